Background: an optimization exercise with open tools, aiming at small area. Do not read the settings as production practice.
Function was checked by simulation only, so behaviour that the tests miss may differ from the original.
Order is by start time. A run may have started before the one above it ended, and the first run may already hold edits.
Some runs may be left out. An edit can pass the tests and still lose a function that they never use.

**design/flow/design.v**
```verilog
module hx_gen_chain (
    input  wire               clk,
    input  wire               rst,           
    input  wire               cfg_load,      
    input  wire [1:0]         cfg_order,     
    input  wire [3:0]         cfg_rate,      
    input  wire               mod_valid,
    input  wire signed [3:0]  mod_in,
    output reg                fine_valid,
    output reg  signed [73:0] fine_data,
    output reg                fine_h,
    output reg                fine_o,
    output reg                coarse_valid,
    output reg  signed [10:0] coarse_data,
    output reg                coarse_o
);
    localparam W   = 74;    
    localparam NST = 5;     
    localparam CW  = 17;    
    reg [1:0] order_q;
    reg [3:0] rate_q;
    wire      cfg_ok = (cfg_order != 2'd3) && (cfg_rate <= 4'd10);
    wire      clear  = rst || (cfg_load && cfg_ok);
    always @(posedge clk) begin
        if (rst) begin
            order_q <= 2'd0;
            rate_q  <= 4'd7;
        end else if (cfg_load && cfg_ok) begin
            order_q <= cfg_order;
            rate_q  <= cfg_rate;
        end
    end
    wire [2:0]  n_ord   = {1'b0, order_q} + 3'd3;
    wire [13:0] r_mask  = (14'd1 << (rate_q + 4'd4)) - 14'd1;           
    wire [CW-1:0] fine_win = n_ord * {3'd0, r_mask} + 1'b1;              
    reg [13:0]   phase;       
    reg [CW-1:0] n_seen;      
    reg [CW-1:0] since_ovl;   
    reg [3:0]    run_len;     
    reg          run_neg;     
    wire is_pos  = (mod_in == 4'sd7);
    wire is_neg  = (mod_in == -4'sd8);
    wire is_ext  = is_pos || is_neg;
    wire [3:0] run_next = !is_ext                          ? 4'd0 :
                          (run_len != 4'd0 && run_neg == is_neg) ?
                              (run_len == 4'd8 ? 4'd8 : run_len + 4'd1) : 4'd1;
    wire [CW-1:0] seen_next = (n_seen == {CW{1'b1}}) ? n_seen : n_seen + 1'b1;
    wire [CW-1:0] ovl_next  = (run_next == 4'd8) ? {CW{1'b0}} :
                              (since_ovl == {CW{1'b1}}) ? since_ovl : since_ovl + 1'b1;
    wire [13:0] phase_next  = phase + 14'd1;
    reg dec_q, dec_h, dec_o;
    always @(posedge clk) begin
        if (clear) begin
            phase     <= 14'd0;
            n_seen    <= {CW{1'b0}};
            since_ovl <= {CW{1'b1}};
            run_len   <= 4'd0;
            run_neg   <= 1'b0;
            dec_q     <= 1'b0;
            dec_h     <= 1'b0;
            dec_o     <= 1'b0;
        end else if (mod_valid) begin
            phase     <= phase_next;
            n_seen    <= seen_next;
            since_ovl <= ovl_next;
            run_len   <= run_next;
            run_neg   <= is_neg;
            dec_q     <= (phase_next & r_mask) == 14'd0;
            dec_h     <= seen_next < fine_win;
            dec_o     <= ovl_next < fine_win;
        end
    end
    reg signed [W-1:0] integ [0:NST-1];
    reg [NST-1:0]      istep;      
    integer i;
    always @(posedge clk) begin
        if (clear) begin
            istep <= {NST{1'b0}};
            for (i = 0; i < NST; i = i + 1)
                integ[i] <= {W{1'b0}};
        end else begin
            istep <= {istep[NST-2:0], mod_valid};
            if (mod_valid)
                integ[0] <= integ[0] + {{(W-4){mod_in[3]}}, mod_in};
            for (i = 1; i < NST; i = i + 1)
                if (istep[i-1])
                    integ[i] <= integ[i] + integ[i-1];
        end
    end
    reg signed [W-1:0] cin;             
    reg signed [W-1:0] cdly [0:NST-1];  
    reg signed [W-1:0] cval [0:NST-1];  
    reg [NST-1:0]      cstep;
    reg                cgo;
    always @(posedge clk) begin
        if (clear) begin
            cgo   <= 1'b0;
            cstep <= {NST{1'b0}};
            cin   <= {W{1'b0}};
            for (i = 0; i < NST; i = i + 1) begin
                cdly[i] <= {W{1'b0}};
                cval[i] <= {W{1'b0}};
            end
        end else begin
            cgo   <= istep[NST-1] && dec_q;
            cstep <= {cstep[NST-2:0], cgo};
            if (istep[NST-1] && dec_q)
                cin <= integ[n_ord-3'd1];
            if (cgo) begin
                cval[0] <= cin - cdly[0];
                cdly[0] <= cin;
            end
            for (i = 1; i < NST; i = i + 1)
                if (cstep[i-1]) begin
                    cval[i] <= cval[i-1] - cdly[i];
                    cdly[i] <= cval[i-1];
                end
        end
    end
    always @(posedge clk) begin
        if (clear) begin
            fine_valid <= 1'b0;
            fine_data  <= {W{1'b0}};
            fine_h     <= 1'b0;
            fine_o     <= 1'b0;
        end else begin
            fine_valid <= cstep[n_ord-3'd1];
            if (cstep[n_ord-3'd1]) begin
                fine_data <= cval[n_ord-3'd1];
                fine_h    <= dec_h;
                fine_o    <= dec_o;
            end
        end
    end
    wire [3:0] cpos   = phase[3:0];
    wire [3:0] weight = cpos[3] ? (4'd15 - cpos) + 4'd1 : cpos + 4'd1;
    wire signed [10:0] wterm = mod_in * $signed({1'b0, weight});
    reg  signed [10:0] cacc;
    always @(posedge clk) begin
        if (clear) begin
            cacc         <= 11'sd0;
            coarse_valid <= 1'b0;
            coarse_data  <= 11'sd0;
            coarse_o     <= 1'b0;
        end else begin
            coarse_valid <= 1'b0;
            if (mod_valid) begin
                if (cpos == 4'd15) begin
                    cacc         <= 11'sd0;
                    coarse_valid <= 1'b1;
                    coarse_data  <= cacc + wterm;
                    coarse_o     <= ovl_next < 17'd16;
                end else begin
                    cacc <= cacc + wterm;
                end
            end
        end
    end
endmodule
```
**design/flow/run.sh**
```bash
#!/bin/bash
# synth_recipe.tcl (not shown) runs the flow's synth.tcl, then flattens the netlist and writes it again
# the make line also repeats each setting of config.mk as NAME=value (left out here)
make -C /OpenROAD-flow-scripts/flow DESIGN_CONFIG=/design/flow/config.mk WORK_HOME=/design/flow/orfs CLKGATE_MAP_FILE= SYNTH_SCRIPT=/design/flow/synth_recipe.tcl finish
```
**design/flow/config.mk**
```make
export PLATFORM = sky130hd
export DESIGN_NAME = hx_gen_chain
export DESIGN_NICKNAME = hx_gen_chain
export VERILOG_FILES = /design/flow/design.v
export SDC_FILE = /design/flow/constraint.sdc
export NUM_CORES = 4
export LEC_CHECK = 0
export CAP_MARGIN = 20
export CORE_MARGIN = 2
export CORE_UTILIZATION = 40
export SLEW_MARGIN = 20
```
**design/flow/constraint.sdc**
```tcl
create_clock -name core_clock -period 10.0 [get_ports {clk}]
set_input_delay 2.0000 -clock core_clock [delete_from_list [all_inputs] [get_ports {clk}]]
set_output_delay 2.0000 -clock core_clock [all_outputs]
set_load 0.01 [all_outputs]
```
==> summary.md, run 1 <==
| Metric | Value |
|---|---|
| Status | `timing/DRC/antenna clean` |
| Highest-count cells in the layout ignoring fill and taps | `nor2_1 (1959), dfxtp_1 (1349), a21oi_1 (1247), mux2i_1 (841), ha_1 (812)` |
| Register Area | `between 20000 and 30000 µm²` |
| Die area | `between 200000 and 250000 µm²` |
| Area occupied by multi-input gates | `between 60000 and 70000 µm²` |
| Critical Path AT | `7.43 ns` |
| Fmax | `about 150 MHz` |
| Slowest library cell on the worst path | `ha_1` |
| GRT Util Overall | `0.262` |
| Most used DFF post-synth | `dfxtp_1` |
| Placed inst area | `about 100000 µm²` |
| Setup crit start kind | `flop` |
| Routed len/inst | `about 22 µm` |
| Tmin final | `about 6.7 ns` |
| Via/cell ratio | `5.77` |
| Sequential area share after synthesis | `0.281` |
| Final Hold Viols | `0` |
| Share of layout cells above drive strength 1 | `0.0393` |
| Final WS setup | `3.30 ns` |
| Post-synth cell types | `110` |
| IO buf count | `about 100` |
| Die width | `about 500 µm` |
| Max Clock Skew | `roughly 0.043 ns` |
| Pin count of the biggest net entering global routing | `about 190` |
| Grt ovf | `0` |
| Initial antenna violation count | `10` |
| Setup slack at placement | `3.38 ns` |
| Final instance area | `around 110000 µm²` |
| # fillers | `about 24000` |
| CTS Buffer Depth | `3` |
| Starting Density | `0.402` |
| Fin. max-slew vios | `0` |
| Residual DRC | `0` |
| Num CTS Buffers | `163` |
| Post-synth EDFFs | `0` |
| Synthesis-to-finish area growth | `9.27%` |
| Count of final setup violators | `0` |
| Critical path class | `reg -> reg` |
| Mapped Nets | `between 10000 and 15000` |
| Setup crit end kind | `flop` |
| GP Congestion | `0.958` |
| First-pass GRT wire length | `around 510000 µm` |
| Routed Antenna Nets | `0` |
| Final Cycle Share | `0.670` |
| Avg Inst Size Synth | `between 7 and 8 µm²` |
| HP Class | `reg -> reg` |
| Final WL | `between 300000 and 400000 µm` |
| Core Area | `240000 µm²` |
| Unrepaired setup endpoints after global routing | `no` |
| Sink Count | `between 1000 and 1500` |
| H-tree level count | `4` |
| Hold Slack | `0.457 ns` |
| Synth Register Bits | `1358` |
| Most common cell after layout, fill and taps aside | `nor2_1` |
| Crit path max fanout | `15` |
| Top cell by count, worst path | `ha_1` |
| # IOs | `104` |
| Root Buffer | `clkbuf_16` |
| Rel. slew slack | `0.217` |
| Mapped cell area | `~97000 µm²` |
| Max incr delay on CP | `0.61 ns` |
| Fin nets | `12883` |
| Post-cts sizing count | `0` |
| Yosys warns | `4` |
| Clock-pin slew of the registers on the worst-case setup and hold paths | `0.06 ns` |
| CTS tree | `done` |
| Max_cap viols | `0` |
| Post-synthesis cell count | `between 10000 and 15000` |
| Transition time of the tightest slew-check pin | `~1.2 ns` |
| Standard-cell row count | `180` |
| Post-CTS Setup Bufs | `0` |
| Vias in the first global route | `85878` |
| CTS Hold Bufs | `0` |
| Setup TNS | `0 ns` |
| Iteration-0 DRC Markers | `about 6600` |
| Clock latency (worst-skew pair) | `~0.84 ns` |
| Post-DP HPWL | `roughly 250000 µm` |
| Die Ht | `roughly 500 µm` |
| FFs w/ async S/R, synth | `0` |
| Vias after detailed routing | `around 89000` |
| Required time of the critical path | `approximately 11 ns` |
| First-pass DRT Iterations | `9` |
-- state kept, by name, indices dropped and copies added (netlist names), 14 cells and up --
signal / count
cdly: 370
phase: 14
cval: 370
fine_data: 74
since_ovl: 17
n_seen: 17
integ: 370
cin: 74
-- final cells by class --
class	instances	share of cell area
Clock buffer	227	0.0443
Antenna cell	6	0.000142
Clock inverter	70	0.00876
Timing Repair Buffer	193	0.0171
Tap cell	3185	0.0378
Inverter	634	0.0225
Multi-Input combinational cell	9669	0.612
Sequential cell	1358	0.258
-- metal layers --
layer | part of all wire | vias up | wire [µm] | global-route usage
met5 | 0.00013 | - | 42 | 0
met4 | 0.053 | 4 | 17600 | 0.128
met3 | 0.047 | 665 | 15500 | 0.0308
met2 | 0.48 | 2432 | 158000 | 0.455
met1 | 0.42 | 42243 | 140000 | 0.319
li1 | - | 43237 | - | -
-- cell usage after synthesis (all sizes together), types with 31 or more instances --
cell type,instances,area (µm²)
buf,67,260
mux2i,841,8420
xnor2,457,4000
a211oi,100,761
nor2b,91,569
dfxtp,1358,27200
nor3,150,756
or2,48,300
and3,96,601
a31oi,100,656
o31ai,49,383
or3,45,282
xor2,281,2460
nor4,39,244
a21o,459,3450
nand3b,31,233
o211ai,72,541
o21a,85,638
fa,34,681
a222oi,148,1480
a21oi,1250,6260
nand4,196,1230
and2,63,394
clkbuf,619,2320
nand2b,97,607
nand3,274,1370
nand2,783,2940
nor2,1960,7360
ha,816,10200
inv,633,2380
o21ai,527,2650
o21bai,144,1080
-- worst max-delay path: cells and delay by family, from the launching register on --
kind                     cells  cell delay [ns]
AND/OR/NAND/NOR              5             1.01
AO/OA/AOI/OAI                9             1.57
adder cells (fa/ha/maj)      7             2.72
flip-flops                   1             0.51
XOR/XNOR                     2             0.44
buffers and inverters        3             0.35
-- worst paths after layout --
| path | from | to | slack, ns | depth (start not counted) |
|---|---|---|---|---|
| worst max-delay path | rate_q[2] | dec_h | 3.30 | 26 |
| worst min-delay path | coarse_data[9] | coarse_data[9] | 0.46 | 2 |
| worst max register to register | rate_q[2] | dec_h | 3.30 | 26 |
| worst min register to register | coarse_data[9] | coarse_data[9] | 0.46 | 2 |
-- stage by stage --
step,utilization,std cells
floorplan,-,12347
global placement,0.416,15038
detailed placement,0.416,15038
CTS,0.439,15335
global route,0.439,15339
finish,0.439,15342
-- cell families (layout without fill, tap and decap cells) --
logic type | after synthesis | after routing | share of synthesized area
compound gates | 3271 | 3271 | 0.217
xor+xnor | 738 | 738 | 0.0669
fa+ha+maj | 853 | 853 | 0.113
buf+inv | 1320 | 1124 | 0.0514
flops | 1358 | 1358 | 0.281
mux | 846 | 846 | 0.0879
other cells | 0 | 6 | 0
simple gates | 3961 | 3961 | 0.183
Power of run 1 is not shown: the default activity estimate is doubtful for this run.
==> inputs of run 2 (changes only) <==
==> design/flow/design.v (replaced) <==
module hx_gen_chain (
    input  wire               clk,
    input  wire               rst,           
    input  wire               cfg_load,      
    input  wire [1:0]         cfg_order,     
    input  wire [3:0]         cfg_rate,      
    input  wire               mod_valid,
    input  wire signed [3:0]  mod_in,
    output wire               fine_valid,
    output wire signed [73:0] fine_data,
    output wire               fine_h,
    output wire               fine_o,
    output wire               coarse_valid,
    output wire signed [10:0] coarse_data,
    output wire               coarse_o
);
    localparam W = 74;
    reg [1:0] order_q;
    reg [3:0] rate_q;
    wire      cfg_ok = (cfg_order != 2'd3) && (cfg_rate <= 4'd10);
    wire      clear  = rst || (cfg_load && cfg_ok);
    always @(posedge clk) begin
        if (rst) begin
            order_q <= 2'd0;
            rate_q  <= 4'd7;
        end else if (cfg_load && cfg_ok) begin
            order_q <= cfg_order;
            rate_q  <= cfg_rate;
        end
    end
    wire [2:0]  n_ord  = {1'b0, order_q} + 3'd3;
    wire [13:0] r_mask = (14'd1 << (rate_q + 4'd4)) - 14'd1;           
    reg [13:0] phase;      
    reg [3:0]  run_len;    
    reg        run_neg;    
    reg [2:0]  age;        
    reg        pos_ok;     
    reg [2:0]  nblk;       
    reg        c_ovl;      
    wire is_pos = (mod_in == 4'sd7);
    wire is_neg = (mod_in == -4'sd8);
    wire is_ext = is_pos || is_neg;
    wire [3:0] run_next = !is_ext                                 ? 4'd0 :
                          (run_len != 4'd0 && run_neg == is_neg) ?
                              (run_len == 4'd8 ? 4'd8 : run_len + 4'd1) : 4'd1;
    wire ovl_now  = run_next[3];
    wire [13:0] pm      = phase & r_mask;        
    wire blk_first      = (pm == 14'd0);
    wire blk_last       = (pm == r_mask);
    wire pos_ge_n       = (pm >= {11'd0, n_ord} - 14'd1);
    wire [3:0] cpos     = phase[3:0];
    always @(posedge clk) begin
        if (clear) begin
            phase   <= 14'd0;
            run_len <= 4'd0;
            run_neg <= 1'b0;
            age     <= 3'd7;
            pos_ok  <= 1'b0;
            nblk    <= 3'd0;
            c_ovl   <= 1'b0;
        end else if (mod_valid) begin
            phase   <= phase + 14'd1;
            run_len <= run_next;
            run_neg <= is_neg;
            if (ovl_now) begin
                age    <= 3'd0;
                pos_ok <= pos_ge_n;
            end else if (blk_first && age != 3'd7) begin
                age    <= age + 3'd1;
            end
            if (blk_last && nblk != 3'd7)
                nblk <= nblk + 3'd1;
            c_ovl   <= ovl_now || (c_ovl && cpos != 4'd0);
        end
    end
    assign fine_h = (nblk < n_ord);
    assign fine_o = (age <= n_ord - 3'd2) || (age == n_ord - 3'd1 && pos_ok);
    assign coarse_o = c_ovl;
    reg [2:0] q;           
    reg [2:0] zcnt;        
    reg [3:0] xr;          
    reg       pend;        
    reg       ip;          
    reg       dp;          
    reg [2:0] cc;          
    wire st1   = pend && (q == 3'd0);
    wire trig  = dp && ip && (q == n_ord - 3'd1);
    wire zero  = (zcnt != 3'd0);
    wire c_act = (cc != 3'd0) && (cc != 3'd6);
    wire s1    = (cc == 3'd1);
    always @(posedge clk) begin
        if (mod_valid)
            xr <= mod_in;
    end
    always @(posedge clk) begin
        if (rst)
            q <= 3'd0;
        else
            q <= (q == 3'd4) ? 3'd0 : q + 3'd1;
    end
    always @(posedge clk) begin
        if (clear) begin
            zcnt <= 3'd5;
            pend <= 1'b0;
            ip   <= 1'b0;
            dp   <= 1'b0;
            cc   <= 3'd0;
        end else begin
            if (zero)
                zcnt <= zcnt - 3'd1;
            pend <= mod_valid || (pend && !st1);
            ip   <= st1 || (ip && q != 3'd4);
            dp   <= mod_valid ? blk_last : (dp && !trig);
            cc   <= trig ? 3'd1 : (cc == 3'd6 || cc == 3'd0) ? 3'd0 : cc + 3'd1;
        end
    end
    assign fine_valid = (cc == n_ord + 3'd1);
    reg [W-1:0] ir0, ir1, ir2, ir3, ir4;
    wire [W-1:0] ib   = st1 ? {{(W-4){xr[3]}}, xr} : (ip ? ir4 : {W{1'b0}});
    wire [W-1:0] isum = (zero ? {W{1'b0}} : ir0) + ib;
    always @(posedge clk) begin
        ir0 <= ir1;
        ir1 <= ir2;
        ir2 <= ir3;
        ir3 <= ir4;
        ir4 <= isum;
    end
    reg [W-1:0] cr0, cr1, cr2, cr3, cr4;
    reg [W-1:0] y;
    wire [W-1:0] ca = s1 ? ir4 : y;
    always @(posedge clk) begin
        y   <= ca - cr0;
        cr0 <= cr1;
        cr1 <= cr2;
        cr2 <= cr3;
        cr3 <= cr4;
        cr4 <= c_act ? ca : (zero ? {W{1'b0}} : cr0);
    end
    assign fine_data = y;
    reg [3:0]  wc;
    reg        cvp;
    reg [10:0] cacc;
    wire [3:0] wgt = (cpos ^ {4{cpos[3]}}) + 4'd1;
    always @(posedge clk) begin
        if (clear) begin
            wc   <= 4'd0;
            cvp  <= 1'b0;
            cacc <= 11'd0;
        end else begin
            if (mod_valid) begin
                wc  <= wgt;
                cvp <= (cpos == 4'd15);
            end else begin
                if (wc != 4'd0)
                    wc <= wc - 4'd1;
                if (wc == 4'd0)
                    cvp <= 1'b0;
            end
            if (coarse_valid)
                cacc <= 11'd0;
            else if (wc != 4'd0)
                cacc <= cacc + {{7{xr[3]}}, xr};
        end
    end
    assign coarse_valid = cvp && (wc == 4'd0);
    assign coarse_data  = cacc;
endmodule
==> run 2 against run 1 <==
Net effect: still clean; fmax grew 24%; synthesized cell count decreased by 75%; non-clock buffer count fell by 81; sequential share of layout area up 21 points; via count down 76%; first-iteration DRC count fell by 82%; register-to-register slack gained 1.4 ns; design area decreased by 64%; final cell count fell by 72%; highest routed layer unchanged.
==> summary.md, run 2 <==
| Metric | Value |
|---|---|
| CP top delay family | `buffers and inverters` |
| IO buf count | `103 (unchanged)` |
| CP Launch Point | `order_q[0]` |
| Yosys warns | `1 (-3)` |
| Mapped cell area | `32900 µm² (-66%)` |
| Adder-cell share of the synthesized area | `0.0790 (-0.0341)` |
| Die Ht | `291 µm (-41%)` |
| Die area | `84600 µm² (-66%)` |
| Highest-count cells in the layout ignoring fill and taps | `dfxtp_1 (875), a21oi_1 (220), ha_1 (203), a21o_1 (178), nand2_1 (177)` |
| Fin nets | `3430 (-73%)` |
| Most common cell after layout, fill and taps aside | `dfxtp_1` |
| Pin count of the biggest net entering global routing | `95 (-49%)` |
| RR Startpoint | `cc[1]` |
| Final WS setup | `4.59 ns (+1.29 ns)` |
| Setup slack at placement | `4.70 ns (+1.33 ns)` |
| Tmin final | `5.41 ns (-1.29 ns)` |
| CTS tree | `done` |
| Compound-Gate Fraction of Synth Area | `0.136 (-0.0802)` |
| Final Cycle Share | `0.541 (-0.129)` |
| Routed Antenna Nets | `0 (unchanged)` |
| Post-synthesis cell count | `3133 (-75%)` |
| First-pass DRT Iterations | `5 (-4)` |
| Num CTS Buffers | `87 (-47%)` |
| Hold Slack | `0.293 ns (-0.164 ns)` |
| Vias after detailed routing | `21224 (-76%)` |
| Count of final setup violators | `0 (unchanged)` |
| Slowest library cell on the worst path | `dfxtp_1` |
| Setup crit start kind | `flop` |
| Critical path class | `reg -> out` |
| CTS Buffer Depth | `3 (unchanged)` |
| Avg Inst Size Synth | `10.5 µm² (+34%)` |
| Critical Path AT | `3.41 ns (-4.02 ns)` |
| Mapped Nets | `3353 (-75%)` |
| Antenna cells | `0 (-6)` |
| Synth Register Bits | `879 (-35%)` |
| Largest family of logic cells by synthesized area | `compound AO/OA/AOI/OAI gates` |
| Vias in the first global route | `20979 (-76%)` |
| Grt ovf | `0 (unchanged)` |
| Stages on the worst setup path | `6 (-77%)` |
| Routed len/inst | `16.0 µm (-26%)` |
| Root Buffer | `clkbuf_16` |
| Synthesis-to-finish area growth | `15.6%` |
| Clock-pin slew of the registers on the worst-case setup and hold paths | `0.06 ns (about the same)` |
| Post-DP HPWL | `49200 µm (-81%)` |
| Status | `timing/DRC/antenna clean` |
| Standard-cell row count | `105 (-42%)` |
| # IOs | `104 (unchanged)` |
| Required time of the critical path | `8.00 ns (-2.73 ns)` |
| Most common cell in the netlist | `dfxtp_1` |
| Share of layout cells above drive strength 1 | `0.103 (+0.0642)` |
| Setup crit end kind | `output port` |
| End of the worst register-to-register path | `y[70]` |
| Final WL | `69500 µm (-79%)` |
| XOR/XNOR Fraction of Synth Area | `0.0468 (-0.0201)` |
| Sequential area share after synthesis | `0.536 (+0.254)` |
| Synth top area cells | `dfxtp_1 (53%), ha_1 (7.7%), mux2_2 (4.9%)` |
| R2R cell count | `16 (-38%)` |
| Residual DRC | `0 (unchanged)` |
| Crit path buffers/inverters | `2 (-1)` |
| Most used DFF post-synth | `dfxtp_1` |
| Cell breakdown of the critical path | `inv_1 -> ha_1 -> xor2_1 -> or3_1 -> a21boi_0 -> clkdlybuf4s50_1` |
| Transition time of the tightest slew-check pin | `0.966 ns (-0.208 ns)` |
| CTS Hold Bufs | `0 (unchanged)` |
| Core Area | `81700 µm² (-66%)` |
| Fin. max-slew vios | `0 (unchanged)` |
| Die width | `291 µm (-41%)` |
| Fmax | `185 MHz (+24%)` |
| GRT Util Overall | `0.163 (-0.0984)` |
| Iteration-0 DRC Markers | `1200 (-82%)` |
| Initial antenna violation count | `1 (-9)` |
| First-pass GRT wire length | `112000 µm (-78%)` |
| Post-synthesis mux area share | `0.0520 (-0.0359)` |
| Starting Density | `0.403 (+0.000850)` |
| Rel. slew slack | `0.352 (+0.134)` |
| Post-layout util | `0.466 (+0.0265)` |
| Max Clock Skew | `0.0455 ns (+0.00298 ns)` |
| H-tree level count | `3 (-1)` |
| Post-synth EDFFs | `4 (+4)` |
| Max incr delay on CP | `0.63 ns (+0.02 ns)` |
| Synth top cells by count | `dfxtp_1 (875), a21oi_1 (220), ha_1 (203), a21o_1 (178), nand2_1 (177)` |
| Final Hold Viols | `0 (unchanged)` |
| R2R Setup Slk | `4.68 ns (+1.38 ns)` |
| Unrepaired setup endpoints after global routing | `no` |
| Synth top area share | `0.532 (+0.251)` |
| Post-CTS Setup Bufs | `0 (unchanged)` |
| Crit path max fanout | `12 (-3)` |
| Max_cap viols | `0 (unchanged)` |
| Sink Count | `879 (-35%)` |
| Worst Setup EP | `fine_valid` |
| HP Class | `reg -> reg` |
| Post-cts sizing count | `0 (unchanged)` |
| Setup TNS | `0 ns (unchanged)` |
| Post-synth cell types | `86 (-22%)` |
| GP Congestion | `0.859 (-10%)` |
| # fillers | `7571 (-68%)` |
| Clock latency (worst-skew pair) | `0.66 ns (-0.18 ns)` |
| Via/cell ratio | `4.88 (-15%)` |
| FFs w/ async S/R, synth | `0 (unchanged)` |
| Area leader, netlist | `dfxtp_1` |
| Simple-gate share of the synthesized area | `0.116 (-0.0668)` |
run 2: per-stage QoR:
step                      cell area (µm²)  cells
after floorplan                     32900   3133
after global placement              34900   4191
after detailed placement            34900   4191
after CTS                           38100   4348
after global routing                38100   4348
final                               38100   4348
run 2: layer usage:
metal	vias up	track usage	share of wire
met5	-	0	0.00016
met1	9926	0.236	0.52
li1	10897	-	-
met2	295	0.248	0.42
met4	2	0.0531	0.022
met3	104	0.0252	0.038
run 2: area by class of cell:
type                    count  area [µm²]  area share
well taps                1070        1340      0.0352
inverters                 165         619      0.0163
flip-flops and latches    879       17600       0.463
clock buffers             116        2470      0.0648
multi-input cells        1965       14200       0.373
repair buffers            112        1100      0.0289
clock inverters            41         717      0.0188
run 2: cells by family (layout without fill, tap and decap cells):
logic type,after synthesis,in the layout
compound gates,687,687
xor+xnor,176,176
fa+ha+maj,206,206
buf+inv,289,434
flops,879,879
mux,153,153
simple gates,743,743
run 2: how the worst min path moves through the flow:
stage	from	endpoint	slack (ns)	cells after the start
finish	ir1[72]	ir0[72]	0.29	0
global route	ir1[72]	ir0[72]	0.31	0
CTS	ir1[72]	ir0[72]	0.29	0
detailed placement	cr1[23]	cr0[23]	0.31	0
global placement	ir3[40]	ir2[40]	0.31	0
floorplan	cr1[0]	cr0[0]	0.31	0
run 2: worst register-to-register path, delay by kind of cell, from the launching register on:
family	cells	cell delay (ns)
buffers and inverters	2	0.72
AND/OR/NAND/NOR	5	1.27
AO/OA/AOI/OAI	6	1.78
flip-flops	1	0.38
adder cells (fa/ha/maj)	2	0.60
multiplexers	1	0.45
Power of run 2 is not shown: the default activity estimate is doubtful for this run.
==> inputs of run 3 (changes only) <==
--- a/design/flow/design.v
+++ b/design/flow/design.v
@@ -14,7 +14,9 @@
     output wire signed [10:0] coarse_data,
     output wire               coarse_o
 );
-    localparam W = 74;
+    localparam W  = 74;
+    localparam ND = 5;                     
+    localparam DW = (W + ND - 1) / ND;     
     reg [1:0] order_q;
     reg [3:0] rate_q;
     wire      cfg_ok = (cfg_order != 2'd3) && (cfg_rate <= 4'd10);
@@ -73,68 +75,148 @@
             c_ovl   <= ovl_now || (c_ovl && cpos != 4'd0);
         end
     end
-    assign fine_h = (nblk < n_ord);
-    assign fine_o = (age <= n_ord - 3'd2) || (age == n_ord - 3'd1 && pos_ok);
+    assign fine_h   = (nblk < n_ord);
+    assign fine_o   = (age <= n_ord - 3'd2) || (age == n_ord - 3'd1 && pos_ok);
     assign coarse_o = c_ovl;
     reg [2:0] q;           
+    reg [1:0] cq;          
     reg [2:0] zcnt;        
     reg [3:0] xr;          
     reg       pend;        
     reg       ip;          
-    reg       dp;          
-    reg [2:0] cc;          
+    reg       dfirst;      
+    reg       dlast;       
+    reg       c_out;       
+    reg [2:0] cm;          
+    reg [2:0] cn;          
+    localparam CM_IDLE = 3'd0, CM_WAIT = 3'd1, CM_UPD = 3'd2, CM_GAP = 3'd3, CM_PRE = 3'd4;
     wire st1   = pend && (q == 3'd0);
-    wire trig  = dp && ip && (q == n_ord - 3'd1);
+    wire at_n  = ip && (q == n_ord - 3'd1);
+    wire trig  = dlast && at_n;
     wire zero  = (zcnt != 3'd0);
-    wire c_act = (cc != 3'd0) && (cc != 3'd6);
-    wire s1    = (cc == 3'd1);
+    wire [1:0] upd_cq = 2'd0 - n_ord[1:0];        
     always @(posedge clk) begin
         if (mod_valid)
             xr <= mod_in;
     end
     always @(posedge clk) begin
-        if (rst)
-            q <= 3'd0;
-        else
-            q <= (q == 3'd4) ? 3'd0 : q + 3'd1;
+        if (rst) begin
+            q  <= 3'd0;
+            cq <= 2'd0;
+        end else begin
+            q  <= (q == 3'd4) ? 3'd0 : q + 3'd1;
+            cq <= cq + 2'd1;
+        end
     end
     always @(posedge clk) begin
         if (clear) begin
-            zcnt <= 3'd5;
-            pend <= 1'b0;
-            ip   <= 1'b0;
-            dp   <= 1'b0;
-            cc   <= 3'd0;
+            zcnt   <= 3'd5;
+            pend   <= 1'b0;
+            ip     <= 1'b0;
+            dfirst <= 1'b0;
+            dlast  <= 1'b0;
+            c_out  <= 1'b0;
+            cm     <= CM_IDLE;
+            cn     <= 3'd0;
         end else begin
             if (zero)
                 zcnt <= zcnt - 3'd1;
-            pend <= mod_valid || (pend && !st1);
-            ip   <= st1 || (ip && q != 3'd4);
-            dp   <= mod_valid ? blk_last : (dp && !trig);
-            cc   <= trig ? 3'd1 : (cc == 3'd6 || cc == 3'd0) ? 3'd0 : cc + 3'd1;
-        end
-    end
-    assign fine_valid = (cc == n_ord + 3'd1);
-    reg [W-1:0] ir0, ir1, ir2, ir3, ir4;
-    wire [W-1:0] ib   = st1 ? {{(W-4){xr[3]}}, xr} : (ip ? ir4 : {W{1'b0}});
-    wire [W-1:0] isum = (zero ? {W{1'b0}} : ir0) + ib;
+            pend   <= mod_valid || (pend && !st1);
+            ip     <= st1 || (ip && q != 3'd4);
+            if (mod_valid) begin
+                dfirst <= blk_first;
+                dlast  <= blk_last;
+            end else if (trig) begin
+                dlast  <= 1'b0;
+            end
+            c_out  <= trig;
+            case (cm)
+                CM_IDLE: if (c_out) begin cm <= CM_WAIT; cn <= ND[2:0]; end
+                CM_WAIT: if (cn != 3'd0) cn <= cn - 3'd1;
+                         else if (cq == upd_cq) begin cm <= CM_UPD; cn <= n_ord - 3'd2; end
+                CM_UPD:  if (cn != 3'd0) cn <= cn - 3'd1;
+                         else begin cm <= CM_GAP; cn <= 3'd2; end
+                CM_GAP:  if (cn != 3'd0) cn <= cn - 3'd1;
+                         else begin cm <= CM_PRE; cn <= 3'd4; end
+                CM_PRE:  if (cn != 3'd0) cn <= cn - 3'd1;
+                         else cm <= CM_IDLE;
+                default: cm <= CM_IDLE;
+            endcase
+        end
+    end
+    wire c_upd = (cm == CM_UPD);
+    wire c_pre = (cm == CM_PRE);
+    localparam NC = 7;
+    wire [NC-1:0] ctl0 = {st1, ip, zero || (at_n && dfirst), c_out, c_upd, c_pre, zero};
+    reg  [NC-1:0] ctl_d [1:ND];
+    integer k;
+    always @(posedge clk) begin
+        ctl_d[1] <= ctl0;
+        for (k = 2; k <= ND; k = k + 1)
+            ctl_d[k] <= ctl_d[k-1];
+        if (clear)                       
+            for (k = 1; k <= ND; k = k + 1)
+                ctl_d[k][3] <= 1'b0;
+    end
+    assign fine_valid = ctl_d[ND][3];
+    reg  [W-1:0] ir0, ir1, ir2, ir3, ir4;      
+    reg  [W-1:0] cr0, cr1, cr2, cr3;           
+    reg  [W-1:0] y;                            
+    wire [W-1:0] isum, csum;
+    wire [W-1:0] cw;                           
+    wire [ND-1:0] ico, cco;                    
+    wire [W-1:0] xs = {{(W-4){xr[3]}}, xr};
+    genvar j, b;
+    generate
+        for (j = 0; j < ND; j = j + 1) begin : dg
+            localparam LO = j * DW;
+            localparam HI = (j == ND - 1) ? W - 1 : j * DW + DW - 1;
+            localparam WD = HI - LO + 1;
+            wire [NC-1:0] ctl = (j == 0) ? ctl0 : ctl_d[j];
+            wire i_x = ctl[6], i_r = ctl[5], i_z = ctl[4];
+            wire o_o = ctl[3], o_u = ctl[2], o_p = ctl[1], o_z = ctl[0];
+            wire [WD-1:0] ia = i_z ? {WD{1'b0}} : ir0[HI:LO];
+            wire [WD-1:0] ib = i_x ? xs[HI:LO] : (i_r ? ir4[HI:LO] : {WD{1'b0}});
+            wire [WD:0]   ic;
+            wire [WD-1:0] ca = o_o ? ir4[HI:LO] :
+                               o_u ? cr0[HI:LO] :
+                               o_p ? ~cr0[HI:LO] : {WD{1'b0}};
+            wire [WD-1:0] cb = o_z ? {WD{1'b0}} : y[HI:LO];
+            wire [WD:0]   cc;
+            if (j == 0) begin : c0
+                assign ic[0] = 1'b0;
+                assign cc[0] = o_p;
+            end else begin : cj
+                reg icr, ccr;
+                always @(posedge clk) begin
+                    icr <= ico[j-1];
+                    ccr <= cco[j-1];
+                end
+                assign ic[0] = icr;
+                assign cc[0] = ccr;
+            end
+            for (b = 0; b < WD; b = b + 1) begin : bt
+                assign isum[LO+b]  = ia[b] ^ ib[b] ^ ic[b];
+                assign ic[b+1]     = (ia[b] & ib[b]) | (ia[b] & ic[b]) | (ib[b] & ic[b]);
+                assign csum[LO+b]  = ca[b] ^ cb[b] ^ cc[b];
+                assign cc[b+1]     = (ca[b] & cb[b]) | (ca[b] & cc[b]) | (cb[b] & cc[b]);
+            end
+            assign ico[j] = ic[WD];
+            assign cco[j] = cc[WD];
+            assign cw[HI:LO] = o_u ? csum[HI:LO] : (o_z ? {WD{1'b0}} : cr0[HI:LO]);
+        end
+    endgenerate
     always @(posedge clk) begin
         ir0 <= ir1;
         ir1 <= ir2;
         ir2 <= ir3;
         ir3 <= ir4;
         ir4 <= isum;
-    end
-    reg [W-1:0] cr0, cr1, cr2, cr3, cr4;
-    reg [W-1:0] y;
-    wire [W-1:0] ca = s1 ? ir4 : y;
-    always @(posedge clk) begin
-        y   <= ca - cr0;
         cr0 <= cr1;
         cr1 <= cr2;
         cr2 <= cr3;
-        cr3 <= cr4;
-        cr4 <= c_act ? ca : (zero ? {W{1'b0}} : cr0);
+        cr3 <= cw;
+        y   <= csum;
     end
     assign fine_data = y;
     reg [3:0]  wc;
==> run 3 against run 2 <==
Net effect: utilization rose by 0.50 points; sequential share of layout area rose by 6.4 points; worst hold slack improved by 0.023 ns; first-iteration DRC count fell by 31%; register-to-register slack got worse by 3.2 ns; count of clock-buffer cells in the layout fell by 7; via count fell by 25%; final cell count fell by 22%; synthesized area fell by 16%; synthesized cell count fell by 27%; setup slack got worse by 3.1 ns; global-route usage fell by 1.1 points.
==> summary.md, run 3 <==
| Metric | Value |
|---|---|
| Post-DP HPWL | `35800 µm (-27%)` |
| Tmin final | `8.53 ns (+3.13 ns)` |
| Status | `timing/DRC/antenna clean` |
| Pin count of the biggest net entering global routing | `47 (-51%)` |
| Synthesis-to-finish area growth | `16.7%` |
| Most common cell after layout, fill and taps aside | `dfxtp_1` |
| GR Layer Usage met1 | `0.201 (-0.0350)` |
| Sink Count | `849 (-3.4%)` |
| Iteration-0 DRC Markers | `830 (-31%)` |
| FFs w/ async S/R, synth | `0 (unchanged)` |
| Transition time of the tightest slew-check pin | `1.05 ns (+0.0884 ns)` |
| Mapped Nets | `2515 (-25%)` |
| Vias in the first global route | `16449 (-22%)` |
| Post-cts sizing count | `0 (unchanged)` |
| Standard-cell row count | `96 (-8.6%)` |
| Synth top cells by count | `dfxtp_1 (845), nand2_1 (160), fa_1 (146), a21oi_1 (134), nor2b_1 (129)` |
| Starting Density | `0.403 (+0.000703)` |
| Fmax | `117 MHz (-37%)` |
| Die width | `267 µm (-8.2%)` |
| Required time of the critical path | `10.58 ns (+2.58 ns)` |
| Post-synthesis cell count | `2300 (-27%)` |
| Root Buffer | `clkbuf_16` |
| Routed len/inst | `15.4 µm (-3.5%)` |
| GP Congestion | `0.843 (-1.8%)` |
| Area leader, netlist | `dfxtp_1` |
| # IOs | `104 (unchanged)` |
| Gr busiest metal | `met2` |
| Share of layout cells above drive strength 1 | `0.0693 (-0.0342)` |
| Fin nets | `2621 (-24%)` |
| Met2 GRT Util | `0.249 (+0.000408)` |
| Critical Path AT | `9.11 ns (+5.70 ns)` |
| Synth Register Bits | `849 (-3.4%)` |
| Final WL | `52400 µm (-25%)` |
| Synth top area share | `0.611 (+0.0791)` |
| Slowest library cell on the worst path | `dfxtp_1` |
| Final Hold Viols | `0 (unchanged)` |
| Core Area | `68600 µm² (-16%)` |
| Max_cap viols | `0 (unchanged)` |
| Met3 Track Usage GR | `0.0322 (+0.00696)` |
| Avg Inst Size Synth | `12.0 µm² (+15%)` |
| Setup crit start kind | `flop` |
| GRT Util Overall | `0.152 (-0.0114)` |
| Highest-count cells in the layout ignoring fill and taps | `dfxtp_1 (845), nand2_1 (160), fa_1 (146), a21oi_1 (134), nor2b_1 (128)` |
| First-pass GRT wire length | `86500 µm (-23%)` |
| Synth top area cells | `dfxtp_1 (61%), fa_1 (11%), nor2b_1 (2.9%)` |
| Count of final setup violators | `0 (unchanged)` |
| Routed Antenna Nets | `0 (unchanged)` |
| HP Class | `reg -> reg` |
| Post-layout util | `0.471 (+0.00503)` |
| Antenna cells | `0 (unchanged)` |
| Sequential area share after synthesis | `0.616 (+0.0798)` |
| Post-synth cell types | `66 (-23%)` |
| Rel. slew slack | `0.294 (-0.0572)` |
| CTS Buffer Depth | `3 (unchanged)` |
| Grt ovf | `0 (unchanged)` |
| Max Clock Skew | `0.0302 ns (-0.0153 ns)` |
| Unrepaired setup endpoints after global routing | `no` |
| Initial antenna violation count | `1 (unchanged)` |
| H-tree level count | `3 (unchanged)` |
| Num CTS Buffers | `82 (-5.7%)` |
| Max incr delay on CP | `0.58 ns (-0.05 ns)` |
| Fin. max-slew vios | `0 (unchanged)` |
| Clock-pin slew of the registers on the worst-case setup and hold paths | `0.06 ns (about the same)` |
| Cell breakdown of the critical path | `inv_1 -> ha_1 -> xnor2_1 -> or3_1 -> a21oi_1 -> a21oi_1 -> and2_1 -> ha_1 -> fa_1 -> fa_1 -> fa_1 -> fa_1 -> fa_1 -> fa_1 -> fa_1 -> fa_1 -> fa_1 -> fa_1 -> fa_1 -> fa_1 -> fa_1 -> inv_1 -> fa_1 -> inv_1` |
| Vias after detailed routing | `15913 (-25%)` |
| IO buf count | `103 (unchanged)` |
| Clock latency (worst-skew pair) | `0.64 ns (-0.02 ns)` |
| Die Ht | `267 µm (-8.2%)` |
| CTS tree | `done` |
| First-pass DRT Iterations | `5 (unchanged)` |
| Critical path class | `reg -> reg` |
| Die area | `71300 µm² (-16%)` |
| CTS Hold Bufs | `0 (unchanged)` |
| Setup TNS | `0 ns (unchanged)` |
| Setup crit end kind | `flop` |
| Most used DFF post-synth | `dfxtp_1` |
| Most common cell in the netlist | `dfxtp_1` |
| Top cell by count, worst path | `fa_1` |
| Crit path max fanout | `16 (+4)` |
| Yosys warns | `2 (+1)` |
| Mapped cell area | `27700 µm² (-16%)` |
| Post-synth EDFFs | `4 (unchanged)` |
| Via/cell ratio | `4.68 (-4.1%)` |
| Post-CTS Setup Bufs | `0 (unchanged)` |
| Residual DRC | `0 (unchanged)` |
| Final Cycle Share | `0.853 (+0.313)` |
## run 3: final timing paths
path                            startpoint      end  slack, ns  cells past startpoint
worst min register to register     cr2[50]  cr1[50]       0.32                      0
worst max-delay path            order_q[0]  ir4[14]       1.47                     24
worst max register to register  order_q[0]  ir4[14]       1.47                     24
worst min-delay path               cr2[50]  cr1[50]       0.32                      0
## run 3: layer usage
metal	vias to the layer above	share of wire
met5	-	0
met4	0	0.024
met3	96	0.043
met2	309	0.46
met1	7639	0.47
li1	7869	-
## run 3: cell families (layout without fill, tap and decap cells)
family	count (synthesis)	after routing	share of synthesized area
flip-flops	849	849	0.616
AND/OR/NAND/NOR	606	606	0.115
AO/OA/AOI/OAI	429	429	0.0983
adder cells (fa/ha/maj)	201	201	0.130
buffers and inverters	168	337	0.0247
XOR/XNOR	36	36	0.0114
multiplexers	11	11	0.00398
## run 3: through the flow
stage               std cells  setup WS (ns)  cell area [µm²]  hold slack (ns)
global placement         3253           1.73            29600            0.310
finish                   3400           1.47            32300            0.316
CTS                      3400           1.48            32300            0.320
floorplan                2300           2.00            27700            0.310
global route             3400           1.06            32300            0.330
detailed placement       3253           1.50            29600            0.312
## run 3: worst max-delay path: cells and delay by family, from the launching register on
kind | cells | cell delay (ns)
AO/OA/AOI/OAI | 2 | 0.61
AND/OR/NAND/NOR | 2 | 0.60
adder cells (fa/ha/maj) | 16 | 6.22
buffers and inverters | 3 | 0.31
flip-flops | 1 | 0.58
XOR/XNOR | 1 | 0.19
## run 3: layout make-up
class,instances,area (µm²)
inverter,70,263
multi-input combinational,1283,9960
timing repair buffer,120,1160
tap,931,1160
clock buffer,109,2300
sequential,849,17000
clock inverter,38,394
fill,6132,36300
Power of run 3 is not shown: the default activity estimate is doubtful for this run.
==> inputs of run 4 (changes only) <==
--- a/design/flow/config.mk
+++ b/design/flow/config.mk
@@ -7,5 +7,7 @@
 export LEC_CHECK = 0
 export CAP_MARGIN = 20
 export CORE_MARGIN = 2
-export CORE_UTILIZATION = 40
+export CORE_UTILIZATION = 60
+export CTS_BUF_LIST = sky130_fd_sc_hd__clkbuf_4 sky130_fd_sc_hd__clkbuf_8
+export PLACE_DENSITY = 0.72
 export SLEW_MARGIN = 20
==> run 4 against run 3 <==
Net effect: count of clock-buffer cells in the layout is 99 higher; global-route usage up 7.3 points; first-iteration DRC count decreased by 7.2%; sequential share of layout area grew 0.49 points; final cell count is 7.2% lower; worst hold slack got worse by 0.0018 ns; largest cell class unchanged; highest routed layer unchanged.
==> summary.md, run 4 <==
| Metric | Value |
|---|---|
| Status | `timing/DRC/antenna clean` |
| Die width | `219 µm (-18%)` |
| Required time of the critical path | `10.68 ns (+0.10 ns)` |
| Fmax | `119 MHz (+1.3%)` |
| Highest-count cells in the layout ignoring fill and taps | `dfxtp_1 (845), clkbuf_8 (166), nand2_1 (160), fa_1 (146), a21oi_1 (134)` |
| Transition time of the tightest slew-check pin | `1.05 ns (-0.00493 ns)` |
| Synthesis-to-finish area growth | `15.6%` |
| Sequential area share after synthesis | `0.616 (unchanged)` |
| Met3 Track Usage GR | `0.0566 (+0.0244)` |
| Final WL | `51100 µm (-2.5%)` |
| Most used DFF post-synth | `dfxtp_1` |
| # IOs | `104 (unchanged)` |
| End of the worst register-to-register path | `ir4[14]` |
| Setup TNS | `0 ns (unchanged)` |
| Critical path class | `reg -> reg` |
| Post-CTS Setup Bufs | `0 (unchanged)` |
| Unrepaired setup endpoints after global routing | `no` |
| Setup crit start kind | `flop` |
| Post-DP HPWL | `34600 µm (-3.2%)` |
| Final Hold Viols | `0 (unchanged)` |
| R2R cell count | `24 (unchanged)` |
| Synth top area share | `0.611 (unchanged)` |
| Max_cap viols | `0 (unchanged)` |
| R2R Setup Slk | `1.57 ns (+0.11 ns)` |
| Vias after detailed routing | `16318 (+2.5%)` |
| Clock latency (worst-skew pair) | `0.74 ns (+0.10 ns)` |
| GRT Util Overall | `0.225 (+0.0730)` |
| Post-layout util | `0.703 (+0.233)` |
| Standard-cell row count | `78 (-19%)` |
| Synth top cells by count | `dfxtp_1 (845), nand2_1 (160), fa_1 (146), a21oi_1 (134), nor2b_1 (129)` |
| Critical Path AT | `9.10 ns (about the same)` |
| Post-synth cell types | `66 (unchanged)` |
| Die Ht | `219 µm (-18%)` |
| Fin nets | `2672 (+1.9%)` |
| Starting Density | `0.608 (+0.205)` |
| Clock-pin slew of the registers on the worst-case setup and hold paths | `0.06 ns (about the same)` |
| Setup crit end kind | `flop` |
| Post-synthesis cell count | `2300 (unchanged)` |
| CTS Buffer Depth | `3 (unchanged)` |
| Met2 GRT Util | `0.364 (+0.115)` |
| Max Clock Skew | `0.0214 ns (-0.00881 ns)` |
| Routed Antenna Nets | `0 (unchanged)` |
| Gr busiest metal | `met2` |
| HP Class | `reg -> reg` |
| CTS tree | `done` |
| Core Area | `45500 µm² (-34%)` |
| Register Area | `17000 µm² (unchanged)` |
| Area leader, netlist | `dfxtp_1` |
| Residual DRC | `0 (unchanged)` |
| GP Congestion | `0.840 (-0.38%)` |
| Count of final setup violators | `0 (unchanged)` |
| Synth Register Bits | `849 (unchanged)` |
| Die area | `47900 µm² (-33%)` |
| Avg Inst Size Synth | `12.0 µm² (unchanged)` |
| Mapped Nets | `2515 (unchanged)` |
| Vias in the first global route | `17053 (+3.7%)` |
| Hold path depth | `0 (unchanged)` |
| Antenna cells | `0 (unchanged)` |
| H-tree level count | `4 (+1)` |
| Num CTS Buffers | `131 (+60%)` |
| Most common cell after layout, fill and taps aside | `dfxtp_1` |
| Tmin final | `8.43 ns (-0.107 ns)` |
| Iteration-0 DRC Markers | `770 (-7.2%)` |
| FFs w/ async S/R, synth | `0 (unchanged)` |
| GR Layer Usage met1 | `0.287 (+0.0858)` |
| Mapped cell area | `27700 µm² (unchanged)` |
| Worst Setup EP | `ir4[14]` |
| Area occupied by multi-input gates | `9960 µm² (unchanged)` |
| Crit path max fanout | `16 (unchanged)` |
| First-pass GRT wire length | `84700 µm (-2.1%)` |
| Share of layout cells above drive strength 1 | `0.105 (+0.0357)` |
| Root Buffer | `clkbuf_8` |
| RR Startpoint | `order_q[0]` |
| Grt ovf | `0 (unchanged)` |
| IO buf count | `103 (unchanged)` |
| Via/cell ratio | `5.17 (+11%)` |
| Initial antenna violation count | `0 (-1)` |
| Most common cell in the netlist | `dfxtp_1` |
| Post-cts sizing count | `0 (unchanged)` |
| Rel. slew slack | `0.298 (+0.00330)` |
| Sink Count | `849 (unchanged)` |
| Setup slack at placement | `1.61 ns (+0.110 ns)` |
| Final Cycle Share | `0.843 (-0.0107)` |
| Final WS setup | `1.57 ns (+0.107 ns)` |
| Post-synth EDFFs | `4 (unchanged)` |
| Routed len/inst | `16.2 µm (+5.1%)` |
| CP Launch Point | `order_q[0]` |
| Pin count of the biggest net entering global routing | `47 (unchanged)` |
| CTS Hold Bufs | `0 (unchanged)` |
| # fillers | `3241 (-47%)` |
| Synth top area cells | `dfxtp_1 (61%), fa_1 (11%), nor2b_1 (2.9%)` |
| Fin. max-slew vios | `0 (unchanged)` |
| Yosys warns | `2 (unchanged)` |
| First-pass DRT Iterations | `5 (unchanged)` |
==> run 4: layout make-up <==
class,instances,area share
Multi-Input combinational cell,1283,0.312
Clock inverter,22,0.00622
Inverter,70,0.00821
Sequential cell,849,0.533
Tap cell,600,0.0235
Timing Repair Buffer,122,0.0367
Clock buffer,208,0.0813
==> run 4: cells by family after synthesis <==
kind of cell / synth area share
xor+xnor: 0.0114
buf+inv: 0.0247
flops: 0.616
simple gates: 0.115
mux: 0.00398
compound gates: 0.0983
fa+ha+maj: 0.130
==> run 4: worst min-delay path by stage <==
stage	slack [ns]	endpoint	start
5_1_grt	0.32	ir0[61]	ir1[61]
6_report	0.31	ir2[13]	ir3[13]
3_5_place_dp	0.31	ir0[12]	ir1[12]
3_3_place_gp	0.31	cr1[18]	cr2[18]
4_1_cts	0.31	ir2[13]	ir3[13]
2_1_floorplan	0.31	cr0[0]	cr1[0]
==> run 4: critical path, cell delays in order, from the launching register on <==
cell     delay (ns)
dfxtp_1        0.55
inv_1          0.14
ha_1           0.44
xnor2_1        0.18
or3_1          0.31
a21oi_1        0.23
a21oi_1        0.32
and2_1         0.28
ha_1           0.21
fa_1           0.38
fa_1           0.40
fa_1           0.40
fa_1           0.38
fa_1           0.39
fa_1           0.42
fa_1           0.40
fa_1           0.38
fa_1           0.39
fa_1           0.40
fa_1           0.41
fa_1           0.40
fa_1           0.38
inv_1          0.09
fa_1           0.41
inv_1          0.06
==> run 4: stage by stage <==
| stage | instance area (µm²) | hold WS (ns) | std cells |
|---|---|---|---|
| floorplan | 27700 | 0.310 | 2300 |
| finish | 32000 | 0.314 | 3154 |
| detailed placement | 29200 | 0.312 | 2924 |
| CTS | 32000 | 0.313 | 3154 |
| global route | 32000 | 0.315 | 3154 |
| global placement | 29200 | 0.310 | 2924 |
==> run 4: layer usage <==
layer	up-vias	routed length, µm
li1	7999	-
met1	7868	23400
met2	347	24200
met3	104	2200
met4	0	1400
met5	-	0
Power of run 4 is not shown: the default activity estimate is doubtful for this run.
==> inputs of run 5 (changes only) <==
==> design/flow/config.mk (replaced) <==
export PLATFORM = sky130hd
export DESIGN_NAME = hx_gen_chain
export DESIGN_NICKNAME = hx_gen_chain
export VERILOG_FILES = /design/flow/design.v
export SDC_FILE = /design/flow/constraint.sdc
export NUM_CORES = 4
export LEC_CHECK = 0
export CAP_MARGIN = 20
export CORE_MARGIN = 2
export CORE_UTILIZATION = 70
export CTS_BUF_LIST = sky130_fd_sc_hd__clkbuf_8
export CTS_CLUSTER_DIAMETER = 50
export CTS_CLUSTER_SIZE = 14
export PLACE_DENSITY = 0.8
export SLEW_MARGIN = 20
==> run 5 against run 4 <==
Net effect: design area down 5.4%; sequential share of layout area increased by 3.1 points; global-route usage rose by 3.2 points; worst hold slack worse by 0.0048 ns; via count decreased by 1.1%; critical path depth down 3; synthesized area unchanged; count of clock-buffer cells in the layout decreased by 130; critical path type unchanged; still clean on timing, DRC and antenna; critical endpoint is now cr3[59]; fmax decreased by 1.3%; routed wire length decreased by 1.2%; synthesized cell count unchanged; sequential cell count unchanged.
==> summary.md, run 5 <==
| Metric | Value |
|---|---|
| Max_cap viols | `0 (unchanged)` |
| Root Buffer | `clkbuf_8` |
| CTS Buffer Depth | `3 (unchanged)` |
| IO buf count | `103 (unchanged)` |
| Routed Antenna Nets | `0 (unchanged)` |
| Mapped Nets | `2515 (unchanged)` |
| Pin count of the biggest net entering global routing | `47 (unchanged)` |
| HP Start | `cr3[71]` |
| Critical path class | `reg -> reg` |
| Synthesis-to-finish area growth | `9.30%` |
| Slowest library cell on the worst path | `dfxtp_1` |
| Cell breakdown of the critical path | `nor3b_1 -> a21oi_1 -> o21ai_0 -> fa_1 -> fa_1 -> fa_1 -> fa_1 -> fa_1 -> fa_1 -> fa_1 -> fa_1 -> fa_1 -> fa_1 -> fa_1 -> fa_1 -> fa_1 -> fa_1 -> inv_1 -> fa_1 -> inv_1 -> a22o_1` |
| GP Congestion | `0.847 (+0.76%)` |
| RR Startpoint | `ctl_d[3][2]` |
| Avg Inst Size Synth | `12.0 µm² (unchanged)` |
| Fin nets | `2614 (-2.2%)` |
| Standard-cell row count | `72 (-7.7%)` |
| Share of layout cells above drive strength 1 | `0.0510 (-0.0539)` |
| Max incr delay on CP | `0.85 ns (+0.30 ns)` |
| Final Cycle Share | `0.854 (+0.0112)` |
| Num CTS Buffers | `73 (-44%)` |
| R2R Setup Slk | `1.46 ns (-0.11 ns)` |
| Residual DRC | `0 (unchanged)` |
| CP top delay family | `adder cells` |
| Post-synth EDFFs | `4 (unchanged)` |
| Antenna cells | `0 (unchanged)` |
| Highest-count cells in the layout ignoring fill and taps | `dfxtp_1 (845), nand2_1 (160), fa_1 (146), a21oi_1 (134), nor2b_1 (128)` |
| R2R cell count | `21 (-13%)` |
| H-tree level count | `3 (-1)` |
| Final Hold Viols | `0 (unchanged)` |
| XOR/XNOR Fraction of Synth Area | `0.0114 (unchanged)` |
| Placed inst area | `29100 µm² (-0.35%)` |
| Stages on the worst setup path | `21 (-13%)` |
| Vias in the first global route | `16829 (-1.3%)` |
| Simple-gate share of the synthesized area | `0.115 (unchanged)` |
| End of the worst register-to-register path | `cr3[59]` |
| Synth top cells by count | `dfxtp_1 (845), nand2_1 (160), fa_1 (146), a21oi_1 (134), nor2b_1 (129)` |
| Sequential area share after synthesis | `0.616 (unchanged)` |
| Sink Count | `849 (unchanged)` |
| Area leader, netlist | `dfxtp_1` |
| Fin. max-slew vios | `0 (unchanged)` |
| Transition time of the tightest slew-check pin | `1.09 ns (+0.0431 ns)` |
| Grt ovf | `0 (unchanged)` |
| Starting Density | `0.713 (+0.104)` |
| Post-synth cell types | `66 (unchanged)` |
| CTS tree | `done` |
| Die Ht | `203 µm (-7.3%)` |
| Unrepaired setup endpoints after global routing | `no` |
| Compound-Gate Fraction of Synth Area | `0.0983 (unchanged)` |
| Setup crit start kind | `flop` |
| # fillers | `2426 (-25%)` |
| Post-synthesis mux area share | `0.00398 (unchanged)` |
| GRT Util Overall | `0.257 (+0.0320)` |
| First-pass GRT wire length | `84700 µm (unchanged)` |
| Most common cell in the netlist | `dfxtp_1` |
| Clock-pin slew of the registers on the worst-case setup and hold paths | `0.09 ns (+0.03 ns)` |
| Synth Register Bits | `849 (unchanged)` |
| Rel. slew slack | `0.269 (-0.0288)` |
| Adder-cell share of the synthesized area | `0.130 (unchanged)` |
| Status | `timing/DRC/antenna clean` |
| Critical Path AT | `9.12 ns (+0.02 ns)` |
| Final instance area | `30200 µm² (-5.4%)` |
| Vias after detailed routing | `16146 (-1.1%)` |
| Crit path buffers/inverters | `2 (-1)` |
| Die width | `203 µm (-7.3%)` |
| Setup TNS | `0 ns (unchanged)` |
| Routed len/inst | `17.2 µm (+6.4%)` |
| Post-cts sizing count | `0 (unchanged)` |
| Post-synthesis cell count | `2300 (unchanged)` |
| Hold Path Sink | `cr2[71]` |
| Synth top area cells | `dfxtp_1 (61%), fa_1 (11%), nor2b_1 (2.9%)` |
| Largest family of logic cells by synthesized area | `adder cells` |
| Post-CTS Setup Bufs | `0 (unchanged)` |
| Count of final setup violators | `0 (unchanged)` |
| Synth top area share | `0.611 (unchanged)` |
| First-pass DRT Iterations | `5 (unchanged)` |
| Max Clock Skew | `0.0210 ns (-0.000361 ns)` |
| FFs w/ async S/R, synth | `0 (unchanged)` |
| Initial antenna violation count | `0 (unchanged)` |
| Clock latency (worst-skew pair) | `0.64 ns (-0.10 ns)` |
| Most used DFF post-synth | `dfxtp_1` |
| Hold path depth | `0 (unchanged)` |
| Setup crit end kind | `flop` |
| Yosys warns | `2 (unchanged)` |
| Required time of the critical path | `10.58 ns (-0.10 ns)` |
| Via/cell ratio | `5.51 (+6.5%)` |
| Core Area | `38800 µm² (-15%)` |
| CTS Hold Bufs | `0 (unchanged)` |
| Most common cell after layout, fill and taps aside | `dfxtp_1` |
| HP Class | `reg -> reg` |
| Die area | `41100 µm² (-14%)` |
| Post-DP HPWL | `35000 µm (+1.0%)` |
| Fmax | `117 MHz (-1.3%)` |
| # IOs | `104 (unchanged)` |
| Final WL | `50500 µm (-1.2%)` |
| Top cell by count, worst path | `fa_1` |
| Mapped cell area | `27700 µm² (unchanged)` |
| Iteration-0 DRC Markers | `1083 (+41%)` |
| Tmin final | `8.54 ns (+0.112 ns)` |
| Crit path max fanout | `23 (+7)` |
-- run 5: worst reg2reg max path: stages (launching register included) --
cell	delay (ns)
dfxtp_1	0.85
nor3b_1	0.15
a21oi_1	0.16
o21ai_0	0.11
fa_1	0.44
fa_1	0.46
fa_1	0.46
fa_1	0.47
fa_1	0.50
fa_1	0.48
fa_1	0.47
fa_1	0.46
fa_1	0.48
fa_1	0.47
fa_1	0.47
fa_1	0.46
fa_1	0.46
fa_1	0.43
inv_1	0.08
fa_1	0.41
inv_1	0.09
a22o_1	0.13
-- run 5: worst max-delay path by stage --
stage	to	startpoint
after global placement	cr3[59]	ctl_d[3][2]
after floorplan	cr3[59]	ctl_d[3][2]
final	cr3[59]	ctl_d[3][2]
after global routing	cr3[59]	ctl_d[3][2]
after CTS	cr3[59]	ctl_d[3][2]
after detailed placement	cr3[59]	ctl_d[3][2]
-- run 5: logic make-up (layout without fill, tap and decap cells) --
logic type               after synthesis  after routing
AND/OR/NAND/NOR                      606            606
AO/OA/AOI/OAI                        429            429
multiplexers                          11             11
XOR/XNOR                              36             36
buffers and inverters                168            280
adder cells (fa/ha/maj)              201            201
flip-flops                           849            849
-- run 5: cell type report --
type / count / area (µm²) / share of cell area
well taps: 518 / 648 / 0.0214
multi-input cells: 1283 / 9960 / 0.329
clock inverters: 10 / 85.1 / 0.00281
flip-flops and latches: 849 / 17000 / 0.563
inverters: 70 / 263 / 0.00869
clock buffers: 78 / 1070 / 0.0355
repair buffers: 122 / 1170 / 0.0388
-- run 5: stage by stage --
step                      hold WS [ns]  worst slack, ns  std cells   util
after floorplan                  0.310             2.00       2300      -
after global placement           0.310             1.75       2842  0.749
after detailed placement         0.312             1.52       2842  0.749
after CTS                        0.315             1.45       2930  0.779
after global routing             0.328             1.12       2930  0.779
final                            0.309             1.46       2930  0.779
-- run 5: routing by layer --
| layer | vias up | global-route usage | wire [µm] |
|---|---|---|---|
| li1 | 7796 | - | - |
| met1 | 7857 | 0.343 | 22600 |
| met2 | 381 | 0.428 | 24400 |
| met3 | 112 | 0.0387 | 1900 |
| met4 | 0 | 0.0991 | 1610 |
| met5 | - | 0 | 0 |
Power of run 5 is not shown: the default activity estimate is doubtful for this run.
==> inputs of run 6 (changes only) <==
--- a/design/flow/config.mk
+++ b/design/flow/config.mk
@@ -8,8 +8,8 @@
 export CAP_MARGIN = 20
 export CORE_MARGIN = 2
 export CORE_UTILIZATION = 70
-export CTS_BUF_LIST = sky130_fd_sc_hd__clkbuf_8
-export CTS_CLUSTER_DIAMETER = 50
-export CTS_CLUSTER_SIZE = 14
+export CTS_BUF_LIST = sky130_fd_sc_hd__clkbuf_16
+export CTS_CLUSTER_DIAMETER = 60
+export CTS_CLUSTER_SIZE = 20
 export PLACE_DENSITY = 0.8
 export SLEW_MARGIN = 20
==> run 6 against run 5 <==
Net effect: sequential cell count stayed put; fmax is 0.73% lower; worst hold slack better by 0.016 ns; sequential share of layout area is 0.58 points lower; count of clock-buffer cells in the layout is 25 lower; via count is 0.31% lower; largest cell class unchanged; highest routed layer unchanged.
==> summary.md, run 6 <==
| Metric | Value |
|---|---|
| Status | `timing/DRC/antenna clean` |
| Transition time of the tightest slew-check pin | `1.08 ns (-0.00895 ns)` |
| Count of final setup violators | `0 (unchanged)` |
| RR Startpoint | `order_q[0]` |
| Starting Density | `0.713 (unchanged)` |
| CTS Hold Bufs | `0 (unchanged)` |
| Antenna cells | `0 (unchanged)` |
| R2R Setup Slk | `1.40 ns (-0.06 ns)` |
| Yosys warns | `2 (unchanged)` |
| HP Class | `reg -> reg` |
| Clock-pin slew of the registers on the worst-case setup and hold paths | `0.08 ns (about the same)` |
| CTS Buffer Depth | `3 (unchanged)` |
| Die width | `203 µm (unchanged)` |
| GRT Util Overall | `0.261 (+0.00437)` |
| Final Cycle Share | `0.860 (+0.00626)` |
| IO buf count | `103 (unchanged)` |
| Setup slack at placement | `1.52 ns (unchanged)` |
| Most common cell after layout, fill and taps aside | `dfxtp_1` |
| End of the worst register-to-register path | `ir4[14]` |
| Area leader, netlist | `dfxtp_1` |
| Critical Path AT | `9.16 ns (+0.04 ns)` |
| Die Ht | `203 µm (unchanged)` |
| Setup crit end kind | `flop` |
| Final WS setup | `1.40 ns (-0.0626 ns)` |
| Hold Path Sink | `ir0[61]` |
| Post-cts sizing count | `0 (unchanged)` |
| Mapped cell area | `27700 µm² (unchanged)` |
| Pin count of the biggest net entering global routing | `47 (unchanged)` |
| Routed len/inst | `17.8 µm (+3.2%)` |
| Max Clock Skew | `0.0112 ns (-0.00981 ns)` |
| Setup crit start kind | `flop` |
| Post-DP HPWL | `35000 µm (unchanged)` |
| Mapped Nets | `2515 (unchanged)` |
| Hold Slack | `0.326 ns (+0.0165 ns)` |
| Synth top cells by count | `dfxtp_1 (845), nand2_1 (160), fa_1 (146), a21oi_1 (134), nor2b_1 (129)` |
| Num CTS Buffers | `51 (-30%)` |
| Root Buffer | `clkbuf_16` |
| Post-synth cell types | `66 (unchanged)` |
| Via/cell ratio | `5.53 (+0.41%)` |
| Fin nets | `2592 (-0.84%)` |
| Fmax | `116 MHz (-0.73%)` |
| Residual DRC | `0 (unchanged)` |
| Most common cell in the netlist | `dfxtp_1` |
| Iteration-0 DRC Markers | `1030 (-4.9%)` |
| Initial antenna violation count | `1 (+1)` |
| Die area | `41100 µm² (unchanged)` |
| Required time of the critical path | `10.56 ns (-0.02 ns)` |
| Vias after detailed routing | `16096 (-0.31%)` |
| Critical path class | `reg -> reg` |
| Post-synthesis cell count | `2300 (unchanged)` |
| First-pass GRT wire length | `86000 µm (+1.6%)` |
| Setup TNS | `0 ns (unchanged)` |
| Grt ovf | `0 (unchanged)` |
| GP Congestion | `0.847 (unchanged)` |
| # fillers | `2342 (-3.5%)` |
| H-tree level count | `2 (-1)` |
| HP Start | `ir1[61]` |
| Standard-cell row count | `72 (unchanged)` |
| Synth top area share | `0.611 (unchanged)` |
| Rel. slew slack | `0.275 (+0.00599)` |
| Max_cap viols | `0 (unchanged)` |
| Synthesis-to-finish area growth | `10.4%` |
| Final WL | `51800 µm (+2.5%)` |
| Share of layout cells above drive strength 1 | `0.0427 (-0.00834)` |
| CTS tree | `done` |
| Fin. max-slew vios | `0 (unchanged)` |
| Post-CTS Setup Bufs | `0 (unchanged)` |
| Routed Antenna Nets | `0 (unchanged)` |
| Synth Register Bits | `849 (unchanged)` |
| Sink Count | `849 (unchanged)` |
| Final Hold Viols | `0 (unchanged)` |
| First-pass DRT Iterations | `5 (unchanged)` |
| FFs w/ async S/R, synth | `0 (unchanged)` |
| Vias in the first global route | `16953 (+0.74%)` |
| Crit path max fanout | `16 (-30%)` |
| Sequential area share after synthesis | `0.616 (unchanged)` |
| Hold path depth | `0 (unchanged)` |
| Tmin final | `8.60 ns (+0.0626 ns)` |
| Avg Inst Size Synth | `12.0 µm² (unchanged)` |
| Most used DFF post-synth | `dfxtp_1` |
| Clock latency (worst-skew pair) | `0.61 ns (-0.03 ns)` |
| Core Area | `38800 µm² (unchanged)` |
| R2R cell count | `24 (+14%)` |
| # IOs | `104 (unchanged)` |
| Unrepaired setup endpoints after global routing | `no` |
| Post-synth EDFFs | `4 (unchanged)` |
| Highest-count cells in the layout ignoring fill and taps | `dfxtp_1 (845), nand2_1 (160), fa_1 (146), a21oi_1 (134), nor2b_1 (128)` |
| Synth top area cells | `dfxtp_1 (61%), fa_1 (11%), nor2b_1 (2.9%)` |
run 6: cell types whose count changed in the layout (fill, tap and decap cells not counted), sizes merged:
cell / previous run / this run
inv: 74 / 77
clkinv: 4 / 5
clkbuf: 78 / 53
run 6: logic make-up after synthesis:
logic type                 Yosys count  synth area share
xor gates and xnor gates            36            0.0114
adders and majority gates          201             0.130
muxes                               11           0.00398
and+or+nand+nor                    606             0.115
AOI/OAI and AO/OA                  429            0.0983
DFF                                849             0.616
buffers and inverters              168            0.0247
run 6: through the flow:
stage / std cells / util / instance area [µm²]
6_report: 2909 / 0.787 / 30600
5_1_grt: 2909 / 0.787 / 30600
4_1_cts: 2909 / 0.787 / 30600
3_5_place_dp: 2842 / 0.749 / 29100
3_3_place_gp: 2842 / 0.749 / 29100
2_1_floorplan: 2300 / - / 27700
run 6: final cells by class:
class / count / area, µm² / area share
multi-input combinational: 1283 / 9960 / 0.326
clock inverter: 14 / 146 / 0.00479
timing repair buffer: 122 / 1170 / 0.0384
sequential: 849 / 17000 / 0.558
tap: 518 / 648 / 0.0212
clock buffer: 53 / 1330 / 0.0434
inverter: 70 / 263 / 0.00860
run 6: worst max-delay path, cell delays in order (launching register included):
cell     delay (ns)
dfxtp_1        0.57
inv_1          0.15
ha_1           0.45
xnor2_1        0.19
or3_1          0.31
a21oi_1        0.21
a21oi_1        0.35
and2_1         0.30
ha_1           0.21
fa_1           0.38
fa_1           0.40
fa_1           0.40
fa_1           0.42
fa_1           0.41
fa_1           0.40
fa_1           0.41
fa_1           0.39
fa_1           0.42
fa_1           0.42
fa_1           0.41
fa_1           0.42
fa_1           0.39
inv_1          0.09
fa_1           0.41
inv_1          0.06
run 6: layer usage:
layer / vias up / track usage / part of all wire
met4: 0 / 0.0897 / 0.031
met3: 112 / 0.0393 / 0.041
li1: 7762 / - / -
met2: 393 / 0.446 / 0.49
met5: - / 0 / 0
met1: 7829 / 0.343 / 0.44
run 6: how the worst max path moves through the flow:
stage / start / end / slack, ns / cells after the start
floorplan: ctl_d[3][2] / cr3[59] / 2.00 / 23
global placement: ctl_d[3][2] / cr3[59] / 1.75 / 21
detailed placement: ctl_d[3][2] / cr3[59] / 1.52 / 21
CTS: order_q[0] / ir4[14] / 1.41 / 24
global route: order_q[0] / ir4[14] / 1.06 / 24
finish: order_q[0] / ir4[14] / 1.40 / 24
Power of run 6 is not shown: the default activity estimate is doubtful for this run.
==> inputs of run 7 (changes only) <==
==> design/flow/config.mk (replaced) <==
export PLATFORM = sky130hd
export DESIGN_NAME = hx_gen_chain
export DESIGN_NICKNAME = hx_gen_chain
export VERILOG_FILES = /design/flow/design.v
export SDC_FILE = /design/flow/constraint.sdc
export NUM_CORES = 4
export LEC_CHECK = 0
export CAP_MARGIN = 20
export CORE_MARGIN = 2
export CORE_UTILIZATION = 80
export CTS_BUF_LIST = sky130_fd_sc_hd__clkbuf_8
export CTS_CLUSTER_DIAMETER = 60
export CTS_CLUSTER_SIZE = 18
export PLACE_DENSITY = 0.88
export SLEW_MARGIN = 20
==> run 7 against run 6 <==
Net effect: still clean on timing, DRC and antenna; design area down 2.4%; clock skew grew 0.017 ns; synthesized area is the same; sequential share of layout area rose by 1.4 points; critical endpoint is now cr3[44]; largest cell class unchanged.
==> summary.md, run 7 <==
| Metric | Value |
|---|---|
| GRT Util Overall | `0.330 (+0.0687)` |
| Unrepaired setup endpoints after global routing | `no` |
| Mapped cell area | `27700 µm² (unchanged)` |
| Highest-count cells in the layout ignoring fill and taps | `dfxtp_1 (845), nand2_1 (160), fa_1 (146), a21oi_1 (133), nor2b_1 (128)` |
| Routed Antenna Nets | `0 (unchanged)` |
| Setup crit start kind | `flop` |
| Most common cell in the netlist | `dfxtp_1` |
| Synth Register Bits | `849 (unchanged)` |
| Post-DP HPWL | `38800 µm (+11%)` |
| Avg Inst Size Synth | `12.0 µm² (unchanged)` |
| Critical path class | `reg -> reg` |
| XOR/XNOR Fraction of Synth Area | `0.0114 (unchanged)` |
| Max incr delay on CP | `0.48 ns (-0.09 ns)` |
| Die area | `36100 µm² (-12%)` |
| HP Start | `cr1[41]` |
| First-pass DRT Iterations | `7 (+2)` |
| # IOs | `104 (unchanged)` |
| Synthesis-to-finish area growth | `7.79%` |
| Simple-gate share of the synthesized area | `0.115 (unchanged)` |
| Clock-pin slew of the registers on the worst-case setup and hold paths | `0.11 ns (+0.03 ns)` |
| Most used DFF post-synth | `dfxtp_1` |
| Synth top area cells | `dfxtp_1 (61%), fa_1 (11%), nor2b_1 (2.9%)` |
| Synth top area share | `0.611 (unchanged)` |
| Adder-cell share of the synthesized area | `0.130 (unchanged)` |
| Crit path buffers/inverters | `3 (unchanged)` |
| H-tree level count | `2 (unchanged)` |
| Post-synth EDFFs | `4 (unchanged)` |
| R2R cell count | `23 (-4.2%)` |
| Initial antenna violation count | `1 (unchanged)` |
| RR Startpoint | `ctl_d[2][2]` |
| Hold path depth | `0 (unchanged)` |
| Root Buffer | `clkbuf_8` |
| Top cell by count, worst path | `fa_1` |
| Yosys warns | `2 (unchanged)` |
| Standard-cell row count | `68 (-5.6%)` |
| Transition time of the tightest slew-check pin | `1.08 ns (-0.00580 ns)` |
| HP Class | `reg -> reg` |
| Most common cell after layout, fill and taps aside | `dfxtp_1` |
| Synth top cells by count | `dfxtp_1 (845), nand2_1 (160), fa_1 (146), a21oi_1 (134), nor2b_1 (129)` |
| Post-synthesis cell count | `2300 (unchanged)` |
| Tmin final | `8.72 ns (+0.117 ns)` |
| Num CTS Buffers | `53 (+3.9%)` |
| Hold Path Sink | `cr0[41]` |
| Die width | `190 µm (-6.3%)` |
| End of the worst register-to-register path | `cr3[44]` |
| Vias after detailed routing | `16800 (+4.4%)` |
| Clock latency (worst-skew pair) | `0.69 ns (+0.08 ns)` |
| Fin nets | `2593 (+0.039%)` |
| Post-synthesis mux area share | `0.00398 (unchanged)` |
| Vias in the first global route | `17499 (+3.2%)` |
| Iteration-0 DRC Markers | `1138 (+10%)` |
| CTS Hold Bufs | `0 (unchanged)` |
| Post-CTS Setup Bufs | `0 (unchanged)` |
| Fmax | `115 MHz (-1.3%)` |
| Sink Count | `849 (unchanged)` |
| Fin. max-slew vios | `0 (unchanged)` |
| Sequential area share after synthesis | `0.616 (unchanged)` |
| Share of layout cells above drive strength 1 | `0.0411 (-0.00155)` |
| Status | `timing/DRC/antenna clean` |
| Die Ht | `190 µm (-6.3%)` |
| Starting Density | `0.807 (+0.0944)` |
| CTS tree | `done` |
| # fillers | `1541 (-34%)` |
| Pin count of the biggest net entering global routing | `50 (+6.4%)` |
| Required time of the critical path | `10.63 ns (+0.07 ns)` |
| Core Area | `34300 µm² (-12%)` |
| Cell breakdown of the critical path | `buf_4 -> nand2b_1 -> nor2_1 -> a21oi_1 -> o21ai_0 -> fa_1 -> fa_1 -> fa_1 -> fa_1 -> fa_1 -> fa_1 -> fa_1 -> fa_1 -> fa_1 -> fa_1 -> fa_1 -> fa_1 -> fa_1 -> fa_1 -> inv_1 -> fa_1 -> inv_1 -> a22o_1` |
| CP top delay family | `adder cells` |
| Mapped Nets | `2515 (unchanged)` |
| Setup crit end kind | `flop` |
| Routed len/inst | `20.4 µm (+15%)` |
| Final Cycle Share | `0.872 (+0.0117)` |
| Slowest library cell on the worst path | `fa_1` |
| Critical Path AT | `9.35 ns (+0.19 ns)` |
| Setup TNS | `0 ns (unchanged)` |
| Largest family of logic cells by synthesized area | `adder cells` |
| Residual DRC | `0 (unchanged)` |
| Area leader, netlist | `dfxtp_1` |
| Antenna cells | `0 (unchanged)` |
| Rel. slew slack | `0.279 (+0.00388)` |
| Final Hold Viols | `0 (unchanged)` |
| Crit path max fanout | `40 (+24)` |
| GP Congestion | `0.865 (+2.2%)` |
| Via/cell ratio | `5.92 (+6.9%)` |
| Post-cts sizing count | `0 (unchanged)` |
| Max Clock Skew | `0.0282 ns (+0.0170 ns)` |
| FFs w/ async S/R, synth | `0 (unchanged)` |
| CTS Buffer Depth | `3 (unchanged)` |
| Compound-Gate Fraction of Synth Area | `0.0983 (unchanged)` |
| R2R Setup Slk | `1.28 ns (-0.12 ns)` |
| Count of final setup violators | `0 (unchanged)` |
| Max_cap viols | `0 (unchanged)` |
| Final WL | `57900 µm (+12%)` |
| Post-synth cell types | `66 (unchanged)` |
| IO buf count | `103 (unchanged)` |
| Grt ovf | `0 (unchanged)` |
| First-pass GRT wire length | `92400 µm (+7.4%)` |
[run 7: cell count changes in the layout (fill, tap and decap cells not counted), sizes merged]
cell / previous run / this run
clkinv: 5 / 3
inv: 77 / 72
clkbuf: 53 / 55
buf: 19 / 18
clkinvlp: 1 / 0
[run 7: cells by family (layout without fill, tap and decap cells)]
group | Yosys count | count (layout)
AO/OA/AOI/OAI | 429 | 429
multiplexers | 11 | 11
buffers and inverters | 168 | 252
AND/OR/NAND/NOR | 606 | 606
flip-flops | 849 | 849
XOR/XNOR | 36 | 36
adder cells (fa/ha/maj) | 201 | 201
[run 7: worst max-delay path by stage]
stage	start	end	slack, ns	depth (start not counted)
after global placement	ctl_d[2][2]	cr3[44]	1.58	23
after CTS	ctl_d[2][2]	cr3[44]	1.33	23
final	ctl_d[2][2]	cr3[44]	1.28	23
after global routing	ctl_d[2][2]	cr3[44]	1.0	23
after floorplan	ctl_d[3][2]	cr3[59]	2.00	23
after detailed placement	ctl_d[2][2]	cr3[44]	1.36	23
[run 7: per-layer routing]
layer	wire length [µm]	global-route usage
met1	23100	0.415
met2	29500	0.573
met3	3150	0.0552
met4	2100	0.132
met5	0	0
[run 7: layout make-up]
type | instances | area [µm²] | share of cell area
Clock inverter | 6 | 67.6 | 0.00227
Tap cell | 455 | 569 | 0.0191
Sequential cell | 849 | 17000 | 0.571
Timing Repair Buffer | 121 | 1170 | 0.0391
Clock buffer | 55 | 757 | 0.0254
Multi-Input combinational cell | 1283 | 9970 | 0.334
Inverter | 70 | 263 | 0.00881
[run 7: worst register-to-register path, stage by stage, from the launching register on]
cell	delay (ns)
dfxtp_1	0.34
buf_4	0.36
nand2b_1	0.41
nor2_1	0.12
a21oi_1	0.14
o21ai_0	0.11
fa_1	0.44
fa_1	0.48
fa_1	0.46
fa_1	0.47
fa_1	0.46
fa_1	0.46
fa_1	0.48
fa_1	0.46
fa_1	0.46
fa_1	0.46
fa_1	0.46
fa_1	0.47
fa_1	0.47
fa_1	0.44
inv_1	0.08
fa_1	0.40
inv_1	0.08
a22o_1	0.14
[run 7: stage by stage]
stage	cell area, µm²	instances	hold WS (ns)	utilization	setup WS (ns)
floorplan	27700	2300	0.310	-	2.00
global placement	29000	2778	0.310	0.846	1.58
detailed placement	29000	2778	0.312	0.846	1.36
CTS	29800	2839	0.318	0.870	1.33
global route	29800	2839	0.327	0.870	0.998
finish	29800	2839	0.317	0.870	1.28
Power of run 7 is not shown: the default activity estimate is doubtful for this run.
==> inputs of run 8 (changes only) <==
--- a/design/flow/config.mk
+++ b/design/flow/config.mk
@@ -7,9 +7,9 @@
 export LEC_CHECK = 0
 export CAP_MARGIN = 20
 export CORE_MARGIN = 2
-export CORE_UTILIZATION = 80
+export CORE_UTILIZATION = 75
 export CTS_BUF_LIST = sky130_fd_sc_hd__clkbuf_8
-export CTS_CLUSTER_DIAMETER = 60
-export CTS_CLUSTER_SIZE = 18
-export PLACE_DENSITY = 0.88
+export CTS_CLUSTER_DIAMETER = 55
+export CTS_CLUSTER_SIZE = 16
+export PLACE_DENSITY = 0.85
 export SLEW_MARGIN = 20
==> run 8 against run 7 <==
Net effect: routed wire length down 12%; global-route usage decreased by 5.8 points; clock skew shrank 0.0066 ns; register-to-register slack better by 0.23 ns; setup slack gained 0.23 ns; sequential share of layout area decreased by 0.25 points.
==> summary.md, run 8 <==
| Metric | Value |
|---|---|
| Critical Path AT | `9.12 ns (-0.23 ns)` |
| Mapped Nets | `2515 (unchanged)` |
| Max Clock Skew | `0.0216 ns (-0.00664 ns)` |
| Sink Count | `849 (unchanged)` |
| Synth top area share | `0.611 (unchanged)` |
| R2R cell count | `24 (+4.3%)` |
| Standard-cell row count | `70 (+2.9%)` |
| Synth top cells by count | `dfxtp_1 (845), nand2_1 (160), fa_1 (146), a21oi_1 (134), nor2b_1 (129)` |
| Max_cap viols | `0 (unchanged)` |
| Post-synth EDFFs | `4 (unchanged)` |
| CTS Buffer Depth | `3 (unchanged)` |
| Critical path class | `reg -> reg` |
| Fin nets | `2600 (+0.27%)` |
| IO buf count | `103 (unchanged)` |
| Most common cell in the netlist | `dfxtp_1` |
| Most used DFF post-synth | `dfxtp_1` |
| Post-synthesis cell count | `2300 (unchanged)` |
| Mapped cell area | `27700 µm² (unchanged)` |
| First-pass GRT wire length | `82800 µm (-10%)` |
| Clock latency (worst-skew pair) | `0.68 ns (about the same)` |
| R2R Setup Slk | `1.51 ns (+0.23 ns)` |
| Pin count of the biggest net entering global routing | `47 (-6.0%)` |
| # IOs | `104 (unchanged)` |
| Avg Inst Size Synth | `12.0 µm² (unchanged)` |
| Area leader, netlist | `dfxtp_1` |
| Sequential area share after synthesis | `0.616 (unchanged)` |
| Hold Path Sink | `ir2[47]` |
| Die width | `196 µm (+3.2%)` |
| CTS tree | `done` |
| Rel. slew slack | `0.304 (+0.0250)` |
| Placed inst area | `29000 µm² (about the same)` |
| Initial antenna violation count | `0 (-1)` |
| Placed insts | `2791 (+0.47%)` |
| Hold path depth | `0 (unchanged)` |
| RR Startpoint | `order_q[0]` |
| First-pass DRT Iterations | `8 (+1)` |
| FFs w/ async S/R, synth | `0 (unchanged)` |
| Fmax | `118 MHz (+2.7%)` |
| GRT Util Overall | `0.272 (-0.0585)` |
| Post-CTS Setup Bufs | `0 (unchanged)` |
| Routed Antenna Nets | `0 (unchanged)` |
| Clock-pin slew of the registers on the worst-case setup and hold paths | `0.10 ns (about the same)` |
| Post-synth cell types | `66 (unchanged)` |
| Highest-count cells in the layout ignoring fill and taps | `dfxtp_1 (845), nand2_1 (160), fa_1 (146), a21oi_1 (134), nor2b_1 (128)` |
| Final Hold Viols | `0 (unchanged)` |
| Core Area | `36400 µm² (+6.3%)` |
| Synth top area cells | `dfxtp_1 (61%), fa_1 (11%), nor2b_1 (2.9%)` |
| Root Buffer | `clkbuf_8` |
| Residual DRC | `0 (unchanged)` |
| Die Ht | `196 µm (+3.2%)` |
| Fin. max-slew vios | `0 (unchanged)` |
| Iteration-0 DRC Markers | `814 (-28%)` |
| GP Congestion | `0.886 (+2.4%)` |
| Starting Density | `0.759 (-0.0476)` |
| H-tree level count | `2 (unchanged)` |
| Setup crit end kind | `flop` |
| Crit path max fanout | `16 (-60%)` |
| Status | `timing/DRC/antenna clean` |
| Antenna cells | `0 (unchanged)` |
| CTS Hold Bufs | `0 (unchanged)` |
| Die area | `38400 µm² (+6.5%)` |
| Synth Register Bits | `849 (unchanged)` |
| Num CTS Buffers | `60 (+13%)` |
| Count of final setup violators | `0 (unchanged)` |
| Via/cell ratio | `5.62 (-5.0%)` |
| Vias after detailed routing | `16088 (-4.2%)` |
| Yosys warns | `2 (unchanged)` |
| Required time of the critical path | `10.63 ns (about the same)` |
| Share of layout cells above drive strength 1 | `0.0443 (+0.00317)` |
| Setup TNS | `0 ns (unchanged)` |
| Setup crit start kind | `flop` |
| Most common cell after layout, fill and taps aside | `dfxtp_1` |
| Final WL | `50600 µm (-12%)` |
| Synthesis-to-finish area growth | `8.27%` |
| Transition time of the tightest slew-check pin | `1.04 ns (-0.0374 ns)` |
| HP Start | `ir3[47]` |
| Post-cts sizing count | `0 (unchanged)` |
| Final instance area | `30000 µm² (+0.44%)` |
| Routed len/inst | `17.7 µm (-13%)` |
| Post-Layout Cell Count | `2862 (+0.81%)` |
| HP Class | `reg -> reg` |
| Vias in the first global route | `16418 (-6.2%)` |
| Final Cycle Share | `0.849 (-0.0225)` |
| Unrepaired setup endpoints after global routing | `no` |
| Grt ovf | `0 (unchanged)` |
| Tmin final | `8.49 ns (-0.225 ns)` |
| End of the worst register-to-register path | `ir4[14]` |
| Post-DP HPWL | `34900 µm (-9.9%)` |
==> run 8: cells by family (layout without fill, tap and decap cells) <==
family | after synthesis | after routing | synth area share
flops | 849 | 849 | 0.616
simple gates | 606 | 606 | 0.115
compound gates | 429 | 429 | 0.0983
fa+ha+maj | 201 | 201 | 0.130
buf+inv | 168 | 262 | 0.0247
xor+xnor | 36 | 36 | 0.0114
mux | 11 | 11 | 0.00398
==> run 8: worst max path at each step <==
stage | startpoint | to | slack (ns) | cells after the start
6_report | order_q[0] | ir4[14] | 1.51 | 24
5_1_grt | order_q[0] | ir4[14] | 1.16 | 24
4_1_cts | order_q[0] | ir4[14] | 1.49 | 24
3_5_place_dp | order_q[0] | ir4[14] | 1.54 | 24
3_3_place_gp | order_q[0] | ir4[14] | 1.80 | 24
2_1_floorplan | ctl_d[3][2] | cr3[59] | 2.00 | 23
==> run 8: critical path: stages (launching register included) <==
cell	delay, ns
dfxtp_1	0.58
inv_1	0.15
ha_1	0.44
xnor2_1	0.19
or3_1	0.31
a21oi_1	0.23
a21oi_1	0.34
and2_1	0.29
ha_1	0.20
fa_1	0.39
fa_1	0.39
fa_1	0.39
fa_1	0.38
fa_1	0.39
fa_1	0.39
fa_1	0.41
fa_1	0.41
fa_1	0.39
fa_1	0.39
fa_1	0.42
fa_1	0.40
fa_1	0.40
inv_1	0.09
fa_1	0.40
inv_1	0.06
==> run 8: area by class of cell <==
class	count	area [µm²]
Clock buffer	63	867
Multi-Input combinational cell	1283	9960
Inverter	70	263
Timing Repair Buffer	121	1170
Clock inverter	8	77.6
Sequential cell	849	17000
Fill cell	2065	6470
Tap cell	468	586
==> run 8: per-stage QoR <==
step	worst slack [ns]	util	hold slack (ns)
final	1.51	0.822	0.320
after global routing	1.16	0.822	0.331
after CTS	1.49	0.822	0.320
after detailed placement	1.54	0.796	0.312
after global placement	1.80	0.796	0.310
after floorplan	2.00	-	0.310
==> run 8: per-layer routing <==
metal / GRT usage / part of all wire
met1: 0.362 / 0.44
met2: 0.455 / 0.48
met3: 0.0397 / 0.046
met4: 0.106 / 0.034
met5: 0 / 0
Power of run 8 is not shown: the default activity estimate is doubtful for this run.
==> inputs of run 9 (changes only) <==
==> design/flow/flow/run.sh (new file) <==
#!/bin/bash
# The standard layout (standard.sh), with one change: the buffers that
# buffer_ports puts on every input and output port are the platform's smallest
# buffer cell instead of the one buffer_ports picks by default.
set -euo pipefail
export BUFFER_PORTS_ARGS="-buffer_cell sky130_fd_sc_hd__buf_1"
bash standard.sh > standard_flow.log 2>&1
==> design/flow/standard.sh (new file) <==
#!/bin/bash
# synth_recipe.tcl (not shown) runs the flow's synth.tcl, then flattens the netlist and writes it again
# the make line also repeats each setting of config.mk as NAME=value (left out here)
make -C /OpenROAD-flow-scripts/flow DESIGN_CONFIG=/design/flow/config.mk WORK_HOME=/design/flow/orfs CLKGATE_MAP_FILE= SYNTH_SCRIPT=/design/flow/synth_recipe.tcl "${@:-finish}"
--- a/design/flow/config.mk
+++ b/design/flow/config.mk
@@ -7,9 +7,9 @@
 export LEC_CHECK = 0
 export CAP_MARGIN = 20
 export CORE_MARGIN = 2
-export CORE_UTILIZATION = 75
+export CORE_UTILIZATION = 80
 export CTS_BUF_LIST = sky130_fd_sc_hd__clkbuf_8
-export CTS_CLUSTER_DIAMETER = 55
-export CTS_CLUSTER_SIZE = 16
-export PLACE_DENSITY = 0.85
+export CTS_CLUSTER_DIAMETER = 60
+export CTS_CLUSTER_SIZE = 18
+export PLACE_DENSITY = 0.88
 export SLEW_MARGIN = 20
removed: design/flow/run.sh
==> run 9 against run 8 <==
Net effect: still clean; critical path depth down 1; highest routed layer unchanged; synthesized area unchanged; critical endpoint is now cr3[44]; non-clock buffer count unchanged; synthesized cell count unchanged; design area down 2.4%; utilization up 3.1 points.
==> summary.md, run 9 <==
| Metric | Value |
|---|---|
| Final Cycle Share | `0.867 (+0.0181)` |
| Die area | `36100 µm² (-6.1%)` |
| R2R Setup Slk | `1.33 ns (-0.18 ns)` |
| Max_cap viols | `0 (unchanged)` |
| Fmax | `115 MHz (-2.1%)` |
| Crit path max fanout | `40 (+24)` |
| Sink Count | `849 (unchanged)` |
| Clock-pin slew of the registers on the worst-case setup and hold paths | `0.11 ns (about the same)` |
| Tmin final | `8.67 ns (+0.181 ns)` |
| Routed Antenna Nets | `0 (unchanged)` |
| Count of final setup violators | `0 (unchanged)` |
| CTS tree | `done` |
| Setup TNS | `0 ns (unchanged)` |
| Met2 WL | `26600 µm (+8.9%)` |
| Highest-count cells in the layout ignoring fill and taps | `dfxtp_1 (845), nand2_1 (160), fa_1 (146), a21oi_1 (134), nor2b_1 (128)` |
| Most used DFF post-synth | `dfxtp_1` |
| Pin count of the biggest net entering global routing | `46 (-2.1%)` |
| Unrepaired setup endpoints after global routing | `no` |
| Setup crit end kind | `flop` |
| Cell breakdown of the critical path | `buf_4 -> nand2b_1 -> nor2_1 -> a21oi_1 -> o21ai_0 -> fa_1 -> fa_1 -> fa_1 -> fa_1 -> fa_1 -> fa_1 -> fa_1 -> fa_1 -> fa_1 -> fa_1 -> fa_1 -> fa_1 -> fa_1 -> fa_1 -> inv_1 -> fa_1 -> inv_1 -> a22o_1` |
| Fin nets | `2595 (-0.19%)` |
| Rel. slew slack | `0.264 (-0.0398)` |
| IO buf count | `103 (unchanged)` |
| First-pass DRT Iterations | `7 (-1)` |
| End of the worst register-to-register path | `cr3[44]` |
| Grt ovf | `0 (unchanged)` |
| Synth Register Bits | `849 (unchanged)` |
| Avg Inst Size Synth | `12.0 µm² (unchanged)` |
| Mapped Nets | `2515 (unchanged)` |
| CTS Buffer Depth | `3 (unchanged)` |
| Initial antenna violation count | `1 (+1)` |
| Post-synth cell types | `66 (unchanged)` |
| H-tree level count | `2 (unchanged)` |
| Residual DRC | `0 (unchanged)` |
| WL met3 | `3240 µm (+40%)` |
| Top cell by count, worst path | `fa_1` |
| FFs w/ async S/R, synth | `0 (unchanged)` |
| Slowest library cell on the worst path | `fa_1` |
| Setup crit start kind | `flop` |
| Top sig layer | `met4` |
| Routed len/inst | `19.1 µm (+8.1%)` |
| Critical path class | `reg -> reg` |
| Die Ht | `190 µm (-3.1%)` |
| Yosys warns | `2 (unchanged)` |
| Core Area | `34300 µm² (-5.9%)` |
| Max incr delay on CP | `0.48 ns (-0.10 ns)` |
| Mapped cell area | `27700 µm² (unchanged)` |
| Synthesis-to-finish area growth | `5.69%` |
| Transition time of the tightest slew-check pin | `1.10 ns (+0.0595 ns)` |
| Vias in the first global route | `16983 (+3.4%)` |
| Stages on the worst setup path | `23 (-4.2%)` |
| Num CTS Buffers | `55 (-8.3%)` |
| Post-synth EDFFs | `4 (unchanged)` |
| Synth top area cells | `dfxtp_1 (61%), fa_1 (11%), nor2b_1 (2.9%)` |
| Clock latency (worst-skew pair) | `0.69 ns (about the same)` |
| Synth top cells by count | `dfxtp_1 (845), nand2_1 (160), fa_1 (146), a21oi_1 (134), nor2b_1 (129)` |
| CP Launch Point | `ctl_d[2][2]` |
| Post-CTS Setup Bufs | `0 (unchanged)` |
| R2R cell count | `23 (-4.2%)` |
| Sequential area share after synthesis | `0.616 (unchanged)` |
| GRT Util Overall | `0.309 (+0.0371)` |
| HP Class | `reg -> reg` |
| Crit path buffers/inverters | `3 (unchanged)` |
| Post-DP HPWL | `37300 µm (+6.8%)` |
| Post-synthesis cell count | `2300 (unchanged)` |
| Starting Density | `0.807 (+0.0476)` |
| Most common cell in the netlist | `dfxtp_1` |
| Fin. max-slew vios | `0 (unchanged)` |
| Max Clock Skew | `0.0311 ns (+0.00952 ns)` |
| Post-cts sizing count | `0 (unchanged)` |
| CP top delay family | `adder cells` |
| First-pass GRT wire length | `87200 µm (+5.4%)` |
| Synth top area share | `0.611 (unchanged)` |
| Final WL | `54400 µm (+7.4%)` |
| Most common cell after layout, fill and taps aside | `dfxtp_1` |
| Die width | `190 µm (-3.1%)` |
| Status | `timing/DRC/antenna clean` |
| Worst Setup EP | `cr3[44]` |
| GP Congestion | `0.898 (+1.4%)` |
| Share of layout cells above drive strength 1 | `0.0423 (-0.00200)` |
| WL met1 | `22600 µm (+1.6%)` |
| CTS Hold Bufs | `0 (unchanged)` |
| Required time of the critical path | `10.64 ns (about the same)` |
| Vias after detailed routing | `16438 (+2.2%)` |
| Iteration-0 DRC Markers | `1157 (+42%)` |
| Antenna cells | `0 (unchanged)` |
| RR Startpoint | `ctl_d[2][2]` |
| Root Buffer | `clkbuf_8` |
| Via/cell ratio | `5.78 (+2.8%)` |
| Standard-cell row count | `68 (-2.9%)` |
| Area leader, netlist | `dfxtp_1` |
| Final Hold Viols | `0 (unchanged)` |
| Critical Path AT | `9.32 ns (+0.20 ns)` |
| # IOs | `104 (unchanged)` |
-- run 9: cell counts after synthesis --
No cell type changed its count.
-- run 9: cell families (layout without fill, tap and decap cells) --
group | Yosys count | count (layout) | synth area share
DFF | 849 | 849 | 0.616
and+or+nand+nor | 606 | 606 | 0.115
AOI/OAI and AO/OA | 429 | 429 | 0.0983
adders and majority gates | 201 | 201 | 0.130
buffers and inverters | 168 | 257 | 0.0247
xor gates and xnor gates | 36 | 36 | 0.0114
muxes | 11 | 11 | 0.00398
-- run 9: final cells by class --
type                            count  area (µm²)
Clock inverter                      9         106
Timing Repair Buffer              121         522
Inverter                           70         263
Fill cell                        1686        5040
Sequential cell                   849       17000
Multi-Input combinational cell   1283        9960
Clock buffer                       57         785
Tap cell                          455         569
-- run 9: layer usage --
metal  vias up  GRT usage
li1       7735          -
met1      7962      0.404
met2       579      0.516
met3       162     0.0592
met4         0      0.118
met5         -          0
-- run 9: worst min path at each step --
stage | startpoint | end | cells after the start
3_5_place_dp | cr2[31] | cr1[31] | 0
6_report | cr1[41] | cr0[41] | 0
2_1_floorplan | cr1[0] | cr0[0] | 0
5_1_grt | cr3[34] | cr2[34] | 0
4_1_cts | cr1[41] | cr0[41] | 0
3_3_place_gp | cr2[43] | cr1[43] | 0
-- run 9: stage by stage --
stage | instance area (µm²) | utilization | hold WS (ns) | setup slack, ns | cells
floorplan | 27700 | - | 0.310 | 2.00 | 2300
finish | 29200 | 0.853 | 0.314 | 1.33 | 2844
global route | 29200 | 0.853 | 0.328 | 0.927 | 2844
global placement | 28400 | 0.827 | 0.310 | 1.55 | 2778
CTS | 29200 | 0.853 | 0.320 | 1.30 | 2844
detailed placement | 28400 | 0.827 | 0.312 | 1.35 | 2778
Power of run 9 is not shown: the default activity estimate is doubtful for this run.
==> inputs of run 10 (changes only) <==
--- a/design/flow/config.mk
+++ b/design/flow/config.mk
@@ -7,9 +7,9 @@
 export LEC_CHECK = 0
 export CAP_MARGIN = 20
 export CORE_MARGIN = 2
-export CORE_UTILIZATION = 80
+export CORE_UTILIZATION = 75
 export CTS_BUF_LIST = sky130_fd_sc_hd__clkbuf_8
-export CTS_CLUSTER_DIAMETER = 60
-export CTS_CLUSTER_SIZE = 18
-export PLACE_DENSITY = 0.88
+export CTS_CLUSTER_DIAMETER = 55
+export CTS_CLUSTER_SIZE = 16
+export PLACE_DENSITY = 0.85
 export SLEW_MARGIN = 20
==> run 10 against run 9 <==
Net effect: routed wire length shrank 7.3%; final cell count is 0.56% higher; sequential cell count stayed put; design area is essentially flat; sequential share of layout area hardly changed; setup slack got worse by 0.049 ns; critical path depth stayed put; first-iteration DRC count fell by 20%.
==> summary.md, run 10 <==
| Metric | Value |
|---|---|
| Status | `timing/DRC/antenna clean` |
| Fin nets | `2600 (+0.19%)` |
| CTS Hold Bufs | `0 (unchanged)` |
| Pin count of the biggest net entering global routing | `47 (+2.2%)` |
| Via/cell ratio | `5.62 (-2.8%)` |
| Setup crit end kind | `flop` |
| Share of layout cells above drive strength 1 | `0.0431 (+0.000783)` |
| Final Cycle Share | `0.872 (+0.00494)` |
| HP Start | `ir3[38]` |
| # IOs | `104 (unchanged)` |
| HP Class | `reg -> reg` |
| Most common cell in the netlist | `dfxtp_1` |
| Routed len/inst | `17.6 µm (-7.8%)` |
| Sink Count | `849 (unchanged)` |
| Rel. slew slack | `0.252 (-0.0122)` |
| Num CTS Buffers | `60 (+9.1%)` |
| Synth top area cells | `dfxtp_1 (61%), fa_1 (11%), nor2b_1 (2.9%)` |
| Setup crit start kind | `flop` |
| Max Clock Skew | `0.0246 ns (-0.00648 ns)` |
| CTS tree | `done` |
| Fin. max-slew vios | `0 (unchanged)` |
| Root Buffer | `clkbuf_8` |
| Synth top area share | `0.611 (unchanged)` |
| Synth Register Bits | `849 (unchanged)` |
| Vias in the first global route | `16396 (-3.5%)` |
| Highest-count cells in the layout ignoring fill and taps | `dfxtp_1 (845), nand2_1 (160), fa_1 (146), a21oi_1 (134), nor2b_1 (128)` |
| Starting Density | `0.759 (-0.0476)` |
| Post-CTS Setup Bufs | `0 (unchanged)` |
| Standard-cell row count | `70 (+2.9%)` |
| Required time of the critical path | `10.61 ns (-0.03 ns)` |
| Unrepaired setup endpoints after global routing | `no` |
| Routed Antenna Nets | `0 (unchanged)` |
| Mapped cell area | `27700 µm² (unchanged)` |
| Most used DFF post-synth | `dfxtp_1` |
| Post-synth EDFFs | `4 (unchanged)` |
| IO buf count | `103 (unchanged)` |
| Tmin final | `8.72 ns (+0.0494 ns)` |
| Residual DRC | `0 (unchanged)` |
| Count of final setup violators | `0 (unchanged)` |
| Post-synthesis cell count | `2300 (unchanged)` |
| Crit path max fanout | `40 (unchanged)` |
| R2R cell count | `23 (unchanged)` |
| Critical path class | `reg -> reg` |
| Die width | `196 µm (+3.2%)` |
| Max_cap viols | `0 (unchanged)` |
| Clock latency (worst-skew pair) | `0.68 ns (about the same)` |
| Final instance area | `29300 µm² (about the same)` |
| Die area | `38400 µm² (+6.5%)` |
| Core Area | `36400 µm² (+6.3%)` |
| CTS Buffer Depth | `3 (unchanged)` |
| Most common cell after layout, fill and taps aside | `dfxtp_1` |
| GRT Util Overall | `0.270 (-0.0387)` |
| Die Ht | `196 µm (+3.2%)` |
| Clock-pin slew of the registers on the worst-case setup and hold paths | `0.10 ns (about the same)` |
| Critical Path AT | `9.34 ns (+0.02 ns)` |
| RR Startpoint | `ctl_d[2][2]` |
| Mapped Nets | `2515 (unchanged)` |
| First-pass DRT Iterations | `5 (-2)` |
| Final Hold Viols | `0 (unchanged)` |
| Area leader, netlist | `dfxtp_1` |
| Post-DP HPWL | `34600 µm (-7.3%)` |
| Avg Inst Size Synth | `12.0 µm² (unchanged)` |
| Fmax | `115 MHz (-0.57%)` |
| Sequential area share after synthesis | `0.616 (unchanged)` |
| H-tree level count | `2 (unchanged)` |
| Grt ovf | `0 (unchanged)` |
| FFs w/ async S/R, synth | `0 (unchanged)` |
| Post-synth cell types | `66 (unchanged)` |
| GP Congestion | `0.884 (-1.5%)` |
| Hold Path Sink | `ir2[38]` |
| Synthesis-to-finish area growth | `5.76% (about the same)` |
| Antenna cells | `0 (unchanged)` |
| Synth top cells by count | `dfxtp_1 (845), nand2_1 (160), fa_1 (146), a21oi_1 (134), nor2b_1 (129)` |
| Setup slack at placement | `1.35 ns (+0.00118 ns)` |
| Final WL | `50400 µm (-7.3%)` |
| End of the worst register-to-register path | `cr3[44]` |
| Transition time of the tightest slew-check pin | `1.12 ns (+0.0182 ns)` |
| Vias after detailed routing | `16075 (-2.2%)` |
| Hold path depth | `0 (unchanged)` |
| Initial antenna violation count | `0 (-1)` |
| Yosys warns | `2 (unchanged)` |
| Iteration-0 DRC Markers | `920 (-20%)` |
| Post-cts sizing count | `0 (unchanged)` |
| Setup TNS | `0 ns (unchanged)` |
| R2R Setup Slk | `1.28 ns (-0.05 ns)` |
| Final WS setup | `1.28 ns (-0.0494 ns)` |
| First-pass GRT wire length | `82800 µm (-5.1%)` |
| Placed inst area | `28400 µm² (about the same)` |
==> run 10: cell counts after synthesis <==
No cell type changed its count.
==> run 10: cell type report <==
cell class / count / area (µm²)
clock buffer: 61 / 840
clock inverter: 8 / 56.3
fill: 2130 / 7170
inverter: 70 / 263
multi-input combinational: 1283 / 9960
sequential: 849 / 17000
tap: 468 / 586
timing repair buffer: 121 / 522
==> run 10: cells by family (layout without fill, tap and decap cells) <==
family / Yosys count / count (layout) / synth area share
AOI/OAI and AO/OA: 429 / 429 / 0.0983
xor gates and xnor gates: 36 / 36 / 0.0114
adders and majority gates: 201 / 201 / 0.130
buffers and inverters: 168 / 260 / 0.0247
DFF: 849 / 849 / 0.616
muxes: 11 / 11 / 0.00398
and+or+nand+nor: 606 / 606 / 0.115
==> run 10: layer usage <==
metal	part of all wire	global-route usage	up-vias
met1	0.44	0.363	7819
met3	0.047	0.0462	114
li1	-	-	7751
met5	0	0	-
met4	0.028	0.0889	0
met2	0.49	0.452	391
==> run 10: worst max-delay path: stages (launching register included) <==
cell      delay [ns]
dfxtp_1         0.32
buf_4           0.34
nand2b_1        0.44
nor2_1          0.08
a21oi_1         0.11
o21ai_0         0.12
fa_1            0.48
fa_1            0.47
fa_1            0.46
fa_1            0.46
fa_1            0.48
fa_1            0.46
fa_1            0.48
fa_1            0.48
fa_1            0.46
fa_1            0.46
fa_1            0.47
fa_1            0.47
fa_1            0.46
fa_1            0.44
inv_1           0.09
fa_1            0.42
inv_1           0.09
a22o_1          0.13
==> run 10: metrics by stage <==
| stage | std cells | hold slack (ns) | util |
|---|---|---|---|
| final | 2860 | 0.318 | 0.803 |
| after global routing | 2860 | 0.321 | 0.803 |
| after CTS | 2860 | 0.322 | 0.803 |
| after detailed placement | 2791 | 0.312 | 0.779 |
| after global placement | 2791 | 0.310 | 0.779 |
| after floorplan | 2300 | 0.310 | - |
==> run 10: worst max-delay path by stage <==
stage | startpoint | endpoint
after floorplan | ctl_d[3][2] | cr3[59]
after global placement | ctl_d[2][2] | cr3[44]
after detailed placement | ctl_d[2][2] | cr3[44]
after CTS | ctl_d[2][2] | cr3[44]
after global routing | ctl_d[2][2] | cr3[44]
final | ctl_d[2][2] | cr3[44]
Power of run 10 is not shown: the default activity estimate is doubtful for this run.
==> inputs of run 11 (changes only) <==
--- a/design/flow/design.v
+++ b/design/flow/design.v
@@ -16,7 +16,7 @@
 );
     localparam W  = 74;
     localparam ND = 5;                     
-    localparam DW = (W + ND - 1) / ND;     
+    localparam DW = 15;                    
     reg [1:0] order_q;
     reg [3:0] rate_q;
     wire      cfg_ok = (cfg_order != 2'd3) && (cfg_rate <= 4'd10);
@@ -86,18 +86,27 @@
     reg       ip;          
     reg       dfirst;      
     reg       dlast;       
-    reg       c_out;       
-    reg [2:0] cm;          
-    reg [2:0] cn;          
-    localparam CM_IDLE = 3'd0, CM_WAIT = 3'd1, CM_UPD = 3'd2, CM_GAP = 3'd3, CM_PRE = 3'd4;
-    wire st1   = pend && (q == 3'd0);
-    wire at_n  = ip && (q == n_ord - 3'd1);
-    wire trig  = dlast && at_n;
+    reg       pfirst;      
+    reg       plast;       
+    reg       yhold;       
+    reg [1:0] ucnt;        
+    reg [3:0] idone;       
     wire zero  = (zcnt != 3'd0);
-    wire [1:0] upd_cq = 2'd0 - n_ord[1:0];        
+    wire q_n1  = (q == n_ord - 3'd1);                         
+    wire q_n   = (q == ((n_ord == 3'd5) ? 3'd0 : n_ord));     
+    wire st1   = pend && !yhold && (q == 3'd0);
+    wire at_n  = ip && q_n1;
+    wire trig  = plast && at_n;
+    wire dump  = pfirst && at_n;
+    wire ustart = yhold && q_n && (cq == 2'd1 - n_ord[1:0]);  
+    wire urest = (ucnt != 2'd0);
+    wire inj   = !ip && q_n1 && !idone[cq];
+    reg       xsg;         
     always @(posedge clk) begin
         if (mod_valid)
             xr <= mod_in;
+        if (st1)
+            xsg <= xr[3];
     end
     always @(posedge clk) begin
         if (rst) begin
@@ -115,9 +124,11 @@
             ip     <= 1'b0;
             dfirst <= 1'b0;
             dlast  <= 1'b0;
-            c_out  <= 1'b0;
-            cm     <= CM_IDLE;
-            cn     <= 3'd0;
+            pfirst <= 1'b0;
+            plast  <= 1'b0;
+            yhold  <= 1'b0;
+            ucnt   <= 2'd0;
+            idone  <= 4'hf;
         end else begin
             if (zero)
                 zcnt <= zcnt - 3'd1;
@@ -126,28 +137,23 @@
             if (mod_valid) begin
                 dfirst <= blk_first;
                 dlast  <= blk_last;
+            end
+            if (st1) begin
+                pfirst <= dfirst;
+                plast  <= dlast;
             end else if (trig) begin
-                dlast  <= 1'b0;
-            end
-            c_out  <= trig;
-            case (cm)
-                CM_IDLE: if (c_out) begin cm <= CM_WAIT; cn <= ND[2:0]; end
-                CM_WAIT: if (cn != 3'd0) cn <= cn - 3'd1;
-                         else if (cq == upd_cq) begin cm <= CM_UPD; cn <= n_ord - 3'd2; end
-                CM_UPD:  if (cn != 3'd0) cn <= cn - 3'd1;
-                         else begin cm <= CM_GAP; cn <= 3'd2; end
-                CM_GAP:  if (cn != 3'd0) cn <= cn - 3'd1;
-                         else begin cm <= CM_PRE; cn <= 3'd4; end
-                CM_PRE:  if (cn != 3'd0) cn <= cn - 3'd1;
-                         else cm <= CM_IDLE;
-                default: cm <= CM_IDLE;
-            endcase
-        end
-    end
-    wire c_upd = (cm == CM_UPD);
-    wire c_pre = (cm == CM_PRE);
-    localparam NC = 7;
-    wire [NC-1:0] ctl0 = {st1, ip, zero || (at_n && dfirst), c_out, c_upd, c_pre, zero};
+                plast  <= 1'b0;
+            end
+            yhold  <= trig || (yhold && !ustart);
+            ucnt   <= ustart ? n_ord[1:0] - 2'd2 : (urest ? ucnt - 2'd1 : 2'd0);
+            if (dump)
+                idone <= 4'h0;
+            else if (inj)
+                idone[cq] <= 1'b1;
+        end
+    end
+    localparam NC = 8;
+    wire [NC-1:0] ctl0 = {st1, ip, inj, zero || dump, ustart, urest, zero, trig};
     reg  [NC-1:0] ctl_d [1:ND];
     integer k;
     always @(posedge clk) begin
@@ -156,16 +162,14 @@
             ctl_d[k] <= ctl_d[k-1];
         if (clear)                       
             for (k = 1; k <= ND; k = k + 1)
-                ctl_d[k][3] <= 1'b0;
-    end
-    assign fine_valid = ctl_d[ND][3];
+                ctl_d[k][0] <= 1'b0;
+    end
+    assign fine_valid = ctl_d[ND][0];
     reg  [W-1:0] ir0, ir1, ir2, ir3, ir4;      
     reg  [W-1:0] cr0, cr1, cr2, cr3;           
-    reg  [W-1:0] y;                            
     wire [W-1:0] isum, csum;
-    wire [W-1:0] cw;                           
     wire [ND-1:0] ico, cco;                    
-    wire [W-1:0] xs = {{(W-4){xr[3]}}, xr};
+    wire [W-1:0] xs = {{(W-DW){xsg}}, {(DW-4){xr[3]}}, xr};
     genvar j, b;
     generate
         for (j = 0; j < ND; j = j + 1) begin : dg
@@ -173,19 +177,19 @@
             localparam HI = (j == ND - 1) ? W - 1 : j * DW + DW - 1;
             localparam WD = HI - LO + 1;
             wire [NC-1:0] ctl = (j == 0) ? ctl0 : ctl_d[j];
-            wire i_x = ctl[6], i_r = ctl[5], i_z = ctl[4];
-            wire o_o = ctl[3], o_u = ctl[2], o_p = ctl[1], o_z = ctl[0];
+            wire i_x = ctl[7], i_r = ctl[6], i_c = ctl[5], i_z = ctl[4];
+            wire c_f = ctl[3], c_r = ctl[2], c_z = ctl[1];
             wire [WD-1:0] ia = i_z ? {WD{1'b0}} : ir0[HI:LO];
-            wire [WD-1:0] ib = i_x ? xs[HI:LO] : (i_r ? ir4[HI:LO] : {WD{1'b0}});
+            wire [WD-1:0] ib = i_x ? xs[HI:LO] :
+                               i_r ? ir4[HI:LO] :
+                               i_c ? ~cr0[HI:LO] : {WD{1'b0}};
             wire [WD:0]   ic;
-            wire [WD-1:0] ca = o_o ? ir4[HI:LO] :
-                               o_u ? cr0[HI:LO] :
-                               o_p ? ~cr0[HI:LO] : {WD{1'b0}};
-            wire [WD-1:0] cb = o_z ? {WD{1'b0}} : y[HI:LO];
+            wire [WD-1:0] ca = c_z ? {WD{1'b0}} : cr0[HI:LO];
+            wire [WD-1:0] cb = c_f ? ir4[HI:LO] : (c_r ? cr3[HI:LO] : {WD{1'b0}});
             wire [WD:0]   cc;
             if (j == 0) begin : c0
-                assign ic[0] = 1'b0;
-                assign cc[0] = o_p;
+                assign ic[0] = i_c;
+                assign cc[0] = 1'b0;
             end else begin : cj
                 reg icr, ccr;
                 always @(posedge clk) begin
@@ -203,7 +207,6 @@
             end
             assign ico[j] = ic[WD];
             assign cco[j] = cc[WD];
-            assign cw[HI:LO] = o_u ? csum[HI:LO] : (o_z ? {WD{1'b0}} : cr0[HI:LO]);
         end
     endgenerate
     always @(posedge clk) begin
@@ -215,10 +218,9 @@
         cr0 <= cr1;
         cr1 <= cr2;
         cr2 <= cr3;
-        cr3 <= cw;
-        y   <= csum;
-    end
-    assign fine_data = y;
+        cr3 <= csum;
+    end
+    assign fine_data = {ir4[73:60], ir3[59:45], ir2[44:30], ir1[29:15], ir0[14:0]};
     reg [3:0]  wc;
     reg        cvp;
     reg [10:0] cacc;
==> run 11 against run 10 <==
Net effect: fmax is 0.17% lower; first-iteration DRC count is 2.1% lower; still clean; non-clock buffer count is 3 lower; via count is 9.6% lower; final cell count is 9.3% lower; utilization is 0.46 points lower.
==> summary.md, run 11 <==
| Metric | Value |
|---|---|
| Status | `timing/DRC/antenna clean` |
| Final Cycle Share | `0.874 (+0.00147)` |
| Tmin final | `8.74 ns (+0.0147 ns)` |
| Initial antenna violation count | `0 (unchanged)` |
| Post-CTS Setup Bufs | `0 (unchanged)` |
| R2R cell count | `25 (+8.7%)` |
| Sequential area share after synthesis | `0.608 (-0.00782)` |
| Core Area | `33700 µm² (-7.5%)` |
| Grt ovf | `0 (unchanged)` |
| First-pass GRT wire length | `76700 µm (-7.4%)` |
| H-tree level count | `2 (unchanged)` |
| FFs w/ async S/R, synth | `0 (unchanged)` |
| Fmax | `114 MHz (-0.17%)` |
| Slowest library cell on the worst path | `dfxtp_1` |
| Most common cell after layout, fill and taps aside | `dfxtp_1` |
| Die area | `36000 µm² (-6.5%)` |
| Max Clock Skew | `0.0192 ns (-0.00538 ns)` |
| Standard-cell row count | `67 (-4.3%)` |
| First-pass DRT Iterations | `6 (+1)` |
| HP Class | `reg -> reg` |
| Critical Path AT | `9.37 ns (+0.03 ns)` |
| Critical path class | `reg -> reg` |
| Clock latency (worst-skew pair) | `0.69 ns (about the same)` |
| Required time of the critical path | `10.63 ns (+0.02 ns)` |
| Setup crit end kind | `flop` |
| Unrepaired setup endpoints after global routing | `no` |
| Max_cap viols | `0 (unchanged)` |
| Transition time of the tightest slew-check pin | `0.876 ns (-0.242 ns)` |
| Synth top cells by count | `dfxtp_1 (777), nor2_1 (169), fa_1 (146), nor2b_1 (129), a21oi_1 (88)` |
| Setup TNS | `0 ns (unchanged)` |
| Pin count of the biggest net entering global routing | `49 (+4.3%)` |
| Synth top area cells | `dfxtp_1 (60%), fa_1 (11%), nor2b_1 (3.1%)` |
| IO buf count | `103 (unchanged)` |
| # fillers | `1994 (-6.4%)` |
| Synthesis-to-finish area growth | `4.16%` |
| Rel. slew slack | `0.414 (+0.162)` |
| GP Congestion | `0.897 (+1.4%)` |
| Met2 WL | `22700 µm (-7.4%)` |
| Mapped Nets | `2328 (-7.4%)` |
| Post-synthesis cell count | `2113 (-8.1%)` |
| Synth Register Bits | `782 (-7.9%)` |
| Post-cts sizing count | `0 (unchanged)` |
| Post-synth EDFFs | `5 (+1)` |
| Max incr delay on CP | `0.61 ns (+0.13 ns)` |
| Root Buffer | `clkbuf_8` |
| Top cell by count, worst path | `fa_1` |
| Antenna cells | `0 (unchanged)` |
| Hold path depth | `0 (unchanged)` |
| Die width | `190 µm (-3.3%)` |
| Sink Count | `782 (-7.9%)` |
| Top sig layer | `met4` |
| Yosys warns | `2 (unchanged)` |
| Area leader, netlist | `dfxtp_1` |
| CTS tree | `done` |
| Clock-pin slew of the registers on the worst-case setup and hold paths | `0.10 ns (about the same)` |
| CTS Buffer Depth | `3 (unchanged)` |
| Setup crit start kind | `flop` |
| CTS Hold Bufs | `0 (unchanged)` |
| Routed len/inst | `17.9 µm (+1.4%)` |
| Iteration-0 DRC Markers | `901 (-2.1%)` |
| Synth top area share | `0.602 (-0.00929)` |
| Num CTS Buffers | `56 (-6.7%)` |
| Post-synth cell types | `69 (+4.5%)` |
| Share of layout cells above drive strength 1 | `0.0476 (+0.00449)` |
| Starting Density | `0.767 (+0.00721)` |
| Post-DP HPWL | `31600 µm (-8.5%)` |
| Final Hold Viols | `0 (unchanged)` |
| Most used DFF post-synth | `dfxtp_1` |
| WL met3 | `2160 µm (-9.3%)` |
| Count of final setup violators | `0 (unchanged)` |
| Routed Antenna Nets | `0 (unchanged)` |
| Via/cell ratio | `5.60 (-0.31%)` |
| Highest-count cells in the layout ignoring fill and taps | `dfxtp_1 (777), nor2_1 (169), fa_1 (146), nor2b_1 (129), buf_1 (103)` |
| Vias after detailed routing | `14529 (-9.6%)` |
| WL met1 | `20200 µm (-8.4%)` |
| Crit path max fanout | `16 (-60%)` |
| Fin nets | `2350 (-9.6%)` |
| GRT Util Overall | `0.268 (-0.00191)` |
| Most common cell in the netlist | `dfxtp_1` |
| Mapped cell area | `25800 µm² (-6.6%)` |
| Final WL | `46400 µm (-8.1%)` |
| Residual DRC | `0 (unchanged)` |
| Avg Inst Size Synth | `12.2 µm² (+1.6%)` |
| Vias in the first global route | `15077 (-8.0%)` |
| Die Ht | `190 µm (-3.3%)` |
| Fin. max-slew vios | `0 (unchanged)` |
| # IOs | `104 (unchanged)` |
[run 11: cell count changes after synthesis, moves of 6 or more]
cell and change:
nand2b_1 +15, o21ai_0 -67, clkbuf_1 -15, nand2_1 -83
nor2_1 +53, a21oi_1 -46, nor3b_1 -41, buf_4 +72
dfxtp_1 -68, nand3_1 -8, a211oi_1 +54, a21o_1 -61
mux2i_1 -6
[run 11: final cells by class]
type / count / area (µm²) / area share
clock buffers: 58 / 798 / 0.0297
clock inverters: 10 / 68.8 / 0.00256
inverters: 73 / 274 / 0.0102
multi-input cells: 1104 / 9010 / 0.335
flip-flops and latches: 782 / 15700 / 0.584
well taps: 448 / 561 / 0.0208
repair buffers: 118 / 499 / 0.0185
[run 11: cells by family after synthesis]
kind of cell    share of synthesized area
simple gates                        0.111
buf+inv                            0.0441
mux                               0.00368
compound gates                     0.0826
flops                               0.608
fa+ha+maj                           0.140
xor+xnor                           0.0112
[run 11: final timing paths]
check        startpoint       to  slack, ns
max          order_q[0]  ir4[14]       1.26
min              cr1[2]   cr0[2]       0.33
max reg2reg  order_q[0]  ir4[14]       1.26
min reg2reg      cr1[2]   cr0[2]       0.33
[run 11: critical path, delay by kind of cell (launching register included)]
| family | cells | cell delay [ns] |
|---|---|---|
| xor+xnor | 1 | 0.25 |
| fa+ha+maj | 16 | 6.43 |
| compound gates | 1 | 0.21 |
| buf+inv | 3 | 0.26 |
| flops | 1 | 0.61 |
| simple gates | 4 | 0.90 |
[run 11: metrics by stage]
| stage | hold WS [ns] | std cells | instance area (µm²) | utilization | worst slack, ns |
|---|---|---|---|---|---|
| floorplan | 0.310 | 2113 | 25800 | - | 1.90 |
| global placement | 0.310 | 2525 | 26000 | 0.773 | 1.61 |
| detailed placement | 0.312 | 2525 | 26000 | 0.773 | 1.39 |
| CTS | 0.323 | 2593 | 26900 | 0.798 | 1.35 |
| global route | 0.330 | 2593 | 26900 | 0.799 | 0.924 |
| finish | 0.326 | 2593 | 26900 | 0.799 | 1.26 |
[run 11: metal layers]
layer  vias to the layer above  global-route usage
met4                         0              0.0868
met2                       371               0.454
met5                         -                   0
met1                      7172               0.355
met3                        94              0.0463
li1                       6892                   -
Power of run 11 is not shown: the default activity estimate is doubtful for this run.
==> inputs of run 12 (changes only) <==
--- a/design/flow/design.v
+++ b/design/flow/design.v
@@ -31,7 +31,17 @@
         end
     end
     wire [2:0]  n_ord  = {1'b0, order_q} + 3'd3;
-    wire [13:0] r_mask = (14'd1 << (rate_q + 4'd4)) - 14'd1;           
+    wire [13:0] r_mask;                                                  
+    genvar mb;
+    generate
+        for (mb = 0; mb < 14; mb = mb + 1) begin : msk
+            if (mb < 4) begin : lo
+                assign r_mask[mb] = 1'b1;
+            end else begin : hi
+                assign r_mask[mb] = (rate_q >= mb - 3);
+            end
+        end
+    endgenerate
     reg [13:0] phase;      
     reg [3:0]  run_len;    
     reg        run_neg;    
@@ -47,9 +57,9 @@
                               (run_len == 4'd8 ? 4'd8 : run_len + 4'd1) : 4'd1;
     wire ovl_now  = run_next[3];
     wire [13:0] pm      = phase & r_mask;        
-    wire blk_first      = (pm == 14'd0);
-    wire blk_last       = (pm == r_mask);
-    wire pos_ge_n       = (pm >= {11'd0, n_ord} - 14'd1);
+    wire blk_first      = ~|pm;
+    wire blk_last       = &(phase | ~r_mask);
+    wire pos_ge_n       = (|pm[13:3]) || (pm[2:0] >= n_ord - 3'd1);
     wire [3:0] cpos     = phase[3:0];
     always @(posedge clk) begin
         if (clear) begin
==> run 12 against run 11 <==
Net effect: still clean; sequential cell count did not move; utilization shrank 0.86 points; critical path depth is 2 lower; sequential share of layout area up 1.4 points; die area fell by 2.5%; register-to-register slack improved by 0.48 ns; synthesized area down 2.5%; critical endpoint is now cr3[14]; largest cell class unchanged.
==> summary.md, run 12 <==
| Metric | Value |
|---|---|
| Status | `timing/DRC/antenna clean` |
| CTS tree | `done` |
| Core Area | `33300 µm² (-1.2%)` |
| Root Buffer | `clkbuf_8` |
| Standard-cell row count | `67 (unchanged)` |
| Cell breakdown of the critical path | `inv_1 -> ha_1 -> nor2_1 -> xor2_1 -> nor4b_4 -> o21ai_0 -> ha_1 -> fa_1 -> fa_1 -> fa_1 -> fa_1 -> fa_1 -> fa_1 -> fa_1 -> fa_1 -> fa_1 -> fa_1 -> fa_1 -> fa_1 -> fa_1 -> inv_1 -> fa_1 -> inv_1` |
| Pin count of the biggest net entering global routing | `53 (+8.2%)` |
| Die area | `35100 µm² (-2.5%)` |
| # IOs | `104 (unchanged)` |
| Sequential area share after synthesis | `0.623 (+0.0156)` |
| Routed len/inst | `17.7 µm (-1.0%)` |
| Count of final setup violators | `0 (unchanged)` |
| CP top delay family | `adder cells` |
| Grt ovf | `0 (unchanged)` |
| Transition time of the tightest slew-check pin | `1.10 ns (+0.224 ns)` |
| Most common cell after layout, fill and taps aside | `dfxtp_1` |
| Yosys warns | `2 (unchanged)` |
| Post-cts sizing count | `0 (unchanged)` |
| Via/cell ratio | `5.48 (-2.2%)` |
| Avg Inst Size Synth | `12.4 µm² (+1.7%)` |
| Final Hold Viols | `0 (unchanged)` |
| Highest-count cells in the layout ignoring fill and taps | `dfxtp_1 (777), nor2_1 (211), fa_1 (146), nor2b_1 (129), buf_1 (103)` |
| Max incr delay on CP | `0.76 ns (+0.15 ns)` |
| Die width | `187 µm (-1.2%)` |
| Top sig layer | `met5` |
| Post-synth cell types | `58 (-16%)` |
| Post-DP HPWL | `30600 µm (-3.2%)` |
| Die Ht | `187 µm (-1.2%)` |
| Adder-cell share of the synthesized area | `0.138 (-0.00187)` |
| Iteration-0 DRC Markers | `733 (-19%)` |
| Vias after detailed routing | `13736 (-5.5%)` |
| Synth top cells by count | `dfxtp_1 (777), nor2_1 (211), fa_1 (146), nor2b_1 (129), buf_4 (75)` |
| XOR/XNOR Fraction of Synth Area | `0.0129 (+0.00168)` |
| WL met1 | `19200 µm (-5.1%)` |
| Met2 WL | `21900 µm (-3.8%)` |
| GP Congestion | `0.932 (+3.9%)` |
| Routed Antenna Nets | `0 (unchanged)` |
| Post-synthesis mux area share | `0.00492 (+0.00124)` |
| R2R Setup Slk | `1.75 ns (+0.48 ns)` |
| Antenna cells | `0 (unchanged)` |
| Placed insts | `2438 (-3.4%)` |
| First-pass DRT Iterations | `5 (-1)` |
| Most common cell in the netlist | `dfxtp_1` |
| Residual DRC | `0 (unchanged)` |
| Sink Count | `782 (unchanged)` |
| Clock latency (worst-skew pair) | `0.64 ns (-0.05 ns)` |
| Fmax | `121 MHz (+5.9%)` |
| Synth top area share | `0.618 (+0.0155)` |
| Share of layout cells above drive strength 1 | `0.0442 (-0.00336)` |
| Crit path buffers/inverters | `3 (unchanged)` |
| Mapped cell area | `25200 µm² (-2.5%)` |
| WL met3 | `2040 µm (-5.6%)` |
| Fin. max-slew vios | `0 (unchanged)` |
| Synth Register Bits | `782 (unchanged)` |
| Simple-gate share of the synthesized area | `0.102 (-0.00902)` |
| GRT Util Overall | `0.261 (-0.00744)` |
| Initial antenna violation count | `1 (+1)` |
| CTS Hold Bufs | `0 (unchanged)` |
| Rel. slew slack | `0.265 (-0.148)` |
| Post-Layout Cell Count | `2507 (-3.3%)` |
| Crit path max fanout | `18 (+2)` |
| Setup crit start kind | `flop` |
| H-tree level count | `2 (unchanged)` |
| Post-synth EDFFs | `5 (unchanged)` |
| IO buf count | `103 (unchanged)` |
| Final WL | `44400 µm (-4.3%)` |
| Max_cap viols | `0 (unchanged)` |
| Unrepaired setup endpoints after global routing | `no` |
| Num CTS Buffers | `56 (unchanged)` |
| Critical path class | `reg -> reg` |
| Synth top area cells | `dfxtp_1 (62%), fa_1 (12%), nor2b_1 (3.2%)` |
| Max Clock Skew | `0.0215 ns (+0.00227 ns)` |
| Mapped Nets | `2229 (-4.3%)` |
| Largest family of logic cells by synthesized area | `adder cells` |
| First-pass GRT wire length | `73000 µm (-4.9%)` |
| Final Cycle Share | `0.825 (-0.0485)` |
| Setup TNS | `0 ns (unchanged)` |
| Synthesis-to-finish area growth | `4.38%` |
| Most used DFF post-synth | `dfxtp_1` |
| CTS Buffer Depth | `3 (unchanged)` |
| Post-CTS Setup Bufs | `0 (unchanged)` |
| Starting Density | `0.757 (-0.00982)` |
| Vias in the first global route | `14318 (-5.0%)` |
| HP Class | `reg -> reg` |
| FFs w/ async S/R, synth | `0 (unchanged)` |
| Slowest library cell on the worst path | `nor4b_4` |
| Setup crit end kind | `flop` |
| Required time of the critical path | `10.57 ns (-0.06 ns)` |
| Area leader, netlist | `dfxtp_1` |
| Tmin final | `8.25 ns (-0.485 ns)` |
| Compound-Gate Fraction of Synth Area | `0.0747 (-0.00791)` |
| Fin nets | `2252 (-4.2%)` |
| Critical Path AT | `8.83 ns (-0.54 ns)` |
| Clock-pin slew of the registers on the worst-case setup and hold paths | `0.10 ns (about the same)` |
| Post-synthesis cell count | `2025 (-4.2%)` |
| Top cell by count, worst path | `fa_1` |
-- run 12: changes by cell type after synthesis, moves of 7 or more --
| cell | delta |
|---|---|
| ha_1 | -11 |
| nand2b_1 | -10 |
| a21oi_1 | -34 |
| nand4_1 | -7 |
| nor3_1 | -7 |
| a221oi_1 | +11 |
| and2_1 | -17 |
| nor2_1 | +42 |
| nand2_1 | -10 |
| o21ai_0 | -7 |
| clkbuf_1 | -9 |
-- run 12: worst paths after layout --
path / from / end / cells after the start
worst max-delay path: order_q[0] / cr3[14] / 23
worst min-delay path: ir1[31] / ir0[31] / 0
worst max register to register: order_q[0] / cr3[14] / 23
worst min register to register: ir1[31] / ir0[31] / 0
-- run 12: routing by layer --
metal / vias up / global-route usage
met5: - / 0
met4: 2 / 0.0940
met3: 90 / 0.0402
met2: 361 / 0.440
met1: 6743 / 0.346
li1: 6540 / -
-- run 12: area by class of cell --
cell class	count	area [µm²]
sequential	782	15700
multi-input combinational	1025	8400
fill	1984	6990
clock buffer	57	785
tap	448	561
timing repair buffer	114	469
inverter	69	259
clock inverter	12	119
-- run 12: logic make-up after synthesis --
kind of cell             after synthesis
adder cells (fa/ha/maj)              190
buffers and inverters                218
AND/OR/NAND/NOR                      518
AO/OA/AOI/OAI                        269
flip-flops                           782
multiplexers                          11
XOR/XNOR                              37
-- run 12: through the flow --
stage	worst slack, ns	cell area, µm²	utilization	hold WS [ns]
6_report	1.75	26300	0.790	0.314
2_1_floorplan	2.36	25200	-	0.310
3_5_place_dp	1.75	25400	0.763	0.312
3_3_place_gp	2.08	25400	0.763	0.310
5_1_grt	1.39	26300	0.790	0.317
4_1_cts	1.77	26300	0.790	0.320
Power of run 12 is not shown: the default activity estimate is doubtful for this run.
==> inputs of run 13 (changes only) <==
--- a/design/flow/design.v
+++ b/design/flow/design.v
@@ -57,7 +57,9 @@
                               (run_len == 4'd8 ? 4'd8 : run_len + 4'd1) : 4'd1;
     wire ovl_now  = run_next[3];
     wire [13:0] pm      = phase & r_mask;        
-    wire blk_first      = ~|pm;
+    wire pm_hi0         = ~|pm[13:1];
+    wire blk_first      = pm_hi0 & ~pm[0];
+    wire pm_one         = pm_hi0 & pm[0];
     wire blk_last       = &(phase | ~r_mask);
     wire pos_ge_n       = (|pm[13:3]) || (pm[2:0] >= n_ord - 3'd1);
     wire [3:0] cpos     = phase[3:0];
@@ -90,18 +92,16 @@
     assign coarse_o = c_ovl;
     reg [2:0] q;           
     reg [1:0] cq;          
-    reg [2:0] zcnt;        
+    reg       zf;          
     reg [3:0] xr;          
     reg       pend;        
     reg       ip;          
-    reg       dfirst;      
-    reg       dlast;       
     reg       pfirst;      
     reg       plast;       
     reg       yhold;       
     reg [1:0] ucnt;        
     reg [3:0] idone;       
-    wire zero  = (zcnt != 3'd0);
+    wire zero  = zf;
     wire q_n1  = (q == n_ord - 3'd1);                         
     wire q_n   = (q == ((n_ord == 3'd5) ? 3'd0 : n_ord));     
     wire st1   = pend && !yhold && (q == 3'd0);
@@ -119,38 +119,33 @@
             xsg <= xr[3];
     end
     always @(posedge clk) begin
-        if (rst) begin
+        if (clear)
             q  <= 3'd0;
+        else
+            q  <= (q == 3'd4) ? 3'd0 : q + 3'd1;
+        if (rst)
             cq <= 2'd0;
-        end else begin
-            q  <= (q == 3'd4) ? 3'd0 : q + 3'd1;
+        else
             cq <= cq + 2'd1;
-        end
     end
     always @(posedge clk) begin
         if (clear) begin
-            zcnt   <= 3'd5;
+            zf     <= 1'b1;
             pend   <= 1'b0;
             ip     <= 1'b0;
-            dfirst <= 1'b0;
-            dlast  <= 1'b0;
             pfirst <= 1'b0;
             plast  <= 1'b0;
             yhold  <= 1'b0;
             ucnt   <= 2'd0;
             idone  <= 4'hf;
         end else begin
-            if (zero)
-                zcnt <= zcnt - 3'd1;
+            if (q == 3'd4)
+                zf <= 1'b0;
             pend   <= mod_valid || (pend && !st1);
             ip     <= st1 || (ip && q != 3'd4);
-            if (mod_valid) begin
-                dfirst <= blk_first;
-                dlast  <= blk_last;
-            end
             if (st1) begin
-                pfirst <= dfirst;
-                plast  <= dlast;
+                pfirst <= pm_one;
+                plast  <= blk_first;
             end else if (trig) begin
                 plast  <= 1'b0;
             end
@@ -162,8 +157,10 @@
                 idone[cq] <= 1'b1;
         end
     end
-    localparam NC = 8;
-    wire [NC-1:0] ctl0 = {st1, ip, inj, zero || dump, ustart, urest, zero, trig};
+    localparam NC = 6;
+    wire [1:0] iop = st1 ? 2'd3 : ip ? 2'd2 : inj ? 2'd1 : 2'd0;
+    wire [1:0] cop = zero ? 2'd3 : ustart ? 2'd2 : urest ? 2'd1 : 2'd0;
+    wire [NC-1:0] ctl0 = {iop, dump, cop, trig};
     reg  [NC-1:0] ctl_d [1:ND];
     integer k;
     always @(posedge clk) begin
@@ -187,8 +184,9 @@
             localparam HI = (j == ND - 1) ? W - 1 : j * DW + DW - 1;
             localparam WD = HI - LO + 1;
             wire [NC-1:0] ctl = (j == 0) ? ctl0 : ctl_d[j];
-            wire i_x = ctl[7], i_r = ctl[6], i_c = ctl[5], i_z = ctl[4];
-            wire c_f = ctl[3], c_r = ctl[2], c_z = ctl[1];
+            wire i_x = (ctl[5:4] == 2'd3), i_r = (ctl[5:4] == 2'd2), i_c = (ctl[5:4] == 2'd1);
+            wire c_f = (ctl[2:1] == 2'd2), c_r = (ctl[2:1] == 2'd1), c_z = (ctl[2:1] == 2'd3);
+            wire i_z = c_z | ctl[3];
             wire [WD-1:0] ia = i_z ? {WD{1'b0}} : ir0[HI:LO];
             wire [WD-1:0] ib = i_x ? xs[HI:LO] :
                                i_r ? ir4[HI:LO] :
==> run 13 against run 12 <==
Net effect: design area shrank 1.6%; fmax decreased by 7.1%; still clean; highest routed layer is now met4; non-clock buffer count is 7 higher; largest cell class unchanged.
==> summary.md, run 13 <==
| Metric | Value |
|---|---|
| Status | `timing/DRC/antenna clean` |
| Die width | `186 µm (-0.76%)` |
| Mapped Nets | `2132 (-4.4%)` |
| Area leader, netlist | `dfxtp_1` |
| Final Cycle Share | `0.888 (+0.0630)` |
| Hold Path Sink | `cr0[3]` |
| Root Buffer | `clkbuf_8` |
| GP Congestion | `0.855 (-8.3%)` |
| Most common cell in the netlist | `dfxtp_1` |
| Yosys warns | `2 (unchanged)` |
| Initial antenna violation count | `0 (-1)` |
| Synth Register Bits | `770 (-1.5%)` |
| Share of layout cells above drive strength 1 | `0.0442 (about the same)` |
| Tmin final | `8.88 ns (+0.630 ns)` |
| Final instance area | `25900 µm² (-1.6%)` |
| Mapped cell area | `24800 µm² (-1.5%)` |
| Routed Antenna Nets | `0 (unchanged)` |
| R2R cell count | `25 (+8.7%)` |
| HP Class | `reg -> reg` |
| Post-CTS Setup Bufs | `0 (unchanged)` |
| Setup crit start kind | `flop` |
| Count of final setup violators | `0 (unchanged)` |
| R2R Setup Slk | `1.12 ns (-0.63 ns)` |
| Clock-pin slew of the registers on the worst-case setup and hold paths | `0.10 ns (about the same)` |
| H-tree level count | `2 (unchanged)` |
| Synthesis-to-finish area growth | `4.31% (about the same)` |
| Grt ovf | `0 (unchanged)` |
| Post-synthesis cell count | `1931 (-4.6%)` |
| # fillers | `1906 (-3.9%)` |
| Synth top area cells | `dfxtp_1 (62%), fa_1 (12%), a22o_1 (3.9%)` |
| Core Area | `32500 µm² (-2.2%)` |
| Residual DRC | `0 (unchanged)` |
| Post-synth EDFFs | `5 (unchanged)` |
| RR Startpoint | `order_q[0]` |
| Most used DFF post-synth | `dfxtp_1` |
| Placed inst area | `25000 µm² (-1.4%)` |
| Crit path max fanout | `15 (-3)` |
| Setup crit end kind | `flop` |
| Vias in the first global route | `13965 (-2.5%)` |
| Slowest library cell on the worst path | `dfxtp_1` |
| Fin nets | `2165 (-3.9%)` |
| Post-Layout Cell Count | `2412 (-3.8%)` |
| Antenna cells | `0 (unchanged)` |
| IO buf count | `103 (unchanged)` |
| Pin count of the biggest net entering global routing | `50 (-5.7%)` |
| Post-cts sizing count | `0 (unchanged)` |
| Vias after detailed routing | `13463 (-2.0%)` |
| Post-synth cell types | `61 (+5.2%)` |
| Fin. max-slew vios | `0 (unchanged)` |
| Top cell by count, worst path | `fa_1` |
| Rel. slew slack | `0.341 (+0.0750)` |
| Synth top area share | `0.617 (about the same)` |
| Synth top cells by count | `dfxtp_1 (765), fa_1 (146), and2_1 (132), a22o_1 (110), o21ai_0 (100)` |
| Placed insts | `2350 (-3.6%)` |
| Routed len/inst | `18.0 µm (+1.9%)` |
| Fmax | `113 MHz (-7.1%)` |
| Required time of the critical path | `10.61 ns (+0.04 ns)` |
| Critical Path AT | `9.49 ns (+0.66 ns)` |
| Clock latency (worst-skew pair) | `0.67 ns (+0.03 ns)` |
| Sequential area share after synthesis | `0.624 (about the same)` |
| Num CTS Buffers | `54 (-3.6%)` |
| Final WL | `43500 µm (-2.0%)` |
| Max incr delay on CP | `0.55 ns (-0.21 ns)` |
| Critical path class | `reg -> reg` |
| First-pass DRT Iterations | `5 (unchanged)` |
| Highest-count cells in the layout ignoring fill and taps | `dfxtp_1 (765), fa_1 (146), and2_1 (132), a22o_1 (110), buf_1 (103)` |
| Max Clock Skew | `0.0180 ns (-0.00350 ns)` |
| Final Hold Viols | `0 (unchanged)` |
| Die Ht | `186 µm (-0.76%)` |
| Max_cap viols | `0 (unchanged)` |
| HP Start | `cr1[3]` |
| CTS Buffer Depth | `3 (unchanged)` |
| Sink Count | `770 (-1.5%)` |
| Standard-cell row count | `66 (-1.5%)` |
| Via/cell ratio | `5.58 (+1.9%)` |
| First-pass GRT wire length | `71300 µm (-2.3%)` |
| Hold path depth | `0 (unchanged)` |
| Starting Density | `0.762 (+0.00540)` |
| Most common cell after layout, fill and taps aside | `dfxtp_1` |
| GRT Util Overall | `0.265 (+0.00404)` |
| Post-layout util | `0.795 (+0.00508)` |
| Die area | `34500 µm² (-1.5%)` |
| Setup TNS | `0 ns (unchanged)` |
| Iteration-0 DRC Markers | `920 (+26%)` |
| Transition time of the tightest slew-check pin | `0.989 ns (-0.110 ns)` |
| FFs w/ async S/R, synth | `0 (unchanged)` |
| CTS Hold Bufs | `0 (unchanged)` |
| End of the worst register-to-register path | `ir4[14]` |
| Avg Inst Size Synth | `12.8 µm² (+3.3%)` |
| Unrepaired setup endpoints after global routing | `no` |
| Post-DP HPWL | `29400 µm (-3.8%)` |
| CTS tree | `done` |
| # IOs | `104 (unchanged)` |
-- run 13: worst max path at each step --
stage | from | end | cells past startpoint
6_report | order_q[0] | ir4[14] | 25
5_1_grt | order_q[0] | ir4[14] | 25
4_1_cts | order_q[0] | ir4[14] | 25
3_5_place_dp | order_q[0] | ir4[14] | 25
3_3_place_gp | order_q[0] | ir4[14] | 25
2_1_floorplan | order_q[0] | ir4[14] | 26
-- run 13: layout make-up --
cell class,instances,area [µm²],area share
flip-flops and latches,770,15500,0.598
multi-input cells,958,8280,0.320
clock buffers,55,757,0.0293
well taps,442,553,0.0214
repair buffers,121,522,0.0202
inverters,59,221,0.00856
clock inverters,7,71.3,0.00276
-- run 13: worst max-delay path: cells and delay by family (launching register included) --
| kind | cells | cell delay, ns |
|---|---|---|
| xor gates and xnor gates | 1 | 0.21 |
| and+or+nand+nor | 4 | 1.11 |
| buffers and inverters | 3 | 0.31 |
| adders and majority gates | 16 | 6.49 |
| muxes | 1 | 0.15 |
| DFF | 1 | 0.55 |
-- run 13: kinds of logic (layout without fill, tap and decap cells) --
kind of cell	after synthesis	count (layout)	share of synthesized area
DFF	770	770	0.624
and+or+nand+nor	392	392	0.0867
AOI/OAI and AO/OA	337	337	0.0922
buffers and inverters	203	242	0.0428
adders and majority gates	187	187	0.139
xor gates and xnor gates	33	33	0.0120
muxes	9	9	0.00424
-- run 13: per-stage QoR --
stage | setup WS (ns) | hold slack [ns]
3_5_place_dp | 1.21 | 0.312
5_1_grt | 0.760 | 0.332
4_1_cts | 1.15 | 0.321
6_report | 1.12 | 0.318
2_1_floorplan | 2.02 | 0.310
3_3_place_gp | 1.54 | 0.310
-- run 13: routing by layer --
layer	global-route usage	up-vias	wire length, µm
li1	-	6365	-
met1	0.356	6676	19100
met2	0.449	342	21400
met3	0.0444	80	2070
met4	0.0715	0	944
met5	0	-	0
Power of run 13 is not shown: the default activity estimate is doubtful for this run.
==> inputs of run 14 (changes only) <==
--- a/design/flow/config.mk
+++ b/design/flow/config.mk
@@ -7,7 +7,7 @@
 export LEC_CHECK = 0
 export CAP_MARGIN = 20
 export CORE_MARGIN = 2
-export CORE_UTILIZATION = 75
+export CORE_UTILIZATION = 80
 export CTS_BUF_LIST = sky130_fd_sc_hd__clkbuf_8
 export CTS_CLUSTER_DIAMETER = 55
 export CTS_CLUSTER_SIZE = 16
==> run 14 against run 13 <==
Net effect: still clean on timing, DRC and antenna; non-clock buffer count is the same; first-iteration DRC count down 5.2%; critical path depth is the same; global-route usage up 2.0 points; count of clock-buffer cells in the layout is 2 higher; critical endpoint unchanged; highest routed layer unchanged.
==> summary.md, run 14 <==
| Metric | Value |
|---|---|
| Yosys warns | `2 (unchanged)` |
| Max Clock Skew | `0.0398 ns (+0.0218 ns)` |
| Unrepaired setup endpoints after global routing | `no` |
| Required time of the critical path | `10.57 ns (-0.04 ns)` |
| Routed Antenna Nets | `0 (unchanged)` |
| Most used DFF post-synth | `dfxtp_1` |
| Final Hold Viols | `0 (unchanged)` |
| Pin count of the biggest net entering global routing | `50 (unchanged)` |
| Antenna cells | `0 (unchanged)` |
| Fin nets | `2166 (+0.046%)` |
| Share of layout cells above drive strength 1 | `0.0456 (+0.00148)` |
| Final WL | `45000 µm (+3.4%)` |
| # fillers | `1601 (-16%)` |
| Setup slack at placement | `1.38 ns (+0.176 ns)` |
| GR Layer Usage met1 | `0.391 (+0.0355)` |
| Most common cell in the netlist | `dfxtp_1` |
| Final WS setup | `1.27 ns (+0.154 ns)` |
| Vias in the first global route | `14252 (+2.1%)` |
| Area occupied by multi-input gates | `8280 µm² (about the same)` |
| Grt ovf | `0 (unchanged)` |
| Sequential area share after synthesis | `0.624 (unchanged)` |
| Final instance area | `25800 µm² (-0.15%)` |
| Count of final setup violators | `0 (unchanged)` |
| Post-synth cell types | `61 (unchanged)` |
| # IOs | `104 (unchanged)` |
| Core Area | `30600 µm² (-6.0%)` |
| Rel. slew slack | `0.352 (+0.0112)` |
| Via/cell ratio | `5.69 (+2.0%)` |
| Setup TNS | `0 ns (unchanged)` |
| Starting Density | `0.811 (+0.0485)` |
| Clock-pin slew of the registers on the worst-case setup and hold paths | `0.10 ns (about the same)` |
| Die Ht | `180 µm (-3.1%)` |
| Max_cap viols | `0 (unchanged)` |
| Fin. max-slew vios | `0 (unchanged)` |
| Crit path max fanout | `15 (unchanged)` |
| Critical Path AT | `9.30 ns (-0.19 ns)` |
| Gr busiest metal | `met2` |
| Synth Register Bits | `770 (unchanged)` |
| Register Area | `15500 µm² (unchanged)` |
| Post-synth EDFFs | `5 (unchanged)` |
| Placed inst area | `25000 µm² (-0.22%)` |
| Synth top area cells | `dfxtp_1 (62%), fa_1 (12%), a22o_1 (3.9%)` |
| Die area | `32400 µm² (-6.1%)` |
| Routed len/inst | `19.0 µm (+5.3%)` |
| Vias after detailed routing | `13477 (+0.10%)` |
| Post-CTS Setup Bufs | `0 (unchanged)` |
| Avg Inst Size Synth | `12.8 µm² (unchanged)` |
| H-tree level count | `2 (unchanged)` |
| Standard-cell row count | `64 (-3.0%)` |
| GRT Util Overall | `0.285 (+0.0202)` |
| Iteration-0 DRC Markers | `872 (-5.2%)` |
| GP Congestion | `0.859 (+0.51%)` |
| Final Cycle Share | `0.873 (-0.0154)` |
| Die width | `180 µm (-3.1%)` |
| Tmin final | `8.73 ns (-0.154 ns)` |
| Transition time of the tightest slew-check pin | `0.972 ns (-0.0168 ns)` |
| Synthesis-to-finish area growth | `4.15%` |
| Fmax | `115 MHz (+1.8%)` |
| HP Class | `reg -> reg` |
| First-pass DRT Iterations | `5 (unchanged)` |
| First-pass GRT wire length | `74500 µm (+4.5%)` |
| CTS Buffer Depth | `3 (unchanged)` |
| Initial antenna violation count | `0 (unchanged)` |
| Post-DP HPWL | `29700 µm (+1.0%)` |
| Highest-count cells in the layout ignoring fill and taps | `dfxtp_1 (765), fa_1 (146), and2_1 (132), a22o_1 (110), buf_1 (103)` |
| Setup crit start kind | `flop` |
| Met2 GRT Util | `0.484 (+0.0345)` |
| CTS tree | `done` |
| Met3 Track Usage GR | `0.0394 (-0.00500)` |
| Residual DRC | `0 (unchanged)` |
| Post-cts sizing count | `0 (unchanged)` |
| Mapped cell area | `24800 µm² (unchanged)` |
| Num CTS Buffers | `55 (+1.9%)` |
| CTS Hold Bufs | `0 (unchanged)` |
| Critical path class | `reg -> reg` |
| Synth top cells by count | `dfxtp_1 (765), fa_1 (146), and2_1 (132), a22o_1 (110), o21ai_0 (100)` |
| Area leader, netlist | `dfxtp_1` |
| IO buf count | `103 (unchanged)` |
| FFs w/ async S/R, synth | `0 (unchanged)` |
| Clock latency (worst-skew pair) | `0.63 ns (-0.04 ns)` |
| Root Buffer | `clkbuf_8` |
| R2R Setup Slk | `1.27 ns (+0.15 ns)` |
| Most common cell after layout, fill and taps aside | `dfxtp_1` |
| Setup crit end kind | `flop` |
| Mapped Nets | `2132 (unchanged)` |
| Synth top area share | `0.617 (unchanged)` |
| Sink Count | `770 (unchanged)` |
| Post-synthesis cell count | `1931 (unchanged)` |
| Status | `timing/DRC/antenna clean` |
## run 14: changes by cell type in the layout (fill, tap and decap cells not counted)
| cell | change |
|---|---|
| clkinv_2 | +1 |
| clkinv_8 | +1 |
| nor2_1 | -1 |
| clkinvlp_4 | -2 |
| inv_8 | +1 |
| nor2_2 | +1 |
| clkbuf_8 | +2 |
| bufinv_16 | -1 |
## run 14: path summary, 6_finish.rpt
| check | endpoint | cells past startpoint | start |
|---|---|---|---|
| min | cr0[15] | 0 | cr1[15] |
| max reg2reg | ir4[14] | 25 | order_q[0] |
| max | ir4[14] | 25 | order_q[0] |
| min reg2reg | cr0[15] | 0 | cr1[15] |
## run 14: through the flow
step,util,hold slack (ns),std cells
after global placement,0.817,0.309,2304
after CTS,0.844,0.311,2368
after detailed placement,0.817,0.312,2304
final,0.844,0.297,2368
after global routing,0.844,0.316,2368
after floorplan,-,0.310,1931
## run 14: critical path, stage by stage, from the launching register on
cell	delay [ns]
dfxtp_1	0.55
inv_1	0.17
ha_1	0.45
xor2_1	0.21
mux2i_1	0.14
nor3b_1	0.28
and2_1	0.29
nor2_1	0.22
and2_1	0.29
fa_1	0.41
fa_1	0.40
fa_1	0.39
fa_1	0.41
fa_1	0.40
fa_1	0.39
fa_1	0.40
fa_1	0.40
fa_1	0.40
fa_1	0.41
fa_1	0.40
fa_1	0.39
fa_1	0.38
fa_1	0.37
inv_1	0.07
fa_1	0.40
inv_1	0.07
## run 14: kinds of logic after synthesis
group,Yosys count,share of synthesized area
mux,9,0.00424
flops,770,0.624
xor+xnor,33,0.0120
compound gates,337,0.0922
simple gates,392,0.0867
fa+ha+maj,187,0.139
buf+inv,203,0.0428
## run 14: layout make-up
type                       count  area share
multi-input combinational    958       0.321
sequential                   770       0.599
inverter                      59     0.00857
tap                          396      0.0192
clock buffer                  57      0.0304
clock inverter                 7     0.00228
timing repair buffer         121      0.0202
## run 14: routing by layer
layer | vias to the layer above | routed length, µm
li1 | 6363 | -
met1 | 6618 | 19400
met2 | 389 | 22200
met3 | 107 | 2210
met4 | 0 | 1120
met5 | - | 0
Power of run 14 is not shown: the default activity estimate is doubtful for this run.
==> inputs of run 15 (changes only) <==
--- a/design/flow/design.v
+++ b/design/flow/design.v
@@ -99,18 +99,22 @@
     reg       pfirst;      
     reg       plast;       
     reg       yhold;       
-    reg [1:0] ucnt;        
+    reg       uact;        
     reg [3:0] idone;       
+    reg       rpend;       
+    reg       dstep;       
     wire zero  = zf;
     wire q_n1  = (q == n_ord - 3'd1);                         
     wire q_n   = (q == ((n_ord == 3'd5) ? 3'd0 : n_ord));     
     wire st1   = pend && !yhold && (q == 3'd0);
-    wire at_n  = ip && q_n1;
+    wire slot  = !idone[cq];                                   
+    wire defer = ip && q_n1 && slot && !plast && !dstep;
+    wire at_n  = q_n1 && ((ip && !defer) || dstep);           
     wire trig  = plast && at_n;
     wire dump  = pfirst && at_n;
     wire ustart = yhold && q_n && (cq == 2'd1 - n_ord[1:0]);  
-    wire urest = (ucnt != 2'd0);
-    wire inj   = !ip && q_n1 && !idone[cq];
+    wire urest = uact;
+    wire inj   = q_n1 && slot && !at_n;
     reg       xsg;         
     always @(posedge clk) begin
         if (mod_valid)
@@ -136,8 +140,10 @@
             pfirst <= 1'b0;
             plast  <= 1'b0;
             yhold  <= 1'b0;
-            ucnt   <= 2'd0;
+            uact   <= 1'b0;
             idone  <= 4'hf;
+            rpend  <= 1'b0;
+            dstep  <= 1'b0;
         end else begin
             if (q == 3'd4)
                 zf <= 1'b0;
@@ -150,28 +156,27 @@
                 plast  <= 1'b0;
             end
             yhold  <= trig || (yhold && !ustart);
-            ucnt   <= ustart ? n_ord[1:0] - 2'd2 : (urest ? ucnt - 2'd1 : 2'd0);
+            uact   <= (ustart || uact) && (cq != 2'd3);           
+            rpend  <= trig || (rpend && !q_n1);
+            dstep  <= defer || (dstep && !q_n1);
             if (dump)
                 idone <= 4'h0;
             else if (inj)
                 idone[cq] <= 1'b1;
         end
     end
-    localparam NC = 6;
-    wire [1:0] iop = st1 ? 2'd3 : ip ? 2'd2 : inj ? 2'd1 : 2'd0;
+    localparam NC = 5;
+    wire [1:0] iop = st1 ? 2'd3 : ((ip && !defer) || at_n) ? 2'd2 : inj ? 2'd1 : 2'd0;
     wire [1:0] cop = zero ? 2'd3 : ustart ? 2'd2 : urest ? 2'd1 : 2'd0;
-    wire [NC-1:0] ctl0 = {iop, dump, cop, trig};
-    reg  [NC-1:0] ctl_d [1:ND];
+    wire [NC-1:0] ctl0 = {iop, dump, cop};
+    reg  [NC-1:0] ctl_d [1:ND-1];
     integer k;
     always @(posedge clk) begin
         ctl_d[1] <= ctl0;
-        for (k = 2; k <= ND; k = k + 1)
+        for (k = 2; k <= ND - 1; k = k + 1)
             ctl_d[k] <= ctl_d[k-1];
-        if (clear)                       
-            for (k = 1; k <= ND; k = k + 1)
-                ctl_d[k][0] <= 1'b0;
-    end
-    assign fine_valid = ctl_d[ND][0];
+    end
+    assign fine_valid = rpend && q_n1;
     reg  [W-1:0] ir0, ir1, ir2, ir3, ir4;      
     reg  [W-1:0] cr0, cr1, cr2, cr3;           
     wire [W-1:0] isum, csum;
@@ -184,9 +189,9 @@
             localparam HI = (j == ND - 1) ? W - 1 : j * DW + DW - 1;
             localparam WD = HI - LO + 1;
             wire [NC-1:0] ctl = (j == 0) ? ctl0 : ctl_d[j];
-            wire i_x = (ctl[5:4] == 2'd3), i_r = (ctl[5:4] == 2'd2), i_c = (ctl[5:4] == 2'd1);
-            wire c_f = (ctl[2:1] == 2'd2), c_r = (ctl[2:1] == 2'd1), c_z = (ctl[2:1] == 2'd3);
-            wire i_z = c_z | ctl[3];
+            wire i_x = (ctl[4:3] == 2'd3), i_r = (ctl[4:3] == 2'd2), i_c = (ctl[4:3] == 2'd1);
+            wire c_f = (ctl[1:0] == 2'd2), c_r = (ctl[1:0] == 2'd1), c_z = (ctl[1:0] == 2'd3);
+            wire i_z = c_z | ctl[2];
             wire [WD-1:0] ia = i_z ? {WD{1'b0}} : ir0[HI:LO];
             wire [WD-1:0] ib = i_x ? xs[HI:LO] :
                                i_r ? ir4[HI:LO] :
--- a/design/flow/config.mk
+++ b/design/flow/config.mk
@@ -7,7 +7,7 @@
 export LEC_CHECK = 0
 export CAP_MARGIN = 20
 export CORE_MARGIN = 2
-export CORE_UTILIZATION = 80
+export CORE_UTILIZATION = 75
 export CTS_BUF_LIST = sky130_fd_sc_hd__clkbuf_8
 export CTS_CLUSTER_DIAMETER = 55
 export CTS_CLUSTER_SIZE = 16
==> run 15 against run 14 <==
Net effect: still clean; design area rose by 0.45%; die area rose by 6.4%; count of clock-buffer cells in the layout rose by 2; clock skew down 0.017 ns; final cell count up 2.4%; first-iteration DRC count grew 1.1%; setup slack improved by 0.082 ns; utilization fell by 4.7 points; synthesized area barely moved; largest cell class unchanged.
==> summary.md, run 15 <==
| Metric | Value |
|---|---|
| Status | `timing/DRC/antenna clean` |
| FFs w/ async S/R, synth | `0 (unchanged)` |
| Simple-gate share of the synthesized area | `0.0867 (about the same)` |
| Iteration-0 DRC Markers | `882 (+1.1%)` |
| Synth top area cells | `dfxtp_1 (61%), fa_1 (12%), a22o_1 (3.5%)` |
| Via/cell ratio | `5.55 (-2.5%)` |
| Most used DFF post-synth | `dfxtp_1` |
| XOR/XNOR Fraction of Synth Area | `0.0120 (about the same)` |
| Fmax | `116 MHz (+0.94%)` |
| Critical path class | `reg -> reg` |
| Synth top area share | `0.615 (-0.00283)` |
| Final Cycle Share | `0.865 (-0.00816)` |
| Sink Count | `766 (-0.52%)` |
| Core Area | `32500 µm² (+6.4%)` |
| Synthesis-to-finish area growth | `4.68%` |
| Pin count of the biggest net entering global routing | `44 (-12%)` |
| Vias in the first global route | `13870 (-2.7%)` |
| Top sig layer | `met4` |
| Grt ovf | `0 (unchanged)` |
| IO buf count | `103 (unchanged)` |
| Avg Inst Size Synth | `12.8 µm² (about the same)` |
| CTS Hold Bufs | `0 (unchanged)` |
| Fin. max-slew vios | `0 (unchanged)` |
| HP Class | `reg -> reg` |
| H-tree level count | `2 (unchanged)` |
| Clock latency (worst-skew pair) | `0.64 ns (about the same)` |
| Hold Slack | `0.325 ns (+0.0273 ns)` |
| Routed Antenna Nets | `0 (unchanged)` |
| Mapped cell area | `24800 µm² (about the same)` |
| Required time of the critical path | `10.59 ns (+0.02 ns)` |
| Critical Path AT | `9.23 ns (-0.07 ns)` |
| Transition time of the tightest slew-check pin | `1.04 ns (+0.0632 ns)` |
| Synth Register Bits | `766 (-0.52%)` |
| Post-cts sizing count | `0 (unchanged)` |
| # fillers | `1885 (+18%)` |
| WL met3 | `2320 µm (+5.3%)` |
| Post-synthesis cell count | `1931 (unchanged)` |
| CTS tree | `done` |
| Met2 WL | `21000 µm (-5.3%)` |
| Synth top cells by count | `dfxtp_1 (761), fa_1 (146), and2_1 (129), a22o_1 (99), o21ai_0 (99)` |
| # IOs | `104 (unchanged)` |
| Setup slack at placement | `1.36 ns (-0.0240 ns)` |
| Post-synthesis mux area share | `0.00414 (-0.0000982)` |
| Clock-pin slew of the registers on the worst-case setup and hold paths | `0.10 ns (about the same)` |
| WL met1 | `18700 µm (-3.7%)` |
| GRT Util Overall | `0.262 (-0.0234)` |
| Sequential area share after synthesis | `0.621 (-0.00282)` |
| Adder-cell share of the synthesized area | `0.139 (about the same)` |
| Die width | `186 µm (+3.2%)` |
| Final Hold Viols | `0 (unchanged)` |
| Post-CTS Setup Bufs | `0 (unchanged)` |
| CTS Buffer Depth | `3 (unchanged)` |
| Unrepaired setup endpoints after global routing | `no` |
| Post-layout util | `0.797 (-0.0470)` |
| Compound-Gate Fraction of Synth Area | `0.0931 (+0.000969)` |
| Highest-count cells in the layout ignoring fill and taps | `dfxtp_1 (761), fa_1 (146), and2_1 (129), buf_1 (103)` |
| Fin nets | `2174 (+0.37%)` |
| GP Congestion | `0.878 (+2.2%)` |
| Tmin final | `8.65 ns (-0.0816 ns)` |
| Root Buffer | `clkbuf_8` |
| Standard-cell row count | `66 (+3.1%)` |
| Final WL | `43200 µm (-3.9%)` |
| Num CTS Buffers | `56 (+1.8%)` |
| Share of layout cells above drive strength 1 | `0.0529 (+0.00728)` |
| Starting Density | `0.762 (-0.0490)` |
| Setup crit start kind | `flop` |
| Residual DRC | `0 (unchanged)` |
| First-pass GRT wire length | `70500 µm (-5.4%)` |
| Max_cap viols | `0 (unchanged)` |
| Die Ht | `186 µm (+3.2%)` |
| Setup TNS | `0 ns (unchanged)` |
| Mapped Nets | `2132 (unchanged)` |
| Area leader, netlist | `dfxtp_1` |
| Most common cell in the netlist | `dfxtp_1` |
| First-pass DRT Iterations | `5 (unchanged)` |
| Initial antenna violation count | `0 (unchanged)` |
| Largest family of logic cells by synthesized area | `adder cells` |
| Final WS setup | `1.35 ns (+0.0816 ns)` |
| Antenna cells | `0 (unchanged)` |
| Count of final setup violators | `0 (unchanged)` |
| Most common cell after layout, fill and taps aside | `dfxtp_1` |
| Routed len/inst | `17.8 µm (-6.2%)` |
| Post-DP HPWL | `29300 µm (-1.4%)` |
| Rel. slew slack | `0.307 (-0.0452)` |
| Max Clock Skew | `0.0232 ns (-0.0166 ns)` |
| Yosys warns | `2 (unchanged)` |
| Die area | `34500 µm² (+6.4%)` |
| Post-synth cell types | `66 (+8.2%)` |
| Crit path max fanout | `15 (unchanged)` |
| Post-synth EDFFs | `5 (unchanged)` |
| Setup crit end kind | `flop` |
| Vias after detailed routing | `13460 (-0.13%)` |
[run 15: changes by cell type in the layout (fill, tap and decap cells not counted), sizes merged, moves of 12 or more]
cell / previous run / this run
a21oi: 64 / 48
a22oi: 8 / 21
inv: 63 / 77
nand2: 54 / 66
nor2b: 45 / 33
o211ai: 5 / 20
[run 15: path summary, 6_finish.rpt]
check / startpoint / endpoint / slack [ns] / cells after the start
min: cr1[38] / cr0[38] / 0.32 / 0
max: order_q[0] / ir4[14] / 1.35 / 25
min reg2reg: cr1[38] / cr0[38] / 0.32 / 0
max reg2reg: order_q[0] / ir4[14] / 1.35 / 25
[run 15: per-layer routing]
metal / GRT usage / vias up
li1: - / 6379
met5: 0 / -
met1: 0.348 / 6640
met2: 0.439 / 336
met3: 0.0491 / 105
met4: 0.0806 / 0
[run 15: cells by family after synthesis]
logic type / count (synthesis)
AOI/OAI and AO/OA: 331
and+or+nand+nor: 394
xor gates and xnor gates: 33
adders and majority gates: 187
buffers and inverters: 211
DFF: 766
muxes: 9
[run 15: cell type report]
cell class	instances	area, µm²	area share
timing repair buffer	123	537	0.0207
multi-input combinational	954	8290	0.320
inverter	72	270	0.0104
tap	442	553	0.0213
sequential	766	15400	0.593
clock inverter	10	97.6	0.00376
clock buffer	59	812	0.0313
[run 15: per-stage QoR]
| step | cell area [µm²] | instances |
|---|---|---|
| 2_1_floorplan | 24800 | 1931 |
| 3_3_place_gp | 25000 | 2356 |
| 3_5_place_dp | 25000 | 2356 |
| 4_1_cts | 25900 | 2425 |
| 5_1_grt | 25900 | 2426 |
| 6_report | 25900 | 2426 |
[run 15: worst max-delay path, stage by stage, from the launching register on]
cell	delay, ns
dfxtp_1	0.51
inv_1	0.13
ha_1	0.41
xor2_1	0.22
mux2i_1	0.40
and2_4	0.24
o211a_4	0.21
nor2_4	0.08
and2_1	0.25
fa_1	0.41
fa_1	0.38
fa_1	0.40
fa_1	0.42
fa_1	0.40
fa_1	0.38
fa_1	0.39
fa_1	0.39
fa_1	0.39
fa_1	0.39
fa_1	0.39
fa_1	0.41
fa_1	0.40
fa_1	0.38
inv_1	0.10
fa_1	0.43
inv_1	0.07
Power of run 15 is not shown: the default activity estimate is doubtful for this run.
==> inputs of run 16 (changes only) <==
--- a/design/flow/config.mk
+++ b/design/flow/config.mk
@@ -8,8 +8,8 @@
 export CAP_MARGIN = 20
 export CORE_MARGIN = 2
 export CORE_UTILIZATION = 75
-export CTS_BUF_LIST = sky130_fd_sc_hd__clkbuf_8
-export CTS_CLUSTER_DIAMETER = 55
-export CTS_CLUSTER_SIZE = 16
+export CTS_BUF_LIST = sky130_fd_sc_hd__clkbuf_4 sky130_fd_sc_hd__clkbuf_8
+export CTS_CLUSTER_DIAMETER = 45
+export CTS_CLUSTER_SIZE = 12
 export PLACE_DENSITY = 0.85
 export SLEW_MARGIN = 20
==> run 16 against run 15 <==
Net effect: die area stayed put; global-route usage is 0.95 points higher; sequential share of layout area is 0.63 points lower; setup slack worse by 0.019 ns; first-iteration DRC count is 13% higher; final cell count is 0.70% higher; count of clock-buffer cells in the layout is 20 higher; register-to-register slack worse by 0.02 ns; routed wire length is 3.4% higher; via count is 1.2% higher; synthesized area stayed put.
==> summary.md, run 16 <==
| Metric | Value |
|---|---|
| Status | `timing/DRC/antenna clean` |
| FFs w/ async S/R, synth | `0 (unchanged)` |
| Area leader, netlist | `dfxtp_1` |
| Highest-count cells in the layout ignoring fill and taps | `dfxtp_1 (761), fa_1 (146), and2_1 (129), buf_1 (103)` |
| Root Buffer | `clkbuf_8` |
| # IOs | `104 (unchanged)` |
| Crit path max fanout | `15 (unchanged)` |
| Met3 Track Usage GR | `0.0472 (-0.00196)` |
| Standard-cell row count | `66 (unchanged)` |
| Critical path class | `reg -> reg` |
| Post-synth EDFFs | `5 (unchanged)` |
| Share of layout cells above drive strength 1 | `0.0620 (+0.00905)` |
| Max Clock Skew | `0.0202 ns (-0.00301 ns)` |
| Fmax | `115 MHz (-0.22%)` |
| Antenna cells | `0 (unchanged)` |
| Hold path depth | `0 (unchanged)` |
| Mapped Nets | `2132 (unchanged)` |
| First-pass GRT wire length | `72700 µm (+3.1%)` |
| Tmin final | `8.67 ns (+0.0193 ns)` |
| Synth top area share | `0.615 (unchanged)` |
| Iteration-0 DRC Markers | `998 (+13%)` |
| Routed Antenna Nets | `0 (unchanged)` |
| Most common cell after layout, fill and taps aside | `dfxtp_1` |
| Residual DRC | `0 (unchanged)` |
| CTS Buffer Depth | `3 (unchanged)` |
| Synth top cells by count | `dfxtp_1 (761), fa_1 (146), and2_1 (129), a22o_1 (99), o21ai_0 (99)` |
| Post-cts sizing count | `0 (unchanged)` |
| Core Area | `32500 µm² (unchanged)` |
| RR Startpoint | `order_q[0]` |
| Clock-pin slew of the registers on the worst-case setup and hold paths | `0.08 ns (-0.02 ns)` |
| Placed inst area | `25000 µm² (unchanged)` |
| Max_cap viols | `0 (unchanged)` |
| Critical Path AT | `9.13 ns (-0.10 ns)` |
| Avg Inst Size Synth | `12.8 µm² (unchanged)` |
| Fin. max-slew vios | `0 (unchanged)` |
| Synthesis-to-finish area growth | `5.81%` |
| Gr busiest metal | `met2` |
| First-pass DRT Iterations | `5 (unchanged)` |
| Mapped cell area | `24800 µm² (unchanged)` |
| Die width | `186 µm (unchanged)` |
| Synth Register Bits | `766 (unchanged)` |
| HP Class | `reg -> reg` |
| R2R Setup Slk | `1.33 ns (-0.02 ns)` |
| End of the worst register-to-register path | `cr3[14]` |
| Die Ht | `186 µm (unchanged)` |
| CTS tree | `done` |
| GP Congestion | `0.878 (unchanged)` |
| Post-DP HPWL | `29300 µm (unchanged)` |
| Vias in the first global route | `14035 (+1.2%)` |
| Final instance area | `26200 µm² (+1.1%)` |
| CTS Hold Bufs | `0 (unchanged)` |
| R2R cell count | `25 (unchanged)` |
| Vias after detailed routing | `13625 (+1.2%)` |
| Sequential area share after synthesis | `0.621 (unchanged)` |
| Worst Setup EP | `cr3[14]` |
| Die area | `34500 µm² (unchanged)` |
| Sink Count | `766 (unchanged)` |
| Via/cell ratio | `5.58 (+0.52%)` |
| IO buf count | `103 (unchanged)` |
| Hold Slack | `0.314 ns (-0.0108 ns)` |
| Met2 GRT Util | `0.455 (+0.0165)` |
| Setup crit end kind | `flop` |
| Most common cell in the netlist | `dfxtp_1` |
| Clock latency (worst-skew pair) | `0.59 ns (-0.05 ns)` |
| Setup crit start kind | `flop` |
| Rel. slew slack | `0.325 (+0.0186)` |
| Required time of the critical path | `10.46 ns (-0.13 ns)` |
| Grt ovf | `0 (unchanged)` |
| Placed insts | `2356 (unchanged)` |
| Final Hold Viols | `0 (unchanged)` |
| GR Layer Usage met1 | `0.362 (+0.0138)` |
| Most used DFF post-synth | `dfxtp_1` |
| Count of final setup violators | `0 (unchanged)` |
| Setup TNS | `0 ns (unchanged)` |
| Starting Density | `0.762 (unchanged)` |
| Post-CTS Setup Bufs | `0 (unchanged)` |
| Fin nets | `2192 (+0.83%)` |
| H-tree level count | `3 (+1)` |
| Post-synth cell types | `66 (unchanged)` |
| Pin count of the biggest net entering global routing | `44 (unchanged)` |
| Synth top area cells | `dfxtp_1 (61%), fa_1 (12%), a22o_1 (3.5%)` |
| Routed len/inst | `18.3 µm (+2.7%)` |
| Yosys warns | `2 (unchanged)` |
| Final WL | `44700 µm (+3.4%)` |
| CP Launch Point | `order_q[0]` |
| Post-synthesis cell count | `1931 (unchanged)` |
| Final Cycle Share | `0.867 (+0.00193)` |
| Post-Layout Cell Count | `2443 (+0.70%)` |
| Unrepaired setup endpoints after global routing | `no` |
| GRT Util Overall | `0.271 (+0.00948)` |
| Initial antenna violation count | `0 (unchanged)` |
| Num CTS Buffers | `75 (+34%)` |
| Transition time of the tightest slew-check pin | `1.01 ns (-0.0277 ns)` |
## run 16: changes by cell type in the layout (fill, tap and decap cells not counted), sizes merged
cell,change
inv,-5
buf,-1
clkinvlp,-1
clkbuf,+20
clkinv,+2
bufinv,+2
## run 16: metrics by stage
step / setup slack [ns] / util
floorplan: 2.05 / -
global placement: 1.64 / 0.769
detailed placement: 1.36 / 0.769
CTS: 1.26 / 0.806
global route: 0.862 / 0.806
finish: 1.33 / 0.806
## run 16: cell type report
| type | instances | area, µm² |
|---|---|---|
| fillers | 1823 | 6310 |
| multi-input cells | 954 | 8290 |
| flip-flops and latches | 766 | 15400 |
| inverters | 72 | 270 |
| clock inverters | 8 | 125 |
| well taps | 442 | 553 |
| clock buffers | 79 | 1070 |
| repair buffers | 122 | 529 |
## run 16: worst min path at each step
stage              end     from  slack (ns)
6_report       ir0[38]  ir1[38]        0.31
5_1_grt        ir0[38]  ir1[38]        0.32
4_1_cts        ir1[69]  ir2[69]        0.31
3_5_place_dp   cr0[19]  cr1[19]        0.31
3_3_place_gp   ir2[65]  ir3[65]        0.31
2_1_floorplan   cr0[0]   cr1[0]        0.31
## run 16: cell families (layout without fill, tap and decap cells)
| logic type | Yosys count | after routing | synth area share |
|---|---|---|---|
| xor+xnor | 33 | 33 | 0.0120 |
| fa+ha+maj | 187 | 187 | 0.139 |
| buf+inv | 211 | 281 | 0.0447 |
| simple gates | 394 | 394 | 0.0867 |
| flops | 766 | 766 | 0.621 |
| compound gates | 331 | 331 | 0.0931 |
| mux | 9 | 9 | 0.00414 |
## run 16: layer usage
layer,share of wire,vias up
met3,0.052,107
met1,0.43,6721
li1,-,6417
met4,0.027,0
met5,0,-
met2,0.50,380
## run 16: critical path: stages (launching register included)
cell	delay, ns
dfxtp_1	0.52
inv_1	0.13
ha_1	0.41
nor3b_1	0.18
a21oi_1	0.12
a21oi_1	0.05
nand3_1	0.21
nor3b_2	0.87
a22o_1	0.28
ha_1	0.15
inv_1	0.05
fa_1	0.39
fa_1	0.41
fa_1	0.40
fa_1	0.39
fa_1	0.39
fa_1	0.39
fa_1	0.38
fa_1	0.39
fa_1	0.38
fa_1	0.38
fa_1	0.38
fa_1	0.40
fa_1	0.38
inv_1	0.07
fa_1	0.41
Power of run 16 is not shown: the default activity estimate is doubtful for this run.
==> inputs of run 17 (changes only) <==
--- a/design/flow/config.mk
+++ b/design/flow/config.mk
@@ -8,8 +8,8 @@
 export CAP_MARGIN = 20
 export CORE_MARGIN = 2
 export CORE_UTILIZATION = 75
-export CTS_BUF_LIST = sky130_fd_sc_hd__clkbuf_4 sky130_fd_sc_hd__clkbuf_8
+export CTS_BUF_LIST = sky130_fd_sc_hd__clkbuf_8
 export CTS_CLUSTER_DIAMETER = 45
-export CTS_CLUSTER_SIZE = 12
+export CTS_CLUSTER_SIZE = 20
 export PLACE_DENSITY = 0.85
 export SLEW_MARGIN = 20
==> run 17 against run 16 <==
Net effect: critical path depth did not move; register-to-register slack about the same; non-clock buffer count stayed put; critical endpoint is now ir4[14]; final cell count is 0.16% lower; clock skew hardly changed; global-route usage is 0.51 points lower; synthesized area did not move.
==> summary.md, run 17 <==
| Metric | Value |
|---|---|
| Pin count of the biggest net entering global routing | `44 (unchanged)` |
| Vias after detailed routing | `13515 (-0.81%)` |
| First-pass GRT wire length | `71700 µm (-1.4%)` |
| Initial antenna violation count | `0 (unchanged)` |
| Die area | `34500 µm² (unchanged)` |
| # fillers | `1873 (+2.7%)` |
| GRT Util Overall | `0.266 (-0.00506)` |
| Fin nets | `2169 (-1.0%)` |
| Residual DRC | `0 (unchanged)` |
| First-pass DRT Iterations | `6 (+1)` |
| Avg Inst Size Synth | `12.8 µm² (unchanged)` |
| # IOs | `104 (unchanged)` |
| Setup TNS | `0 ns (unchanged)` |
| Fin. max-slew vios | `0 (unchanged)` |
| Max Clock Skew | `0.0198 ns (-0.000362 ns)` |
| Critical Path AT | `9.27 ns (+0.14 ns)` |
| Most used DFF post-synth | `dfxtp_1` |
| Grt ovf | `0 (unchanged)` |
| Post-synthesis cell count | `1931 (unchanged)` |
| Rel. slew slack | `0.313 (-0.0120)` |
| Final Hold Viols | `0 (unchanged)` |
| Via/cell ratio | `5.54 (-0.64%)` |
| HP Start | `ir1[1]` |
| IO buf count | `103 (unchanged)` |
| Crit path buffers/inverters | `3 (unchanged)` |
| Clock latency (worst-skew pair) | `0.65 ns (+0.06 ns)` |
| Slowest library cell on the worst path | `dfxtp_1` |
| Sequential area share after synthesis | `0.621 (unchanged)` |
| Die Ht | `186 µm (unchanged)` |
| Critical path class | `reg -> reg` |
| Synth top area share | `0.615 (unchanged)` |
| Max incr delay on CP | `0.53 ns (-0.34 ns)` |
| Routed len/inst | `18.1 µm (-1.1%)` |
| Crit path max fanout | `15 (unchanged)` |
| CTS tree | `done` |
| CP top delay family | `adder cells` |
| Share of layout cells above drive strength 1 | `0.0591 (-0.00288)` |
| Starting Density | `0.762 (unchanged)` |
| Yosys warns | `2 (unchanged)` |
| CTS Hold Bufs | `0 (unchanged)` |
| Synth top area cells | `dfxtp_1 (61%), fa_1 (12%), a22o_1 (3.5%)` |
| Post-cts sizing count | `0 (unchanged)` |
| Transition time of the tightest slew-check pin | `1.03 ns (+0.0179 ns)` |
| CTS Buffer Depth | `3 (unchanged)` |
| RR Startpoint | `order_q[0]` |
| Most common cell in the netlist | `dfxtp_1` |
| CP Launch Point | `order_q[0]` |
| Unrepaired setup endpoints after global routing | `no` |
| GP Congestion | `0.878 (unchanged)` |
| Top cell by count, worst path | `fa_1` |
| Tmin final | `8.67 ns (+0.00440 ns)` |
| Most common cell after layout, fill and taps aside | `dfxtp_1` |
| Antenna cells | `0 (unchanged)` |
| FFs w/ async S/R, synth | `0 (unchanged)` |
| Mapped Nets | `2132 (unchanged)` |
| Root Buffer | `clkbuf_8` |
| H-tree level count | `2 (-1)` |
| Post-synth EDFFs | `5 (unchanged)` |
| Iteration-0 DRC Markers | `1039 (+4.1%)` |
| Setup crit start kind | `flop` |
| Die width | `186 µm (unchanged)` |
| Status | `timing/DRC/antenna clean` |
| Post-synth cell types | `66 (unchanged)` |
| Required time of the critical path | `10.59 ns (+0.13 ns)` |
| Setup crit end kind | `flop` |
| HP Class | `reg -> reg` |
| Max_cap viols | `0 (unchanged)` |
| Area leader, netlist | `dfxtp_1` |
| Post-CTS Setup Bufs | `0 (unchanged)` |
| Sink Count | `766 (unchanged)` |
| Routed Antenna Nets | `0 (unchanged)` |
| Core Area | `32500 µm² (unchanged)` |
| Mapped cell area | `24800 µm² (unchanged)` |
| Synthesis-to-finish area growth | `5.37%` |
| Fmax | `115 MHz (about the same)` |
| Post-DP HPWL | `29300 µm (unchanged)` |
| Standard-cell row count | `66 (unchanged)` |
| Clock-pin slew of the registers on the worst-case setup and hold paths | `0.11 ns (+0.03 ns)` |
| Synth top cells by count | `dfxtp_1 (761), fa_1 (146), and2_1 (129), a22o_1 (99), o21ai_0 (99)` |
| Num CTS Buffers | `52 (-31%)` |
| Count of final setup violators | `0 (unchanged)` |
| Synth Register Bits | `766 (unchanged)` |
| Highest-count cells in the layout ignoring fill and taps | `dfxtp_1 (761), fa_1 (146), and2_1 (129), buf_1 (103)` |
| Final Cycle Share | `0.867 (about the same)` |
| Final WL | `44100 µm (-1.3%)` |
| Vias in the first global route | `13826 (-1.5%)` |
run 17: cell count changes in the layout (fill, tap and decap cells not counted), sizes merged:
cell | before | now
clkbuf | 79 | 58
inv | 72 | 80
clkinv | 4 | 11
clkinvlp | 1 | 4
bufinv | 3 | 2
run 17: per-layer routing:
metal	part of all wire	up-vias	global-route usage
li1	-	6379	-
met1	0.43	6699	0.358
met2	0.49	339	0.448
met3	0.051	98	0.0432
met4	0.026	0	0.0787
met5	0	-	0
run 17: through the flow:
| stage | util | hold slack [ns] | setup WS, ns | area, µm² | instances |
|---|---|---|---|---|---|
| finish | 0.803 | 0.321 | 1.33 | 26100 | 2439 |
| global route | 0.803 | 0.315 | 0.882 | 26100 | 2439 |
| CTS | 0.803 | 0.316 | 1.26 | 26100 | 2439 |
| detailed placement | 0.769 | 0.312 | 1.36 | 25000 | 2356 |
| global placement | 0.769 | 0.310 | 1.64 | 25000 | 2356 |
| floorplan | - | 0.310 | 2.05 | 24800 | 1931 |
run 17: worst reg2reg max path, cell delays in order, from the launching register on:
cell and delay [ns]:
dfxtp_1 0.53, inv_1 0.13, ha_1 0.41, xor2_1 0.22, mux2i_1 0.40, and2_4 0.25, o211a_4 0.21, nor2_4 0.08
and2_1 0.25, fa_1 0.41, fa_1 0.38, fa_1 0.40, fa_1 0.42, fa_1 0.40, fa_1 0.39, fa_1 0.39
fa_1 0.39, fa_1 0.39, fa_1 0.39, fa_1 0.40, fa_1 0.40, fa_1 0.40, fa_1 0.39, inv_1 0.10
fa_1 0.43, inv_1 0.06
run 17: cells by family after synthesis:
| group | count (synthesis) | synth area share |
|---|---|---|
| adder cells (fa/ha/maj) | 187 | 0.139 |
| flip-flops | 766 | 0.621 |
| multiplexers | 9 | 0.00414 |
| AND/OR/NAND/NOR | 394 | 0.0867 |
| AO/OA/AOI/OAI | 331 | 0.0931 |
| XOR/XNOR | 33 | 0.0120 |
| buffers and inverters | 211 | 0.0447 |
run 17: path summary, 6_finish.rpt:
kind | endpoint | slack (ns) | cells after the start
setup / recovery | ir4[14] | 1.33 | 25
hold / removal | ir0[1] | 0.32 | 0
setup reg to reg | ir4[14] | 1.33 | 25
hold reg to reg | ir0[1] | 0.32 | 0
run 17: cell type report:
| class | instances | area, µm² | area share |
|---|---|---|---|
| Tap cell | 442 | 553 | 0.0212 |
| Timing Repair Buffer | 122 | 529 | 0.0203 |
| Clock inverter | 25 | 285 | 0.0109 |
| Clock buffer | 58 | 798 | 0.0306 |
| Sequential cell | 766 | 15400 | 0.589 |
| Inverter | 72 | 270 | 0.0103 |
| Multi-Input combinational cell | 954 | 8290 | 0.318 |
Power of run 17 is not shown: the default activity estimate is doubtful for this run.
==> inputs of run 18 (changes only) <==
--- a/design/flow/config.mk
+++ b/design/flow/config.mk
@@ -9,7 +9,7 @@
 export CORE_MARGIN = 2
 export CORE_UTILIZATION = 75
 export CTS_BUF_LIST = sky130_fd_sc_hd__clkbuf_8
-export CTS_CLUSTER_DIAMETER = 45
-export CTS_CLUSTER_SIZE = 20
+export CTS_CLUSTER_DIAMETER = 60
+export CTS_CLUSTER_SIZE = 18
 export PLACE_DENSITY = 0.85
 export SLEW_MARGIN = 20
==> run 18 against run 17 <==
Net effect: routed wire length shrank 1.6%; synthesized cell count is the same; first-iteration DRC count shrank 14%; critical endpoint unchanged; synthesized area is the same; setup slack gained 0.032 ns; clock skew grew 0.0077 ns; fmax grew 0.37%; critical path depth is the same; sequential cell count is the same.
==> summary.md, run 18 <==
| Metric | Value |
|---|---|
| Crit path max fanout | `16 (+1)` |
| Setup slack at placement | `1.36 ns (unchanged)` |
| Setup crit start kind | `flop` |
| Post-synth cell types | `66 (unchanged)` |
| CTS tree | `done` |
| Most common cell after layout, fill and taps aside | `dfxtp_1` |
| IO buf count | `103 (unchanged)` |
| Fin. max-slew vios | `0 (unchanged)` |
| Final WS setup | `1.36 ns (+0.0322 ns)` |
| Highest-count cells in the layout ignoring fill and taps | `dfxtp_1 (761), fa_1 (146), and2_1 (129), buf_1 (103)` |
| Mapped cell area | `24800 µm² (unchanged)` |
| FFs w/ async S/R, synth | `0 (unchanged)` |
| Setup TNS | `0 ns (unchanged)` |
| Setup crit end kind | `flop` |
| Rel. slew slack | `0.332 (+0.0184)` |
| Vias in the first global route | `13663 (-1.2%)` |
| Via/cell ratio | `5.54 (about the same)` |
| Area leader, netlist | `dfxtp_1` |
| First-pass GRT wire length | `70700 µm (-1.4%)` |
| Most used DFF post-synth | `dfxtp_1` |
| Max_cap viols | `0 (unchanged)` |
| Num CTS Buffers | `50 (-3.8%)` |
| Synth top area cells | `dfxtp_1 (61%), fa_1 (12%), a22o_1 (3.5%)` |
| Clock latency (worst-skew pair) | `0.62 ns (-0.03 ns)` |
| Unrepaired setup endpoints after global routing | `no` |
| Max Clock Skew | `0.0275 ns (+0.00772 ns)` |
| Residual DRC | `0 (unchanged)` |
| Count of final setup violators | `0 (unchanged)` |
| Antenna cells | `0 (unchanged)` |
| Critical path class | `reg -> reg` |
| # IOs | `104 (unchanged)` |
| CP Launch Point | `order_q[0]` |
| Synth top area share | `0.615 (unchanged)` |
| Critical Path AT | `9.20 ns (-0.07 ns)` |
| Core Area | `32500 µm² (unchanged)` |
| Synth Register Bits | `766 (unchanged)` |
| Worst Setup EP | `ir4[14]` |
| Grt ovf | `0 (unchanged)` |
| Post-synth EDFFs | `5 (unchanged)` |
| First-pass DRT Iterations | `6 (unchanged)` |
| Initial antenna violation count | `0 (unchanged)` |
| Required time of the critical path | `10.56 ns (-0.03 ns)` |
| R2R cell count | `25 (unchanged)` |
| GRT Util Overall | `0.262 (-0.00350)` |
| Routed Antenna Nets | `0 (unchanged)` |
| Die Ht | `186 µm (unchanged)` |
| Post-CTS Setup Bufs | `0 (unchanged)` |
| HP Start | `cr2[42]` |
| Post-DP HPWL | `29300 µm (unchanged)` |
| Die area | `34500 µm² (unchanged)` |
| Most common cell in the netlist | `dfxtp_1` |
| Post-synthesis cell count | `1931 (unchanged)` |
| End of the worst register-to-register path | `ir4[14]` |
| Die width | `186 µm (unchanged)` |
| Share of layout cells above drive strength 1 | `0.0481 (-0.0110)` |
| Sequential area share after synthesis | `0.621 (unchanged)` |
| Clock-pin slew of the registers on the worst-case setup and hold paths | `0.10 ns (about the same)` |
| CTS Hold Bufs | `0 (unchanged)` |
| Top sig layer | `met4` |
| CTS Buffer Depth | `3 (unchanged)` |
| R2R Setup Slk | `1.36 ns (+0.03 ns)` |
| Vias after detailed routing | `13381 (-0.99%)` |
| H-tree level count | `2 (unchanged)` |
| Routed len/inst | `18.0 µm (-0.65%)` |
| Fin nets | `2167 (-0.092%)` |
| RR Startpoint | `order_q[0]` |
| HP Class | `reg -> reg` |
| Final Cycle Share | `0.864 (-0.00321)` |
| WL met1 | `18900 µm (-1.3%)` |
| Final Hold Viols | `0 (unchanged)` |
| Post-cts sizing count | `0 (unchanged)` |
| Synth top cells by count | `dfxtp_1 (761), fa_1 (146), and2_1 (129), a22o_1 (99), o21ai_0 (99)` |
| Avg Inst Size Synth | `12.8 µm² (unchanged)` |
| Iteration-0 DRC Markers | `892 (-14%)` |
| Sink Count | `766 (unchanged)` |
| Yosys warns | `2 (unchanged)` |
| Final WL | `43400 µm (-1.6%)` |
| Met2 WL | `21400 µm (-1.1%)` |
| GP Congestion | `0.878 (unchanged)` |
| Fmax | `116 MHz (+0.37%)` |
| Synthesis-to-finish area growth | `4.11%` |
| Mapped Nets | `2132 (unchanged)` |
| WL met3 | `2230 µm (-0.67%)` |
| Pin count of the biggest net entering global routing | `44 (unchanged)` |
| Standard-cell row count | `66 (unchanged)` |
| Root Buffer | `clkbuf_8` |
| Transition time of the tightest slew-check pin | `0.998 ns (-0.0275 ns)` |
| Status | `timing/DRC/antenna clean` |
| Tmin final | `8.64 ns (-0.0321 ns)` |
| Starting Density | `0.762 (unchanged)` |
==> run 18: worst min path at each step <==
stage,endpoint,slack (ns),cells after the start
global placement,ir2[65],0.31,0
global route,cr1[11],0.33,0
finish,cr1[42],0.31,0
detailed placement,cr0[19],0.31,0
CTS,cr1[42],0.32,0
floorplan,cr0[0],0.31,0
==> run 18: worst max-delay path, stage by stage, from the launching register on <==
cell       delay (ns)
dfxtp_1          0.52
inv_1            0.13
ha_1             0.41
xor2_1           0.22
mux2i_1          0.39
nand3_1          0.18
a22o_4           0.32
a2bb2oi_1        0.17
o21ai_0          0.12
fa_1             0.40
fa_1             0.38
fa_1             0.40
fa_1             0.43
fa_1             0.40
fa_1             0.38
fa_1             0.39
fa_1             0.39
fa_1             0.39
fa_1             0.39
fa_1             0.39
fa_1             0.40
fa_1             0.40
fa_1             0.39
inv_1            0.10
fa_1             0.43
inv_1            0.07
==> run 18: area by class of cell <==
cell class / instances / area (µm²)
well taps: 442 / 553
clock buffers: 51 / 702
clock inverters: 9 / 71.3
inverters: 72 / 270
repair buffers: 122 / 529
fillers: 1921 / 6730
flip-flops and latches: 766 / 15400
multi-input cells: 954 / 8290
==> run 18: kinds of logic after synthesis <==
group / share of synthesized area
DFF: 0.621
and+or+nand+nor: 0.0867
AOI/OAI and AO/OA: 0.0931
buffers and inverters: 0.0447
adders and majority gates: 0.139
xor gates and xnor gates: 0.0120
muxes: 0.00414
==> run 18: through the flow <==
| step | cell area [µm²] | util | std cells | hold WS, ns |
|---|---|---|---|---|
| 4_1_cts | 25800 | 0.793 | 2416 | 0.323 |
| 3_5_place_dp | 25000 | 0.769 | 2356 | 0.312 |
| 2_1_floorplan | 24800 | - | 1931 | 0.310 |
| 6_report | 25800 | 0.793 | 2416 | 0.315 |
| 5_1_grt | 25800 | 0.793 | 2416 | 0.328 |
| 3_3_place_gp | 25000 | 0.769 | 2356 | 0.310 |
==> run 18: layer usage <==
| metal | GRT usage | vias to the layer above |
|---|---|---|
| li1 | - | 6360 |
| met4 | 0.0712 | 0 |
| met3 | 0.0427 | 74 |
| met1 | 0.354 | 6611 |
| met5 | 0 | - |
| met2 | 0.445 | 336 |
Power of run 18 is not shown: the default activity estimate is doubtful for this run.
==> inputs of run 19 (changes only) <==
--- a/design/flow/config.mk
+++ b/design/flow/config.mk
@@ -7,9 +7,9 @@
 export LEC_CHECK = 0
 export CAP_MARGIN = 20
 export CORE_MARGIN = 2
-export CORE_UTILIZATION = 75
+export CORE_UTILIZATION = 78
 export CTS_BUF_LIST = sky130_fd_sc_hd__clkbuf_8
 export CTS_CLUSTER_DIAMETER = 60
 export CTS_CLUSTER_SIZE = 18
-export PLACE_DENSITY = 0.85
+export PLACE_DENSITY = 0.86
 export SLEW_MARGIN = 20
==> run 19 against run 18 <==
Net effect: critical path depth unchanged; final cell count is 1.9% lower; setup slack got worse by 0.049 ns; synthesized cell count unchanged; first-iteration DRC count decreased by 5.8%; clock skew is 0.0038 ns lower; via count increased by 0.55%; fmax shrank 0.56%; worst hold slack improved by 0.011 ns; utilization grew 2.6 points; highest routed layer unchanged.
==> summary.md, run 19 <==
| Metric | Value |
|---|---|
| FFs w/ async S/R, synth | `0 (unchanged)` |
| Placed inst area | `25000 µm² (-0.23%)` |
| Fin. max-slew vios | `0 (unchanged)` |
| Area leader, netlist | `dfxtp_1` |
| Max_cap viols | `0 (unchanged)` |
| Starting Density | `0.790 (+0.0278)` |
| CTS tree | `done` |
| Sink Count | `766 (unchanged)` |
| Tmin final | `8.69 ns (+0.0488 ns)` |
| CTS Hold Bufs | `0 (unchanged)` |
| Fin nets | `2165 (-0.092%)` |
| Die area | `33200 µm² (-3.8%)` |
| Die width | `182 µm (-1.9%)` |
| Initial antenna violation count | `0 (unchanged)` |
| Transition time of the tightest slew-check pin | `1.04 ns (+0.0396 ns)` |
| First-pass GRT wire length | `72800 µm (+3.0%)` |
| Post-layout util | `0.819 (+0.0259)` |
| Sequential area share after synthesis | `0.621 (unchanged)` |
| Avg Inst Size Synth | `12.8 µm² (unchanged)` |
| Most used DFF post-synth | `dfxtp_1` |
| Required time of the critical path | `10.49 ns (-0.07 ns)` |
| Area occupied by multi-input gates | `8290 µm² (about the same)` |
| CTS Buffer Depth | `3 (unchanged)` |
| Setup crit start kind | `flop` |
| Root Buffer | `clkbuf_8` |
| Via/cell ratio | `5.67 (+2.5%)` |
| # fillers | `1734 (-9.7%)` |
| Most common cell after layout, fill and taps aside | `dfxtp_1` |
| Mapped cell area | `24800 µm² (unchanged)` |
| Fmax | `115 MHz (-0.56%)` |
| Vias in the first global route | `13970 (+2.2%)` |
| HP Class | `reg -> reg` |
| Synth top area cells | `dfxtp_1 (61%), fa_1 (12%), a22o_1 (3.5%)` |
| Clock latency (worst-skew pair) | `0.61 ns (about the same)` |
| Most common cell in the netlist | `dfxtp_1` |
| # IOs | `104 (unchanged)` |
| Post-synth cell types | `66 (unchanged)` |
| Pin count of the biggest net entering global routing | `39 (-11%)` |
| Synth top area share | `0.615 (unchanged)` |
| Routed len/inst | `18.7 µm (+4.0%)` |
| Standard-cell row count | `65 (-1.5%)` |
| Core Area | `31400 µm² (-3.5%)` |
| Mapped Nets | `2132 (unchanged)` |
| Max Clock Skew | `0.0238 ns (-0.00378 ns)` |
| First-pass DRT Iterations | `5 (-1)` |
| H-tree level count | `2 (unchanged)` |
| Share of layout cells above drive strength 1 | `0.0452 (-0.00293)` |
| Setup TNS | `0 ns (unchanged)` |
| Register Area | `15400 µm² (unchanged)` |
| Post-CTS Setup Bufs | `0 (unchanged)` |
| Final instance area | `25700 µm² (-0.36%)` |
| Residual DRC | `0 (unchanged)` |
| Post-synthesis cell count | `1931 (unchanged)` |
| Rel. slew slack | `0.305 (-0.0260)` |
| Unrepaired setup endpoints after global routing | `no` |
| Placed insts | `2315 (-1.7%)` |
| Post-cts sizing count | `0 (unchanged)` |
| Yosys warns | `2 (unchanged)` |
| Highest-count cells in the layout ignoring fill and taps | `dfxtp_1 (761), fa_1 (146), and2_1 (129), buf_1 (103)` |
| Synth Register Bits | `766 (unchanged)` |
| Critical path class | `reg -> reg` |
| GP Congestion | `0.889 (+1.2%)` |
| IO buf count | `103 (unchanged)` |
| Antenna cells | `0 (unchanged)` |
| Iteration-0 DRC Markers | `840 (-5.8%)` |
| Clock-pin slew of the registers on the worst-case setup and hold paths | `0.11 ns (about the same)` |
| Post-DP HPWL | `29900 µm (+2.0%)` |
| Post-synth EDFFs | `5 (unchanged)` |
| Crit path max fanout | `15 (-1)` |
| Synthesis-to-finish area growth | `3.74%` |
| Setup crit end kind | `flop` |
| Final Hold Viols | `0 (unchanged)` |
| Final WL | `44300 µm (+2.0%)` |
| Final Cycle Share | `0.869 (+0.00488)` |
| Count of final setup violators | `0 (unchanged)` |
| Synth top cells by count | `dfxtp_1 (761), fa_1 (146), and2_1 (129), a22o_1 (99), o21ai_0 (99)` |
| Routed Antenna Nets | `0 (unchanged)` |
| GRT Util Overall | `0.277 (+0.0142)` |
| Die Ht | `182 µm (-1.9%)` |
| Vias after detailed routing | `13454 (+0.55%)` |
| Critical Path AT | `9.18 ns (-0.02 ns)` |
| Status | `timing/DRC/antenna clean` |
| Post-Layout Cell Count | `2371 (-1.9%)` |
| Num CTS Buffers | `49 (-2.0%)` |
| Grt ovf | `0 (unchanged)` |
-- run 19: cell counts after synthesis --
No cell type changed its count.
-- run 19: path summary, 6_finish.rpt --
| path | cells after the start | from | slack [ns] | to |
|---|---|---|---|---|
| max | 25 | order_q[0] | 1.31 | cr3[14] |
| min | 0 | cr2[0] | 0.33 | cr1[0] |
| max reg2reg | 25 | order_q[0] | 1.31 | cr3[14] |
| min reg2reg | 0 | cr2[0] | 0.33 | cr1[0] |
-- run 19: cells by family (layout without fill, tap and decap cells) --
family                     Yosys count  in the layout  synth area share
muxes                                9              9           0.00414
adders and majority gates          187            187             0.139
AOI/OAI and AO/OA                  331            331            0.0931
xor gates and xnor gates            33             33            0.0120
and+or+nand+nor                    394            394            0.0867
DFF                                766            766             0.621
buffers and inverters              211            249            0.0447
-- run 19: final cells by class --
| cell class | count | share of cell area |
|---|---|---|
| Multi-Input combinational cell | 954 | 0.322 |
| Sequential cell | 766 | 0.598 |
| Clock inverter | 6 | 0.00204 |
| Inverter | 72 | 0.0105 |
| Tap cell | 402 | 0.0196 |
| Timing Repair Buffer | 121 | 0.0203 |
| Clock buffer | 50 | 0.0268 |
-- run 19: stage by stage --
step	hold WS (ns)	setup slack, ns
2_1_floorplan	0.310	2.05
3_3_place_gp	0.310	1.65
3_5_place_dp	0.312	1.40
4_1_cts	0.326	1.35
5_1_grt	0.328	0.850
6_report	0.325	1.31
-- run 19: layer usage --
layer | vias up | GRT usage | share of wire
met4 | 0 | 0.0752 | 0.023
met1 | 6677 | 0.368 | 0.43
li1 | 6351 | - | -
met3 | 85 | 0.0379 | 0.044
met2 | 341 | 0.483 | 0.51
met5 | - | 0 | 0
-- run 19: worst max-delay path: stages (launching register included) --
cell and delay [ns]:
dfxtp_1 0.53, inv_1 0.14, ha_1 0.41, nor3b_1 0.21, a21oi_1 0.06, a21oi_1 0.13
nand3_1 0.23, nor2_1 0.85, a22o_1 0.24, ha_1 0.15, inv_1 0.05, fa_1 0.37
fa_1 0.39, fa_1 0.39, fa_1 0.38, fa_1 0.40, fa_1 0.39, fa_1 0.40
fa_1 0.39, fa_1 0.38, fa_1 0.38, fa_1 0.41, fa_1 0.40, fa_1 0.37
inv_1 0.08, fa_1 0.41
Power of run 19 is not shown: the default activity estimate is doubtful for this run.
==> inputs of run 20 (changes only) <==
--- a/design/flow/config.mk
+++ b/design/flow/config.mk
@@ -7,9 +7,9 @@
 export LEC_CHECK = 0
 export CAP_MARGIN = 20
 export CORE_MARGIN = 2
-export CORE_UTILIZATION = 78
+export CORE_UTILIZATION = 80
 export CTS_BUF_LIST = sky130_fd_sc_hd__clkbuf_8
 export CTS_CLUSTER_DIAMETER = 60
 export CTS_CLUSTER_SIZE = 18
-export PLACE_DENSITY = 0.86
+export PLACE_DENSITY = 0.88
 export SLEW_MARGIN = 20
==> run 20 against run 19 <==
Net effect: die area is 2.4% lower; largest cell class unchanged; register-to-register slack worse by 0.08 ns; fmax fell by 0.87%; first-iteration DRC count increased by 12%; final cell count fell by 0.25%; worst hold slack hardly changed; highest routed layer unchanged; clock skew grew 0.0036 ns; synthesized area stayed put; setup slack lost 0.076 ns.
==> summary.md, run 20 <==
| Metric | Value |
|---|---|
| Residual DRC | `0 (unchanged)` |
| # fillers | `1550 (-11%)` |
| GRT Util Overall | `0.286 (+0.00922)` |
| Area leader, netlist | `dfxtp_1` |
| Die Ht | `180 µm (-1.2%)` |
| Sequential area share after synthesis | `0.621 (unchanged)` |
| Share of layout cells above drive strength 1 | `0.0457 (+0.000508)` |
| Die area | `32400 µm² (-2.4%)` |
| HP Class | `reg -> reg` |
| FFs w/ async S/R, synth | `0 (unchanged)` |
| Fin. max-slew vios | `0 (unchanged)` |
| Critical Path AT | `9.25 ns (+0.07 ns)` |
| Vias after detailed routing | `13628 (+1.3%)` |
| Num CTS Buffers | `49 (unchanged)` |
| Post-CTS Setup Bufs | `0 (unchanged)` |
| # IOs | `104 (unchanged)` |
| Post-synth cell types | `66 (unchanged)` |
| Pin count of the biggest net entering global routing | `44 (+13%)` |
| Status | `timing/DRC/antenna clean` |
| Most common cell after layout, fill and taps aside | `dfxtp_1` |
| Count of final setup violators | `0 (unchanged)` |
| Hold Slack | `0.325 ns (+0.000195 ns)` |
| Yosys warns | `2 (unchanged)` |
| Clock-pin slew of the registers on the worst-case setup and hold paths | `0.11 ns (about the same)` |
| Routed Antenna Nets | `0 (unchanged)` |
| H-tree level count | `2 (unchanged)` |
| Final WL | `44800 µm (+1.2%)` |
| Routed len/inst | `19.0 µm (+1.4%)` |
| Synth top area cells | `dfxtp_1 (61%), fa_1 (12%), a22o_1 (3.5%)` |
| Max Clock Skew | `0.0274 ns (+0.00363 ns)` |
| Tmin final | `8.77 ns (+0.0764 ns)` |
| Synth top cells by count | `dfxtp_1 (761), fa_1 (146), and2_1 (129), a22o_1 (99), o21ai_0 (99)` |
| Grt ovf | `0 (unchanged)` |
| Max_cap viols | `0 (unchanged)` |
| Final Hold Viols | `0 (unchanged)` |
| Root Buffer | `clkbuf_8` |
| Antenna cells | `0 (unchanged)` |
| Post-Layout Cell Count | `2365 (-0.25%)` |
| IO buf count | `103 (unchanged)` |
| Post-DP HPWL | `30500 µm (+1.9%)` |
| Avg Inst Size Synth | `12.8 µm² (unchanged)` |
| Post-synth EDFFs | `5 (unchanged)` |
| Synthesis-to-finish area growth | `3.78% (about the same)` |
| Unrepaired setup endpoints after global routing | `no` |
| Synth top area share | `0.615 (unchanged)` |
| Post-cts sizing count | `0 (unchanged)` |
| Rel. slew slack | `0.312 (+0.00670)` |
| CTS tree | `done` |
| Mapped cell area | `24800 µm² (unchanged)` |
| Highest-count cells in the layout ignoring fill and taps | `dfxtp_1 (761), fa_1 (146), and2_1 (129), buf_1 (103)` |
| Final Cycle Share | `0.877 (+0.00764)` |
| Crit path max fanout | `15 (unchanged)` |
| Via/cell ratio | `5.76 (+1.6%)` |
| Most common cell in the netlist | `dfxtp_1` |
| Initial antenna violation count | `0 (unchanged)` |
| Setup crit end kind | `flop` |
| First-pass DRT Iterations | `5 (unchanged)` |
| Transition time of the tightest slew-check pin | `1.03 ns (-0.0107 ns)` |
| Placed inst area | `25000 µm² (unchanged)` |
| Standard-cell row count | `64 (-1.5%)` |
| Clock latency (worst-skew pair) | `0.61 ns (about the same)` |
| Critical path class | `reg -> reg` |
| Sink Count | `766 (unchanged)` |
| Starting Density | `0.812 (+0.0229)` |
| Setup crit start kind | `flop` |
| Mapped Nets | `2132 (unchanged)` |
| Synth Register Bits | `766 (unchanged)` |
| Final instance area | `25700 µm² (about the same)` |
| Post-synthesis cell count | `1931 (unchanged)` |
| Placed insts | `2310 (-0.22%)` |
| Required time of the critical path | `10.49 ns (about the same)` |
| Fmax | `114 MHz (-0.87%)` |
| First-pass GRT wire length | `74700 µm (+2.6%)` |
| CTS Hold Bufs | `0 (unchanged)` |
| Fin nets | `2166 (+0.046%)` |
| Setup TNS | `0 ns (unchanged)` |
| Core Area | `30500 µm² (-2.8%)` |
| CTS Buffer Depth | `3 (unchanged)` |
| Most used DFF post-synth | `dfxtp_1` |
| Die width | `180 µm (-1.2%)` |
| GP Congestion | `0.890 (+0.12%)` |
| Vias in the first global route | `14488 (+3.7%)` |
| Iteration-0 DRC Markers | `942 (+12%)` |
[run 20: cell counts after synthesis]
No cell type changed its count.
[run 20: logic make-up after synthesis]
group,after synthesis,synth area share
adder cells (fa/ha/maj),187,0.139
flip-flops,766,0.621
AO/OA/AOI/OAI,331,0.0931
XOR/XNOR,33,0.0120
multiplexers,9,0.00414
AND/OR/NAND/NOR,394,0.0867
buffers and inverters,211,0.0447
[run 20: worst max-delay path, stage by stage (launching register included)]
cell and delay, ns:
dfxtp_1 0.53, inv_1 0.15, ha_1 0.42, nor3b_1 0.18
a21oi_1 0.12, a21oi_1 0.05, nand3_1 0.22, nor3b_2 0.88
a22o_1 0.29, ha_1 0.15, inv_1 0.05, fa_1 0.39
fa_1 0.40, fa_1 0.39, fa_1 0.41, fa_1 0.39
fa_1 0.38, fa_1 0.39, fa_1 0.40, fa_1 0.39
fa_1 0.38, fa_1 0.38, fa_1 0.40, fa_1 0.38
inv_1 0.09, fa_1 0.41
[run 20: per-stage QoR]
| stage | worst slack [ns] | utilization |
|---|---|---|
| after floorplan | 2.05 | - |
| after global placement | 1.66 | 0.818 |
| after detailed placement | 1.26 | 0.818 |
| after CTS | 1.20 | 0.843 |
| after global routing | 0.835 | 0.843 |
| final | 1.23 | 0.843 |
[run 20: worst paths after layout]
check	start	endpoint	slack, ns	cells after the start
worst max register to register	order_q[0]	cr3[14]	1.23	25
worst min-delay path	ir2[17]	ir1[17]	0.33	0
worst min register to register	ir2[17]	ir1[17]	0.33	0
worst max-delay path	order_q[0]	cr3[14]	1.23	25
[run 20: per-layer routing]
layer / vias up / part of all wire / GRT usage / wire length (µm)
met1: 6756 / 0.42 / 0.385 / 19000
met3: 109 / 0.050 / 0.0422 / 2260
met4: 0 / 0.026 / 0.0887 / 1160
li1: 6347 / - / - / -
met5: - / 0 / 0 / 0
met2: 416 / 0.50 / 0.487 / 22400
[run 20: layout make-up]
cell class | instances | area [µm²] | share of cell area
Sequential cell | 766 | 15400 | 0.598
Clock buffer | 49 | 674 | 0.0262
Inverter | 72 | 270 | 0.0105
Multi-Input combinational cell | 954 | 8290 | 0.322
Tap cell | 396 | 495 | 0.0193
Clock inverter | 6 | 73.8 | 0.00287
Timing Repair Buffer | 122 | 529 | 0.0206
Power of run 20 is not shown: the default activity estimate is doubtful for this run.
==> inputs of run 21 (changes only) <==
--- a/design/flow/config.mk
+++ b/design/flow/config.mk
@@ -7,9 +7,11 @@
 export LEC_CHECK = 0
 export CAP_MARGIN = 20
 export CORE_MARGIN = 2
-export CORE_UTILIZATION = 80
+export CORE_UTILIZATION = 78
 export CTS_BUF_LIST = sky130_fd_sc_hd__clkbuf_8
 export CTS_CLUSTER_DIAMETER = 60
 export CTS_CLUSTER_SIZE = 18
-export PLACE_DENSITY = 0.88
+export GPL_ROUTABILITY_DRIVEN = 0
+export GPL_TIMING_DRIVEN = 0
+export PLACE_DENSITY = 0.86
 export SLEW_MARGIN = 20
==> run 21 against run 20 <==
Net effect: via count increased by 2.3%; sequential share of layout area decreased by 1.6 points; worst hold slack got worse by 0.00090 ns; largest cell class unchanged; synthesized cell count unchanged.
==> summary.md, run 21 <==
| Metric | Value |
|---|---|
| Status | `timing/DRC/antenna clean` |
| Yosys warns | `2 (unchanged)` |
| GRT Util Overall | `0.279 (-0.00648)` |
| Routed Antenna Nets | `0 (unchanged)` |
| H-tree level count | `2 (unchanged)` |
| Final instance area | `26400 µm² (+2.7%)` |
| Synthesis-to-finish area growth | `6.58%` |
| Sink Count | `766 (unchanged)` |
| Compound-Gate Fraction of Synth Area | `0.0931 (unchanged)` |
| Max_cap viols | `0 (unchanged)` |
| Pin count of the biggest net entering global routing | `20 (-55%)` |
| R2R cell count | `25 (unchanged)` |
| CTS Buffer Depth | `3 (unchanged)` |
| FFs w/ async S/R, synth | `0 (unchanged)` |
| Highest-count cells in the layout ignoring fill and taps | `dfxtp_1 (761), fa_1 (146), and2_1 (129), buf_1 (105)` |
| Largest family of logic cells by synthesized area | `adder cells` |
| Final Cycle Share | `0.894 (+0.0171)` |
| Most common cell after layout, fill and taps aside | `dfxtp_1` |
| # fillers | `1619 (+4.5%)` |
| Clock-pin slew of the registers on the worst-case setup and hold paths | `0.11 ns (about the same)` |
| Post-synth EDFFs | `5 (unchanged)` |
| Vias after detailed routing | `13941 (+2.3%)` |
| First-pass GRT wire length | `73800 µm (-1.2%)` |
| Post-synthesis mux area share | `0.00414 (unchanged)` |
| Most common cell in the netlist | `dfxtp_1` |
| Fin. max-slew vios | `0 (unchanged)` |
| Die width | `182 µm (+1.2%)` |
| Sequential area share after synthesis | `0.621 (unchanged)` |
| # IOs | `104 (unchanged)` |
| Standard-cell row count | `65 (+1.6%)` |
| Post-Layout Cell Count | `2491 (+5.3%)` |
| Tmin final | `8.94 ns (+0.171 ns)` |
| RR Startpoint | `order_q[0]` |
| Register Area | `15400 µm² (unchanged)` |
| Critical Path AT | `9.49 ns (+0.24 ns)` |
| XOR/XNOR Fraction of Synth Area | `0.0120 (unchanged)` |
| IO buf count | `102 (-0.97%)` |
| Antenna cells | `0 (unchanged)` |
| CTS Hold Bufs | `0 (unchanged)` |
| Vias in the first global route | `14697 (+1.4%)` |
| Die area | `33200 µm² (+2.5%)` |
| Post-cts sizing count | `0 (unchanged)` |
| CTS tree | `done` |
| CP top delay family | `adder cells` |
| Post-DP HPWL | `31400 µm (+3.0%)` |
| Synth Register Bits | `766 (unchanged)` |
| Top cell by count, worst path | `fa_1` |
| Setup crit start kind | `flop` |
| Rel. slew slack | `0.572 (+0.259)` |
| Max incr delay on CP | `0.62 ns (-0.26 ns)` |
| Die Ht | `182 µm (+1.2%)` |
| Fmax | `112 MHz (-1.9%)` |
| Clock latency (worst-skew pair) | `0.61 ns (about the same)` |
| Unrepaired setup endpoints after global routing | `no` |
| Initial antenna violation count | `0 (unchanged)` |
| Final WL | `44700 µm (-0.29%)` |
| First-pass DRT Iterations | `5 (unchanged)` |
| Worst Setup EP | `ir4[14]` |
| Setup crit end kind | `flop` |
| Synth top cells by count | `dfxtp_1 (761), fa_1 (146), and2_1 (129), a22o_1 (99), o21ai_0 (99)` |
| End of the worst register-to-register path | `ir4[14]` |
| Avg Inst Size Synth | `12.8 µm² (unchanged)` |
| Routed len/inst | `17.9 µm (-5.3%)` |
| Synth top area share | `0.615 (unchanged)` |
| Iteration-0 DRC Markers | `856 (-9.1%)` |
| Slowest library cell on the worst path | `dfxtp_1` |
| Critical path class | `reg -> reg` |
| Area leader, netlist | `dfxtp_1` |
| Core Area | `31400 µm² (+2.9%)` |
| Required time of the critical path | `10.55 ns (+0.06 ns)` |
| Post-synth cell types | `66 (unchanged)` |
| Post-synthesis cell count | `1931 (unchanged)` |
| Mapped Nets | `2132 (unchanged)` |
| Fin nets | `2285 (+5.5%)` |
| Crit path buffers/inverters | `3 (unchanged)` |
| Adder-cell share of the synthesized area | `0.139 (unchanged)` |
| Area occupied by multi-input gates | `8290 µm² (about the same)` |
| Transition time of the tightest slew-check pin | `0.643 ns (-0.385 ns)` |
| Most used DFF post-synth | `dfxtp_1` |
| Max Clock Skew | `0.0255 ns (-0.00188 ns)` |
| Crit path max fanout | `10 (-5)` |
| Final Hold Viols | `0 (unchanged)` |
| Synth top area cells | `dfxtp_1 (61%), fa_1 (12%), a22o_1 (3.5%)` |
| R2R Setup Slk | `1.06 ns (-0.17 ns)` |
| Root Buffer | `clkbuf_8` |
| Count of final setup violators | `0 (unchanged)` |
| Starting Density | `0.790 (-0.0229)` |
| Via/cell ratio | `5.60 (-2.9%)` |
| Placed inst area | `25700 µm² (+2.8%)` |
| CP Launch Point | `order_q[0]` |
| Share of layout cells above drive strength 1 | `0.0747 (+0.0290)` |
| Mapped cell area | `24800 µm² (unchanged)` |
| Grt ovf | `0 (unchanged)` |
| Post-CTS Setup Bufs | `0 (unchanged)` |
| Simple-gate share of the synthesized area | `0.0867 (unchanged)` |
| Residual DRC | `0 (unchanged)` |
| Placed insts | `2435 (+5.4%)` |
| Setup TNS | `0 ns (unchanged)` |
| HP Class | `reg -> reg` |
| Num CTS Buffers | `49 (unchanged)` |
| Stages on the worst setup path | `25 (unchanged)` |
run 21: cell counts after synthesis:
No cell type changed its count.
run 21: through the flow:
step / utilization / hold WS (ns) / setup WS (ns)
global route: 0.841 / 0.326 / 0.783
detailed placement: 0.818 / 0.312 / 1.30
finish: 0.841 / 0.324 / 1.06
global placement: 0.818 / 0.310 / 1.35
CTS: 0.841 / 0.328 / 1.14
floorplan: - / 0.310 / 2.05
run 21: final cells by class:
cell class | count | area share
buffer | 139 | 0.0317
clock buffer | 51 | 0.0266
clock inverter | 5 | 0.00166
inverter | 72 | 0.0102
multi-input combinational | 954 | 0.314
sequential | 766 | 0.582
tap | 402 | 0.0190
timing repair buffer | 102 | 0.0145
run 21: how the worst min path moves through the flow:
| stage | from | depth (start not counted) | to | slack (ns) |
|---|---|---|---|---|
| floorplan | cr1[0] | 0 | cr0[0] | 0.31 |
| global placement | cr2[17] | 0 | cr1[17] | 0.31 |
| detailed placement | cr1[9] | 0 | cr0[9] | 0.31 |
| CTS | ir2[20] | 0 | ir1[20] | 0.33 |
| global route | ir2[67] | 0 | ir1[67] | 0.33 |
| finish | ir3[43] | 0 | ir2[43] | 0.32 |
run 21: logic make-up after synthesis:
group,Yosys count
fa+ha+maj,187
flops,766
buf+inv,211
mux,9
xor+xnor,33
compound gates,331
simple gates,394
run 21: layer usage:
metal / GRT usage / vias up / share of wire
met3: 0.0435 / 93 / 0.050
met2: 0.488 / 380 / 0.50
met1: 0.362 / 6881 / 0.42
li1: - / 6587 / -
met4: 0.0897 / 0 / 0.027
met5: 0 / - / 0
Power of run 21 is not shown: the default activity estimate is doubtful for this run.
==> inputs of run 22 (changes only) <==
--- a/design/flow/config.mk
+++ b/design/flow/config.mk
@@ -11,7 +11,5 @@
 export CTS_BUF_LIST = sky130_fd_sc_hd__clkbuf_8
 export CTS_CLUSTER_DIAMETER = 60
 export CTS_CLUSTER_SIZE = 18
-export GPL_ROUTABILITY_DRIVEN = 0
-export GPL_TIMING_DRIVEN = 0
-export PLACE_DENSITY = 0.86
+export PLACE_DENSITY = 0.8
 export SLEW_MARGIN = 20
==> run 22 against run 21 <==
Net effect: register-to-register slack gained 0.099 ns; die area is the same; first-iteration DRC count grew 7.9%; sequential cell count is the same; non-clock buffer count shrank 119; critical path depth is the same; still clean; via count shrank 3.4%; synthesized cell count is the same.
==> summary.md, run 22 <==
| Metric | Value |
|---|---|
| Status | `timing/DRC/antenna clean` |
| Post-cts sizing count | `0 (unchanged)` |
| Placed insts | `2316 (-4.9%)` |
| Clock-pin slew of the registers on the worst-case setup and hold paths | `0.10 ns (about the same)` |
| Pin count of the biggest net entering global routing | `31 (+55%)` |
| Most common cell in the netlist | `dfxtp_1` |
| CTS Buffer Depth | `3 (unchanged)` |
| Most common cell after layout, fill and taps aside | `dfxtp_1` |
| Core Area | `31400 µm² (unchanged)` |
| CP top delay family | `adder cells` |
| Count of final setup violators | `0 (unchanged)` |
| HP Start | `cr1[28]` |
| Share of layout cells above drive strength 1 | `0.0461 (-0.0285)` |
| Transition time of the tightest slew-check pin | `1.00 ns (+0.358 ns)` |
| Initial antenna violation count | `0 (unchanged)` |
| Fin. max-slew vios | `0 (unchanged)` |
| RR Startpoint | `order_q[0]` |
| Die area | `33200 µm² (unchanged)` |
| CTS Hold Bufs | `0 (unchanged)` |
| FFs w/ async S/R, synth | `0 (unchanged)` |
| R2R Setup Slk | `1.16 ns (+0.10 ns)` |
| Post-synth EDFFs | `5 (unchanged)` |
| Avg Inst Size Synth | `12.8 µm² (unchanged)` |
| Sequential area share after synthesis | `0.621 (unchanged)` |
| Iteration-0 DRC Markers | `924 (+7.9%)` |
| Post-CTS Setup Bufs | `0 (unchanged)` |
| Post-synthesis cell count | `1931 (unchanged)` |
| Standard-cell row count | `65 (unchanged)` |
| Critical path class | `reg -> reg` |
| Grt ovf | `0 (unchanged)` |
| Crit path max fanout | `16 (+6)` |
| # IOs | `104 (unchanged)` |
| Highest-count cells in the layout ignoring fill and taps | `dfxtp_1 (761), fa_1 (146), and2_1 (129), buf_1 (103)` |
| Post-Layout Cell Count | `2374 (-4.7%)` |
| Hold path depth | `0 (unchanged)` |
| Antenna cells | `0 (unchanged)` |
| Fin nets | `2166 (-5.2%)` |
| Rel. slew slack | `0.332 (-0.240)` |
| Vias in the first global route | `13898 (-5.4%)` |
| First-pass GRT wire length | `71300 µm (-3.4%)` |
| Placed inst area | `25000 µm² (-2.7%)` |
| Tmin final | `8.84 ns (-0.0986 ns)` |
| Sink Count | `766 (unchanged)` |
| Clock latency (worst-skew pair) | `0.60 ns (about the same)` |
| Setup crit start kind | `flop` |
| Setup TNS | `0 ns (unchanged)` |
| Synth top cells by count | `dfxtp_1 (761), fa_1 (146), and2_1 (129), a22o_1 (99), o21ai_0 (99)` |
| Yosys warns | `2 (unchanged)` |
| Mapped Nets | `2132 (unchanged)` |
| IO buf count | `103 (+0.98%)` |
| Post-synth cell types | `66 (unchanged)` |
| H-tree level count | `2 (unchanged)` |
| Starting Density | `0.790 (unchanged)` |
| Max Clock Skew | `0.0243 ns (-0.00120 ns)` |
| Max_cap viols | `0 (unchanged)` |
| Via/cell ratio | `5.67 (+1.3%)` |
| Post-DP HPWL | `29700 µm (-5.4%)` |
| GP Congestion | `approximately 0.85` |
| Residual DRC | `0 (unchanged)` |
| Final Cycle Share | `0.884 (-0.00986)` |
| GRT Util Overall | `0.270 (-0.00939)` |
| Final Hold Viols | `0 (unchanged)` |
| Root Buffer | `clkbuf_8` |
| Area leader, netlist | `dfxtp_1` |
| Most used DFF post-synth | `dfxtp_1` |
| Mapped cell area | `24800 µm² (unchanged)` |
| CTS tree | `done` |
| Num CTS Buffers | `49 (unchanged)` |
| Required time of the critical path | `10.54 ns (about the same)` |
| Setup crit end kind | `flop` |
| Routed len/inst | `18.3 µm (+1.8%)` |
| Crit path buffers/inverters | `3 (unchanged)` |
| Routed Antenna Nets | `0 (unchanged)` |
| End of the worst register-to-register path | `ir4[14]` |
| Critical Path AT | `9.38 ns (-0.11 ns)` |
| Hold Path Sink | `cr0[28]` |
| First-pass DRT Iterations | `5 (unchanged)` |
| Synth top area share | `0.615 (unchanged)` |
| Final WL | `43400 µm (-3.0%)` |
| Fmax | `113 MHz (+1.1%)` |
| Die Ht | `182 µm (unchanged)` |
| Synth top area cells | `dfxtp_1 (61%), fa_1 (12%), a22o_1 (3.5%)` |
| Top cell by count, worst path | `fa_1` |
| Max incr delay on CP | `0.53 ns (-0.09 ns)` |
| Die width | `182 µm (unchanged)` |
| Synthesis-to-finish area growth | `3.79%` |
| Unrepaired setup endpoints after global routing | `no` |
| R2R cell count | `25 (unchanged)` |
| Hold Slack | `0.322 ns (-0.00274 ns)` |
| HP Class | `reg -> reg` |
| Vias after detailed routing | `13461 (-3.4%)` |
| Slowest library cell on the worst path | `dfxtp_1` |
| Final instance area | `25700 µm² (-2.6%)` |
| Synth Register Bits | `766 (unchanged)` |
run 22: worst reg2reg max path, stage by stage, from the launching register on:
cell and delay [ns]:
dfxtp_1 0.53, inv_1 0.14, ha_1 0.41, xor2_1 0.24, mux2i_1 0.46, nand3_1 0.21, a22o_4 0.33, a2bb2oi_1 0.17
o21ai_0 0.12, fa_1 0.39, fa_1 0.40, fa_1 0.41, fa_1 0.43, fa_1 0.41, fa_1 0.40, fa_1 0.40
fa_1 0.39, fa_1 0.39, fa_1 0.40, fa_1 0.40, fa_1 0.40, fa_1 0.42, fa_1 0.38, inv_1 0.08
fa_1 0.42, inv_1 0.07
run 22: final cells by class:
type / instances / area, µm²
clock buffers: 50 / 688
clock inverters: 8 / 57.6
fillers: 1782 / 5670
inverters: 72 / 270
multi-input cells: 954 / 8290
flip-flops and latches: 766 / 15400
well taps: 402 / 503
repair buffers: 122 / 529
run 22: kinds of logic after synthesis:
| group | count (synthesis) | share of synthesized area |
|---|---|---|
| flip-flops | 766 | 0.621 |
| AND/OR/NAND/NOR | 394 | 0.0867 |
| AO/OA/AOI/OAI | 331 | 0.0931 |
| buffers and inverters | 211 | 0.0447 |
| adder cells (fa/ha/maj) | 187 | 0.139 |
| XOR/XNOR | 33 | 0.0120 |
| multiplexers | 9 | 0.00414 |
run 22: worst max path at each step:
stage | startpoint | endpoint | slack (ns) | cells after the start
final | order_q[0] | ir4[14] | 1.16 | 25
after global routing | order_q[0] | ir4[14] | 0.83 | 25
after CTS | order_q[0] | ir4[14] | 1.27 | 25
after detailed placement | order_q[0] | ir4[14] | 1.35 | 25
after global placement | order_q[0] | ir4[14] | 1.66 | 25
after floorplan | order_q[0] | ir4[14] | 2.05 | 25
run 22: per-layer routing:
| metal | GRT usage | wire length [µm] | vias to the layer above |
|---|---|---|---|
| li1 | - | - | 6356 |
| met1 | 0.364 | 19200 | 6684 |
| met2 | 0.462 | 21300 | 330 |
| met3 | 0.0375 | 1880 | 91 |
| met4 | 0.0800 | 1050 | 0 |
| met5 | 0 | 0 | - |
run 22: metrics by stage:
step / util / worst slack (ns)
2_1_floorplan: - / 2.05
3_3_place_gp: 0.796 / 1.66
3_5_place_dp: 0.796 / 1.35
4_1_cts: 0.819 / 1.27
5_1_grt: 0.819 / 0.831
6_report: 0.819 / 1.16
Power of run 22 is not shown: the default activity estimate is doubtful for this run.
==> inputs of run 23 (changes only) <==
--- a/design/flow/config.mk
+++ b/design/flow/config.mk
@@ -7,9 +7,9 @@
 export LEC_CHECK = 0
 export CAP_MARGIN = 20
 export CORE_MARGIN = 2
-export CORE_UTILIZATION = 78
+export CORE_UTILIZATION = 76
 export CTS_BUF_LIST = sky130_fd_sc_hd__clkbuf_8
 export CTS_CLUSTER_DIAMETER = 60
 export CTS_CLUSTER_SIZE = 18
-export PLACE_DENSITY = 0.8
+export PLACE_DENSITY = 0.9
 export SLEW_MARGIN = 20
==> run 23 against run 22 <==
Net effect: still clean; fmax fell by 0.81%; critical path depth unchanged; register-to-register slack got worse by 0.07 ns; worst hold slack better by 0.0035 ns; utilization down 2.1 points; critical path type unchanged.
==> summary.md, run 23 <==
| Metric | Value |
|---|---|
| Most used DFF post-synth | `dfxtp_1` |
| Final Cycle Share | `0.891 (+0.00720)` |
| Die width | `185 µm (+1.3%)` |
| Setup TNS | `0 ns (unchanged)` |
| Synth top cells by count | `dfxtp_1 (761), fa_1 (146), and2_1 (129), a22o_1 (99), o21ai_0 (99)` |
| Highest-count cells in the layout ignoring fill and taps | `dfxtp_1 (761), fa_1 (146), and2_1 (129), buf_1 (103)` |
| Crit path max fanout | `15 (-1)` |
| Pin count of the biggest net entering global routing | `38 (+23%)` |
| GP Congestion | `0.913 (+7.3%)` |
| Sequential area share after synthesis | `0.621 (unchanged)` |
| Post-synth EDFFs | `5 (unchanged)` |
| Residual DRC | `0 (unchanged)` |
| Max Clock Skew | `0.0224 ns (-0.00191 ns)` |
| Register Area | `15400 µm² (unchanged)` |
| Yosys warns | `2 (unchanged)` |
| Mapped cell area | `24800 µm² (unchanged)` |
| Share of layout cells above drive strength 1 | `0.0462 (about the same)` |
| Synth Register Bits | `766 (unchanged)` |
| Setup crit end kind | `flop` |
| Routed Antenna Nets | `0 (unchanged)` |
| Fin nets | `2166 (unchanged)` |
| Most common cell in the netlist | `dfxtp_1` |
| Clock-pin slew of the registers on the worst-case setup and hold paths | `0.11 ns (about the same)` |
| HP Class | `reg -> reg` |
| Initial antenna violation count | `0 (unchanged)` |
| First-pass GRT wire length | `74500 µm (+4.5%)` |
| Num CTS Buffers | `49 (unchanged)` |
| Max_cap viols | `0 (unchanged)` |
| Area occupied by multi-input gates | `8290 µm² (unchanged)` |
| Grt ovf | `0 (unchanged)` |
| IO buf count | `103 (unchanged)` |
| CTS tree | `done` |
| Post-CTS Setup Bufs | `0 (unchanged)` |
| Critical Path AT | `9.40 ns (+0.02 ns)` |
| Clock latency (worst-skew pair) | `0.61 ns (about the same)` |
| GRT Util Overall | `0.280 (+0.0101)` |
| Vias in the first global route | `14564 (+4.8%)` |
| Critical path class | `reg -> reg` |
| H-tree level count | `2 (unchanged)` |
| CTS Hold Bufs | `0 (unchanged)` |
| Post-synth cell types | `66 (unchanged)` |
| Transition time of the tightest slew-check pin | `1.01 ns (+0.00580 ns)` |
| Via/cell ratio | `5.67 (about the same)` |
| Final WL | `46000 µm (+6.0%)` |
| Area leader, netlist | `dfxtp_1` |
| First-pass DRT Iterations | `8 (+3)` |
| Synth top area cells | `dfxtp_1 (61%), fa_1 (12%), a22o_1 (3.5%)` |
| # IOs | `104 (unchanged)` |
| Root Buffer | `clkbuf_8` |
| CTS Buffer Depth | `3 (unchanged)` |
| Final Hold Viols | `0 (unchanged)` |
| Post-synthesis cell count | `1931 (unchanged)` |
| Post-cts sizing count | `0 (unchanged)` |
| Fmax | `112 MHz (-0.81%)` |
| Fin. max-slew vios | `0 (unchanged)` |
| Post-DP HPWL | `31500 µm (+5.9%)` |
| Rel. slew slack | `0.327 (-0.00497)` |
| Setup crit start kind | `flop` |
| Routed len/inst | `19.1 µm (+4.3%)` |
| Tmin final | `8.91 ns (+0.0720 ns)` |
| Avg Inst Size Synth | `12.8 µm² (unchanged)` |
| Most common cell after layout, fill and taps aside | `dfxtp_1` |
| FFs w/ async S/R, synth | `0 (unchanged)` |
| Synth top area share | `0.615 (unchanged)` |
| Synthesis-to-finish area growth | `4.00%` |
| Sink Count | `766 (unchanged)` |
| Unrepaired setup endpoints after global routing | `no` |
| Die area | `34100 µm² (+2.6%)` |
| Die Ht | `185 µm (+1.3%)` |
| Status | `timing/DRC/antenna clean` |
| Vias after detailed routing | `13677 (+1.6%)` |
| Starting Density | `0.768 (-0.0219)` |
| Required time of the critical path | `10.49 ns (-0.05 ns)` |
| Core Area | `32300 µm² (+2.9%)` |
| # fillers | `1797 (+0.84%)` |
| Antenna cells | `0 (unchanged)` |
| Post-layout util | `0.798 (-0.0211)` |
| Iteration-0 DRC Markers | `963 (+4.2%)` |
| Standard-cell row count | `66 (+1.5%)` |
| Count of final setup violators | `0 (unchanged)` |
| Mapped Nets | `2132 (unchanged)` |
## run 23: cell counts after synthesis
Identical to the previous run, type by type.
## run 23: final timing paths
| kind | from | endpoint | slack (ns) | cells after the start |
|---|---|---|---|---|
| min | ir2[4] | ir1[4] | 0.33 | 0 |
| min reg2reg | ir2[4] | ir1[4] | 0.33 | 0 |
| max | order_q[0] | cr3[14] | 1.09 | 25 |
| max reg2reg | order_q[0] | cr3[14] | 1.09 | 25 |
## run 23: cell type report
class / instances / area share
repair buffers: 122 / 0.0205
multi-input cells: 954 / 0.322
flip-flops and latches: 766 / 0.597
clock inverters: 6 / 0.00180
clock buffers: 51 / 0.0272
well taps: 442 / 0.0215
inverters: 72 / 0.0105
## run 23: cells by family (layout without fill, tap and decap cells)
logic type	Yosys count	after routing	share of synthesized area
and+or+nand+nor	394	394	0.0867
AOI/OAI and AO/OA	331	331	0.0931
buffers and inverters	211	251	0.0447
muxes	9	9	0.00414
xor gates and xnor gates	33	33	0.0120
adders and majority gates	187	187	0.139
DFF	766	766	0.621
## run 23: metrics by stage
stage / setup WS (ns) / cells / hold slack, ns / cell area [µm²]
4_1_cts: 1.18 / 2413 / 0.319 / 25800
3_3_place_gp: 1.68 / 2356 / 0.310 / 25000
3_5_place_dp: 1.21 / 2356 / 0.312 / 25000
5_1_grt: 0.722 / 2413 / 0.333 / 25800
6_report: 1.09 / 2413 / 0.325 / 25800
2_1_floorplan: 2.05 / 1931 / 0.310 / 24800
## run 23: critical path: stages (launching register included)
cell,delay [ns]
dfxtp_1,0.53
inv_1,0.13
ha_1,0.44
nor3b_1,0.24
a21oi_1,0.07
a21oi_1,0.14
nand3_1,0.23
nor2_1,0.83
a22o_1,0.26
ha_1,0.16
inv_1,0.05
fa_1,0.40
fa_1,0.40
fa_1,0.41
fa_1,0.40
fa_1,0.40
fa_1,0.40
fa_1,0.40
fa_1,0.41
fa_1,0.39
fa_1,0.40
fa_1,0.40
fa_1,0.41
fa_1,0.39
inv_1,0.09
fa_1,0.41
## run 23: layer usage
metal | vias to the layer above | GRT usage | part of all wire
met2 | 428 | 0.487 | 0.50
li1 | 6349 | - | -
met3 | 143 | 0.0478 | 0.052
met4 | 0 | 0.108 | 0.036
met1 | 6757 | 0.352 | 0.41
met5 | - | 0 | 0
Power of run 23 is not shown: the default activity estimate is doubtful for this run.
==> inputs of run 24 (changes only) <==
--- a/design/flow/design.v
+++ b/design/flow/design.v
@@ -106,7 +106,7 @@
     wire zero  = zf;
     wire q_n1  = (q == n_ord - 3'd1);                         
     wire q_n   = (q == ((n_ord == 3'd5) ? 3'd0 : n_ord));     
-    wire st1   = pend && !yhold && (q == 3'd0);
+    wire st1   = pend && !yhold && !uact && (q == 3'd0);
     wire slot  = !idone[cq];                                   
     wire defer = ip && q_n1 && slot && !plast && !dstep;
     wire at_n  = q_n1 && ((ip && !defer) || dstep);           
@@ -165,10 +165,10 @@
                 idone[cq] <= 1'b1;
         end
     end
-    localparam NC = 5;
-    wire [1:0] iop = st1 ? 2'd3 : ((ip && !defer) || at_n) ? 2'd2 : inj ? 2'd1 : 2'd0;
-    wire [1:0] cop = zero ? 2'd3 : ustart ? 2'd2 : urest ? 2'd1 : 2'd0;
-    wire [NC-1:0] ctl0 = {iop, dump, cop};
+    localparam NC = 4;
+    wire [2:0] op0 = zero ? 3'd6 : ustart ? 3'd4 : urest ? 3'd5 : st1 ? 3'd3 :
+                     ((ip && !defer) || at_n) ? 3'd2 : inj ? 3'd1 : 3'd0;
+    wire [NC-1:0] ctl0 = {op0, dump};
     reg  [NC-1:0] ctl_d [1:ND-1];
     integer k;
     always @(posedge clk) begin
@@ -179,8 +179,9 @@
     assign fine_valid = rpend && q_n1;
     reg  [W-1:0] ir0, ir1, ir2, ir3, ir4;      
     reg  [W-1:0] cr0, cr1, cr2, cr3;           
-    wire [W-1:0] isum, csum;
-    wire [ND-1:0] ico, cco;                    
+    wire [W-1:0] isum;
+    wire [W-1:0] iw, cw;                       
+    wire [ND-1:0] ico;                         
     wire [W-1:0] xs = {{(W-DW){xsg}}, {(DW-4){xr[3]}}, xr};
     genvar j, b;
     generate
@@ -189,37 +190,32 @@
             localparam HI = (j == ND - 1) ? W - 1 : j * DW + DW - 1;
             localparam WD = HI - LO + 1;
             wire [NC-1:0] ctl = (j == 0) ? ctl0 : ctl_d[j];
-            wire i_x = (ctl[4:3] == 2'd3), i_r = (ctl[4:3] == 2'd2), i_c = (ctl[4:3] == 2'd1);
-            wire c_f = (ctl[1:0] == 2'd2), c_r = (ctl[1:0] == 2'd1), c_z = (ctl[1:0] == 2'd3);
-            wire i_z = c_z | ctl[2];
-            wire [WD-1:0] ia = i_z ? {WD{1'b0}} : ir0[HI:LO];
-            wire [WD-1:0] ib = i_x ? xs[HI:LO] :
-                               i_r ? ir4[HI:LO] :
-                               i_c ? ~cr0[HI:LO] : {WD{1'b0}};
+            wire [2:0] op = ctl[3:1];
+            wire o_c = (op == 3'd1), o_r = (op == 3'd2), o_x = (op == 3'd3);
+            wire o_f = (op == 3'd4), o_u = (op == 3'd5), o_z = (op == 3'd6);
+            wire upd = o_f | o_u;
+            wire i_z = o_z | ctl[0];
+            wire [WD-1:0] ia = upd ? cr0[HI:LO] : (i_z ? {WD{1'b0}} : ir0[HI:LO]);
+            wire [WD-1:0] ib = o_x ? xs[HI:LO] :
+                               (o_r | o_f) ? ir4[HI:LO] :
+                               o_c ? ~cr0[HI:LO] :
+                               o_u ? cr3[HI:LO] : {WD{1'b0}};
             wire [WD:0]   ic;
-            wire [WD-1:0] ca = c_z ? {WD{1'b0}} : cr0[HI:LO];
-            wire [WD-1:0] cb = c_f ? ir4[HI:LO] : (c_r ? cr3[HI:LO] : {WD{1'b0}});
-            wire [WD:0]   cc;
             if (j == 0) begin : c0
-                assign ic[0] = i_c;
-                assign cc[0] = 1'b0;
+                assign ic[0] = o_c;
             end else begin : cj
-                reg icr, ccr;
-                always @(posedge clk) begin
+                reg icr;
+                always @(posedge clk)
                     icr <= ico[j-1];
-                    ccr <= cco[j-1];
-                end
                 assign ic[0] = icr;
-                assign cc[0] = ccr;
             end
             for (b = 0; b < WD; b = b + 1) begin : bt
                 assign isum[LO+b]  = ia[b] ^ ib[b] ^ ic[b];
                 assign ic[b+1]     = (ia[b] & ib[b]) | (ia[b] & ic[b]) | (ib[b] & ic[b]);
-                assign csum[LO+b]  = ca[b] ^ cb[b] ^ cc[b];
-                assign cc[b+1]     = (ca[b] & cb[b]) | (ca[b] & cc[b]) | (cb[b] & cc[b]);
             end
             assign ico[j] = ic[WD];
-            assign cco[j] = cc[WD];
+            assign iw[HI:LO] = upd ? ir0[HI:LO] : isum[HI:LO];
+            assign cw[HI:LO] = upd ? isum[HI:LO] : (o_z ? {WD{1'b0}} : cr0[HI:LO]);
         end
     endgenerate
     always @(posedge clk) begin
@@ -227,11 +223,11 @@
         ir1 <= ir2;
         ir2 <= ir3;
         ir3 <= ir4;
-        ir4 <= isum;
+        ir4 <= iw;
         cr0 <= cr1;
         cr1 <= cr2;
         cr2 <= cr3;
-        cr3 <= csum;
+        cr3 <= cw;
     end
     assign fine_data = {ir4[73:60], ir3[59:45], ir2[44:30], ir1[29:15], ir0[14:0]};
     reg [3:0]  wc;
--- a/design/flow/config.mk
+++ b/design/flow/config.mk
@@ -7,9 +7,9 @@
 export LEC_CHECK = 0
 export CAP_MARGIN = 20
 export CORE_MARGIN = 2
-export CORE_UTILIZATION = 76
+export CORE_UTILIZATION = 78
 export CTS_BUF_LIST = sky130_fd_sc_hd__clkbuf_8
 export CTS_CLUSTER_DIAMETER = 60
 export CTS_CLUSTER_SIZE = 18
-export PLACE_DENSITY = 0.9
+export PLACE_DENSITY = 0.86
 export SLEW_MARGIN = 20
==> run 24 against run 23 <==
Net effect: still clean; worst hold slack got worse by 0.012 ns; register-to-register slack lost 0.43 ns; sequential share of layout area is 0.29 points lower; fmax decreased by 4.6%; non-clock buffer count up 13; highest routed layer unchanged.
==> summary.md, run 24 <==
| Metric | Value |
|---|---|
| First-pass DRT Iterations | `5 (-3)` |
| Share of layout cells above drive strength 1 | `0.0461 (-0.0000990)` |
| Max_cap viols | `0 (unchanged)` |
| Gr busiest metal | `met2` |
| R2R cell count | `30 (+20%)` |
| Highest-count cells in the layout ignoring fill and taps | `dfxtp_1 (753), nor2_1 (160), nand2_1 (151), o21ai_0 (139), a21oi_1 (120)` |
| GR Layer Usage met1 | `0.369 (+0.0175)` |
| Num CTS Buffers | `48 (-2.0%)` |
| Required time of the critical path | `10.48 ns (about the same)` |
| HP Class | `reg -> reg` |
| Starting Density | `0.788 (+0.0207)` |
| Most common cell after layout, fill and taps aside | `dfxtp_1` |
| Critical Path AT | `9.82 ns (+0.42 ns)` |
| Core Area | `31500 µm² (-2.5%)` |
| Most used DFF post-synth | `dfxtp_1` |
| Post-synth cell types | `64 (-3.0%)` |
| Residual DRC | `0 (unchanged)` |
| Crit path max fanout | `14 (-1)` |
| Pin count of the biggest net entering global routing | `48 (+26%)` |
| Sequential area share after synthesis | `0.614 (-0.00714)` |
| # IOs | `104 (unchanged)` |
| Root Buffer | `clkbuf_8` |
| Synthesis-to-finish area growth | `3.30%` |
| Via/cell ratio | `5.93 (+4.7%)` |
| GRT Util Overall | `0.283 (+0.00308)` |
| Fin nets | `2338 (+7.9%)` |
| Synth top cells by count | `dfxtp_1 (753), nor2_1 (160), nand2_1 (151), o21ai_0 (139), a21oi_1 (120)` |
| Met3 Track Usage GR | `0.0461 (-0.00172)` |
| Fin. max-slew vios | `0 (unchanged)` |
| Area leader, netlist | `dfxtp_1` |
| Synth top area share | `0.608 (-0.00714)` |
| Grt ovf | `0 (unchanged)` |
| Slowest library cell on the worst path | `dfxtp_1` |
| Setup TNS | `0 ns (unchanged)` |
| Mapped Nets | `2350 (+10%)` |
| Synth top area cells | `dfxtp_1 (61%), fa_1 (6.0%), o21ai_0 (2.8%)` |
| Final Cycle Share | `0.934 (+0.0431)` |
| Max incr delay on CP | `0.59 ns (-0.24 ns)` |
| Tmin final | `9.34 ns (+0.431 ns)` |
| Die area | `33300 µm² (-2.4%)` |
| CP Launch Point | `order_q[0]` |
| Antenna cells | `0 (unchanged)` |
| End of the worst register-to-register path | `cr3[14]` |
| Yosys warns | `2 (unchanged)` |
| Routed len/inst | `17.7 µm (-7.0%)` |
| Initial antenna violation count | `0 (unchanged)` |
| Vias after detailed routing | `15525 (+14%)` |
| CTS Buffer Depth | `3 (unchanged)` |
| Routed Antenna Nets | `0 (unchanged)` |
| Post-CTS Setup Bufs | `0 (unchanged)` |
| Post-cts sizing count | `0 (unchanged)` |
| Unrepaired setup endpoints after global routing | `no` |
| Clock-pin slew of the registers on the worst-case setup and hold paths | `0.10 ns (about the same)` |
| CTS Hold Bufs | `0 (unchanged)` |
| Setup crit start kind | `flop` |
| Most common cell in the netlist | `dfxtp_1` |
| Vias in the first global route | `15610 (+7.2%)` |
| H-tree level count | `2 (unchanged)` |
| Sink Count | `758 (-1.0%)` |
| # fillers | `1851 (+3.0%)` |
| Transition time of the tightest slew-check pin | `0.981 ns (-0.0253 ns)` |
| FFs w/ async S/R, synth | `0 (unchanged)` |
| Post-synth EDFFs | `5 (unchanged)` |
| Max Clock Skew | `0.0458 ns (+0.0234 ns)` |
| Iteration-0 DRC Markers | `1529 (+59%)` |
| Mapped cell area | `24800 µm² (+0.11%)` |
| Fmax | `107 MHz (-4.6%)` |
| GP Congestion | `0.894 (-2.0%)` |
| Critical path class | `reg -> reg` |
| IO buf count | `103 (unchanged)` |
| Clock latency (worst-skew pair) | `0.63 ns (+0.02 ns)` |
| Top cell by count, worst path | `fa_1` |
| Status | `timing/DRC/antenna clean` |
| RR Startpoint | `order_q[0]` |
| R2R Setup Slk | `0.66 ns (-0.43 ns)` |
| Final Hold Viols | `0 (unchanged)` |
| Standard-cell row count | `65 (-1.5%)` |
| Die width | `182 µm (-1.2%)` |
| First-pass GRT wire length | `76800 µm (+3.1%)` |
| Setup crit end kind | `flop` |
| Hold path depth | `0 (unchanged)` |
| Post-synthesis cell count | `2222 (+15%)` |
| Avg Inst Size Synth | `11.2 µm² (-13%)` |
| Worst Setup EP | `cr3[14]` |
| CTS tree | `done` |
| Synth Register Bits | `758 (-1.0%)` |
| Final WL | `46400 µm (+0.86%)` |
| Post-DP HPWL | `30500 µm (-3.0%)` |
| Count of final setup violators | `0 (unchanged)` |
| Rel. slew slack | `0.341 (+0.0143)` |
| Die Ht | `182 µm (-1.2%)` |
| Met2 GRT Util | `0.486 (-0.000660)` |
| Hold Slack | `0.314 ns (-0.0116 ns)` |
## run 24: cell count changes after synthesis, sizes merged, moves of 41 or more
| cell | delta |
|---|---|
| nand2 | +85 |
| and2 | -124 |
| o2111ai | +54 |
| clkbuf | +56 |
| nor2b | +41 |
| a211o | +53 |
| fa | -72 |
| a21oi | +73 |
| nor2 | +101 |
| a22oi | +44 |
| a22o | -83 |
## run 24: cell type report
type,instances,area [µm²],share of cell area
Sequential cell,758,15200,0.594
Multi-Input combinational cell,1168,8170,0.319
Clock buffer,51,702,0.0274
Timing Repair Buffer,135,627,0.0245
Tap cell,402,503,0.0196
Inverter,99,372,0.0145
Clock inverter,3,31.3,0.00122
## run 24: worst min-delay path by stage
stage / from / endpoint / slack [ns]
after global placement: ir1[38] / ir0[38] / 0.31
final: ir2[46] / ir1[46] / 0.31
after detailed placement: cr1[9] / cr0[9] / 0.31
after floorplan: cr1[0] / cr0[0] / 0.31
after global routing: ir2[46] / ir1[46] / 0.29
after CTS: ir2[46] / ir1[46] / 0.29
## run 24: layer usage
layer	share of wire	vias up
li1	-	7409
met5	0	-
met1	0.43	7489
met2	0.49	521
met3	0.056	106
met4	0.025	0
## run 24: critical path: cells and delay by family (launching register included)
family	cells	cell delay, ns
flops	1	0.59
buf+inv	5	0.60
compound gates	5	0.70
mux	1	0.39
fa+ha+maj	16	6.21
xor+xnor	1	0.28
simple gates	2	0.46
## run 24: logic make-up after synthesis
kind of cell,synth area share
AO/OA/AOI/OAI,0.142
flip-flops,0.614
AND/OR/NAND/NOR,0.0904
XOR/XNOR,0.0130
buffers and inverters,0.0576
adder cells (fa/ha/maj),0.0803
multiplexers,0.00343
## run 24: through the flow
step | std cells | util | setup WS [ns] | cell area, µm²
4_1_cts | 2616 | 0.814 | 0.784 | 25600
5_1_grt | 2616 | 0.814 | 0.292 | 25600
6_report | 2616 | 0.814 | 0.660 | 25600
2_1_floorplan | 2222 | - | 1.41 | 24800
3_3_place_gp | 2562 | 0.791 | 1.14 | 24900
3_5_place_dp | 2562 | 0.791 | 0.812 | 24900
Power of run 24 is not shown: the default activity estimate is doubtful for this run.
==> inputs of run 25 (changes only) <==
--- a/design/flow/config.mk
+++ b/design/flow/config.mk
@@ -7,9 +7,9 @@
 export LEC_CHECK = 0
 export CAP_MARGIN = 20
 export CORE_MARGIN = 2
-export CORE_UTILIZATION = 78
+export CORE_UTILIZATION = 75
 export CTS_BUF_LIST = sky130_fd_sc_hd__clkbuf_8
 export CTS_CLUSTER_DIAMETER = 60
 export CTS_CLUSTER_SIZE = 18
-export PLACE_DENSITY = 0.86
+export PLACE_DENSITY = 0.85
 export SLEW_MARGIN = 20
==> run 25 against run 24 <==
Net effect: still clean on timing, DRC and antenna; final cell count increased by 1.7%; critical endpoint unchanged; largest cell class unchanged; first-iteration DRC count shrank 8.0%; design area is 0.39% higher; highest routed layer unchanged; utilization decreased by 2.4 points; synthesized area unchanged; sequential share of layout area is 0.23 points lower; synthesized cell count is the same.
==> summary.md, run 25 <==
| Metric | Value |
|---|---|
| Most used DFF post-synth | `dfxtp_1` |
| Most common cell after layout, fill and taps aside | `dfxtp_1` |
| First-pass GRT wire length | `75300 µm (-1.9%)` |
| Vias after detailed routing | `15325 (-1.3%)` |
| Grt ovf | `0 (unchanged)` |
| GP Congestion | `0.876 (-2.0%)` |
| Crit path max fanout | `14 (unchanged)` |
| Clock-pin slew of the registers on the worst-case setup and hold paths | `0.10 ns (about the same)` |
| Met3 Track Usage GR | `0.0479 (+0.00184)` |
| Most common cell in the netlist | `dfxtp_1` |
| CTS Buffer Depth | `3 (unchanged)` |
| Post-cts sizing count | `0 (unchanged)` |
| Post-synthesis cell count | `2222 (unchanged)` |
| # fillers | `2070 (+12%)` |
| Slowest library cell on the worst path | `dfxtp_1` |
| Mapped cell area | `24800 µm² (unchanged)` |
| Starting Density | `0.763 (-0.0257)` |
| CTS tree | `done` |
| Critical Path AT | `9.62 ns (-0.20 ns)` |
| Core Area | `32500 µm² (+3.4%)` |
| Area leader, netlist | `dfxtp_1` |
| IO buf count | `103 (unchanged)` |
| Final Cycle Share | `0.915 (-0.0187)` |
| Iteration-0 DRC Markers | `1407 (-8.0%)` |
| Synth top area share | `0.608 (unchanged)` |
| Sequential area share after synthesis | `0.614 (unchanged)` |
| Transition time of the tightest slew-check pin | `0.969 ns (-0.0122 ns)` |
| First-pass DRT Iterations | `5 (unchanged)` |
| Initial antenna violation count | `0 (unchanged)` |
| H-tree level count | `2 (unchanged)` |
| Sink Count | `758 (unchanged)` |
| Avg Inst Size Synth | `11.2 µm² (unchanged)` |
| Gr busiest metal | `met2` |
| Final Hold Viols | `0 (unchanged)` |
| Die width | `186 µm (+1.9%)` |
| Count of final setup violators | `0 (unchanged)` |
| Post-DP HPWL | `30500 µm (-0.16%)` |
| GRT Util Overall | `0.271 (-0.0118)` |
| Rel. slew slack | `0.349 (+0.00817)` |
| Synth Register Bits | `758 (unchanged)` |
| Antenna cells | `0 (unchanged)` |
| Vias in the first global route | `15133 (-3.1%)` |
| Met2 GRT Util | `0.425 (-0.0613)` |
| Synth top cells by count | `dfxtp_1 (753), nor2_1 (160), nand2_1 (151), o21ai_0 (139), a21oi_1 (120)` |
| Root Buffer | `clkbuf_8` |
| HP Class | `reg -> reg` |
| CTS Hold Bufs | `0 (unchanged)` |
| Clock latency (worst-skew pair) | `0.63 ns (about the same)` |
| Setup crit end kind | `flop` |
| Standard-cell row count | `66 (+1.5%)` |
| Routed Antenna Nets | `0 (unchanged)` |
| Status | `timing/DRC/antenna clean` |
| Yosys warns | `2 (unchanged)` |
| Final WL | `46200 µm (-0.32%)` |
| Tmin final | `9.15 ns (-0.187 ns)` |
| Unrepaired setup endpoints after global routing | `no` |
| Max Clock Skew | `0.0269 ns (-0.0189 ns)` |
| Residual DRC | `0 (unchanged)` |
| Top cell by count, worst path | `fa_1` |
| Mapped Nets | `2350 (unchanged)` |
| GR Layer Usage met1 | `0.389 (+0.0200)` |
| Share of layout cells above drive strength 1 | `0.0478 (+0.00170)` |
| Post-synth cell types | `64 (unchanged)` |
| Num CTS Buffers | `49 (+2.1%)` |
| Die Ht | `186 µm (+1.9%)` |
| Synthesis-to-finish area growth | `3.70%` |
| Critical path class | `reg -> reg` |
| # IOs | `104 (unchanged)` |
| Highest-count cells in the layout ignoring fill and taps | `dfxtp_1 (753), nor2_1 (160), nand2_1 (151), o21ai_0 (139), a21oi_1 (120)` |
| Routed len/inst | `17.4 µm (-2.0%)` |
| Synth top area cells | `dfxtp_1 (61%), fa_1 (6.0%), o21ai_0 (2.8%)` |
| FFs w/ async S/R, synth | `0 (unchanged)` |
| Post-synth EDFFs | `5 (unchanged)` |
| Required time of the critical path | `10.46 ns (-0.02 ns)` |
| Max incr delay on CP | `0.53 ns (-0.06 ns)` |
| Setup crit start kind | `flop` |
| Pin count of the biggest net entering global routing | `48 (unchanged)` |
| Max_cap viols | `0 (unchanged)` |
| Fin nets | `2339 (+0.043%)` |
| Via/cell ratio | `5.76 (-3.0%)` |
| Setup TNS | `0 ns (unchanged)` |
| Die area | `34600 µm² (+3.9%)` |
| Fin. max-slew vios | `0 (unchanged)` |
| Post-CTS Setup Bufs | `0 (unchanged)` |
| Fmax | `109 MHz (+2.0%)` |
-- run 25: cell types whose count changed in the layout (fill, tap and decap cells not counted), sizes merged --
cell	delta
inv	+3
bufinv	+1
clkinvlp	+1
-- run 25: final cells by class --
class | instances | area [µm²] | area share
clock inverter | 8 | 80.1 | 0.00311
clock buffer | 51 | 702 | 0.0273
inverter | 99 | 372 | 0.0144
multi-input combinational | 1168 | 8170 | 0.318
sequential | 758 | 15200 | 0.592
tap | 442 | 553 | 0.0215
timing repair buffer | 135 | 627 | 0.0244
-- run 25: layer usage --
layer | wire [µm] | share of wire
met5 | 0 | 0
met3 | 2800 | 0.061
met2 | 21000 | 0.46
met1 | 21400 | 0.46
met4 | 1020 | 0.022
-- run 25: logic make-up after synthesis --
family | after synthesis | share of synthesized area
XOR/XNOR | 36 | 0.0130
multiplexers | 7 | 0.00343
adder cells (fa/ha/maj) | 115 | 0.0803
AO/OA/AOI/OAI | 527 | 0.142
buffers and inverters | 296 | 0.0576
AND/OR/NAND/NOR | 483 | 0.0904
flip-flops | 758 | 0.614
-- run 25: stage by stage --
step	worst slack (ns)	util	hold slack [ns]	cells	instance area, µm²
finish	0.847	0.791	0.315	2661	25700
CTS	0.904	0.791	0.325	2661	25700
global route	0.456	0.791	0.317	2661	25700
global placement	1.09	0.767	0.310	2602	24900
floorplan	1.41	-	0.310	2222	24800
detailed placement	0.930	0.767	0.312	2602	24900
-- run 25: final timing paths --
| kind | startpoint | to | slack [ns] | cells after the start |
|---|---|---|---|---|
| hold reg to reg | cr1[7] | cr0[7] | 0.31 | 0 |
| setup reg to reg | order_q[0] | cr3[14] | 0.85 | 30 |
| setup / recovery | order_q[0] | cr3[14] | 0.85 | 30 |
| hold / removal | cr1[7] | cr0[7] | 0.31 | 0 |
-- run 25: critical path: cells and delay by family (launching register included) --
family                   cells  cell delay, ns
AO/OA/AOI/OAI                5            0.66
XOR/XNOR                     1            0.29
adder cells (fa/ha/maj)     16            6.10
buffers and inverters        5            0.55
flip-flops                   1            0.53
multiplexers                 1            0.39
AND/OR/NAND/NOR              2            0.48
Power of run 25 is not shown: the default activity estimate is doubtful for this run.
==> inputs of run 26 (changes only) <==
--- a/design/flow/config.mk
+++ b/design/flow/config.mk
@@ -7,9 +7,9 @@
 export LEC_CHECK = 0
 export CAP_MARGIN = 20
 export CORE_MARGIN = 2
-export CORE_UTILIZATION = 75
+export CORE_UTILIZATION = 78
 export CTS_BUF_LIST = sky130_fd_sc_hd__clkbuf_8
 export CTS_CLUSTER_DIAMETER = 60
 export CTS_CLUSTER_SIZE = 18
-export PLACE_DENSITY = 0.85
+export PLACE_DENSITY = 0.8
 export SLEW_MARGIN = 20
==> run 26 against run 25 <==
Net effect: setup slack worse by 0.049 ns; synthesized cell count stayed put; critical path type unchanged; still clean on timing, DRC and antenna; fmax is 0.53% lower.
==> summary.md, run 26 <==
| Metric | Value |
|---|---|
| Status | `timing/DRC/antenna clean` |
| Vias after detailed routing | `15433 (+0.70%)` |
| Fin. max-slew vios | `0 (unchanged)` |
| Clock latency (worst-skew pair) | `0.63 ns (about the same)` |
| Setup TNS | `0 ns (unchanged)` |
| Die Ht | `182 µm (-1.9%)` |
| Rel. slew slack | `0.332 (-0.0170)` |
| Adder-cell share of the synthesized area | `0.0803 (unchanged)` |
| Post-synth cell types | `64 (unchanged)` |
| Mapped Nets | `2350 (unchanged)` |
| Final Cycle Share | `0.920 (+0.00492)` |
| Met2 GRT Util | `0.455 (+0.0300)` |
| Compound-Gate Fraction of Synth Area | `0.142 (unchanged)` |
| Setup crit start kind | `flop` |
| Max Clock Skew | `0.0281 ns (+0.00128 ns)` |
| Largest family of logic cells by synthesized area | `compound AO/OA/AOI/OAI gates` |
| Synth Register Bits | `758 (unchanged)` |
| Hold Slack | `0.321 ns (+0.00639 ns)` |
| Placed insts | `2562 (-1.5%)` |
| Pin count of the biggest net entering global routing | `48 (unchanged)` |
| Initial antenna violation count | `0 (unchanged)` |
| # IOs | `104 (unchanged)` |
| First-pass DRT Iterations | `6 (+1)` |
| Mapped cell area | `24800 µm² (unchanged)` |
| Highest-count cells in the layout ignoring fill and taps | `dfxtp_1 (753), nor2_1 (160), nand2_1 (151), o21ai_0 (139), a21oi_1 (120)` |
| Most common cell after layout, fill and taps aside | `dfxtp_1` |
| Root Buffer | `clkbuf_8` |
| Num CTS Buffers | `48 (-2.0%)` |
| Max_cap viols | `0 (unchanged)` |
| XOR/XNOR Fraction of Synth Area | `0.0130 (unchanged)` |
| Fmax | `109 MHz (-0.53%)` |
| GR Layer Usage met1 | `0.395 (+0.00534)` |
| H-tree level count | `2 (unchanged)` |
| Share of layout cells above drive strength 1 | `0.0460 (-0.00174)` |
| Synth top cells by count | `dfxtp_1 (753), nor2_1 (160), nand2_1 (151), o21ai_0 (139), a21oi_1 (120)` |
| Via/cell ratio | `5.89 (+2.4%)` |
| Tmin final | `9.20 ns (+0.0492 ns)` |
| R2R Setup Slk | `0.80 ns (-0.05 ns)` |
| Fin nets | `2338 (-0.043%)` |
| Unrepaired setup endpoints after global routing | `no` |
| FFs w/ async S/R, synth | `0 (unchanged)` |
| Max incr delay on CP | `0.56 ns (+0.03 ns)` |
| Yosys warns | `2 (unchanged)` |
| Sink Count | `758 (unchanged)` |
| Residual DRC | `0 (unchanged)` |
| GP Congestion | `0.856 (-2.3%)` |
| Critical path class | `reg -> reg` |
| Clock-pin slew of the registers on the worst-case setup and hold paths | `0.11 ns (about the same)` |
| Routed Antenna Nets | `0 (unchanged)` |
| Met3 Track Usage GR | `0.0357 (-0.0122)` |
| Core Area | `31500 µm² (-3.3%)` |
| Synth top area cells | `dfxtp_1 (61%), fa_1 (6.0%), o21ai_0 (2.8%)` |
| Synth top area share | `0.608 (unchanged)` |
| Setup crit end kind | `flop` |
| Post-Layout Cell Count | `2618 (-1.6%)` |
| Most used DFF post-synth | `dfxtp_1` |
| Grt ovf | `0 (unchanged)` |
| Routed len/inst | `17.6 µm (+1.1%)` |
| Sequential area share after synthesis | `0.614 (unchanged)` |
| Area leader, netlist | `dfxtp_1` |
| Simple-gate share of the synthesized area | `0.0904 (unchanged)` |
| Post-CTS Setup Bufs | `0 (unchanged)` |
| IO buf count | `103 (unchanged)` |
| Vias in the first global route | `15233 (+0.66%)` |
| Die width | `182 µm (-1.9%)` |
| Final WL | `46000 µm (-0.50%)` |
| Standard-cell row count | `65 (-1.5%)` |
| Final Hold Viols | `0 (unchanged)` |
| Transition time of the tightest slew-check pin | `0.994 ns (+0.0253 ns)` |
| CTS Buffer Depth | `3 (unchanged)` |
| Top cell by count, worst path | `fa_1` |
| Post-DP HPWL | `30300 µm (-0.69%)` |
| Starting Density | `0.788 (+0.0257)` |
| Post-cts sizing count | `0 (unchanged)` |
| Die area | `33300 µm² (-3.8%)` |
| CTS Hold Bufs | `0 (unchanged)` |
| Critical Path AT | `9.68 ns (+0.06 ns)` |
| Avg Inst Size Synth | `11.2 µm² (unchanged)` |
| Required time of the critical path | `10.48 ns (+0.02 ns)` |
| Post-synth EDFFs | `5 (unchanged)` |
| GRT Util Overall | `0.280 (+0.00904)` |
| Most common cell in the netlist | `dfxtp_1` |
| Slowest library cell on the worst path | `dfxtp_1` |
| Gr busiest metal | `met2` |
| Post-synthesis cell count | `2222 (unchanged)` |
| CTS tree | `done` |
| Crit path max fanout | `14 (unchanged)` |
| Count of final setup violators | `0 (unchanged)` |
| Synthesis-to-finish area growth | `3.36%` |
| Post-synthesis mux area share | `0.00343 (unchanged)` |
| Iteration-0 DRC Markers | `1276 (-9.3%)` |
| HP Class | `reg -> reg` |
| Antenna cells | `0 (unchanged)` |
| First-pass GRT wire length | `75800 µm (+0.60%)` |
run 26: cell counts after synthesis:
No cell type changed its count.
run 26: final timing paths:
| path | depth (start not counted) | start | end |
|---|---|---|---|
| setup / recovery | 30 | order_q[0] | cr3[14] |
| hold / removal | 0 | cr1[39] | cr0[39] |
| setup reg to reg | 30 | order_q[0] | cr3[14] |
| hold reg to reg | 0 | cr1[39] | cr0[39] |
run 26: cells by family (layout without fill, tap and decap cells):
kind of cell             Yosys count  count (layout)
buffers and inverters            296             290
adder cells (fa/ha/maj)          115             115
XOR/XNOR                          36              36
AND/OR/NAND/NOR                  483             483
multiplexers                       7               7
AO/OA/AOI/OAI                    527             527
flip-flops                       758             758
run 26: final cells by class:
type / instances / area [µm²]
inverter: 99 / 372
tap: 402 / 503
sequential: 758 / 15200
multi-input combinational: 1168 / 8170
clock inverter: 7 / 72.6
timing repair buffer: 135 / 627
clock buffer: 49 / 674
fill: 1888 / 5830
run 26: metrics by stage:
stage | utilization | worst slack [ns] | instance area [µm²]
2_1_floorplan | - | 1.41 | 24800
3_3_place_gp | 0.791 | 1.11 | 24900
3_5_place_dp | 0.791 | 0.970 | 24900
4_1_cts | 0.815 | 0.881 | 25600
5_1_grt | 0.815 | 0.340 | 25600
6_report | 0.815 | 0.798 | 25600
run 26: metal layers:
layer / up-vias / wire length, µm
li1: 7384 / -
met1: 7419 / 20800
met3: 87 / 2500
met5: - / 0
met2: 543 / 21500
met4: 0 / 1190
run 26: worst max-delay path, delay by kind of cell, from the launching register on:
kind / cells / cell delay [ns]
fa+ha+maj: 16 / 6.13
compound gates: 5 / 0.68
flops: 1 / 0.56
buf+inv: 5 / 0.55
simple gates: 2 / 0.47
mux: 1 / 0.38
xor+xnor: 1 / 0.28
Power of run 26 is not shown: the default activity estimate is doubtful for this run.

==> afterwards: timing with drivers on the ports <==
The flow's constraints put no driver on any port. The routed layouts listed below were extracted and timed again, unchanged, in two steps.
Step 1: set_driving_cell puts a clkbuf_16 on clk and a buf_2 on each other input, an assumption about the parent block.
Step 2 also shifts input and output timing later by t, the mid clock arrival at the registers, as if the neighbouring blocks saw the same clock.
Slacks: ideal / step 1 / step 2; pairs: ideal / step 1.
| run | t (ns) | setup slack, ns | worst register clock-pin slew, ns | worst data-port slew with drivers (ns) |
|---|---|---|---|---|
| run 1 | 0.915 | 3.300 / 3.300 / 3.300 | 0.07 / 0.07 | 0.07 |
| run 2 | 0.698 | 4.592 / 4.527 / 4.678 | 0.07 / 0.07 | 0.04 |
| run 3 | 0.680 | 1.466 / 1.466 / 1.466 | 0.07 / 0.07 | 0.03 |
| run 4 | 0.780 | 1.573 / 1.573 / 1.573 | 0.07 / 0.07 | 0.04 |
| run 5 | 0.680 | 1.461 / 1.461 / 1.461 | 0.09 / 0.09 | 0.03 |
| run 6 | 0.661 | 1.399 / 1.399 / 1.399 | 0.08 / 0.08 | 0.03 |
| run 7 | 0.730 | 1.281 / 1.281 / 1.281 | 0.12 / 0.12 | 0.03 |
| run 8 | 0.720 | 1.507 / 1.507 / 1.507 | 0.10 / 0.10 | 0.03 |
| run 9 | 0.728 | 1.326 / 1.326 / 1.326 | 0.12 / 0.12 | 0.03 |
| run 10 | 0.722 | 1.276 / 1.276 / 1.276 | 0.10 / 0.10 | 0.03 |
| run 11 | 0.726 | 1.261 / 1.261 / 1.261 | 0.10 / 0.10 | 0.03 |
| run 12 | 0.679 | 1.746 / 1.746 / 1.746 | 0.10 / 0.10 | 0.03 |
| run 13 | 0.702 | 1.116 / 1.116 / 1.116 | 0.10 / 0.10 | 0.03 |
| run 14 | 0.660 | 1.270 / 1.270 / 1.270 | 0.10 / 0.10 | 0.03 |
| run 15 | 0.673 | 1.352 / 1.352 / 1.352 | 0.10 / 0.10 | 0.03 |
| run 16 | 0.635 | 1.332 / 1.332 / 1.332 | 0.08 / 0.08 | 0.03 |
| run 17 | 0.690 | 1.328 / 1.328 / 1.328 | 0.12 / 0.12 | 0.03 |
| run 18 | 0.666 | 1.360 / 1.360 / 1.360 | 0.11 / 0.11 | 0.03 |
| run 19 | 0.649 | 1.311 / 1.311 / 1.311 | 0.11 / 0.11 | 0.03 |
| run 20 | 0.642 | 1.235 / 1.235 / 1.235 | 0.12 / 0.12 | 0.03 |
| run 21 | 0.653 | 1.064 / 1.064 / 1.064 | 0.11 / 0.11 | 0.03 |
| run 22 | 0.631 | 1.163 / 1.163 / 1.163 | 0.11 / 0.11 | 0.03 |
| run 23 | 0.647 | 1.091 / 1.091 / 1.091 | 0.11 / 0.11 | 0.03 |
| run 24 | 0.654 | 0.660 / 0.660 / 0.660 | 0.11 / 0.11 | 0.03 |
| run 25 | 0.660 | 0.847 / 0.847 / 0.847 | 0.11 / 0.11 | 0.04 |
| run 26 | 0.662 | 0.798 / 0.798 / 0.798 | 0.12 / 0.12 | 0.03 |
After both steps every run listed still meets setup and hold.
